What follows belongs to an exercise in optimizing a design on an open flow for small area, a short achievable clock period and few clock cycles; a production flow would make more cautious choices. RTL that was checked went through simulation tests only; none was proved equivalent to the original. The runs stand in the order in which they began. Some may have run side by side, so a run need not build on the results above it, and the first need not be the original design. Not every run is shown, and edits may drop behaviour that the tests do not exercise. For run 2, only the layout was checked, not whether the RTL still works. Power and IR drop assume default switching activity.

--- run.sh ---
#!/bin/bash
# synth_recipe.tcl (not shown) runs the flow's synth.tcl, then flattens the netlist and writes it again
# the make line also repeats each setting of config.mk as NAME=value (left out here)
make -C /OpenROAD-flow-scripts/flow DESIGN_CONFIG=/design/flow/config.mk WORK_HOME=/design/flow/orfs CLKGATE_MAP_FILE= SYNTH_SCRIPT=/design/flow/synth_recipe.tcl finish
--- config.mk ---
export PLATFORM = sky130hd
export DESIGN_NAME = island_engine
export DESIGN_NICKNAME = island_engine
export VERILOG_FILES = /design/flow/design.v
export SDC_FILE = /design/flow/constraint.sdc
export NUM_CORES = 4
export LEC_CHECK = 0
export CAP_MARGIN = 20
export CORE_MARGIN = 2
export CORE_UTILIZATION = 30
export SLEW_MARGIN = 20
--- constraint.sdc ---
create_clock -name core_clock -period 10.0 [get_ports {clk}]
set_input_delay 2.0000 -clock core_clock [delete_from_list [all_inputs] [get_ports {clk}]]
set_output_delay 2.0000 -clock core_clock [all_outputs]
set_load 0.01 [all_outputs]
--- design.v ---
module island_engine (
    input  wire         clk,
    input  wire         rst,
    input  wire         start_valid,
    output wire         start_ready,
    input  wire [63:0]  node_valid,
    input  wire [63:0]  node_lit,
    input  wire [7:0]   min_lit,
    input  wire [6:0]   lit_min,
    input  wire [7:0]   persist,
    input  wire         rebase,
    input  wire         br_valid,
    output wire         br_ready,
    input  wire [5:0]   br_a,
    input  wire [5:0]   br_b,
    input  wire         br_conn,
    input  wire         br_last,
    output reg          done,
    output reg  [6:0]   count,
    output reg  [6:0]   nlit,
    output reg  [6:0]   nvalid,
    output reg  [15:0]  open_br,
    output reg          eval_valid,
    output reg  [1:0]   kind,
    output reg          island_local,
    output reg  [6:0]   base,
    output reg  [6:0]   ref_count,
    output wire [383:0] root,
    output reg  [63:0]  counted
);
    localparam S_IDLE = 3'd0;
    localparam S_BR   = 3'd1;
    localparam S_FA   = 3'd2;
    localparam S_FB   = 3'd3;
    localparam S_FIN  = 3'd4;
    localparam S_CNT  = 3'd5;
    localparam S_POST = 3'd6;
    reg [2:0] state;
    reg [5:0] parent [0:63];
    reg [6:0] litcnt [0:63];
    reg [63:0] v_q;
    reg [63:0] l_q;
    reg [7:0]  min_lit_q;
    reg [6:0]  lit_min_q;
    reg [7:0]  persist_q;
    reg [5:0]  bb;
    reg        last_q;
    reg [5:0]  x;        
    reg [5:0]  ra;       
    reg [5:0]  n;        
    reg [6:0]  nlit_acc;
    reg [6:0]  nvalid_acc;
    reg [6:0]  count_q;
    reg        ev_q;
    reg        pend_rebase;
    reg [7:0]  up;
    reg [7:0]  down;
    assign start_ready = (state == S_IDLE);
    assign br_ready    = (state == S_BR);
    genvar gi;
    generate
        for (gi = 0; gi < 64; gi = gi + 1) begin : g_root
            assign root[6*gi +: 6] = parent[gi];
        end
    endgenerate
    wire [5:0] px  = parent[x];
    wire [5:0] ppx = parent[px];
    wire [5:0] pn    = parent[n];
    wire [5:0] root_n = parent[pn];
    reg [63:0] counted_c;
    reg [6:0]  count_c;
    integer i;
    always @* begin
        count_c = 7'd0;
        for (i = 0; i < 64; i = i + 1) begin
            counted_c[i] = v_q[i] && (parent[i] == i[5:0]) && ({1'b0, litcnt[i]} >= min_lit_q);
            count_c = count_c + {6'd0, counted_c[i]};
        end
    end
    wire [13:0] lit_pct   = nlit_acc * 7'd100;
    wire [13:0] valid_pct = lit_min_q * nvalid_acc;
    wire        ev_c      = (nvalid_acc != 7'd0) && (lit_pct >= valid_pct);
    reg [7:0] up_n, down_n;
    reg [6:0] ref_n;
    reg [1:0] kind_n;
    always @* begin
        up_n   = (count_q > ref_count) ? up + 8'd1 : 8'd0;
        down_n = (count_q < ref_count) ? down + 8'd1 : 8'd0;
        ref_n  = ref_count;
        kind_n = 2'd0;
        if (up_n >= persist_q) begin
            ref_n  = count_q;
            up_n   = 8'd0;
            kind_n = 2'd1;
        end
        if (down_n >= persist_q) begin
            ref_n  = count_q;
            down_n = 8'd0;
            kind_n = 2'd2;
        end
    end
    integer k;
    always @(posedge clk) begin
        done <= 1'b0;
        if (rst) begin
            state        <= S_IDLE;
            pend_rebase  <= 1'b1;
            up           <= 8'd0;
            down         <= 8'd0;
            base         <= 7'd0;
            ref_count    <= 7'd0;
            island_local <= 1'b0;
            kind         <= 2'd0;
            eval_valid   <= 1'b0;
            count        <= 7'd0;
            nlit         <= 7'd0;
            nvalid       <= 7'd0;
            open_br      <= 16'd0;
            counted      <= 64'd0;
        end else begin
            case (state)
                S_IDLE: begin
                    if (start_valid) begin
                        v_q         <= node_valid;
                        l_q         <= node_lit & node_valid;
                        min_lit_q   <= min_lit;
                        lit_min_q   <= lit_min;
                        persist_q   <= persist;
                        pend_rebase <= pend_rebase | rebase;
                        open_br     <= 16'd0;
                        for (k = 0; k < 64; k = k + 1) begin
                            parent[k] <= k[5:0];
                            litcnt[k] <= 7'd0;
                        end
                        state <= S_BR;
                    end
                end
                S_BR: begin
                    if (br_valid) begin
                        bb     <= br_b;
                        last_q <= br_last;
                        if (v_q[br_a] && v_q[br_b] && br_conn) begin
                            x     <= br_a;
                            state <= S_FA;
                        end else begin
                            if (v_q[br_a] && v_q[br_b])
                                open_br <= open_br + 16'd1;
                            if (br_last) begin
                                n          <= 6'd0;
                                nlit_acc   <= 7'd0;
                                nvalid_acc <= 7'd0;
                                state      <= S_FIN;
                            end
                        end
                    end
                end
                S_FA: begin
                    if (px == x) begin
                        ra    <= x;
                        x     <= bb;
                        state <= S_FB;
                    end else begin
                        parent[x] <= ppx;
                        x         <= ppx;
                    end
                end
                S_FB: begin
                    if (px == x) begin
                        if (ra > x)
                            parent[ra] <= x;
                        else if (ra < x)
                            parent[x] <= ra;
                        if (last_q) begin
                            n          <= 6'd0;
                            nlit_acc   <= 7'd0;
                            nvalid_acc <= 7'd0;
                            state      <= S_FIN;
                        end else begin
                            state <= S_BR;
                        end
                    end else begin
                        parent[x] <= ppx;
                        x         <= ppx;
                    end
                end
                S_FIN: begin
                    parent[n] <= root_n;
                    if (l_q[n])
                        litcnt[root_n] <= litcnt[root_n] + 7'd1;
                    nlit_acc   <= nlit_acc + {6'd0, l_q[n]};
                    nvalid_acc <= nvalid_acc + {6'd0, v_q[n]};
                    n <= n + 6'd1;
                    if (n == 6'd63)
                        state <= S_CNT;
                end
                S_CNT: begin
                    counted <= counted_c;
                    count_q <= count_c;
                    ev_q    <= ev_c;
                    state   <= S_POST;
                end
                S_POST: begin
                    count      <= count_q;
                    nlit       <= nlit_acc;
                    nvalid     <= nvalid_acc;
                    eval_valid <= ev_q;
                    if (ev_q) begin
                        if (pend_rebase) begin
                            pend_rebase  <= 1'b0;
                            base         <= count_q;
                            ref_count    <= count_q;
                            up           <= 8'd0;
                            down         <= 8'd0;
                            island_local <= 1'b0;
                            kind         <= 2'd3;
                        end else begin
                            up           <= up_n;
                            down         <= down_n;
                            ref_count    <= ref_n;
                            kind         <= kind_n;
                            island_local <= (ref_n > base);
                        end
                    end else begin
                        kind <= 2'd0;
                    end
                    done  <= 1'b1;
                    state <= S_IDLE;
                end
                default: state <= S_IDLE;
            endcase
        end
    end
endmodule
==> flow_summary.json, run 1 <==
{
  "final_util_pct": 37.20,
  "synth_common_cells": "edfxtp_1, nand2_1, nor2_1",
  "place_congestion": 1.087,
  "r2r-end": "litcnt[45][2]$_SDFFCE_PN0P_",
  "grt_pass1_vias": 66740,
  "cts_resized": 0,
  "wl_um": 432000,
  "num_io_pins": 676,
  "cp-start-kind": "flip-flop",
  "synth-edff-count": 1030,
  "tightest_slew_ns": 1.266,
  "area_growth_syn_to_layout_pct": 23.54,
  "synth.avg_cell_area_um2": 11.03,
  "num_rows": 189,
  "power_leakage_nw": 36.83,
  "syn_inst": 7233,
  "required_ns": 10.53,
  "hold_viol": 0,
  "start_util_pct": 30.11,
  "path_max_fanout": 18,
  "synth_area_leaders": "edfxtp_1, mux4_2, ha_1, mux2i_1, nand2_1",
  "ys_types": 116,
  "drc_errors": 0,
  "grt_use_total_pct": 30.77,
  "cts_root_buf": "clkbuf_16",
  "antenna_left": 0,
  "antenna_found_initial": 67,
  "grt_max_degree": 96,
  "hold_class": "flip-flop to flip-flop",
  "fin_crit_sh_pct": 92.69,
  "ys_seq_area_share_pct": 42.59,
  "maxCapViolations": 0,
  "whs_path_depth": 2,
  "min_period_ns": 9.269,
  "cts_tree": "done",
  "die_x_um": 519.6,
  "rsz0062_at_grt": "no",
  "wire_per_inst_um": 36.73,
  "firstDrtPassIters": 6,
  "yosysWarnings": 1,
  "cp-end-kind": "flip-flop",
  "fin_skew_ns": 0.09505,
  "dp_hpwl_um": 332500,
  "clkTransAtPathRegs_ns": 0.06,
  "port_buffers": 675,
  "drt-initial-drc-count": 10540,
  "r2r_setup_slack_ns": 0.73,
  "cts_made_buffers": 146,
  "clock_sinks": 1182,
  "fp.dieH_um": 519.6,
  "synthFlopType": "edfxtp_1",
  "vias": 70940,
  "fmax_ghz": 0.1079,
  "grt_pass1_wl_um": 577800,
  "yosysMostFrequentCell": "edfxtp_1",
  "coreArea_um2": 264900,
  "drv_slew": 0,
  "clk_latency_ns": 0.87,
  "hold_end": "counted[48]$_SDFFE_PP0N_",
  "die_area_um2": 270000,
  "vias_per_cell": 6.032,
  "setup_viol": 0,
  "outcome": "complete, no violations",
  "worst_slew_margin_rel_pct": 15.26,
  "worstHoldStart": "counted[48]$_SDFFE_PP0N_",
  "htree_levels": 4,
  "critPathArrivalTime_ns": 9.80,
  "synthesis.area_um2": 79760,
  "power_density_nw_per_um2": 424.4,
  "nNetsFinal": 8922,
  "async_flop_share_pct": 0,
  "yosys.area.top_type": "edfxtp_1",
  "holdBufCountCts": 0,
  "synth-seq-cells": 1182,
  "overflow": 0,
  "drive_gt1_share_pct": 16.48,
  "crit_type": "flip-flop to flip-flop",
  "worstRegToRegCells": 23,
  "finalSetupTns_ns": 0,
  "postCtsSetupBuffers": 0,
  "peakVddDrop_uv": 1243,
  "synth_top_area_share_pct": 38.78,
  "clockBufferDepth": 4
}
## final cells by class
type                       count  area (µm²)
fill                       26010      166300
multi-input combinational   5381       43130
sequential                  1182       33990
timing repair buffer        1151       11220
tap                         3533        4420
clock buffer                 173        3859
clock inverter                81       960.9
inverter                     232       875.8
antenna                       28       70.07
## flip-flops by register name (all words and copies together) (netlist names), 3 cells and up, named ones only
name and flops:
n 6, min_lit_q 8, parent 384, state 3, nvalid 7, ra 6
lit_min_q 7, l_q 64, bb 6, down 8, nvalid_acc 7, count 7
counted 64, persist_q 8, nlit_acc 7, v_q 64, ref_count 7, open_br 16
x 6, up 8, count_q 7, nlit 7, litcnt 448, base 7
## where the power goes
group	internal (W)	switching, W	total [W]	leakage, nW
Sequential	0.00597	0.000839	0.00681	10.3
Combinational	0.0103	0.0192	0.0295	24.2
Clock	0.00325	0.00226	0.00552	2.32
Total	0.0195	0.0223	0.0418	36.8
## worst max-delay path: stages (launching register included)
cell and delay [ns]:
dfxtp_1 0.95, nand2_1 0.67, nor3_1 0.85, and4b_1 0.37, mux2_2 0.47, nor3_4 0.80, buf_4 0.30, a32o_1 0.17
o21ai_1 0.15, and4_1 0.30, buf_12 0.15, nand3_4 0.27, buf_12 0.16, buf_4 0.22, mux2i_1 0.19, mux2_2 0.28
o41ai_1 0.09, a2111oi_0 0.83, nand4b_1 0.30, ha_1 0.29, buf_4 0.16, xnor2_4 0.56, buf_12 0.25, nor2_1 0.06
## stage by stage
| stage | hold slack [ns] | instances | setup WS, ns | instance area (µm²) | total power, W |
|---|---|---|---|---|---|
| after floorplan | 0.4498 | 7233 | 1.642 | 79760 | 0.01975 |
| after global placement | 0.4459 | 11470 | 1.325 | 93490 | 0.03524 |
| after detailed placement | 0.4461 | 11480 | 1.237 | 93610 | 0.03538 |
| after CTS | 0.4546 | 11730 | 1.318 | 98430 | 0.04097 |
| after global routing | 0.4692 | 11740 | 0.9967 | 98470 | 0.04236 |
| final | 0.4538 | 11760 | 0.7311 | 98530 | 0.04182 |
## layout by cell type (no fill, tap or decap), types with 34 or more instances in the layout
cell	Yosys	layout
edfxtp_1	1030	1030
nand2_1	892	890
nor2_1	885	874
clkdlybuf4s50_1	0	674
ha_1	578	578
buf_4	47	404
mux2i_1	369	365
mux4_2	365	363
a21oi_1	319	316
inv_1	229	222
o21ai_0	224	215
nand3_1	207	206
nand2b_1	166	165
clkbuf_16	0	149
dfxtp_1	152	145
nor2b_1	130	130
a21o_1	107	107
and2_1	100	100
mux2_2	81	81
fa_1	80	80
buf_12	2	67
nor3_2	68	66
and3_1	66	64
a22oi_1	58	58
o211ai_1	53	53
a211oi_1	50	50
nand4_1	44	44
nor3_1	44	38
xnor2_1	36	36
nand4b_1	34	34
## layer usage
layer  track usage, %  wire (µm)  part of all wire (%)
met1            40.71     167800                    39
met3            13.93      67020                    16
met2            42.14     171400                    40
met5                0        402                 0.093
met4            14.92      25350                   5.9
## logic make-up (layout without fill, tap and decap cells)
kind of cell | after synthesis | after routing | synth area share (%)
AND/OR/NAND/NOR | 2790 | 2790 | 16.82
flip-flops | 1182 | 1182 | 42.59
XOR/XNOR | 65 | 65 | 0.7514
multiplexers | 830 | 830 | 16.29
adder cells (fa/ha/maj) | 658 | 658 | 11.08
AO/OA/AOI/OAI | 1038 | 1038 | 8.402
buffers and inverters | 670 | 1637 | 4.058
other | 0 | 28 | 0
## worst max-delay path by stage
| stage | startpoint | to | slack, ns | cells after the start |
|---|---|---|---|---|
| 4_1_cts | flip-flop | litcnt[42][2]$_SDFFCE_PN0P_ | 1.32 | 26 |
| 3_3_place_gp | br_a[0] | parent[25][4]$_SDFFCE_PN1P_ | 1.33 | 14 |
| 3_5_place_dp | br_b[0] | parent[28][4]$_SDFFCE_PN1P_ | 1.24 | 14 |
| 5_1_grt | flip-flop | litcnt[45][2]$_SDFFCE_PN0P_ | 1.0 | 24 |
| 2_1_floorplan | min_lit_q[0]$_DFFE_PP_ | count_q[6]$_DFFE_PP_ | 1.64 | 29 |
| 6_report | flip-flop | litcnt[45][2]$_SDFFCE_PN0P_ | 0.73 | 23 |
Testbench counts, summed over its fixed seeds: cycles 55,471.
==> inputs of run 2 (changes only) <==
==> design.v (replaced) <==
module island_engine (
    input  wire         clk,
    input  wire         rst,
    input  wire         start_valid,
    output wire         start_ready,
    input  wire [63:0]  node_valid,
    input  wire [63:0]  node_lit,
    input  wire [7:0]   min_lit,
    input  wire [6:0]   lit_min,
    input  wire [7:0]   persist,
    input  wire         rebase,
    input  wire         br_valid,
    output wire         br_ready,
    input  wire [5:0]   br_a,
    input  wire [5:0]   br_b,
    input  wire         br_conn,
    input  wire         br_last,
    output reg          done,
    output reg  [6:0]   count,
    output reg  [6:0]   nlit,
    output reg  [6:0]   nvalid,
    output reg  [15:0]  open_br,
    output reg          eval_valid,
    output reg  [1:0]   kind,
    output reg          island_local,
    output reg  [6:0]   base,
    output reg  [6:0]   ref_count,
    output wire [383:0] root,
    output wire [63:0]  counted
);
    localparam S_IDLE = 3'd0;    
    localparam S_BR   = 3'd1;    
    localparam S_CNT  = 3'd2;    
    localparam S_TAIL = 3'd3;    
    localparam S_POST = 3'd4;    
    reg [2:0] state;
    reg       init;              
    reg [5:0]  lab [0:63];
    reg [63:0] v;
    reg [63:0] l;
    reg [7:0]  min_lit_q;
    reg [6:0]  lit_min_q;
    reg [7:0]  persist_q;
    reg        a_full;
    reg [5:0]  a_a, a_b;
    reg        a_conn, a_last;
    reg        got_last;         
    reg        r_full, r_first, r_used, r_conn, r_last;
    reg [5:0]  r_a, r_b, r_la, r_lb;
    reg        w_join, w_last;
    reg [5:0]  hi_w, lo_w;
    reg        x_join;
    reg [5:0]  hi_x, lo_x;
    localparam T_NONE = 2'd0, T_V = 2'd1, T_L = 2'd2, T_C = 2'd3;
    reg [3:0]  grp [0:7];
    reg [1:0]  g_tag;
    reg [5:0]  g_r;
    reg [6:0]  cnt;
    reg [1:0]  c_tag;
    reg [5:0]  c_r;
    reg [2:0]  ph;               
    reg        pend_rebase;
    reg [7:0]  up;
    reg [7:0]  down;
    assign start_ready = (state == S_IDLE);
    assign br_ready    = !a_full || (state == S_BR && !got_last);
    assign counted     = l;
    genvar gi;
    generate
        for (gi = 0; gi < 64; gi = gi + 1) begin : g_root
            assign root[6*gi +: 6] = lab[gi];
        end
    endgenerate
    integer i, k;
    wire a_go = (state == S_BR) && a_full && !got_last;
    wire [5:0] ua = r_first ? r_a : r_la;
    wire [5:0] ub = r_first ? r_b : r_lb;
    wire       ax = x_join && (ua == hi_x);
    wire       bx = x_join && (ub == hi_x);
    wire [5:0] ua1 = ax ? lo_x : ua;
    wire [5:0] ub1 = bx ? lo_x : ub;
    wire       aw = w_join && (ax ? (lo_x == hi_w) : (ua == hi_w));
    wire       bw = w_join && (bx ? (lo_x == hi_w) : (ub == hi_w));
    wire [5:0] la = aw ? lo_w : ua1;
    wire [5:0] lb = bw ? lo_w : ub1;
    wire       la_gt = (la > lb);
    wire [5:0] hi_u = la_gt ? la : lb;
    wire [5:0] lo_u = la_gt ? lb : la;
    wire       join_u = r_full && r_used && r_conn;
    reg [63:0] eq;
    always @* begin
        for (i = 0; i < 64; i = i + 1)
            eq[i] = (lab[i] == hi_w);
    end
    wire        cnt_go = (state == S_CNT) && (v != 64'd0);
    wire [63:0] v_left = v & ~eq;
    reg  [5:0]  first_left;
    always @* begin
        first_left = 6'd0;
        for (i = 63; i >= 0; i = i - 1)
            if (v_left[i]) first_left = i[5:0];
    end
    reg  [5:0]  first_v;
    always @* begin
        first_v = 6'd0;
        for (i = 63; i >= 0; i = i - 1)
            if (v[i]) first_v = i[5:0];
    end
    wire [63:0] pc_in = (ph == 3'd0) ? v : (ph == 3'd1) ? l : (l & eq);
    reg  [3:0]  grp_c [0:7];
    always @* begin
        for (i = 0; i < 8; i = i + 1) begin
            grp_c[i] = 4'd0;
            for (k = 0; k < 8; k = k + 1)
                grp_c[i] = grp_c[i] + {3'd0, pc_in[8*i + k]};
        end
    end
    wire [6:0] grp_sum = ({3'd0, grp[0]} + {3'd0, grp[1]}) + ({3'd0, grp[2]} + {3'd0, grp[3]})
                       + ({3'd0, grp[4]} + {3'd0, grp[5]}) + ({3'd0, grp[6]} + {3'd0, grp[7]});
    wire ge = ({1'b0, cnt} >= min_lit_q);
    wire [13:0] lit_pct   = nlit * 7'd100;
    wire [13:0] valid_pct = lit_min_q * nvalid;
    wire        ev_c      = (nvalid != 7'd0) && (lit_pct >= valid_pct);
    reg [7:0] up_n, down_n;
    reg [6:0] ref_n;
    reg [1:0] kind_n;
    always @* begin
        up_n   = (count > ref_count) ? up + 8'd1 : 8'd0;
        down_n = (count < ref_count) ? down + 8'd1 : 8'd0;
        ref_n  = ref_count;
        kind_n = 2'd0;
        if (up_n >= persist_q) begin
            ref_n  = count;
            up_n   = 8'd0;
            kind_n = 2'd1;
        end
        if (down_n >= persist_q) begin
            ref_n  = count;
            down_n = 8'd0;
            kind_n = 2'd2;
        end
    end
    always @(posedge clk) begin
        done <= 1'b0;
        init <= 1'b0;
        if (br_valid && br_ready) begin
            a_full <= 1'b1;
            a_a    <= br_a;
            a_b    <= br_b;
            a_conn <= br_conn;
            a_last <= br_last;
        end else if (a_go) begin
            a_full <= 1'b0;
        end
        if (a_go && a_last)
            got_last <= 1'b1;
        r_full  <= a_go;
        r_first <= init;
        r_a     <= a_a;
        r_b     <= a_b;
        r_la    <= lab[a_a];
        r_lb    <= lab[a_b];
        r_used  <= v[a_a] && v[a_b];
        r_conn  <= a_conn;
        r_last  <= a_go && a_last;
        w_join <= join_u;
        w_last <= r_last;
        hi_w   <= hi_u;
        lo_w   <= lo_u;
        if (r_full && r_used && !r_conn)
            open_br <= open_br + 16'd1;
        x_join <= w_join;
        hi_x   <= hi_w;
        lo_x   <= lo_w;
        for (k = 0; k < 64; k = k + 1) begin
            if (init)
                lab[k] <= k[5:0];
            else if (w_join && eq[k])
                lab[k] <= lo_w;
        end
        for (i = 0; i < 8; i = i + 1)
            grp[i] <= grp_c[i];
        g_tag <= T_NONE;
        if (state == S_BR || state == S_CNT) begin
            if (ph == 3'd0) g_tag <= T_V;
            if (ph == 3'd1) g_tag <= T_L;
        end
        if (cnt_go) g_tag <= T_C;
        g_r   <= hi_w;
        cnt   <= grp_sum;
        c_tag <= g_tag;
        c_r   <= g_r;
        if (c_tag == T_V) nvalid <= cnt;
        if (c_tag == T_L) nlit   <= cnt;
        if (c_tag == T_C && ge) count <= count + 7'd1;
        eval_valid <= ev_c;
        if (ph != 3'd7) ph <= ph + 3'd1;
        for (k = 0; k < 64; k = k + 1) begin
            if (cnt_go && eq[k])
                l[k] <= 1'b0;
            else if (c_tag == T_C && c_r == k[5:0])
                l[k] <= ge;
        end
        case (state)
            S_IDLE: begin
                if (start_valid) begin
                    v           <= node_valid;
                    l           <= node_lit & node_valid;
                    min_lit_q   <= min_lit;
                    lit_min_q   <= lit_min;
                    persist_q   <= persist;
                    pend_rebase <= pend_rebase | rebase;
                    open_br     <= 16'd0;
                    count       <= 7'd0;
                    got_last    <= 1'b0;
                    init        <= 1'b1;
                    ph          <= 3'd0;
                    state       <= S_BR;
                end
            end
            S_BR: begin
                if (w_last) begin
                    hi_w  <= first_v;
                    state <= S_CNT;
                end
            end
            S_CNT: begin
                if (cnt_go) begin
                    v    <= v_left;
                    hi_w <= first_left;
                    if (v_left == 64'd0)
                        state <= S_TAIL;
                end else begin
                    state <= S_TAIL;
                end
            end
            S_TAIL: begin
                if (g_tag == T_NONE && c_tag != T_C && ph == 3'd7)
                    state <= S_POST;
            end
            S_POST: begin
                if (eval_valid) begin
                    if (pend_rebase) begin
                        pend_rebase  <= 1'b0;
                        base         <= count;
                        ref_count    <= count;
                        up           <= 8'd0;
                        down         <= 8'd0;
                        island_local <= 1'b0;
                        kind         <= 2'd3;
                    end else begin
                        up           <= up_n;
                        down         <= down_n;
                        ref_count    <= ref_n;
                        kind         <= kind_n;
                        island_local <= (ref_n > base);
                    end
                end else begin
                    kind <= 2'd0;
                end
                done  <= 1'b1;
                state <= S_IDLE;
            end
            default: state <= S_IDLE;
        endcase
        if (rst) begin
            state        <= S_IDLE;
            a_full       <= 1'b0;
            r_full       <= 1'b0;
            r_last       <= 1'b0;
            w_join       <= 1'b0;
            w_last       <= 1'b0;
            x_join       <= 1'b0;
            g_tag        <= T_NONE;
            c_tag        <= T_NONE;
            done         <= 1'b0;
            init         <= 1'b0;
            pend_rebase  <= 1'b1;
            up           <= 8'd0;
            down         <= 8'd0;
            base         <= 7'd0;
            ref_count    <= 7'd0;
            island_local <= 1'b0;
        end
    end
endmodule
==> flow_summary.json, run 2 <==
{
  "htree_levels": 3,
  "p_comb_share_pct": 48.8,
  "final_cell_count_no_fill": 8273,
  "setup_viol": 0,
  "n_fill_cell": 15480,
  "place_congestion": 1.144,
  "grt_pass1_wl_um": 480200,
  "vias": 51630,
  "antenna_found_initial": 69,
  "num_rows": 143,
  "fmax_ghz": 0.1491,
  "yosysWarnings": 4,
  "syn_inst": 5339,
  "synth-edff-count": 117,
  "path_max_fanout": 18,
  "finalSetupTns_ns": 0,
  "firstDrtPassIters": 7,
  "largest_register_ffs": 384,
  "final_cell_mix": "nor2_1, clkdlybuf4s50_1, dfxtp_1",
  "ys_types": 77,
  "drc_errors": 0,
  "crit_slowest_cell": "and2_1",
  "cp-end-kind": "flip-flop",
  "slowest_delay_ns": 0.65,
  "clkTransAtPathRegs_ns": 0.06,
  "drv_slew": 0,
  "die_x_um": 394.4,
  "synth_top_area_share_pct": 27.10,
  "start_util_pct": 30.14,
  "critPathArrivalTime_ns": 7.29,
  "finalPower_w": 0.01608,
  "synth.avg_cell_area_um2": 8.564,
  "dp_hpwl_um": 292600,
  "antenna_left": 0,
  "async_flop_share_pct": 0,
  "synth_common_cells": "nor2_1, dfxtp_1, nand2_1",
  "clockBufferDepth": 3,
  "drive_gt1_share_pct": 10.31,
  "power_density_nw_per_um2": 269.4,
  "internal_power_w": 0.008618,
  "postCtsSetupBuffers": 0,
  "die_area_um2": 155600,
  "cts_made_buffers": 90,
  "min_period_ns": 6.705,
  "worst_slew_margin_rel_pct": 9.009,
  "clock_sinks": 736,
  "synth_area_leaders": "dfxtp_1, edfxtp_1, xnor2_1, nor2_1, nand2_1",
  "power_leakage_nw": 23.84,
  "grt_max_degree": 113,
  "layout_commonest_cell": "nor2_1",
  "port_buffers": 675,
  "grt_pass1_vias": 48240,
  "reg_top3": "lab x384, l x64, v x64",
  "fin_skew_ns": 0.04356,
  "area_growth_syn_to_layout_pct": 30.51,
  "pwr-share-seq_pct": 29.1,
  "yosysMostFrequentCell": "nor2_1",
  "overflow": 0,
  "dp.cells": 8065,
  "tightest_slew_ns": 1.330,
  "clkPwrFrac_pct": 22.1,
  "pre_cts_slack_ns": 3.289,
  "fin_ws_ns": 3.295,
  "synthesis.area_um2": 45720,
  "hold_class": "flip-flop to flip-flop",
  "synthFlopType": "dfxtp_1",
  "vias_per_cell": 6.241,
  "required_ns": 10.59,
  "peakVddDrop_uv": 225.7,
  "grt_use_total_pct": 46.32,
  "coreArea_um2": 151700,
  "rsz0062_at_grt": "no",
  "holdWs_ns": 0.3475,
  "ys_seq_area_share_pct": 34.79,
  "num_io_pins": 676,
  "clk_latency_ns": 0.74,
  "synth-seq-cells": 736,
  "drt-initial-drc-count": 7009,
  "p_switching_w": 0.007460,
  "wire_per_inst_um": 45.09,
  "crit_type": "flip-flop to flip-flop",
  "fp.dieH_um": 394.4,
  "hold_viol": 0,
  "wl_um": 373100,
  "regMostFlops": "lab",
  "cp-start-kind": "flip-flop",
  "yosys.area.top_type": "dfxtp_1",
  "cts_root_buf": "clkbuf_16",
  "outcome": "complete, no violations",
  "p_sw_share_pct": 46.40,
  "cts_resized": 0,
  "crit_path_frequent_cell": "a21oi_1",
  "cts_tree": "done",
  "fin_crit_sh_pct": 67.05,
  "holdBufCountCts": 0,
  "maxCapViolations": 0,
  "nNetsFinal": 6533
}
## run 2: stage by stage
| stage | instance area (µm²) | utilization [%] |
|---|---|---|
| global route | 59610 | 39.29 |
| finish | 59670 | 39.33 |
| floorplan | 45720 | - |
| detailed placement | 56370 | 37.15 |
| CTS | 59530 | 39.24 |
| global placement | 56350 | 37.14 |
## run 2: layout make-up
type | instances | area [µm²] | area share, %
multi-input cells | 4123 | 28090 | 47.07
flip-flops and latches | 736 | 15950 | 26.72
repair buffers | 986 | 9114 | 15.27
clock buffers | 130 | 2669 | 4.472
well taps | 2030 | 2540 | 4.256
inverters | 195 | 740.7 | 1.241
clock inverters | 38 | 491.7 | 0.8240
diodes | 35 | 87.58 | 0.1468
## run 2: routing by layer
metal,vias up,global-route usage (%),wire length [µm]
met5,-,0,158
met4,24,35.99,34580
met3,972,14.39,40980
met2,3909,68.15,155900
met1,25790,56.10,141500
li1,20940,-,-
## run 2: worst max-delay path: cells and delay by family, from the launching register on
| kind | cells | cell delay (ns) |
|---|---|---|
| simple gates | 8 | 1.44 |
| compound gates | 15 | 3.29 |
| mux | 1 | 0.41 |
| fa+ha+maj | 3 | 0.80 |
| flops | 1 | 0.53 |
| buf+inv | 1 | 0.09 |
## run 2: path summary, 6_finish.rpt
path | from | to | slack (ns) | cells past startpoint
setup / recovery | count[1]$_DFF_P_ | island_local$_SDFFE_PP0P_ | 3.29 | 28
hold / removal | a_conn$_DFFE_PP_ | r_conn$_DFF_P_ | 0.35 | 0
setup reg to reg | count[1]$_DFF_P_ | island_local$_SDFFE_PP0P_ | 3.29 | 28
hold reg to reg | a_conn$_DFFE_PP_ | r_conn$_DFF_P_ | 0.35 | 0
## run 2: kinds of logic (layout without fill, tap and decap cells)
family                   after synthesis  in the layout  synth area share (%)
adder cells (fa/ha/maj)              231            231                 7.651
multiplexers                         220            220                 6.124
XOR/XNOR                             474            474                 9.079
other                                  0             35                     0
AND/OR/NAND/NOR                     1873           1873                 18.17
AO/OA/AOI/OAI                       1325           1325                 20.08
flip-flops                           736            736                 34.79
buffers and inverters                480           1349                 4.113
## run 2: power groups by stage
stage / Combinational (W) / Sequential [W] / Clock (W)
global placement: 0.00752 / 0.00466 / 0
finish: 0.00785 / 0.00467 / 0.00356
floorplan: 0.00490 / 0.00408 / 0
global route: 0.00842 / 0.00466 / 0.00370
CTS: 0.00772 / 0.00461 / 0.00359
detailed placement: 0.00768 / 0.00467 / 0
==> inputs of run 3 (changes only) <==
--- a/design.v
+++ b/design.v
@@ -30,12 +30,14 @@
 );
     localparam S_IDLE = 3'd0;    
     localparam S_BR   = 3'd1;    
-    localparam S_CNT  = 3'd2;    
-    localparam S_TAIL = 3'd3;    
-    localparam S_POST = 3'd4;    
+    localparam S_BULK = 3'd2;    
+    localparam S_CNT  = 3'd3;    
+    localparam S_WAIT = 3'd4;    
+    localparam S_POST = 3'd5;    
     reg [2:0] state;
     reg       init;              
     reg [5:0]  lab [0:63];
+    reg [63:0] t;
     reg [63:0] v;
     reg [63:0] l;
     reg [7:0]  min_lit_q;
@@ -51,14 +53,15 @@
     reg [5:0]  hi_w, lo_w;
     reg        x_join;
     reg [5:0]  hi_x, lo_x;
-    localparam T_NONE = 2'd0, T_V = 2'd1, T_L = 2'd2, T_C = 2'd3;
+    localparam T_NONE = 3'd0, T_V = 3'd1, T_L = 3'd2, T_C = 3'd3, T_S = 3'd4;
     reg [3:0]  grp [0:7];
-    reg [1:0]  g_tag;
+    reg [2:0]  g_tag;
     reg [5:0]  g_r;
     reg [6:0]  cnt;
-    reg [1:0]  c_tag;
+    reg [2:0]  c_tag;
     reg [5:0]  c_r;
-    reg [2:0]  ph;               
+    reg [3:0]  ph;               
+    reg [8:0]  acc;              
     reg        pend_rebase;
     reg [7:0]  up;
     reg [7:0]  down;
@@ -86,27 +89,23 @@
     wire       la_gt = (la > lb);
     wire [5:0] hi_u = la_gt ? la : lb;
     wire [5:0] lo_u = la_gt ? lb : la;
-    wire       join_u = r_full && r_used && r_conn;
+    wire       join_u = r_full && r_used && r_conn && (la != lb);
     reg [63:0] eq;
     always @* begin
         for (i = 0; i < 64; i = i + 1)
             eq[i] = (lab[i] == hi_w);
     end
-    wire        cnt_go = (state == S_CNT) && (v != 64'd0);
-    wire [63:0] v_left = v & ~eq;
+    wire        in_cnt = (state == S_CNT);
+    wire [63:0] v_left = in_cnt ? (v & ~eq) : (v & t);
     reg  [5:0]  first_left;
     always @* begin
         first_left = 6'd0;
         for (i = 63; i >= 0; i = i - 1)
             if (v_left[i]) first_left = i[5:0];
     end
-    reg  [5:0]  first_v;
-    always @* begin
-        first_v = 6'd0;
-        for (i = 63; i >= 0; i = i - 1)
-            if (v[i]) first_v = i[5:0];
-    end
-    wire [63:0] pc_in = (ph == 3'd0) ? v : (ph == 3'd1) ? l : (l & eq);
+    wire        min1 = (min_lit_q == 8'd1);
+    wire [63:0] pc_in = (ph == 4'd0) ? v :
+                        l & ({64{ph == 4'd1}} | ({64{state == S_BULK}} & ~t) | ({64{in_cnt}} & eq));
     reg  [3:0]  grp_c [0:7];
     always @* begin
         for (i = 0; i < 8; i = i + 1) begin
@@ -116,30 +115,24 @@
         end
     end
     wire [6:0] grp_sum = ({3'd0, grp[0]} + {3'd0, grp[1]}) + ({3'd0, grp[2]} + {3'd0, grp[3]})
-                       + ({3'd0, grp[4]} + {3'd0, grp[5]}) + ({3'd0, grp[6]} + {3'd0, grp[7]});
+                   + ({3'd0, grp[4]} + {3'd0, grp[5]}) + ({3'd0, grp[6]} + {3'd0, grp[7]});
     wire ge = ({1'b0, cnt} >= min_lit_q);
-    wire [13:0] lit_pct   = nlit * 7'd100;
-    wire [13:0] valid_pct = lit_min_q * nvalid;
-    wire        ev_c      = (nvalid != 7'd0) && (lit_pct >= valid_pct);
-    reg [7:0] up_n, down_n;
-    reg [6:0] ref_n;
-    reg [1:0] kind_n;
-    always @* begin
-        up_n   = (count > ref_count) ? up + 8'd1 : 8'd0;
-        down_n = (count < ref_count) ? down + 8'd1 : 8'd0;
-        ref_n  = ref_count;
-        kind_n = 2'd0;
-        if (up_n >= persist_q) begin
-            ref_n  = count;
-            up_n   = 8'd0;
-            kind_n = 2'd1;
-        end
-        if (down_n >= persist_q) begin
-            ref_n  = count;
-            down_n = 8'd0;
-            kind_n = 2'd2;
-        end
-    end
+    wire [2:0]  step = ph[2:0] - 3'd4;
+    wire [6:0]  c100 = 7'd100;
+    wire [9:0]  t_l = c100[step] ? {3'd0, nlit} : 10'd0;
+    wire [9:0]  t_v = lit_min_q[step] ? {3'd0, nvalid} : 10'd0;
+    wire [9:0]  acc_s = {acc[8], acc} + t_l - t_v;     
+    wire        ev_step = (ph >= 4'd4) && (ph <= 4'd10);
+    wire        ev_ready = (ph == 4'd11);
+    wire       gt   = (count > ref_count);
+    wire       lt   = (count < ref_count);
+    wire       p0   = (persist_q == 8'd0);
+    wire       upc  = ({1'b0, up} + 9'd1 >= {1'b0, persist_q});
+    wire       dnc  = ({1'b0, down} + 9'd1 >= {1'b0, persist_q});
+    wire       upf  = gt ? upc : p0;
+    wire       dnf  = lt ? dnc : p0;
+    wire       cgtb = (count > base);
+    wire       rgtb = (ref_count > base);
     always @(posedge clk) begin
         done <= 1'b0;
         init <= 1'b0;
@@ -173,30 +166,36 @@
         hi_x   <= hi_w;
         lo_x   <= lo_w;
         for (k = 0; k < 64; k = k + 1) begin
-            if (init)
+            if (init) begin
                 lab[k] <= k[5:0];
-            else if (w_join && eq[k])
-                lab[k] <= lo_w;
+                t[k]   <= 1'b0;
+            end else if (w_join && (eq[k] || lo_w == k[5:0])) begin
+                if (eq[k]) lab[k] <= lo_w;
+                t[k] <= 1'b1;
+            end
         end
         for (i = 0; i < 8; i = i + 1)
             grp[i] <= grp_c[i];
         g_tag <= T_NONE;
-        if (state == S_BR || state == S_CNT) begin
-            if (ph == 3'd0) g_tag <= T_V;
-            if (ph == 3'd1) g_tag <= T_L;
-        end
-        if (cnt_go) g_tag <= T_C;
+        if (state == S_BR || state == S_BULK || state == S_CNT) begin
+            if (ph == 4'd0) g_tag <= T_V;
+            if (ph == 4'd1) g_tag <= T_L;
+        end
         g_r   <= hi_w;
         cnt   <= grp_sum;
         c_tag <= g_tag;
         c_r   <= g_r;
         if (c_tag == T_V) nvalid <= cnt;
         if (c_tag == T_L) nlit   <= cnt;
+        if (c_tag == T_S && min1) count <= cnt;
         if (c_tag == T_C && ge) count <= count + 7'd1;
-        eval_valid <= ev_c;
-        if (ph != 3'd7) ph <= ph + 3'd1;
+        if (ph != 4'd15 && state != S_IDLE) ph <= ph + 4'd1;
+        if (ev_step) acc <= acc_s[9:1];
+        if (ev_ready) eval_valid <= (nvalid != 7'd0) && !acc[8];
         for (k = 0; k < 64; k = k + 1) begin
-            if (cnt_go && eq[k])
+            if (state == S_BULK && !t[k] && !min1)
+                l[k] <= 1'b0;
+            else if (in_cnt && eq[k])
                 l[k] <= 1'b0;
             else if (c_tag == T_C && c_r == k[5:0])
                 l[k] <= ge;
@@ -214,28 +213,32 @@
                     count       <= 7'd0;
                     got_last    <= 1'b0;
                     init        <= 1'b1;
-                    ph          <= 3'd0;
+                    ph          <= 4'd0;
+                    acc         <= 9'd0;
                     state       <= S_BR;
                 end
             end
             S_BR: begin
-                if (w_last) begin
-                    hi_w  <= first_v;
-                    state <= S_CNT;
+                if (w_last)
+                    state <= S_BULK;
+            end
+            S_BULK: begin
+                if (ph >= 4'd2) begin
+                    g_tag <= T_S;
+                    v     <= v_left;
+                    hi_w  <= first_left;
+                    state <= (v_left == 64'd0) ? S_WAIT : S_CNT;
                 end
             end
             S_CNT: begin
-                if (cnt_go) begin
-                    v    <= v_left;
-                    hi_w <= first_left;
-                    if (v_left == 64'd0)
-                        state <= S_TAIL;
-                end else begin
-                    state <= S_TAIL;
-                end
-            end
-            S_TAIL: begin
-                if (g_tag == T_NONE && c_tag != T_C && ph == 3'd7)
+                g_tag <= T_C;
+                v     <= v_left;
+                hi_w  <= first_left;
+                if (v_left == 64'd0)
+                    state <= S_WAIT;
+            end
+            S_WAIT: begin
+                if (g_tag == T_NONE && ph >= 4'd12)
                     state <= S_POST;
             end
             S_POST: begin
@@ -249,11 +252,12 @@
                         island_local <= 1'b0;
                         kind         <= 2'd3;
                     end else begin
-                        up           <= up_n;
-                        down         <= down_n;
-                        ref_count    <= ref_n;
-                        kind         <= kind_n;
-                        island_local <= (ref_n > base);
+                        up           <= upf ? 8'd0 : gt ? up + 8'd1 : 8'd0;
+                        down         <= dnf ? 8'd0 : lt ? down + 8'd1 : 8'd0;
+                        if (upf || dnf)
+                            ref_count <= count;
+                        kind         <= dnf ? 2'd2 : upf ? 2'd1 : 2'd0;
+                        island_local <= (upf || dnf) ? cgtb : rgtb;
                     end
                 end else begin
                     kind <= 2'd0;
--- a/config.mk
+++ b/config.mk
@@ -7,5 +7,6 @@
 export LEC_CHECK = 0
 export CAP_MARGIN = 20
 export CORE_MARGIN = 2
-export CORE_UTILIZATION = 30
+export CORE_UTILIZATION = 55
+export SETUP_SLACK_MARGIN = 5
 export SLEW_MARGIN = 20
==> flow_summary.json, run 3 <==
{
  "synth_area_leaders": "dfxtp_1, edfxtp_1, nor2_1, a21oi_1, a22oi_1",
  "grt_max_degree": 205,
  "num_io_pins": 676,
  "synthesis.area_um2": 47840,
  "synthFlopType": "dfxtp_1",
  "ys_types": 86,
  "grt_pass1_vias": 57530,
  "yosys.area.top_type": "dfxtp_1",
  "synth-edff-count": 118,
  "dp_hpwl_um": 234700,
  "outcome": "did not finish",
  "grt_use_total_pct": 74.47,
  "htree_levels": 3,
  "holdBufCountCts": 0,
  "cts_root_buf": "clkbuf_16",
  "overflow": 3,
  "cts_made_buffers": 86,
  "die_x_um": 298.9,
  "start_util_pct": 55.32,
  "async_flop_share_pct": 0,
  "stop_stage": "global routing",
  "yosysWarnings": 4,
  "syn_inst": 5708,
  "port_buffers": 675,
  "synth_top_area_share_pct": 29.04,
  "place_congestion": 1.413,
  "yosysMostFrequentCell": "nor2_1",
  "clockBufferDepth": 3,
  "ys_seq_area_share_pct": 36.45,
  "error": "[ERROR GRT-0116] Global routing finished with congestion. Check the congestion regions in the DRC Viewer.",
  "synth_common_cells": "nor2_1, dfxtp_1, nand2_1",
  "clock_sinks": 812,
  "synth.avg_cell_area_um2": 8.381,
  "grt_pass1_wl_um": 465700,
  "pre_cts_slack_ns": 4.653,
  "fp.dieH_um": 298.9,
  "synth-seq-cells": 812,
  "num_rows": 108
}
run 3: kinds of logic after synthesis:
group | count (synthesis) | share of synthesized area, %
compound gates | 1601 | 22.16
xor+xnor | 454 | 8.327
fa+ha+maj | 160 | 5.158
buf+inv | 527 | 4.614
flops | 812 | 36.45
mux | 137 | 4.015
simple gates | 2017 | 19.28
run 3: worst min-delay path by stage:
stage / end / from / slack, ns / cells after the start
floorplan: r_conn$_DFF_P_ / a_conn$_DFFE_PP_ / 0.32 / 0
global placement: r_conn$_DFF_P_ / a_conn$_DFFE_PP_ / 0.33 / 0
detailed placement: r_conn$_DFF_P_ / a_conn$_DFFE_PP_ / 0.34 / 0
CTS: r_conn$_DFF_P_ / a_conn$_DFFE_PP_ / 0.35 / 0
run 3: power groups by stage:
stage	sequential [W]	clock, W	combinational, W
detailed placement	0.00411	0	0.00444
floorplan	0.00378	0	0.00313
global placement	0.00410	0	0.00424
CTS	0.00400	0.00343	0.00464
run 3: per-layer routing:
layer | overflow | GRT usage (%)
met5 | 0 | 30.26
met4 | 1 | 67.57
met3 | 0 | 60.76
met2 | 2 | 89.65
met1 | 0 | 77.02
run 3: metrics by stage:
step / instance area, µm² / power, W / std cells
CTS: 59430 / 0.01207 / 7552
detailed placement: 56290 / 0.008551 / 7392
global placement: 56280 / 0.008339 / 7391
floorplan: 47840 / 0.006916 / 5708
run 3: timing repair:
item,CTS
endpoints found under the setup margin,24
setup buffers,3
gates resized for setup,13
gates cloned,0
Testbench counts for the RTL of run 3, summed over its fixed seeds: cycles 19,605.
==> inputs of run 4 (changes only) <==
--- a/design.v
+++ b/design.v
@@ -51,8 +51,6 @@
     reg [5:0]  r_a, r_b, r_la, r_lb;
     reg        w_join, w_last;
     reg [5:0]  hi_w, lo_w;
-    reg        x_join;
-    reg [5:0]  hi_x, lo_x;
     localparam T_NONE = 3'd0, T_V = 3'd1, T_L = 3'd2, T_C = 3'd3, T_S = 3'd4;
     reg [3:0]  grp [0:7];
     reg [2:0]  g_tag;
@@ -76,27 +74,36 @@
     endgenerate
     integer i, k;
     wire a_go = (state == S_BR) && a_full && !got_last;
+    wire [5:0] ra = lab[a_a];
+    wire [5:0] rb = lab[a_b];
     wire [5:0] ua = r_first ? r_a : r_la;
     wire [5:0] ub = r_first ? r_b : r_lb;
-    wire       ax = x_join && (ua == hi_x);
-    wire       bx = x_join && (ub == hi_x);
-    wire [5:0] ua1 = ax ? lo_x : ua;
-    wire [5:0] ub1 = bx ? lo_x : ub;
-    wire       aw = w_join && (ax ? (lo_x == hi_w) : (ua == hi_w));
-    wire       bw = w_join && (bx ? (lo_x == hi_w) : (ub == hi_w));
-    wire [5:0] la = aw ? lo_w : ua1;
-    wire [5:0] lb = bw ? lo_w : ub1;
-    wire       la_gt = (la > lb);
+    wire       aw = w_join && (ua == hi_w);
+    wire       bw = w_join && (ub == hi_w);
+    wire [5:0] la = aw ? lo_w : ua;
+    wire [5:0] lb = bw ? lo_w : ub;
+    wire       g_ab = (ua > ub),    e_ab = (ua != ub);
+    wire       g_aw = (ua > lo_w),  e_aw = (ua != lo_w);
+    wire       g_wb = (lo_w > ub),  e_wb = (lo_w != ub);
+    wire       la_gt = aw ? (!bw && g_wb) : (bw ? g_aw : g_ab);
+    wire       la_ne = aw ? (!bw && e_wb) : (bw ? e_aw : e_ab);
     wire [5:0] hi_u = la_gt ? la : lb;
     wire [5:0] lo_u = la_gt ? lb : la;
-    wire       join_u = r_full && r_used && r_conn && (la != lb);
-    reg [63:0] eq;
+    wire       join_u = r_full && r_used && r_conn && la_ne;
+    reg [63:0] eq, sel, mark;
     always @* begin
-        for (i = 0; i < 64; i = i + 1)
-            eq[i] = (lab[i] == hi_w);
-    end
+        for (i = 0; i < 64; i = i + 1) begin
+            eq[i]   = (lab[i] == hi_w);
+            sel[i]  = init || (w_join && eq[i]);
+            mark[i] = w_join && (eq[i] || lo_w == i[5:0]);
+        end
+    end
+    wire [5:0] lo0 = lo_w & {6{!init}};
+    wire [5:0] lo1 = lo_w | {6{init}};
     wire        in_cnt = (state == S_CNT);
-    wire [63:0] v_left = in_cnt ? (v & ~eq) : (v & t);
+    wire        in_bulk = (state == S_BULK) && (ph[3:1] != 3'd0);
+    wire [63:0] v_clr = in_cnt ? eq : ~t;
+    wire [63:0] v_left = v & ~v_clr;
     reg  [5:0]  first_left;
     always @* begin
         first_left = 6'd0;
@@ -105,7 +112,7 @@
     end
     wire        min1 = (min_lit_q == 8'd1);
     wire [63:0] pc_in = (ph == 4'd0) ? v :
-                        l & ({64{ph == 4'd1}} | ({64{state == S_BULK}} & ~t) | ({64{in_cnt}} & eq));
+                        l & ({64{ph == 4'd1}} | v_clr);
     reg  [3:0]  grp_c [0:7];
     always @* begin
         for (i = 0; i < 8; i = i + 1) begin
@@ -151,8 +158,8 @@
         r_first <= init;
         r_a     <= a_a;
         r_b     <= a_b;
-        r_la    <= lab[a_a];
-        r_lb    <= lab[a_b];
+        r_la    <= (w_join && ra == hi_w) ? lo_w : ra;
+        r_lb    <= (w_join && rb == hi_w) ? lo_w : rb;
         r_used  <= v[a_a] && v[a_b];
         r_conn  <= a_conn;
         r_last  <= a_go && a_last;
@@ -162,17 +169,10 @@
         lo_w   <= lo_u;
         if (r_full && r_used && !r_conn)
             open_br <= open_br + 16'd1;
-        x_join <= w_join;
-        hi_x   <= hi_w;
-        lo_x   <= lo_w;
         for (k = 0; k < 64; k = k + 1) begin
-            if (init) begin
-                lab[k] <= k[5:0];
-                t[k]   <= 1'b0;
-            end else if (w_join && (eq[k] || lo_w == k[5:0])) begin
-                if (eq[k]) lab[k] <= lo_w;
-                t[k] <= 1'b1;
-            end
+            if (sel[k])
+                lab[k] <= (lo0 & ~k[5:0]) | (lo1 & k[5:0]);
+            t[k] <= !init && (t[k] || mark[k]);
         end
         for (i = 0; i < 8; i = i + 1)
             grp[i] <= grp_c[i];
@@ -192,10 +192,9 @@
         if (ph != 4'd15 && state != S_IDLE) ph <= ph + 4'd1;
         if (ev_step) acc <= acc_s[9:1];
         if (ev_ready) eval_valid <= (nvalid != 7'd0) && !acc[8];
+        if (in_cnt || in_bulk) v <= v_left;
         for (k = 0; k < 64; k = k + 1) begin
-            if (state == S_BULK && !t[k] && !min1)
-                l[k] <= 1'b0;
-            else if (in_cnt && eq[k])
+            if ((in_cnt || (in_bulk && !min1)) && v_clr[k])
                 l[k] <= 1'b0;
             else if (c_tag == T_C && c_r == k[5:0])
                 l[k] <= ge;
@@ -223,16 +222,14 @@
                     state <= S_BULK;
             end
             S_BULK: begin
-                if (ph >= 4'd2) begin
+                if (in_bulk) begin
                     g_tag <= T_S;
-                    v     <= v_left;
                     hi_w  <= first_left;
                     state <= (v_left == 64'd0) ? S_WAIT : S_CNT;
                 end
             end
             S_CNT: begin
                 g_tag <= T_C;
-                v     <= v_left;
                 hi_w  <= first_left;
                 if (v_left == 64'd0)
                     state <= S_WAIT;
@@ -274,7 +271,6 @@
             r_last       <= 1'b0;
             w_join       <= 1'b0;
             w_last       <= 1'b0;
-            x_join       <= 1'b0;
             g_tag        <= T_NONE;
             c_tag        <= T_NONE;
             done         <= 1'b0;
--- a/config.mk
+++ b/config.mk
@@ -7,6 +7,6 @@
 export LEC_CHECK = 0
 export CAP_MARGIN = 20
 export CORE_MARGIN = 2
-export CORE_UTILIZATION = 55
+export CORE_UTILIZATION = 40
 export SETUP_SLACK_MARGIN = 5
 export SLEW_MARGIN = 20
==> flow_summary.json, run 4 <==
{
  "outcome": "complete, no violations",
  "p_switching_w": 0.006937,
  "start_util_pct": 40.20,
  "tightest_slew_ns": 1.342,
  "fin_crit_sh_pct": 52.18,
  "synth-edff-count": 438,
  "slowest_delay_ns": 0.77,
  "required_ns": 10.63,
  "synthesis.area_um2": 46530,
  "holdWs_ns": 0.3354,
  "nNetsFinal": 5793,
  "r2r_setup_slack_ns": 4.78,
  "synth_top_area_share_pct": 28.27,
  "cp_top_family": "simple AND/OR/NAND/NOR gates",
  "regArea_um2": 20530,
  "drc_errors": 0,
  "async_flop_share_pct": 0,
  "synth-seq-cells": 805,
  "port_buffers": 675,
  "clkPwrFrac_pct": 22.4,
  "antenna_found_initial": 78,
  "place_congestion": 1.215,
  "fin_skew_ns": 0.05123,
  "synth_common_cells": "nand2_1, nor2_1, edfxtp_1",
  "num_io_pins": 676,
  "crit_slowest_cell": "edfxtp_1",
  "pwr-share-seq_pct": 37.3,
  "holdBufCountCts": 0,
  "cp.depth": 11,
  "synth.avg_cell_area_um2": 9.728,
  "cp-start-kind": "flip-flop",
  "vias": 51950,
  "maxCapViolations": 0,
  "num_rows": 125,
  "drt-initial-drc-count": 10850,
  "fp.dieH_um": 345.1,
  "regMostFlops": "lab",
  "htree_levels": 3,
  "cts_made_buffers": 87,
  "yosysWarnings": 4,
  "setup_viol": 0,
  "synthFlopType": "edfxtp_1",
  "clock_sinks": 805,
  "yosysMostFrequentCell": "nand2_1",
  "n_fill_cell": 10520,
  "critPathArrivalTime_ns": 5.85,
  "drive_gt1_share_pct": 8.855,
  "area_growth_syn_to_layout_pct": 26.94,
  "die_area_um2": 119100,
  "layout_commonest_cell": "clkdlybuf4s50_1",
  "grt_pass1_wl_um": 444300,
  "grtUsageMet1_pct": 62.08,
  "clkTransAtPathRegs_ns": 0.07,
  "overflow": 0,
  "coreArea_um2": 115700,
  "met2_usage_pct": 74.70,
  "fmax_ghz": 0.1917,
  "final_area_um2": 59060,
  "syn_inst": 4783,
  "hold_viol": 0,
  "internal_power_w": 0.008632,
  "peakVddDrop_uv": 297.6,
  "path_buf_inv": 1,
  "clockBufferDepth": 3,
  "clk_latency_ns": 0.74,
  "drv_slew": 0,
  "worstRegToRegCells": 11,
  "hold_class": "flip-flop to flip-flop",
  "synth_area_leaders": "edfxtp_1, dfxtp_1, xor2_1, nand2_1, nor2_1",
  "cts_tree": "done",
  "grt_max_degree": 156,
  "cp-end-kind": "flip-flop",
  "antenna_left": 0,
  "cts_root_buf": "clkbuf_16",
  "multi_input_area_um2": 24550,
  "final_cell_mix": "clkdlybuf4s50_1, nand2_1, edfxtp_1",
  "ys_types": 99,
  "yosys.area.top_type": "edfxtp_1",
  "post_dp_cell_area_um2": 55410,
  "firstDrtPassIters": 9,
  "dp_hpwl_um": 254000,
  "ys_seq_area_share_pct": 44.06,
  "path_max_fanout": 35,
  "power_leakage_nw": 22.04,
  "grt-busiest-layer": "met2",
  "largest_register_ffs": 384,
  "power_density_nw_per_um2": 263.6,
  "crit_type": "flip-flop to flip-flop",
  "wire_per_inst_um": 48.69,
  "grt_use_total_pct": 55.95,
  "rsz0062_at_grt": "no",
  "worst_slew_margin_rel_pct": 10.08,
  "grt_pass1_vias": 46140,
  "die_x_um": 345.1,
  "wl_um": 347000,
  "vias_per_cell": 7.290,
  "met3_usage_pct": 33.49,
  "min_period_ns": 5.218,
  "p_comb_share_pct": 40.3,
  "whs_path_depth": 0,
  "p_sw_share_pct": 44.56,
  "path_cells": "buf_4, nand4bb_1, nor2_1, a221oi_1, nand4_1, or4_1, o22ai_1, xor2_1, nand2_1, nor4_4, mux2i_1",
  "finalSetupTns_ns": 0
}
[run 4: cell types whose count changed after synthesis, sizes merged, moves of 50 or more]
cell / before / now
a21oi: 453 / 249
dfxtp: 694 / 367
a22oi: 299 / 153
a211o: 193 / 1
nor2b: 91 / 41
xnor2: 223 / 96
xor2: 231 / 350
a32oi: 3 / 64
clkbuf: 279 / 152
o211ai: 71 / 5
nand2b: 31 / 85
nor2: 832 / 450
o221ai: 1 / 63
edfxtp: 118 / 438
[run 4: metal layers]
layer / share of wire [%] / up-vias
met4: 10 / 36
li1: - / 19080
met3: 17 / 1724
met1: 34 / 25290
met2: 39 / 5816
met5: 0.26 / -
[run 4: through the flow]
step	cells	setup WS (ns)	total power (W)	util, %
3_3_place_gp	6872	4.450	0.01135	47.82
6_report	7127	4.782	0.01557	51.03
4_1_cts	7039	5.011	0.01500	50.67
5_1_grt	7064	5.005	0.01590	50.90
3_5_place_dp	6874	4.362	0.01149	47.87
2_1_floorplan	4783	5.444	0.008378	-
[run 4: layout make-up]
class / instances / share of cell area, %
multi-input cells: 3547 / 41.56
clock buffers: 119 / 4.171
flip-flops and latches: 805 / 34.76
inverters: 164 / 1.055
well taps: 1524 / 3.229
repair buffers: 846 / 13.92
clock inverters: 41 / 0.9618
diodes: 81 / 0.3432
[run 4: worst paths after layout]
check / from / endpoint
setup / recovery: a_b[5]$_DFFE_PP_ / r_lb[0]$_DFF_P_
hold / removal: g_r[0]$_DFF_P_ / c_r[0]$_DFF_P_
setup reg to reg: a_b[5]$_DFFE_PP_ / r_lb[0]$_DFF_P_
hold reg to reg: g_r[0]$_DFF_P_ / c_r[0]$_DFF_P_
[run 4: worst register-to-register path: cells and delay by family (launching register included)]
kind / cells / cell delay [ns]
multiplexers: 1 / 0.25
AO/OA/AOI/OAI: 2 / 1.14
buffers and inverters: 1 / 0.61
AND/OR/NAND/NOR: 6 / 2.16
flip-flops: 1 / 0.77
XOR/XNOR: 1 / 0.19
[run 4: timing repair]
item / CTS / global route
setup buffers: 3 / 6
pin swaps: 1 / 0
endpoints found under the setup margin: 33 / 29
gates cloned: 2 / 0
resized for setup: 29 / 25
[run 4: cell families (layout without fill, tap and decap cells)]
family,Yosys count,count (layout),share of synthesized area (%)
simple gates,1709,1711,18.15
compound gates,1103,1103,16.07
flops,805,805,44.06
xor+xnor,446,446,8.396
buf+inv,433,1170,3.972
fa+ha+maj,172,172,5.626
mux,115,115,3.725
other cells,0,81,0
[run 4: power groups by stage]
stage          Sequential, W  Combinational (W)  Clock, W
2_1_floorplan        0.00473            0.00365         0
3_3_place_gp         0.00570            0.00564         0
3_5_place_dp         0.00569            0.00580         0
4_1_cts              0.00559            0.00595   0.00346
5_1_grt              0.00564            0.00666   0.00360
6_report             0.00581            0.00628   0.00348
Testbench counts for the RTL of run 4, summed over its fixed seeds: cycles 19,605.
==> inputs of run 5 (changes only) <==
==> flow/run.sh (new file) <==
#!/bin/bash
set -euo pipefail
export SETUP_SLACK_MARGIN=5.5
bash standard.sh > standard_flow.log 2>&1
==> standard.sh (new file) <==
#!/bin/bash
# synth_recipe.tcl (not shown) runs the flow's synth.tcl, then flattens the netlist and writes it again
# the make line also repeats each setting of config.mk as NAME=value (left out here)
make -C /OpenROAD-flow-scripts/flow DESIGN_CONFIG=/design/flow/config.mk WORK_HOME=/design/flow/orfs CLKGATE_MAP_FILE= SYNTH_SCRIPT=/design/flow/synth_recipe.tcl "${@:-finish}"
--- a/config.mk
+++ b/config.mk
@@ -8,5 +8,4 @@
 export CAP_MARGIN = 20
 export CORE_MARGIN = 2
 export CORE_UTILIZATION = 40
-export SETUP_SLACK_MARGIN = 5
 export SLEW_MARGIN = 20
removed: run.sh
==> flow_summary.json, run 5 <==
{
  "clkTransAtPathRegs_ns": 0.07,
  "final_cell_mix": "clkdlybuf4s50_1, nand2_1, edfxtp_1",
  "crit_type": "flip-flop to flip-flop",
  "layout_commonest_cell": "clkdlybuf4s50_1",
  "dp_hpwl_um": 262300,
  "ys_seq_area_share_pct": 44.06,
  "synth-seq-cells": 805,
  "path_cells": "clkbuf_8, buf_8, nor2_2, buf_4, and2_2, a22oi_1, nand4_1, or4_1, o32ai_4, xor2_1, nand2_1, nor4_4, buf_4, mux2i_1",
  "overflow": 0,
  "firstDrtPassIters": 9,
  "peakVddDrop_uv": 262.4,
  "setup_viol": 0,
  "wire_per_inst_um": 49.55,
  "nNetsFinal": 5898,
  "synth_common_cells": "nand2_1, nor2_1, edfxtp_1",
  "final_util_pct": 52.24,
  "vias_per_cell": 7.275,
  "cp-end-kind": "flip-flop",
  "fin_ws_ns": 5.217,
  "yosys.area.top_type": "edfxtp_1",
  "fin_crit_sh_pct": 47.83,
  "num_rows": 125,
  "synth.avg_cell_area_um2": 9.728,
  "finalSetupTns_ns": 0,
  "slowest_delay_ns": 0.63,
  "fin_skew_ns": 0.05824,
  "cts_tree": "done",
  "hold_class": "flip-flop to flip-flop",
  "grt_max_degree": 167,
  "vias": 52510,
  "rsz0062_at_grt": "yes",
  "area_growth_syn_to_layout_pct": 29.95,
  "holdBufCountCts": 0,
  "required_ns": 10.63,
  "hold_viol": 0,
  "port_buffers": 675,
  "synth_top_area_share_pct": 28.27,
  "antenna_found_initial": 77,
  "coreArea_um2": 115700,
  "finalPower_w": 0.01602,
  "clockBufferDepth": 3,
  "crit_path_frequent_cell": "buf_4",
  "synthesis.area_um2": 46530,
  "crit_slowest_cell": "or4_1",
  "syn_inst": 4783,
  "synthFlopType": "edfxtp_1",
  "num_io_pins": 676,
  "async_flop_share_pct": 0,
  "clk_latency_ns": 0.75,
  "drc_errors": 0,
  "outcome": "complete, no violations",
  "pre_cts_slack_ns": 4.366,
  "ys_types": 99,
  "cts_root_buf": "clkbuf_16",
  "grt_use_total_pct": 57.79,
  "grt_pass1_vias": 47060,
  "power_density_nw_per_um2": 264.9,
  "largest_register_ffs": 384,
  "critPathArrivalTime_ns": 5.41,
  "wl_um": 357600,
  "post_dp_cell_area_um2": 55370,
  "fmax_ghz": 0.2091,
  "yosysWarnings": 4,
  "start_util_pct": 40.20,
  "maxCapViolations": 0,
  "cts_made_buffers": 90,
  "htree_levels": 3,
  "tightest_slew_ns": 1.293,
  "die_x_um": 345.1,
  "drive_gt1_share_pct": 11.65,
  "place_congestion": 1.173,
  "path_max_fanout": 33,
  "grt_pass1_wl_um": 457300,
  "die_area_um2": 119100,
  "clock_sinks": 805,
  "fp.dieH_um": 345.1,
  "synth-edff-count": 438,
  "regMostFlops": "lab",
  "worstRegToRegCells": 14,
  "synth_area_leaders": "edfxtp_1, dfxtp_1, xor2_1, nand2_1, nor2_1",
  "yosysMostFrequentCell": "nand2_1",
  "min_period_ns": 4.783,
  "drt-initial-drc-count": 9748,
  "final_area_um2": 60460,
  "worst_slew_margin_rel_pct": 13.73,
  "antenna_left": 0,
  "cp-start-kind": "flip-flop",
  "whs_path_depth": 0,
  "drv_slew": 0,
  "power_leakage_nw": 22.71
}
run 5: cell count changes in the layout (fill, tap and decap cells not counted), moves of 10 or more:
cell	previous run	this run
a31oi_4	2	12
nor4_1	53	41
clkinv_2	5	15
nor4_2	7	19
buf_4	156	233
diode_2	81	61
buf_6	1	13
run 5: cell type report:
class | count | area (µm²)
fillers | 10280 | 55270
flip-flops and latches | 805 | 20540
diodes | 61 | 152.6
multi-input cells | 3547 | 24930
clock inverters | 63 | 719.4
well taps | 1524 | 1907
inverters | 164 | 623.1
clock buffers | 106 | 2352
repair buffers | 948 | 9239
run 5: worst max-delay path: cells and delay by family, from the launching register on:
| kind | cells | cell delay (ns) |
|---|---|---|
| compound gates | 2 | 0.75 |
| xor+xnor | 1 | 0.21 |
| buf+inv | 4 | 1.11 |
| flops | 1 | 0.34 |
| mux | 1 | 0.21 |
| simple gates | 6 | 1.81 |
run 5: power breakdown:
part	internal (W)	switching [W]	leakage, nW
combinational	0.00258	0.00433	14.1
clock	0.00197	0.00158	1.48
sequential	0.00424	0.00131	7.13
total	0.00880	0.00722	22.7
run 5: kinds of logic (layout without fill, tap and decap cells):
kind of cell / count (synthesis) / count (layout) / synth area share (%)
AO/OA/AOI/OAI: 1103 / 1103 / 16.07
XOR/XNOR: 446 / 446 / 8.396
adder cells (fa/ha/maj): 172 / 172 / 5.626
buffers and inverters: 433 / 1281 / 3.972
flip-flops: 805 / 805 / 44.06
multiplexers: 115 / 115 / 3.725
other: 0 / 61 / 0
AND/OR/NAND/NOR: 1709 / 1711 / 18.15
run 5: path summary, 6_finish.rpt:
path,start,to,slack [ns]
worst min register to register,g_r[5]$_DFF_P_,c_r[5]$_DFF_P_,0.34
worst max register to register,a_b[1]$_DFFE_PP_,r_lb[3]$_DFF_P_,5.22
worst min-delay path,g_r[5]$_DFF_P_,c_r[5]$_DFF_P_,0.34
worst max-delay path,a_b[1]$_DFFE_PP_,r_lb[3]$_DFF_P_,5.22
run 5: through the flow:
| step | hold WS (ns) | instances |
|---|---|---|
| final | 0.3353 | 7218 |
| after detailed placement | 0.3161 | 6865 |
| after CTS | 0.3307 | 7073 |
| after floorplan | 0.3096 | 4783 |
| after global routing | 0.3427 | 7172 |
| after global placement | 0.3203 | 6863 |
run 5: per-layer routing:
metal	share of wire (%)	GRT usage, %	up-vias
met5	0.23	2.721	-
met4	11	49.25	53
met3	17	34.39	1741
met2	39	77.21	5888
met1	34	64.55	25550
li1	-	-	19280
run 5: repair_timing:
| item | in CTS | in global routing |
|---|---|---|
| setup endpoints to repair | 52 | 35 |
| pin swaps | 2 | 6 |
| setup buffers | 36 | 81 |
| gates resized for setup | 74 | 65 |
| cloned | 3 | 1 |
==> inputs of run 6 (changes only) <==
--- a/design.v
+++ b/design.v
@@ -2,7 +2,7 @@
     input  wire         clk,
     input  wire         rst,
     input  wire         start_valid,
-    output wire         start_ready,
+    output reg          start_ready,
     input  wire [63:0]  node_valid,
     input  wire [63:0]  node_lit,
     input  wire [7:0]   min_lit,
@@ -10,7 +10,7 @@
     input  wire [7:0]   persist,
     input  wire         rebase,
     input  wire         br_valid,
-    output wire         br_ready,
+    output reg          br_ready,
     input  wire [5:0]   br_a,
     input  wire [5:0]   br_b,
     input  wire         br_conn,
@@ -51,6 +51,8 @@
     reg [5:0]  r_a, r_b, r_la, r_lb;
     reg        w_join, w_last;
     reg [5:0]  hi_w, lo_w;
+    reg        x_join;
+    reg [5:0]  hi_x, lo_x;
     localparam T_NONE = 3'd0, T_V = 3'd1, T_L = 3'd2, T_C = 3'd3, T_S = 3'd4;
     reg [3:0]  grp [0:7];
     reg [2:0]  g_tag;
@@ -63,8 +65,6 @@
     reg        pend_rebase;
     reg [7:0]  up;
     reg [7:0]  down;
-    assign start_ready = (state == S_IDLE);
-    assign br_ready    = !a_full || (state == S_BR && !got_last);
     assign counted     = l;
     genvar gi;
     generate
@@ -73,20 +73,32 @@
         end
     endgenerate
     integer i, k;
+    wire start_go = start_valid && start_ready;
+    wire a_take   = br_valid && br_ready;
     wire a_go = (state == S_BR) && a_full && !got_last;
-    wire [5:0] ra = lab[a_a];
-    wire [5:0] rb = lab[a_b];
     wire [5:0] ua = r_first ? r_a : r_la;
     wire [5:0] ub = r_first ? r_b : r_lb;
-    wire       aw = w_join && (ua == hi_w);
-    wire       bw = w_join && (ub == hi_w);
-    wire [5:0] la = aw ? lo_w : ua;
-    wire [5:0] lb = bw ? lo_w : ub;
-    wire       g_ab = (ua > ub),    e_ab = (ua != ub);
-    wire       g_aw = (ua > lo_w),  e_aw = (ua != lo_w);
-    wire       g_wb = (lo_w > ub),  e_wb = (lo_w != ub);
-    wire       la_gt = aw ? (!bw && g_wb) : (bw ? g_aw : g_ab);
-    wire       la_ne = aw ? (!bw && e_wb) : (bw ? e_aw : e_ab);
+    wire       ax  = x_join && (ua == hi_x);
+    wire       bx  = x_join && (ub == hi_x);
+    wire       aw  = w_join && (ax ? (lo_x == hi_w) : (ua == hi_w));
+    wire       bw  = w_join && (bx ? (lo_x == hi_w) : (ub == hi_w));
+    wire [1:0] ca  = aw ? 2'd2 : ax ? 2'd1 : 2'd0;
+    wire [1:0] cb  = bw ? 2'd2 : bx ? 2'd1 : 2'd0;
+    wire [5:0] la  = aw ? lo_w : ax ? lo_x : ua;
+    wire [5:0] lb  = bw ? lo_w : bx ? lo_x : ub;
+    reg        la_gt, la_ne;
+    always @* begin
+        case ({ca, cb})
+            {2'd0, 2'd0}: begin la_gt = (ua > ub);     la_ne = (ua != ub);     end
+            {2'd0, 2'd1}: begin la_gt = (ua > lo_x);   la_ne = (ua != lo_x);   end
+            {2'd0, 2'd2}: begin la_gt = (ua > lo_w);   la_ne = (ua != lo_w);   end
+            {2'd1, 2'd0}: begin la_gt = (lo_x > ub);   la_ne = (lo_x != ub);   end
+            {2'd1, 2'd2}: begin la_gt = (lo_x > lo_w); la_ne = (lo_x != lo_w); end
+            {2'd2, 2'd0}: begin la_gt = (lo_w > ub);   la_ne = (lo_w != ub);   end
+            {2'd2, 2'd1}: begin la_gt = (lo_w > lo_x); la_ne = (lo_w != lo_x); end
+            default:      begin la_gt = 1'b0;          la_ne = 1'b0;           end
+        endcase
+    end
     wire [5:0] hi_u = la_gt ? la : lb;
     wire [5:0] lo_u = la_gt ? lb : la;
     wire       join_u = r_full && r_used && r_conn && la_ne;
@@ -114,11 +126,19 @@
     wire [63:0] pc_in = (ph == 4'd0) ? v :
                         l & ({64{ph == 4'd1}} | v_clr);
     reg  [3:0]  grp_c [0:7];
+    reg  [7:0]  pb;
+    reg         s0, c0, s1, c1, s2, c2, c3, s4, c4, c5;
     always @* begin
         for (i = 0; i < 8; i = i + 1) begin
-            grp_c[i] = 4'd0;
-            for (k = 0; k < 8; k = k + 1)
-                grp_c[i] = grp_c[i] + {3'd0, pc_in[8*i + k]};
+            pb = pc_in[8*i +: 8];
+            {c0, s0} = {1'b0, pb[0]} + {1'b0, pb[1]} + {1'b0, pb[2]};
+            {c1, s1} = {1'b0, pb[3]} + {1'b0, pb[4]} + {1'b0, pb[5]};
+            {c2, s2} = {1'b0, pb[6]} + {1'b0, pb[7]};
+            {c3, grp_c[i][0]} = {1'b0, s0} + {1'b0, s1} + {1'b0, s2};
+            {c4, s4} = {1'b0, c0} + {1'b0, c1} + {1'b0, c2};
+            {c5, grp_c[i][1]} = {1'b0, s4} + {1'b0, c3};
+            grp_c[i][2] = c4 ^ c5;
+            grp_c[i][3] = c4 & c5;
         end
     end
     wire [6:0] grp_sum = ({3'd0, grp[0]} + {3'd0, grp[1]}) + ({3'd0, grp[2]} + {3'd0, grp[3]})
@@ -140,26 +160,29 @@
     wire       dnf  = lt ? dnc : p0;
     wire       cgtb = (count > base);
     wire       rgtb = (ref_count > base);
+    wire state_idle_n = rst || (state == S_POST) || (state == S_IDLE && !start_go);
+    wire state_br_n   = !rst && ((state == S_IDLE && start_go) || (state == S_BR && !w_last));
+    wire a_full_n     = !rst && (a_take || (a_full && !a_go));
+    wire got_last_n   = start_go ? 1'b0 : (got_last || (a_go && a_last));
     always @(posedge clk) begin
         done <= 1'b0;
         init <= 1'b0;
-        if (br_valid && br_ready) begin
-            a_full <= 1'b1;
+        start_ready <= state_idle_n;
+        br_ready    <= !a_full_n || (state_br_n && !got_last_n);
+        a_full      <= a_full_n;
+        got_last    <= got_last_n;
+        if (a_take) begin
             a_a    <= br_a;
             a_b    <= br_b;
             a_conn <= br_conn;
             a_last <= br_last;
-        end else if (a_go) begin
-            a_full <= 1'b0;
-        end
-        if (a_go && a_last)
-            got_last <= 1'b1;
+        end
         r_full  <= a_go;
         r_first <= init;
         r_a     <= a_a;
         r_b     <= a_b;
-        r_la    <= (w_join && ra == hi_w) ? lo_w : ra;
-        r_lb    <= (w_join && rb == hi_w) ? lo_w : rb;
+        r_la    <= lab[a_a];
+        r_lb    <= lab[a_b];
         r_used  <= v[a_a] && v[a_b];
         r_conn  <= a_conn;
         r_last  <= a_go && a_last;
@@ -167,8 +190,15 @@
         w_last <= r_last;
         hi_w   <= hi_u;
         lo_w   <= lo_u;
+        x_join <= w_join;
+        hi_x   <= hi_w;
+        lo_x   <= lo_w;
         if (r_full && r_used && !r_conn)
             open_br <= open_br + 16'd1;
+        if (init) begin
+            open_br <= 16'd0;
+            count   <= 7'd0;
+        end
         for (k = 0; k < 64; k = k + 1) begin
             if (sel[k])
                 lab[k] <= (lo0 & ~k[5:0]) | (lo1 & k[5:0]);
@@ -201,16 +231,13 @@
         end
         case (state)
             S_IDLE: begin
-                if (start_valid) begin
-                    v           <= node_valid;
-                    l           <= node_lit & node_valid;
-                    min_lit_q   <= min_lit;
-                    lit_min_q   <= lit_min;
-                    persist_q   <= persist;
+                if (start_go) begin
+                    v         <= node_valid;
+                    l         <= node_lit & node_valid;
+                    min_lit_q <= min_lit;
+                    lit_min_q <= lit_min;
+                    persist_q <= persist;
                     pend_rebase <= pend_rebase | rebase;
-                    open_br     <= 16'd0;
-                    count       <= 7'd0;
-                    got_last    <= 1'b0;
                     init        <= 1'b1;
                     ph          <= 4'd0;
                     acc         <= 9'd0;
@@ -266,11 +293,11 @@
         endcase
         if (rst) begin
             state        <= S_IDLE;
-            a_full       <= 1'b0;
             r_full       <= 1'b0;
             r_last       <= 1'b0;
             w_join       <= 1'b0;
             w_last       <= 1'b0;
+            x_join       <= 1'b0;
             g_tag        <= T_NONE;
             c_tag        <= T_NONE;
             done         <= 1'b0;
==> flow/run.sh (replaced) <==
#!/bin/bash
set -euo pipefail
export SETUP_SLACK_MARGIN=5.5
export BUFFER_PORTS_ARGS="-buffer_cell sky130_fd_sc_hd__buf_1"
bash standard.sh > standard_flow.log 2>&1
==> flow_summary.json, run 6 <==
{
  "power_leakage_nw": 20.43,
  "grt_max_degree": 112,
  "fin_ws_ns": 5.160,
  "synth_area_leaders": "edfxtp_1, dfxtp_1, xor2_1, a22oi_1, nor2_1",
  "clockBufferDepth": 3,
  "regArea_um2": 20780,
  "htree_levels": 3,
  "final_util_pct": 47.85,
  "overflow": 0,
  "multi_input_area_um2": 24440,
  "antenna_left": 0,
  "slowest_delay_ns": 0.85,
  "antenna_found_initial": 55,
  "grt_use_total_pct": 57.86,
  "drive_gt1_share_pct": 9.570,
  "dp_hpwl_um": 270200,
  "fmax_ghz": 0.2066,
  "coreArea_um2": 115900,
  "synth-edff-count": 445,
  "syn_inst": 4766,
  "worst_slew_margin_rel_pct": 9.345,
  "yosys.area.top_type": "edfxtp_1",
  "area_growth_syn_to_layout_pct": 18.95,
  "fin_skew_ns": 0.04370,
  "grt_pass1_vias": 46530,
  "rsz0062_at_grt": "yes",
  "drv_slew": 0,
  "layout_commonest_cell": "buf_1",
  "holdWs_ns": 0.3755,
  "setup_viol": 0,
  "fin_crit_sh_pct": 48.40,
  "holdBufCountCts": 0,
  "path_max_fanout": 14,
  "die_area_um2": 119300,
  "hold_viol": 0,
  "outcome": "complete, no violations",
  "crit_type": "flip-flop to flip-flop",
  "place_congestion": 1.262,
  "finalSetupTns_ns": 0,
  "synthFlopType": "edfxtp_1",
  "start_util_pct": 40.23,
  "synthesis.area_um2": 46620,
  "synth.avg_cell_area_um2": 9.782,
  "grt_pass1_wl_um": 457900,
  "largest_register_ffs": 384,
  "cp-start-kind": "flip-flop",
  "clkTransAtPathRegs_ns": 0.06,
  "maxCapViolations": 0,
  "crit_slowest_cell": "a221oi_1",
  "firstDrtPassIters": 10,
  "tightest_slew_ns": 1.355,
  "final_cell_mix": "buf_1, nor2_1, edfxtp_1",
  "drc_errors": 0,
  "num_rows": 125,
  "critPathArrivalTime_ns": 5.33,
  "wl_um": 357000,
  "fp.dieH_um": 345.4,
  "cts_root_buf": "clkbuf_16",
  "synth_top_area_share_pct": 28.66,
  "min_period_ns": 4.840,
  "ys_seq_area_share_pct": 44.51,
  "cts_tree": "done",
  "synth-seq-cells": 814,
  "wire_per_inst_um": 49.71,
  "drt-initial-drc-count": 9560,
  "cp-end-kind": "flip-flop",
  "async_flop_share_pct": 0,
  "hold_class": "flip-flop to flip-flop",
  "peakVddDrop_uv": 379.0,
  "n_fill_cell": 10890,
  "nNetsFinal": 5883,
  "finalPower_w": 0.01992,
  "path_cells": "nor2b_1, nand2_1, nor2_1, buf_4, a22o_1, a221oi_1, nand3_1, nor4_1, a21oi_1",
  "pre_cts_slack_ns": 4.901,
  "die_x_um": 345.4,
  "clk_latency_ns": 0.74,
  "vias_per_cell": 7.154,
  "ys_types": 96,
  "num_io_pins": 676,
  "clock_sinks": 814,
  "synth_common_cells": "nor2_1, edfxtp_1, nand2_1",
  "yosysWarnings": 4,
  "required_ns": 10.49,
  "vias": 51370,
  "power_density_nw_per_um2": 359.3,
  "port_buffers": 675,
  "cts_made_buffers": 90,
  "yosysMostFrequentCell": "nor2_1",
  "regMostFlops": "lab"
}
-- run 6: changes by cell type in the layout (fill, tap and decap cells not counted), sizes merged, moves of 46 or more --
| cell | before | now |
|---|---|---|
| a32oi | 64 | 7 |
| and3 | 93 | 47 |
| a21oi | 249 | 327 |
| nand3 | 226 | 171 |
| clkdlybuf4s50 | 674 | 0 |
| a22oi | 153 | 293 |
| buf | 271 | 900 |
| nand2 | 455 | 383 |
-- run 6: repair_timing --
item / CTS / global route
endpoints found under the setup margin: 19 / 15
pin swaps: 1 / 0
resized for setup: 8 / 26
setup buffers: 3 / 7
gates cloned: 1 / 0
-- run 6: critical path, delay by kind of cell, from the launching register on --
kind                   cells  cell delay [ns]
AOI/OAI and AO/OA          3             1.47
buffers and inverters      1             0.20
DFF                        1             0.83
and+or+nand+nor            5             2.03
-- run 6: per-layer routing --
metal  up-vias  wire [µm]  track usage [%]  part of all wire (%)
met5         -        892            3.361                  0.25
met4        34      39470            51.85                    11
met3      1560      55190            30.52                    15
met2      5414     138500            77.71                    39
met1     25080     122900            65.75                    34
li1      19280          -                -                     -
-- run 6: power by group --
group          switching, W  leakage (nW)  internal, W
Clock               0.00156          1.55      0.00209
Combinational       0.00616          11.7      0.00296
Sequential          0.00237          7.17      0.00478
-- run 6: logic make-up (layout without fill, tap and decap cells) --
| logic type | count (synthesis) | in the layout | synth area share [%] |
|---|---|---|---|
| other cells | 0 | 56 | 0 |
| simple gates | 1503 | 1504 | 15.19 |
| fa+ha+maj | 190 | 190 | 6.098 |
| xor+xnor | 443 | 443 | 8.322 |
| buf+inv | 405 | 1239 | 3.744 |
| compound gates | 1324 | 1324 | 18.96 |
| flops | 814 | 814 | 44.51 |
| mux | 87 | 87 | 3.183 |
-- run 6: metrics by stage --
step | instances | cell area (µm²)
2_1_floorplan | 4766 | 46620
3_3_place_gp | 6935 | 51690
3_5_place_dp | 6936 | 51740
4_1_cts | 7110 | 55040
5_1_grt | 7134 | 55340
6_report | 7181 | 55460
-- run 6: area by class of cell --
cell class,count,area share (%)
clock inverters,53,1.189
clock buffers,117,4.560
inverters,166,1.133
well taps,1524,3.438
multi-input cells,3548,44.07
repair buffers,903,7.885
flip-flops and latches,814,37.48
diodes,56,0.2527
-- run 6: worst paths after layout --
kind                          from              end  slack, ns  depth (start not counted)
setup reg to reg  a_a[2]$_DFFE_PP_  r_la[1]$_DFF_P_       5.16                          9
setup / recovery  a_a[2]$_DFFE_PP_  r_la[1]$_DFF_P_       5.16                          9
hold reg to reg   a_conn$_DFFE_PP_   r_conn$_DFF_P_       0.38                          0
hold / removal    a_conn$_DFFE_PP_   r_conn$_DFF_P_       0.38                          0
Testbench counts for the RTL of run 6, summed over its fixed seeds: cycles 19,605.
==> inputs of run 7 (changes only) <==
==> flow/run.sh (replaced) <==
#!/bin/bash
set -euo pipefail
export SETUP_SLACK_MARGIN=5.8
export BUFFER_PORTS_ARGS="-buffer_cell sky130_fd_sc_hd__buf_1"
bash standard.sh > standard_flow.log 2>&1
==> flow_summary.json, run 7 <==
{
  "outcome": "complete, no violations",
  "final_cell_count_no_fill": 7189,
  "cp-start-kind": "flip-flop",
  "holdBufCountCts": 0,
  "maxCapViolations": 0,
  "cts_tree": "done",
  "worstHoldStart": "a_conn$_DFFE_PP_",
  "overflow": 0,
  "drc_errors": 0,
  "firstDrtPassIters": 10,
  "synthFlopType": "edfxtp_1",
  "regMostFlops": "lab",
  "path_max_fanout": 13,
  "peakVddDrop_uv": 377.1,
  "setup_viol": 0,
  "final_area_um2": 55700,
  "grt_pass1_wl_um": 458800,
  "worstRegToRegCells": 8,
  "drv_slew": 0,
  "synth_top_area_share_pct": 28.66,
  "synth_common_cells": "nor2_1, edfxtp_1, nand2_1",
  "power_leakage_nw": 20.54,
  "yosys.area.top_type": "edfxtp_1",
  "r2r_setup_slack_ns": 5.36,
  "finalSetupTns_ns": 0,
  "grt_max_degree": 112,
  "wl_um": 358200,
  "tightest_slew_ns": 1.316,
  "synth-seq-cells": 814,
  "final_cell_mix": "buf_1, nor2_1, edfxtp_1",
  "critPathArrivalTime_ns": 5.22,
  "fp.dieH_um": 345.4,
  "place_congestion": 1.262,
  "async_flop_share_pct": 0,
  "start_util_pct": 40.23,
  "r2r-end": "r_la[2]$_DFF_P_",
  "clock_sinks": 814,
  "hold_viol": 0,
  "dp_hpwl_um": 270200,
  "worstReg2RegStart": "a_a[2]$_DFFE_PP_",
  "num_rows": 125,
  "grt_pass1_vias": 46540,
  "die_area_um2": 119300,
  "vias_per_cell": 7.208,
  "dp.cells": 6936,
  "num_io_pins": 676,
  "coreArea_um2": 115900,
  "antenna_left": 0,
  "grt_use_total_pct": 58.03,
  "vias": 51820,
  "required_ns": 10.58,
  "n_fill_cell": 10880,
  "whs_path_depth": 0,
  "synth.avg_cell_area_um2": 9.782,
  "hold_end": "r_conn$_DFF_P_",
  "nNetsFinal": 5898,
  "htree_levels": 3,
  "yosysWarnings": 4,
  "drive_gt1_share_pct": 10.11,
  "yosysMostFrequentCell": "nor2_1",
  "synth-edff-count": 445,
  "clockBufferDepth": 3,
  "cts_made_buffers": 90,
  "ys_seq_area_share_pct": 44.51,
  "layout_commonest_cell": "buf_1",
  "power_density_nw_per_um2": 360.3,
  "die_x_um": 345.4,
  "clk_latency_ns": 0.74,
  "final_util_pct": 48.07,
  "fin_crit_sh_pct": 46.39,
  "rsz0062_at_grt": "yes",
  "largest_register_ffs": 384,
  "drt-initial-drc-count": 10120,
  "synth_area_leaders": "edfxtp_1, dfxtp_1, xor2_1, a22oi_1, nor2_1",
  "synthesis.area_um2": 46620,
  "cts_root_buf": "clkbuf_16",
  "ys_types": 96,
  "area_growth_syn_to_layout_pct": 19.48,
  "wire_per_inst_um": 49.83,
  "fmax_ghz": 0.2156,
  "antenna_found_initial": 50,
  "crit_type": "flip-flop to flip-flop",
  "syn_inst": 4766,
  "fin_skew_ns": 0.04342,
  "hold_class": "flip-flop to flip-flop",
  "port_buffers": 675,
  "worst_slew_margin_rel_pct": 11.96,
  "cp-end-kind": "flip-flop",
  "clkTransAtPathRegs_ns": 0.07,
  "post_dp_cell_area_um2": 51740,
  "min_period_ns": 4.639
}
[run 7: kinds of logic (layout without fill, tap and decap cells)]
kind of cell	after synthesis	in the layout	share of synthesized area, %
xor gates and xnor gates	443	443	8.322
other	0	49	0
DFF	814	814	44.51
muxes	87	87	3.183
and+or+nand+nor	1503	1505	15.19
buffers and inverters	405	1253	3.744
adders and majority gates	190	190	6.098
AOI/OAI and AO/OA	1324	1324	18.96
[run 7: layout make-up]
type	instances	area, µm²	area share [%]
inverter	166	628.1	1.128
antenna	49	122.6	0.2201
tap	1524	1907	3.423
clock buffer	117	2529	4.539
timing repair buffer	917	4551	8.169
sequential	814	20790	37.32
multi-input combinational	3549	24520	44.02
clock inverter	53	659.4	1.184
[run 7: report_power, final]
| part | total [W] | internal (W) | leakage (nW) | switching (W) |
|---|---|---|---|---|
| combinational | 0.00931 | 0.00304 | 11.8 | 0.00627 |
| clock | 0.00366 | 0.00209 | 1.55 | 0.00156 |
| sequential | 0.00710 | 0.00478 | 7.18 | 0.00232 |
[run 7: worst max path at each step]
stage                          start               endpoint  slack (ns)  depth (start not counted)
6_report            a_a[2]$_DFFE_PP_        r_la[2]$_DFF_P_        5.36                          8
4_1_cts        state[0]$_SDFFE_PP0P_      grp[1][2]$_DFF_P_        5.78                         12
5_1_grt         lab[60][2]$_DFFE_PP_      grp[7][2]$_DFF_P_        5.76                         13
3_5_place_dp         hi_w[2]$_DFF_P_  state[1]$_SDFFE_PP0P_        4.90                         10
3_3_place_gp         hi_w[2]$_DFF_P_  state[1]$_SDFFE_PP0P_        4.93                         10
2_1_floorplan  state[2]$_SDFFE_PP0P_      grp[2][2]$_DFF_P_        6.04                         18
[run 7: metrics by stage]
stage	setup WS [ns]	power [W]	hold WS, ns
finish	5.361	0.02007	0.3713
global route	5.764	0.02040	0.3960
CTS	5.778	0.01921	0.3773
detailed placement	4.901	0.01541	0.3681
global placement	4.926	0.01523	0.3711
floorplan	6.038	0.01083	0.3233
[run 7: metal layers]
metal | vias up | GRT usage (%) | wire length (µm)
met5 | - | 1.921 | 398
met4 | 26 | 52.46 | 40440
met3 | 1552 | 29.97 | 56090
met2 | 5671 | 77.72 | 138400
met1 | 25280 | 66.49 | 122900
li1 | 19290 | - | -
[run 7: timing repair]
| item | in CTS | in global routing |
|---|---|---|
| cloned | 1 | 1 |
| setup endpoints to repair | 44 | 30 |
| resized for setup | 24 | 40 |
| pin swaps | 2 | 2 |
| setup buffers | 11 | 12 |
[run 7: critical path: stages (launching register included)]
cell	delay, ns
edfxtp_1	1.09
nor2b_1	0.23
nand2_1	0.34
nor2_1	0.33
a221oi_1	0.64
nand3_1	0.69
nor4_1	0.69
buf_4	0.30
a21oi_1	0.13
==> inputs of run 8 (changes only) <==
--- a/design.v
+++ b/design.v
@@ -36,7 +36,7 @@
     localparam S_POST = 3'd5;    
     reg [2:0] state;
     reg       init;              
-    reg [5:0]  lab [0:63];
+    wire [383:0] lab;
     reg [63:0] t;
     reg [63:0] v;
     reg [63:0] l;
@@ -66,12 +66,7 @@
     reg [7:0]  up;
     reg [7:0]  down;
     assign counted     = l;
-    genvar gi;
-    generate
-        for (gi = 0; gi < 64; gi = gi + 1) begin : g_root
-            assign root[6*gi +: 6] = lab[gi];
-        end
-    endgenerate
+    assign root = lab;
     integer i, k;
     wire start_go = start_valid && start_ready;
     wire a_take   = br_valid && br_ready;
@@ -105,13 +100,34 @@
     reg [63:0] eq, sel, mark;
     always @* begin
         for (i = 0; i < 64; i = i + 1) begin
-            eq[i]   = (lab[i] == hi_w);
+            eq[i]   = (lab[6*i +: 6] == hi_w);
             sel[i]  = init || (w_join && eq[i]);
             mark[i] = w_join && (eq[i] || lo_w == i[5:0]);
         end
     end
     wire [5:0] lo0 = lo_w & {6{!init}};
     wire [5:0] lo1 = lo_w | {6{init}};
+    genvar gi;
+    generate
+        for (gi = 0; gi < 64; gi = gi + 1) begin : g_lab
+            localparam integer W = (gi < 2) ? gi : (gi < 4) ? 2 : (gi < 8) ? 3 :
+                                   (gi < 16) ? 4 : (gi < 32) ? 5 : 6;
+            if (W == 0) begin : g_zero
+                assign lab[6*gi +: 6] = 6'd0;
+            end else begin : g_bits
+                wire [5:0] idx = gi;
+                wire [5:0] nl  = (lo0 & ~idx) | (lo1 & idx);
+                reg  [W-1:0] q;
+                always @(posedge clk)
+                    if (sel[gi]) q <= nl[W-1:0];
+                if (W == 6) begin : g_full
+                    assign lab[6*gi +: 6] = q;
+                end else begin : g_part
+                    assign lab[6*gi +: 6] = {{(6-W){1'b0}}, q};
+                end
+            end
+        end
+    endgenerate
     wire        in_cnt = (state == S_CNT);
     wire        in_bulk = (state == S_BULK) && (ph[3:1] != 3'd0);
     wire [63:0] v_clr = in_cnt ? eq : ~t;
@@ -181,8 +197,8 @@
         r_first <= init;
         r_a     <= a_a;
         r_b     <= a_b;
-        r_la    <= lab[a_a];
-        r_lb    <= lab[a_b];
+        r_la    <= lab[6*a_a +: 6];
+        r_lb    <= lab[6*a_b +: 6];
         r_used  <= v[a_a] && v[a_b];
         r_conn  <= a_conn;
         r_last  <= a_go && a_last;
@@ -199,11 +215,8 @@
             open_br <= 16'd0;
             count   <= 7'd0;
         end
-        for (k = 0; k < 64; k = k + 1) begin
-            if (sel[k])
-                lab[k] <= (lo0 & ~k[5:0]) | (lo1 & k[5:0]);
+        for (k = 0; k < 64; k = k + 1)
             t[k] <= !init && (t[k] || mark[k]);
-        end
         for (i = 0; i < 8; i = i + 1)
             grp[i] <= grp_c[i];
         g_tag <= T_NONE;
==> flow/run.sh (replaced) <==
#!/bin/bash
set -euo pipefail
export SETUP_SLACK_MARGIN=6.2
export BUFFER_PORTS_ARGS="-buffer_cell sky130_fd_sc_hd__buf_1"
bash standard.sh > standard_flow.log 2>&1
==> flow_summary.json, run 8 <==
{
  "outcome": "complete, no violations",
  "nNetsFinal": 5106,
  "power_leakage_nw": 19.07,
  "cts_root_buf": "clkbuf_16",
  "wire_per_inst_um": 31.40,
  "peakVddDrop_uv": 246.6,
  "antenna_found_initial": 16,
  "port_buffers": 612,
  "synthFlopType": "edfxtp_1",
  "drc_errors": 0,
  "drive_gt1_share_pct": 13.04,
  "fin_crit_sh_pct": 38.44,
  "syn_inst": 4204,
  "grt_max_degree": 109,
  "final_cell_mix": "buf_1, edfxtp_1, nand2_1",
  "clk_latency_ns": 0.72,
  "firstDrtPassIters": 6,
  "synth.avg_cell_area_um2": 10.70,
  "die_area_um2": 115200,
  "hold_end": "r_conn$_DFF_P_",
  "setup_viol": 0,
  "startpoint": "hi_w[0]$_DFF_P_",
  "power_density_nw_per_um2": 271.2,
  "rsz0062_at_grt": "no",
  "synth_common_cells": "edfxtp_1, dfxtp_1, nand2_1",
  "dp_hpwl_um": 145700,
  "whs_path_depth": 0,
  "critPathArrivalTime_ns": 4.41,
  "r2r_setup_slack_ns": 6.16,
  "p_sw_share_pct": 42.16,
  "internal_power_w": 0.008172,
  "coreArea_um2": 112000,
  "vias_per_cell": 6.219,
  "tightest_slew_ns": 1.285,
  "area_growth_syn_to_layout_pct": 15.80,
  "wl_um": 198400,
  "clkPwrFrac_pct": 23.7,
  "start_util_pct": 40.15,
  "worstReg2RegStart": "hi_w[0]$_DFF_P_",
  "worstHoldStart": "a_conn$_DFFE_PP_",
  "path_max_fanout": 22,
  "yosys.area.top_type": "edfxtp_1",
  "cts_made_buffers": 86,
  "fin_skew_ns": 0.05026,
  "num_io_pins": 676,
  "clockBufferDepth": 3,
  "p_switching_w": 0.005956,
  "hold_viol": 0,
  "cts_tree": "done",
  "fmax_ghz": 0.2602,
  "layout_commonest_cell": "buf_1",
  "ys_types": 98,
  "cp-start-kind": "flip-flop",
  "p_comb_share_pct": 43.3,
  "synth-seq-cells": 751,
  "n_fill_cell": 10640,
  "r2r-end": "grp[7][2]$_DFF_P_",
  "min_period_ns": 3.844,
  "finalPower_w": 0.01413,
  "crit_type": "flip-flop to flip-flop",
  "synth_area_leaders": "edfxtp_1, dfxtp_1, mux4_2, xor2_1, ha_1",
  "die_x_um": 339.3,
  "fp.dieH_um": 339.3,
  "num_rows": 123,
  "yosysMostFrequentCell": "edfxtp_1",
  "regMostFlops": "g_lab.g_bits.q",
  "maxCapViolations": 0,
  "grt_pass1_wl_um": 278800,
  "synthesis.area_um2": 44980,
  "overflow": 0,
  "hold_class": "flip-flop to flip-flop",
  "yosysWarnings": 3,
  "worst_slew_margin_rel_pct": 13.65,
  "finalSetupTns_ns": 0,
  "synth_top_area_share_pct": 25.50,
  "required_ns": 10.57,
  "drv_slew": 0,
  "grt_pass1_vias": 37690,
  "antenna_left": 0,
  "drt-initial-drc-count": 5011,
  "synth-edff-count": 382,
  "worstRegToRegCells": 13,
  "ys_seq_area_share_pct": 41.92,
  "grt_use_total_pct": 33.45,
  "cp-end-kind": "flip-flop",
  "largest_register_ffs": 321,
  "pwr-share-seq_pct": 33.0,
  "async_flop_share_pct": 0,
  "clock_sinks": 751,
  "final_util_pct": 46.49,
  "place_congestion": 1.004,
  "clkTransAtPathRegs_ns": 0.06,
  "htree_levels": 3,
  "vias": 39300
}
==> run 8: metrics by stage <==
| step | std cells | hold slack (ns) | area [µm²] | setup WS (ns) |
|---|---|---|---|---|
| floorplan | 4266 | 0.3233 | 45220 | 6.211 |
| global placement | 6126 | 0.3320 | 48290 | 5.336 |
| detailed placement | 6126 | 0.3372 | 48290 | 5.369 |
| CTS | 6313 | 0.3510 | 51820 | 6.200 |
| global route | 6316 | 0.3736 | 52080 | 6.203 |
| finish | 6319 | 0.3485 | 52090 | 6.156 |
==> run 8: worst max path at each step <==
stage	slack [ns]	end
floorplan	6.21	grp[4][2]$_DFF_P_
global placement	5.34	grp[6][2]$_DFF_P_
detailed placement	5.37	state[1]$_SDFFE_PP0P_
CTS	6.20	grp[2][2]$_DFF_P_
global route	6.20	grp[4][2]$_DFF_P_
finish	6.16	grp[7][2]$_DFF_P_
==> run 8: worst max-delay path: stages (launching register included) <==
cell,delay (ns)
dfxtp_4,0.38
buf_4,0.18
bufbuf_16,0.33
xor2_1,0.18
nor2_1,0.40
a31oi_1,0.47
nand2_1,0.18
and3_1,0.17
a21oi_1,0.05
fa_1,0.51
inv_1,0.05
fa_1,0.36
ha_1,0.21
ha_1,0.26
==> run 8: cell type report <==
class / count / area (µm²) / share of cell area (%)
multi-input combinational: 3040 / 24370 / 46.78
sequential: 751 / 18900 / 36.28
timing repair buffer: 714 / 3385 / 6.497
clock buffer: 117 / 2459 / 4.720
tap: 1500 / 1877 / 3.603
inverter: 153 / 581.8 / 1.117
clock inverter: 41 / 511.7 / 0.9824
antenna: 3 / 7.507 / 0.01441
==> run 8: metal layers <==
metal	GRT usage, %	part of all wire [%]	up-vias
met1	41.24	36	19480
met5	0	0.031	-
li1	-	-	16400
met4	21.92	7.9	8
met3	8.417	11	670
met2	52.15	45	2743
==> run 8: logic make-up (layout without fill, tap and decap cells) <==
logic type      Yosys count  in the layout  share of synthesized area (%)
other cells               1             66                       0.008336
compound gates          808            808                          10.98
buf+inv                 477           1025                          5.215
flops                   751            751                          41.92
xor+xnor                385            385                          7.513
simple gates           1279           1281                          14.00
fa+ha+maj               190            190                          6.320
mux                     313            313                          14.04
==> run 8: power groups by stage <==
stage	combinational, W	clock [W]	sequential [W]
after floorplan	0.00383	0	0.00437
final	0.00611	0.00335	0.00467
after global routing	0.00662	0.00350	0.00468
after CTS	0.00590	0.00337	0.00464
after detailed placement	0.00545	0	0.00482
after global placement	0.00537	0	0.00482
==> run 8: timing repair <==
| item | CTS | global route |
|---|---|---|
| pin swaps | 2 | 8 |
| gates cloned | 4 | 1 |
| hold buffers | 0 | 0 |
| gates resized for setup | 57 | 38 |
| setup buffers | 25 | 1 |
| endpoints found under the setup margin | 53 | 36 |
Testbench counts for the RTL of run 8, summed over its fixed seeds: cycles 19,605.
==> inputs of run 9 (changes only) <==
==> flow/run.sh (replaced) <==
#!/bin/bash
set -euo pipefail
export SETUP_SLACK_MARGIN=6.4
export BUFFER_PORTS_ARGS="-buffer_cell sky130_fd_sc_hd__buf_1"
bash standard.sh > standard_flow.log 2>&1
==> flow_summary.json, run 9 <==
{
  "critPathArrivalTime_ns": 4.28,
  "wl_um": 199700,
  "synthesis.area_um2": 44980,
  "r2r-end": "grp[5][2]$_DFF_P_",
  "peakVddDrop_uv": 233.6,
  "internal_power_w": 0.008117,
  "fp.dieH_um": 339.3,
  "synth-seq-cells": 751,
  "drc_errors": 0,
  "grt_pass1_vias": 37090,
  "antenna_left": 0,
  "clockBufferDepth": 3,
  "nNetsFinal": 5142,
  "outcome": "complete, no violations",
  "finalPower_w": 0.01418,
  "slowest_delay_ns": 0.56,
  "required_ns": 10.58,
  "ys_types": 98,
  "synth_top_area_share_pct": 25.50,
  "maxCapViolations": 0,
  "clkTransAtPathRegs_ns": 0.07,
  "overflow": 0,
  "firstDrtPassIters": 8,
  "ys_seq_area_share_pct": 41.92,
  "num_rows": 123,
  "antenna_found_initial": 12,
  "p_comb_share_pct": 44.6,
  "fin_crit_sh_pct": 37.05,
  "crit_path_end": "grp[5][2]$_DFF_P_",
  "htree_levels": 3,
  "grt_pass1_wl_um": 276300,
  "final_cell_mix": "buf_1, edfxtp_1, nand2_1",
  "cp.depth": 15,
  "regArea_um2": 18910,
  "yosys.area.top_type": "edfxtp_1",
  "tightest_slew_ns": 1.296,
  "drv_slew": 0,
  "grt_max_degree": 103,
  "fmax_ghz": 0.2699,
  "path_cells": "buf_16, xor2_1, nor4_2, buf_4, nor3b_4, nand2_2, o21ai_4, o21ai_1, nor2_1, a21oi_1, fa_1, inv_1, fa_1, ha_1, ha_1",
  "p_switching_w": 0.006064,
  "cts_made_buffers": 85,
  "multi_input_area_um2": 24880,
  "holdWs_ns": 0.3445,
  "die_area_um2": 115200,
  "cp-end-kind": "flip-flop",
  "worstRegToRegCells": 15,
  "grt_use_total_pct": 33.12,
  "clk_latency_ns": 0.71,
  "cts_tree": "done",
  "wire_per_inst_um": 31.43,
  "place_congestion": 0.9963,
  "async_flop_share_pct": 0,
  "holdBufCountCts": 0,
  "synth.avg_cell_area_um2": 10.70,
  "rsz0062_at_grt": "yes",
  "drive_gt1_share_pct": 14.78,
  "met3_usage_pct": 8.384,
  "clkPwrFrac_pct": 22.3,
  "cp-start-kind": "flip-flop",
  "pwr-share-seq_pct": 33.1,
  "power_leakage_nw": 19.35,
  "path_max_fanout": 20,
  "crit_type": "flip-flop to flip-flop",
  "met2_usage_pct": 52.07,
  "layout_commonest_cell": "buf_1",
  "cts_root_buf": "clkbuf_16",
  "num_io_pins": 676,
  "vias": 39440,
  "path_buf_inv": 3,
  "hold_class": "flip-flop to flip-flop",
  "startpoint": "hi_w[0]$_DFF_P_",
  "hold_viol": 0,
  "syn_inst": 4204,
  "worst_slew_margin_rel_pct": 12.93,
  "port_buffers": 612,
  "dp_hpwl_um": 143500,
  "yosysMostFrequentCell": "edfxtp_1",
  "regMostFlops": "g_lab.g_bits.q",
  "fin_skew_ns": 0.04220,
  "min_period_ns": 3.705,
  "pre_cts_slack_ns": 4.934,
  "synth-edff-count": 382,
  "crit_slowest_cell": "fa_1",
  "grt-busiest-layer": "met2",
  "worstReg2RegStart": "hi_w[0]$_DFF_P_",
  "coreArea_um2": 112000,
  "yosysWarnings": 3,
  "n_fill_cell": 10620,
  "r2r_setup_slack_ns": 6.30,
  "synth_common_cells": "edfxtp_1, dfxtp_1, nand2_1",
  "grtUsageMet1_pct": 41.30,
  "vias_per_cell": 6.206,
  "drt-initial-drc-count": 5041,
  "clock_sinks": 751,
  "die_x_um": 339.3,
  "power_density_nw_per_um2": 268.0,
  "largest_register_ffs": 321,
  "finalSetupTns_ns": 0,
  "synth_area_leaders": "edfxtp_1, dfxtp_1, mux4_2, xor2_1, ha_1",
  "synthFlopType": "edfxtp_1",
  "area_growth_syn_to_layout_pct": 17.63,
  "setup_viol": 0,
  "p_sw_share_pct": 42.76,
  "cp_top_family": "adder cells",
  "start_util_pct": 40.15,
  "fin_ws_ns": 6.295
}
[run 9: kinds of logic (layout without fill, tap and decap cells)]
family | Yosys count | after routing | synth area share [%]
compound gates | 808 | 808 | 10.98
xor+xnor | 385 | 385 | 7.513
fa+ha+maj | 190 | 190 | 6.320
buf+inv | 477 | 1063 | 5.215
flops | 751 | 751 | 41.92
mux | 313 | 313 | 14.04
other cells | 1 | 66 | 0.008336
simple gates | 1279 | 1279 | 14.00
[run 9: how the worst min path moves through the flow]
stage / start / to / slack (ns) / cells past startpoint
detailed placement: a_conn$_DFFE_PP_ / r_conn$_DFF_P_ / 0.33 / 0
floorplan: a_conn$_DFFE_PP_ / r_conn$_DFF_P_ / 0.32 / 0
global route: a_conn$_DFFE_PP_ / r_conn$_DFF_P_ / 0.36 / 0
global placement: a_conn$_DFFE_PP_ / r_conn$_DFF_P_ / 0.33 / 0
CTS: a_conn$_DFFE_PP_ / r_conn$_DFF_P_ / 0.35 / 0
finish: a_conn$_DFFE_PP_ / r_conn$_DFF_P_ / 0.34 / 0
[run 9: what timing repair did]
item | CTS | global route
hold endpoints to repair | 0 | 0
pin swaps | 12 | 37
setup buffers | 30 | 35
endpoints found under the setup margin | 107 | 64
gates resized for setup | 128 | 90
gates cloned | 5 | 5
[run 9: per-layer routing]
layer / routed length (µm) / part of all wire [%]
met1: 71450 / 36
met2: 90440 / 45
met3: 23540 / 12
met4: 14190 / 7.1
met5: 85 / 0.043
[run 9: final cells by class]
type | count | share of cell area, %
Multi-Input combinational cell | 3038 | 47.02
Sequential cell | 751 | 35.73
Antenna cell | 3 | 0.01419
Clock buffer | 114 | 4.417
Tap cell | 1500 | 3.547
Inverter | 153 | 1.135
Timing Repair inverter | 1 | 0.01655
Timing Repair Buffer | 752 | 7.342
Clock inverter | 43 | 0.7780
[run 9: power by group through the flow]
stage / logic (W) / registers [W] / clock network (W)
2_1_floorplan: 0.00384 / 0.00437 / 0
3_3_place_gp: 0.00531 / 0.00484 / 0
3_5_place_dp: 0.00537 / 0.00484 / 0
4_1_cts: 0.00595 / 0.00465 / 0.00319
5_1_grt: 0.00676 / 0.00470 / 0.00330
6_report: 0.00633 / 0.00469 / 0.00316
[run 9: through the flow]
step / std cells / cell area, µm² / util [%]
after floorplan: 4266 / 45240 / -
after global placement: 6120 / 48250 / 43.06
after detailed placement: 6120 / 48260 / 43.07
after CTS: 6312 / 52070 / 46.47
after global routing: 6353 / 52910 / 47.22
final: 6355 / 52910 / 47.23
==> inputs of run 10 (changes only) <==
--- a/design.v
+++ b/design.v
@@ -129,8 +129,9 @@
         end
     endgenerate
     wire        in_cnt = (state == S_CNT);
-    wire        in_bulk = (state == S_BULK) && (ph[3:1] != 3'd0);
-    wire [63:0] v_clr = in_cnt ? eq : ~t;
+    wire        in_bulk = ((state == S_BR && w_last) || state == S_BULK) && (ph[3:1] != 3'd0);
+    wire [63:0] t_fin   = t | mark;
+    wire [63:0] v_clr = in_cnt ? eq : ~t_fin;
     wire [63:0] v_left = v & ~v_clr;
     reg  [5:0]  first_left;
     always @* begin
@@ -257,15 +258,13 @@
                     state       <= S_BR;
                 end
             end
-            S_BR: begin
-                if (w_last)
-                    state <= S_BULK;
-            end
-            S_BULK: begin
+            S_BR, S_BULK: begin
                 if (in_bulk) begin
                     g_tag <= T_S;
                     hi_w  <= first_left;
                     state <= (v_left == 64'd0) ? S_WAIT : S_CNT;
+                end else if (w_last) begin
+                    state <= S_BULK;
                 end
             end
             S_CNT: begin
==> flow_summary.json, run 10 <==
{
  "grt_max_degree": 116,
  "synth-seq-cells": 751,
  "r2r_setup_slack_ns": 6.21,
  "hold_class": "flip-flop to flip-flop",
  "antenna_found_initial": 13,
  "fp.dieH_um": 339.8,
  "finalSetupTns_ns": 0,
  "nNetsFinal": 5296,
  "drc_errors": 0,
  "power_leakage_nw": 20.86,
  "area_growth_syn_to_layout_pct": 25.31,
  "cts_made_buffers": 88,
  "grt_pass1_wl_um": 291400,
  "required_ns": 10.56,
  "final_cell_count_no_fill": 6513,
  "synth_common_cells": "nand2_1, edfxtp_1, dfxtp_1",
  "antenna_left": 0,
  "hold_end": "r_conn$_DFF_P_",
  "multi_input_area_um2": 26260,
  "wire_per_inst_um": 33.11,
  "firstDrtPassIters": 7,
  "finalPower_w": 0.01911,
  "dp.cells": 6127,
  "whs_path_depth": 0,
  "path_max_fanout": 14,
  "yosysMostFrequentCell": "nand2_1",
  "peakVddDrop_uv": 225.2,
  "synth_area_leaders": "edfxtp_1, dfxtp_1, mux4_2, xor2_1, ha_1",
  "port_buffers": 612,
  "die_area_um2": 115500,
  "worstHoldStart": "a_conn$_DFFE_PP_",
  "die_x_um": 339.8,
  "r2r-end": "grp[7][2]$_DFF_P_",
  "ys_seq_area_share_pct": 41.81,
  "fin_crit_sh_pct": 37.85,
  "ys_types": 108,
  "regMostFlops": "g_lab.g_bits.q",
  "cts_tree": "done",
  "async_flop_share_pct": 0,
  "drive_gt1_share_pct": 21.83,
  "fmax_ghz": 0.2642,
  "clk_latency_ns": 0.71,
  "critPathArrivalTime_ns": 4.34,
  "tightest_slew_ns": 1.152,
  "worstRegToRegCells": 13,
  "wl_um": 215700,
  "htree_levels": 3,
  "layout_commonest_cell": "buf_1",
  "grt_pass1_vias": 38340,
  "drt-initial-drc-count": 6315,
  "clock_sinks": 751,
  "hold_viol": 0,
  "synth.avg_cell_area_um2": 10.75,
  "outcome": "complete, no violations",
  "power_density_nw_per_um2": 338.2,
  "place_congestion": 1.021,
  "vias": 41750,
  "fin_skew_ns": 0.05097,
  "yosysWarnings": 3,
  "grt_use_total_pct": 35.21,
  "clkTransAtPathRegs_ns": 0.06,
  "worst_slew_margin_rel_pct": 22.51,
  "num_io_pins": 676,
  "synth_top_area_share_pct": 25.43,
  "yosys.area.top_type": "edfxtp_1",
  "min_period_ns": 3.785,
  "num_rows": 123,
  "cp-start-kind": "flip-flop",
  "syn_inst": 4197,
  "clockBufferDepth": 3,
  "regArea_um2": 18920,
  "final_cell_mix": "buf_1, edfxtp_1, nand2_1",
  "overflow": 0,
  "rsz0062_at_grt": "yes",
  "worstReg2RegStart": "hi_w[3]$_DFF_P_",
  "largest_register_ffs": 321,
  "cp-end-kind": "flip-flop",
  "vias_per_cell": 6.409,
  "holdBufCountCts": 0,
  "cts_root_buf": "clkbuf_16",
  "synth-edff-count": 382,
  "synthFlopType": "edfxtp_1",
  "maxCapViolations": 0,
  "final_util_pct": 50.37,
  "drv_slew": 0,
  "crit_type": "flip-flop to flip-flop",
  "setup_viol": 0,
  "dp_hpwl_um": 149300,
  "n_fill_cell": 10120,
  "synthesis.area_um2": 45100,
  "coreArea_um2": 112200,
  "start_util_pct": 40.20
}
[run 10: cell types whose count changed after synthesis, sizes merged, moves of 22 or more]
cell | previous run | this run
nor2 | 268 | 240
a21oi | 281 | 239
xnor2 | 138 | 179
nand2b | 93 | 20
xor2 | 247 | 211
nand2 | 366 | 388
[run 10: how the worst max path moves through the flow]
stage	start	to	cells past startpoint
final	hi_w[3]$_DFF_P_	grp[7][2]$_DFF_P_	13
after global routing	hi_w[5]$_DFF_P_	grp[7][2]$_DFF_P_	16
after CTS	start_valid	l[25]$_DFF_P_	6
after global placement	start_valid	l[25]$_DFF_P_	6
after floorplan	ph[0]$_DFF_P_	acc[8]$_DFF_P_	17
after detailed placement	start_valid	l[25]$_DFF_P_	6
[run 10: logic make-up (layout without fill, tap and decap cells)]
kind of cell    Yosys count  count (layout)  synth area share (%)
compound gates          825             825                 11.50
xor+xnor                390             390                 7.590
fa+ha+maj               190             190                 6.303
buf+inv                 498            1246                 5.266
flops                   751             751                 41.81
mux                     322             322                 14.27
other cells               1              69              0.008315
simple gates           1220            1220                 13.25
[run 10: routing by layer]
layer	up-vias	part of all wire, %	GRT usage [%]
met5	-	0.026	0
met4	8	8.7	23.12
met3	847	13	9.274
met2	3553	43	53.23
met1	20440	35	44.48
li1	16890	-	-
[run 10: worst max-delay path, stage by stage (launching register included)]
cell	delay, ns
dfxtp_4	0.46
buf_4	0.16
bufbuf_16	0.32
xnor2_1	0.14
nand4_1	0.20
o21a_1	0.39
a21oi_2	0.41
nand2_1	0.10
nand3_1	0.11
o21ai_0	0.13
ha_1	0.34
fa_1	0.40
ha_1	0.21
ha_1	0.27
[run 10: what timing repair did]
| item | CTS | global route |
|---|---|---|
| setup buffers | 73 | 121 |
| gates resized for setup | 210 | 275 |
| gates cloned | 13 | 11 |
| setup endpoints to repair | 153 | 112 |
| pin swaps | 33 | 139 |
[run 10: through the flow]
| stage | hold slack [ns] | setup WS (ns) | instance area, µm² |
|---|---|---|---|
| 2_1_floorplan | 0.3233 | 6.416 | 45360 |
| 3_3_place_gp | 0.3394 | 5.115 | 48600 |
| 3_5_place_dp | 0.3316 | 5.090 | 48610 |
| 4_1_cts | 0.3450 | 6.248 | 53910 |
| 5_1_grt | 0.3620 | 6.196 | 56500 |
| 6_report | 0.3446 | 6.215 | 56510 |
[run 10: final cells by class]
class / instances / area share, %
Tap cell: 1500 / 3.321
Clock inverter: 62 / 1.262
Sequential cell: 751 / 33.48
Multi-Input combinational cell: 3010 / 46.46
Timing Repair inverter: 1 / 0.01550
Inverter: 175 / 1.231
Clock buffer: 99 / 4.116
Timing Repair Buffer: 909 / 10.09
Antenna cell: 6 / 0.02657
[run 10: report_power, final]
group	switching, W	internal [W]	total [W]	leakage [nW]
Combinational	0.00607	0.00408	0.0102	12.8
Clock	0.00146	0.00200	0.00346	1.48
Sequential	0.00118	0.00433	0.00550	6.58
Total	0.00870	0.0104	0.0191	20.9
Testbench counts for the RTL of run 10, summed over its fixed seeds: cycles 19,413.
==> inputs of run 11 (changes only) <==
--- a/config.mk
+++ b/config.mk
@@ -7,5 +7,5 @@
 export LEC_CHECK = 0
 export CAP_MARGIN = 20
 export CORE_MARGIN = 2
-export CORE_UTILIZATION = 40
+export CORE_UTILIZATION = 50
 export SLEW_MARGIN = 20
==> flow_summary.json, run 11 <==
{
  "area_growth_syn_to_layout_pct": 24.35,
  "drt-met1-wl_um": 71300,
  "regArea_um2": 18920,
  "dp_hpwl_um": 140300,
  "path_max_fanout": 5,
  "hold_class": "flip-flop to flip-flop",
  "coreArea_um2": 89740,
  "rsz0062_at_grt": "yes",
  "drive_gt1_share_pct": 21.95,
  "post_dp_cell_area_um2": 48200,
  "synthSimpleGateAreaFrac_pct": 13.25,
  "num_io_pins": 676,
  "holdWs_ns": 0.3554,
  "grt_use_total_pct": 41.12,
  "synthMuxAreaShare_pct": 14.27,
  "dr.max_layer_used": "met5",
  "min_period_ns": 3.725,
  "synthesis.area_um2": 45100,
  "nNetsFinal": 5334,
  "wl_met3_um": 24610,
  "final_area_um2": 56090,
  "clock_sinks": 751,
  "required_ns": 10.57,
  "final_cell_mix": "buf_1, edfxtp_1, nand2_1",
  "async_flop_share_pct": 0,
  "die_x_um": 304.3,
  "outcome": "complete, no violations",
  "finalSetupTns_ns": 0,
  "overflow": 0,
  "place_congestion": 1.008,
  "peakVddDrop_uv": 337.4,
  "fmax_ghz": 0.2685,
  "clockBufferDepth": 3,
  "wire_per_inst_um": 32.58,
  "grt_max_degree": 138,
  "htree_levels": 3,
  "fin_skew_ns": 0.03944,
  "clkTransAtPathRegs_ns": 0.07,
  "vias_per_cell": 6.647,
  "cp-end-kind": "flip-flop",
  "synth-edff-count": 382,
  "antenna_found_initial": 17,
  "setup_viol": 0,
  "synthFlopType": "edfxtp_1",
  "synth_area_leaders": "edfxtp_1, dfxtp_1, mux4_2, xor2_1, ha_1",
  "port_buffers": 612,
  "drt-initial-drc-count": 6181,
  "critPathArrivalTime_ns": 4.29,
  "power_leakage_nw": 20.96,
  "fin_ws_ns": 6.275,
  "maxCapViolations": 0,
  "vias": 41380,
  "regMostFlops": "g_lab.g_bits.q",
  "cp-start-kind": "flip-flop",
  "cts_made_buffers": 85,
  "ys_types": 108,
  "hold_viol": 0,
  "synthXorXnorAreaFrac_pct": 7.590,
  "synth_top_area_share_pct": 25.43,
  "syn_inst": 4197,
  "drv_slew": 0,
  "synth-seq-cells": 751,
  "wl_um": 202800,
  "synth_comb_area_leader": "multiplexers",
  "die_area_um2": 92620,
  "clk_latency_ns": 0.69,
  "n_fill_cell": 7454,
  "worst_slew_margin_rel_pct": 19.44,
  "firstDrtPassIters": 6,
  "yosysMostFrequentCell": "nand2_1",
  "cts_tree": "done",
  "synth.avg_cell_area_um2": 10.75,
  "yosysWarnings": 3,
  "drc_errors": 0,
  "tightest_slew_ns": 1.204,
  "grt_pass1_vias": 38250,
  "grt_pass1_wl_um": 274900,
  "r2r_setup_slack_ns": 6.28,
  "multi_input_area_um2": 26210,
  "power_density_nw_per_um2": 336.5,
  "cts_root_buf": "clkbuf_16",
  "synth-compound-area-share_pct": 11.50,
  "yosys.area.top_type": "edfxtp_1",
  "fin_crit_sh_pct": 37.25,
  "crit_type": "flip-flop to flip-flop",
  "start_util_pct": 50.26,
  "layout_commonest_cell": "buf_1",
  "largest_register_ffs": 321,
  "pre_cts_slack_ns": 5.068,
  "synth-adder-area-share_pct": 6.303,
  "num_rows": 110,
  "synth_common_cells": "nand2_1, edfxtp_1, dfxtp_1",
  "wl_met2_um": 90810,
  "fp.dieH_um": 304.3,
  "antenna_left": 0,
  "ys_seq_area_share_pct": 41.81
}
==> run 11: area by class of cell <==
| class | count | share of cell area (%) |
|---|---|---|
| clock buffer | 120 | 4.433 |
| multi-input combinational | 3010 | 46.73 |
| tap | 1176 | 2.624 |
| clock inverter | 36 | 0.7964 |
| timing repair buffer | 951 | 10.43 |
| inverter | 175 | 1.227 |
| antenna | 7 | 0.03123 |
| sequential | 751 | 33.73 |
==> run 11: cells by family after synthesis <==
| family | Yosys count |
|---|---|
| buffers and inverters | 498 |
| adders and majority gates | 190 |
| other | 1 |
| muxes | 322 |
| AOI/OAI and AO/OA | 825 |
| DFF | 751 |
| xor gates and xnor gates | 390 |
| and+or+nand+nor | 1220 |
==> run 11: per-layer routing <==
metal,GRT usage [%],up-vias
met2,64.54,3236
li1,-,16950
met4,24.86,10
met1,51.03,20290
met3,10.85,892
met5,0,-
==> run 11: path summary, 6_finish.rpt <==
kind,from,endpoint,depth (start not counted)
max,hi_w[4]$_DFF_P_,grp[0][2]$_DFF_P_,14
min,a_conn$_DFFE_PP_,r_conn$_DFF_P_,0
max reg2reg,hi_w[4]$_DFF_P_,grp[0][2]$_DFF_P_,14
min reg2reg,a_conn$_DFFE_PP_,r_conn$_DFF_P_,0
==> run 11: what timing repair did <==
action,CTS,global route
setup endpoints to repair,132,72
gates resized for setup,205,270
hold buffers,0,0
pin swaps,33,119
setup buffers,73,161
gates cloned,6,16
==> run 11: worst max-delay path, cell delays in order (launching register included) <==
cell,delay [ns]
dfxtp_4,0.40
buf_12,0.16
buf_8,0.12
or4_4,0.53
or4_4,0.53
a31oi_1,0.18
buf_4,0.18
nand2_2,0.05
and3_4,0.21
a21oi_4,0.13
fa_2,0.22
inv_2,0.04
fa_1,0.48
ha_4,0.19
ha_4,0.20
==> run 11: stage by stage <==
step / instances / power (W) / utilization [%]
after floorplan: 4259 / 0.01038 / -
after global placement: 5807 / 0.01322 / 53.71
after detailed placement: 5807 / 0.01330 / 53.71
after CTS: 6042 / 0.01732 / 59.13
after global routing: 6220 / 0.01965 / 62.48
final: 6226 / 0.01887 / 62.50
==> run 11: where the power goes <==
part | switching [W] | internal [W]
sequential | 0.00122 | 0.00433
combinational | 0.00585 | 0.00411
clock | 0.00139 | 0.00197
==> inputs of run 12 (changes only) <==
--- a/design.v
+++ b/design.v
@@ -35,6 +35,7 @@
     localparam S_WAIT = 3'd4;    
     localparam S_POST = 3'd5;    
     reg [2:0] state;
+    reg       st_bulk, st_cnt;   
     reg       init;              
     wire [383:0] lab;
     reg [63:0] t;
@@ -60,7 +61,7 @@
     reg [6:0]  cnt;
     reg [2:0]  c_tag;
     reg [5:0]  c_r;
-    reg [3:0]  ph;               
+    reg [4:0]  ph;               
     reg [8:0]  acc;              
     reg        pend_rebase;
     reg [7:0]  up;
@@ -128,10 +129,9 @@
             end
         end
     endgenerate
-    wire        in_cnt = (state == S_CNT);
-    wire        in_bulk = ((state == S_BR && w_last) || state == S_BULK) && (ph[3:1] != 3'd0);
-    wire [63:0] t_fin   = t | mark;
-    wire [63:0] v_clr = in_cnt ? eq : ~t_fin;
+    wire        in_cnt = st_cnt;
+    wire        in_bulk = st_bulk && (ph[4:1] != 4'd0);
+    wire [63:0] v_clr = in_cnt ? eq : ~t;
     wire [63:0] v_left = v & ~v_clr;
     reg  [5:0]  first_left;
     always @* begin
@@ -140,8 +140,8 @@
             if (v_left[i]) first_left = i[5:0];
     end
     wire        min1 = (min_lit_q == 8'd1);
-    wire [63:0] pc_in = (ph == 4'd0) ? v :
-                        l & ({64{ph == 4'd1}} | v_clr);
+    wire [63:0] pc_in = (ph == 5'd0) ? v :
+                        l & ({64{ph == 5'd1}} | v_clr);
     reg  [3:0]  grp_c [0:7];
     reg  [7:0]  pb;
     reg         s0, c0, s1, c1, s2, c2, c3, s4, c4, c5;
@@ -161,13 +161,14 @@
     wire [6:0] grp_sum = ({3'd0, grp[0]} + {3'd0, grp[1]}) + ({3'd0, grp[2]} + {3'd0, grp[3]})
                    + ({3'd0, grp[4]} + {3'd0, grp[5]}) + ({3'd0, grp[6]} + {3'd0, grp[7]});
     wire ge = ({1'b0, cnt} >= min_lit_q);
-    wire [2:0]  step = ph[2:0] - 3'd4;
-    wire [6:0]  c100 = 7'd100;
-    wire [9:0]  t_l = c100[step] ? {3'd0, nlit} : 10'd0;
-    wire [9:0]  t_v = lit_min_q[step] ? {3'd0, nvalid} : 10'd0;
-    wire [9:0]  acc_s = {acc[8], acc} + t_l - t_v;     
-    wire        ev_step = (ph >= 4'd4) && (ph <= 4'd10);
-    wire        ev_ready = (ph == 4'd11);
+    wire [3:0]  sstep = ph[3:0] - 4'd4;
+    wire [2:0]  step  = sstep[3:1];
+    wire [6:0]  c100  = 7'd100;
+    wire [9:0]  t_l   = c100[step] ? {3'd0, nlit} : 10'd0;
+    wire [9:0]  t_v   = lit_min_q[step] ? {3'd0, nvalid} : 10'd0;
+    wire [9:0]  acc_s = {acc[8], acc} + (sstep[0] ? (10'd0 - t_v) : t_l);
+    wire        ev_step  = (ph >= 5'd4) && (ph <= 5'd17);
+    wire        ev_ready = (ph == 5'd18);
     wire       gt   = (count > ref_count);
     wire       lt   = (count < ref_count);
     wire       p0   = (persist_q == 8'd0);
@@ -185,6 +186,8 @@
         done <= 1'b0;
         init <= 1'b0;
         start_ready <= state_idle_n;
+        st_bulk     <= !rst && ((state == S_BR && w_last) || (state == S_BULK && !in_bulk));
+        st_cnt      <= !rst && (in_cnt || in_bulk) && (v_left != 64'd0);
         br_ready    <= !a_full_n || (state_br_n && !got_last_n);
         a_full      <= a_full_n;
         got_last    <= got_last_n;
@@ -222,8 +225,8 @@
             grp[i] <= grp_c[i];
         g_tag <= T_NONE;
         if (state == S_BR || state == S_BULK || state == S_CNT) begin
-            if (ph == 4'd0) g_tag <= T_V;
-            if (ph == 4'd1) g_tag <= T_L;
+            if (ph == 5'd0) g_tag <= T_V;
+            if (ph == 5'd1) g_tag <= T_L;
         end
         g_r   <= hi_w;
         cnt   <= grp_sum;
@@ -233,8 +236,8 @@
         if (c_tag == T_L) nlit   <= cnt;
         if (c_tag == T_S && min1) count <= cnt;
         if (c_tag == T_C && ge) count <= count + 7'd1;
-        if (ph != 4'd15 && state != S_IDLE) ph <= ph + 4'd1;
-        if (ev_step) acc <= acc_s[9:1];
+        if (ph != 5'd31 && state != S_IDLE) ph <= ph + 5'd1;
+        if (ev_step) acc <= sstep[0] ? acc_s[9:1] : acc_s[8:0];
         if (ev_ready) eval_valid <= (nvalid != 7'd0) && !acc[8];
         if (in_cnt || in_bulk) v <= v_left;
         for (k = 0; k < 64; k = k + 1) begin
@@ -253,18 +256,20 @@
                     persist_q <= persist;
                     pend_rebase <= pend_rebase | rebase;
                     init        <= 1'b1;
-                    ph          <= 4'd0;
+                    ph          <= 5'd0;
                     acc         <= 9'd0;
                     state       <= S_BR;
                 end
             end
-            S_BR, S_BULK: begin
+            S_BR: begin
+                if (w_last)
+                    state <= S_BULK;
+            end
+            S_BULK: begin
                 if (in_bulk) begin
                     g_tag <= T_S;
                     hi_w  <= first_left;
                     state <= (v_left == 64'd0) ? S_WAIT : S_CNT;
-                end else if (w_last) begin
-                    state <= S_BULK;
                 end
             end
             S_CNT: begin
@@ -274,7 +279,7 @@
                     state <= S_WAIT;
             end
             S_WAIT: begin
-                if (g_tag == T_NONE && ph >= 4'd12)
+                if (g_tag == T_NONE && ph >= 5'd19)
                     state <= S_POST;
             end
             S_POST: begin
--- a/config.mk
+++ b/config.mk
@@ -7,5 +7,5 @@
 export LEC_CHECK = 0
 export CAP_MARGIN = 20
 export CORE_MARGIN = 2
-export CORE_UTILIZATION = 50
+export CORE_UTILIZATION = 40
 export SLEW_MARGIN = 20
==> flow_summary.json, run 12 <==
{
  "htree_levels": 3,
  "overflow": 0,
  "drv_slew": 0,
  "drive_gt1_share_pct": 16.64,
  "final_cell_count_no_fill": 6437,
  "clockBufferDepth": 3,
  "fp.dieH_um": 339.9,
  "clkTransAtPathRegs_ns": 0.06,
  "ys_seq_area_share_pct": 41.93,
  "fin_skew_ns": 0.04865,
  "die_x_um": 339.9,
  "drc_errors": 0,
  "nNetsFinal": 5218,
  "synth-compound-area-share_pct": 12.35,
  "synth.avg_cell_area_um2": 10.67,
  "power_density_nw_per_um2": 283.0,
  "ys_types": 89,
  "cp.depth": 20,
  "p_comb_share_pct": 45.8,
  "wl_um": 202000,
  "synth_common_cells": "edfxtp_1, nand2_1, dfxtp_1",
  "worst_slew_margin_rel_pct": 21.36,
  "area_growth_syn_to_layout_pct": 19.50,
  "n_fill_cell": 10460,
  "fin_ws_ns": 6.302,
  "yosysMostFrequentCell": "edfxtp_1",
  "peakVddDrop_uv": 257.1,
  "grt_use_total_pct": 33.22,
  "cts_root_buf": "clkbuf_16",
  "yosysWarnings": 3,
  "hold_class": "flip-flop to flip-flop",
  "p_switching_w": 0.006441,
  "grt_pass1_vias": 37550,
  "crit_path_frequent_cell": "a21oi_2",
  "synthesis.area_um2": 45120,
  "setup_viol": 0,
  "fmax_ghz": 0.2704,
  "finalSetupTns_ns": 0,
  "slowest_delay_ns": 0.36,
  "grt_pass1_wl_um": 278000,
  "cp-end-kind": "flip-flop",
  "synthMuxAreaShare_pct": 13.71,
  "hold_viol": 0,
  "synth_area_leaders": "edfxtp_1, dfxtp_1, mux4_2, xor2_1, ha_1",
  "vias": 40460,
  "clkPwrFrac_pct": 22.5,
  "required_ns": 10.60,
  "wire_per_inst_um": 31.38,
  "async_flop_share_pct": 0,
  "rsz0062_at_grt": "yes",
  "maxCapViolations": 0,
  "fin_crit_sh_pct": 36.98,
  "vias_per_cell": 6.286,
  "internal_power_w": 0.008820,
  "tightest_slew_ns": 1.177,
  "antenna_left": 0,
  "synthFlopType": "edfxtp_1",
  "grt_max_degree": 110,
  "path_buf_inv": 2,
  "crit_slowest_cell": "dfxtp_4",
  "min_period_ns": 3.698,
  "path_cells": "clkinvlp_4, ha_4, mux2i_1, nor2_1, a31oi_1, o21ai_2, nand2_2, ha_4, a22o_1, ha_1, a21o_1, a21oi_2, o21bai_1, a21oi_2, o21bai_2, a21oi_2, xnor2_2, buf_4, nand2_2, a31oi_1",
  "port_buffers": 612,
  "cts_made_buffers": 89,
  "regMostFlops": "g_lab.g_bits.q",
  "synth-adder-area-share_pct": 6.256,
  "drt-initial-drc-count": 5327,
  "start_util_pct": 40.22,
  "synthSimpleGateAreaFrac_pct": 13.31,
  "synthXorXnorAreaFrac_pct": 7.668,
  "synth-edff-count": 382,
  "final_cell_mix": "buf_1, edfxtp_1, nand2_1",
  "layout_commonest_cell": "buf_1",
  "antenna_found_initial": 10,
  "place_congestion": 0.9797,
  "largest_register_ffs": 321,
  "cts_tree": "done",
  "synth-seq-cells": 754,
  "pre_cts_slack_ns": 5.203,
  "dp.cells": 6140,
  "whs_path_depth": 0,
  "clock_sinks": 754,
  "holdWs_ns": 0.3418,
  "cp_top_family": "compound AO/OA/AOI/OAI gates",
  "p_sw_share_pct": 42.21,
  "cp-start-kind": "flip-flop",
  "outcome": "complete, no violations",
  "num_io_pins": 676,
  "synth_comb_area_leader": "multiplexers",
  "worstRegToRegCells": 20,
  "synth_top_area_share_pct": 25.42,
  "firstDrtPassIters": 6,
  "critPathArrivalTime_ns": 4.30,
  "finalPower_w": 0.01526,
  "die_area_um2": 115500,
  "holdBufCountCts": 0,
  "yosys.area.top_type": "edfxtp_1",
  "clk_latency_ns": 0.71,
  "path_max_fanout": 4,
  "syn_inst": 4229,
  "crit_type": "flip-flop to flip-flop",
  "num_rows": 123,
  "pwr-share-seq_pct": 31.7,
  "dp_hpwl_um": 143700,
  "coreArea_um2": 112200,
  "power_leakage_nw": 20.06
}
[run 12: cell types whose count changed in the layout (fill, tap and decap cells not counted), sizes merged, moves of 30 or more]
cell | before | now
nor3 | 98 | 49
inv | 177 | 137
o211ai | 7 | 58
buf | 933 | 794
o31ai | 72 | 6
a21oi | 239 | 281
o21ai | 191 | 242
nor4 | 38 | 75
o22ai | 56 | 11
nand2b | 20 | 80
a21o | 34 | 66
a31oi | 48 | 18
[run 12: what timing repair did]
item,in CTS,in global routing
setup endpoints to repair,102,58
pin swaps,21,67
setup buffers,49,67
cloned,2,7
gates resized for setup,101,141
[run 12: power groups by stage]
stage                     Combinational, W  Sequential (W)  Clock, W
after floorplan                    0.00415         0.00452         0
after global placement             0.00578         0.00494         0
after detailed placement           0.00592         0.00495         0
after CTS                          0.00641         0.00478   0.00345
after global routing               0.00753         0.00485   0.00357
final                              0.00699         0.00484   0.00343
[run 12: through the flow]
step	area, µm²	utilization, %
6_report	53920	48.06
5_1_grt	53900	48.05
4_1_cts	52570	46.85
3_5_place_dp	48560	43.28
3_3_place_gp	48550	43.28
2_1_floorplan	45370	-
[run 12: cell families after synthesis]
group	after synthesis
compound gates	890
xor+xnor	395
fa+ha+maj	192
buf+inv	466
flops	754
mux	304
other cells	1
simple gates	1227
[run 12: worst paths after layout]
| path | end | slack, ns | startpoint |
|---|---|---|---|
| worst min register to register | r_conn$_DFF_P_ | 0.34 | a_conn$_DFFE_PP_ |
| worst max register to register | acc[7]$_DFF_P_ | 6.30 | ph[2]$_DFF_P_ |
| worst min-delay path | r_conn$_DFF_P_ | 0.34 | a_conn$_DFFE_PP_ |
| worst max-delay path | acc[7]$_DFF_P_ | 6.30 | ph[2]$_DFF_P_ |
[run 12: layout make-up]
cell class                 count  area, µm²  area share [%]
multi-input combinational   3071      25150           46.64
sequential                   754      18960           35.17
timing repair buffer         802       4335           8.041
clock buffer                 122       2514           4.662
tap                         1500       1877           3.481
inverter                     137      535.5          0.9932
clock inverter                42      523.0          0.9700
antenna                        8      20.02         0.03713
timing repair inverter         1      5.005        0.009282
[run 12: per-layer routing]
| metal | wire length [µm] | up-vias | GRT usage, % |
|---|---|---|---|
| met5 | 87 | - | 0 |
| met4 | 13120 | 12 | 18.09 |
| met3 | 25520 | 534 | 8.708 |
| met2 | 87820 | 3092 | 49.48 |
| met1 | 75460 | 20010 | 44.12 |
| li1 | - | 16810 | - |
Testbench counts for the RTL of run 12, summed over its fixed seeds: cycles 19,605.
==> inputs of run 13 (changes only) <==
==> flow/run.sh (replaced) <==
#!/bin/bash
set -euo pipefail
export SETUP_SLACK_MARGIN=6.6
export BUFFER_PORTS_ARGS="-buffer_cell sky130_fd_sc_hd__buf_1"
bash standard.sh > standard_flow.log 2>&1
==> flow_summary.json, run 13 <==
{
  "outcome": "complete, no violations",
  "clkTransAtPathRegs_ns": 0.06,
  "cts_tree": "done",
  "p_sw_share_pct": 42.29,
  "dp_hpwl_um": 144700,
  "vias_per_cell": 6.240,
  "firstDrtPassIters": 8,
  "cp-start-kind": "flip-flop",
  "drive_gt1_share_pct": 25.48,
  "fmax_ghz": 0.2799,
  "worstReg2RegStart": "ph[3]$_DFF_P_",
  "worstRegToRegCells": 19,
  "crit_path_end": "acc[8]$_DFF_P_",
  "port_buffers": 612,
  "r2r-end": "acc[8]$_DFF_P_",
  "synth_top_area_share_pct": 25.42,
  "required_ns": 10.60,
  "synth_area_leaders": "edfxtp_1, dfxtp_1, mux4_2, xor2_1, ha_1",
  "htree_levels": 3,
  "path_cells": "inv_4, ha_4, mux2i_1, nor2_1, a31oi_1, o21ai_2, nand2_2, ha_4, a22o_1, ha_1, a21o_1, a21oi_2, o21bai_1, a21oi_2, o21bai_2, buf_4, a311oi_1, o221ai_1, a21oi_1",
  "cts_made_buffers": 87,
  "yosysWarnings": 3,
  "grt_max_degree": 180,
  "drt-initial-drc-count": 6010,
  "wire_per_inst_um": 31.28,
  "peakVddDrop_uv": 250.9,
  "holdBufCountCts": 0,
  "rsz0062_at_grt": "yes",
  "synthFlopType": "edfxtp_1",
  "num_rows": 123,
  "clkPwrFrac_pct": 20.5,
  "hold_viol": 0,
  "power_density_nw_per_um2": 287.6,
  "min_period_ns": 3.572,
  "cp-end-kind": "flip-flop",
  "ys_types": 89,
  "num_io_pins": 676,
  "p_switching_w": 0.007025,
  "dp.cells": 6135,
  "place_congestion": 0.9757,
  "grt_pass1_vias": 38440,
  "critPathArrivalTime_ns": 4.17,
  "start_util_pct": 40.22,
  "path_max_fanout": 4,
  "final_cell_mix": "buf_1, buf_4, edfxtp_1",
  "maxCapViolations": 0,
  "grt_use_total_pct": 33.99,
  "p_comb_share_pct": 50.6,
  "clk_latency_ns": 0.72,
  "area_growth_syn_to_layout_pct": 27.99,
  "synth_common_cells": "edfxtp_1, nand2_1, dfxtp_1",
  "antenna_found_initial": 5,
  "die_x_um": 339.9,
  "fin_skew_ns": 0.05310,
  "r2r_setup_slack_ns": 6.43,
  "tightest_slew_ns": 1.306,
  "synthesis.area_um2": 45120,
  "grt_pass1_wl_um": 283700,
  "power_leakage_nw": 22.04,
  "slowest_delay_ns": 0.36,
  "coreArea_um2": 112200,
  "synth-seq-cells": 754,
  "regMostFlops": "g_lab.g_bits.q",
  "fp.dieH_um": 339.9,
  "yosysMostFrequentCell": "edfxtp_1",
  "setup_viol": 0,
  "final_util_pct": 51.47,
  "layout_commonest_cell": "buf_1",
  "yosys.area.top_type": "edfxtp_1",
  "clockBufferDepth": 3,
  "drc_errors": 0,
  "synth-edff-count": 382,
  "startpoint": "ph[3]$_DFF_P_",
  "crit_type": "flip-flop to flip-flop",
  "cts_root_buf": "clkbuf_16",
  "drv_slew": 0,
  "largest_register_ffs": 321,
  "vias": 41940,
  "hold_class": "flip-flop to flip-flop",
  "ys_seq_area_share_pct": 41.93,
  "die_area_um2": 115500,
  "nNetsFinal": 5504,
  "fin_crit_sh_pct": 35.72,
  "synth.avg_cell_area_um2": 10.67,
  "final_cell_count_no_fill": 6720,
  "crit_slowest_cell": "dfxtp_4",
  "async_flop_share_pct": 0,
  "syn_inst": 4229,
  "pwr-share-seq_pct": 28.9,
  "wl_um": 210200,
  "clock_sinks": 754,
  "overflow": 0,
  "antenna_left": 0,
  "internal_power_w": 0.009586,
  "worst_slew_margin_rel_pct": 12.64,
  "finalSetupTns_ns": 0
}
==> run 13: layout make-up <==
type / instances / area (µm²)
inverter: 137 / 548.0
timing repair buffer: 1090 / 7211
sequential: 754 / 18980
timing repair inverter: 1 / 5.005
fill: 10010 / 54440
tap: 1500 / 1877
clock buffer: 114 / 2410
antenna: 4 / 10.01
multi-input combinational: 3071 / 26100
clock inverter: 49 / 603.1
==> run 13: worst max-delay path: cells and delay by family (launching register included) <==
| kind | cells | cell delay, ns |
|---|---|---|
| multiplexers | 1 | 0.12 |
| AND/OR/NAND/NOR | 2 | 0.23 |
| AO/OA/AOI/OAI | 11 | 1.83 |
| buffers and inverters | 2 | 0.18 |
| flip-flops | 1 | 0.36 |
| adder cells (fa/ha/maj) | 3 | 0.77 |
==> run 13: routing by layer <==
layer	routed length, µm	global-route usage (%)	vias up
met5	21	0	-
met1	75370	44.06	20510
li1	-	-	17370
met2	89360	49.99	3383
met3	30440	11.29	669
met4	15050	18.78	4
==> run 13: worst min path at each step <==
stage                           from              to  slack, ns  depth (start not counted)
floorplan           a_conn$_DFFE_PP_  r_conn$_DFF_P_       0.32                          0
global placement    a_conn$_DFFE_PP_  r_conn$_DFF_P_       0.33                          0
detailed placement  a_conn$_DFFE_PP_  r_conn$_DFF_P_       0.33                          0
CTS                 a_conn$_DFFE_PP_  r_conn$_DFF_P_       0.35                          0
global route        a_conn$_DFFE_PP_  r_conn$_DFF_P_       0.36                          0
finish              a_conn$_DFFE_PP_  r_conn$_DFF_P_       0.34                          0
==> run 13: through the flow <==
stage               instance area (µm²)  total power, W  setup WS, ns  hold WS (ns)
floorplan                         45420        0.008684         6.603        0.3233
finish                            57750         0.01661         6.428        0.3440
detailed placement                48570         0.01093         5.215        0.3308
global placement                  48530         0.01078         5.289        0.3308
global route                      57740         0.01732         6.236        0.3614
CTS                               54520         0.01515         6.504        0.3473
==> run 13: repair_timing <==
item / CTS / global route
endpoints found under the hold margin: 0 / 0
gates cloned: 5 / 11
gates resized for setup: 277 / 304
pin swaps: 47 / 138
setup buffers: 206 / 196
setup endpoints to repair: 293 / 174
==> run 13: cells by family after synthesis <==
| kind of cell | count (synthesis) | synth area share (%) |
|---|---|---|
| buffers and inverters | 466 | 4.770 |
| DFF | 754 | 41.93 |
| AOI/OAI and AO/OA | 890 | 12.35 |
| and+or+nand+nor | 1227 | 13.31 |
| other | 1 | 0.008311 |
| adders and majority gates | 192 | 6.256 |
| muxes | 304 | 13.71 |
| xor gates and xnor gates | 395 | 7.668 |
==> run 13: power by group through the flow <==
stage,registers [W],logic (W),clock network (W)
finish,0.00479,0.00841,0.00341
global route,0.00481,0.00897,0.00354
floorplan,0.00452,0.00417,0
global placement,0.00500,0.00578,0
CTS,0.00476,0.00696,0.00342
detailed placement,0.00500,0.00593,0
==> inputs of run 14 (changes only) <==
==> design.v: back to that of run 8 <==
==> flow/run.sh (replaced) <==
#!/bin/bash
set -euo pipefail
export SETUP_SLACK_MARGIN=6.3
export BUFFER_PORTS_ARGS="-buffer_cell sky130_fd_sc_hd__buf_1"
bash standard.sh > standard_flow.log 2>&1
--- a/config.mk
+++ b/config.mk
@@ -8,4 +8,6 @@
 export CAP_MARGIN = 20
 export CORE_MARGIN = 2
 export CORE_UTILIZATION = 40
+export CTS_CLUSTER_DIAMETER = 80
+export CTS_CLUSTER_SIZE = 25
 export SLEW_MARGIN = 20
==> flow_summary.json, run 14 <==
{
  "antenna_found_initial": 14,
  "drt-met1-wl_um": 72210,
  "crit_type": "flip-flop to flip-flop",
  "grt_max_degree": 134,
  "holdWs_ns": 0.3387,
  "cts_root_buf": "clkbuf_16",
  "drc_errors": 0,
  "clkTransAtPathRegs_ns": 0.11,
  "htree_levels": 2,
  "min_period_ns": 3.746,
  "place_congestion": 1.005,
  "fin_ws_ns": 6.254,
  "synth.avg_cell_area_um2": 10.70,
  "finalSetupTns_ns": 0,
  "fin_crit_sh_pct": 37.46,
  "num_rows": 123,
  "firstDrtPassIters": 6,
  "synthFlopType": "edfxtp_1",
  "cp-start-kind": "flip-flop",
  "async_flop_share_pct": 0,
  "synth_area_leaders": "edfxtp_1, dfxtp_1, mux4_2, xor2_1, ha_1",
  "largest_register_ffs": 321,
  "pre_cts_slack_ns": 5.086,
  "dp_hpwl_um": 146100,
  "grt_pass1_wl_um": 276300,
  "drt-initial-drc-count": 5153,
  "clockBufferDepth": 3,
  "layout_commonest_cell": "buf_1",
  "path_max_fanout": 40,
  "maxCapViolations": 0,
  "clock_sinks": 751,
  "dr.max_layer_used": "met5",
  "post_dp_cell_area_um2": 48290,
  "wire_per_inst_um": 31.92,
  "cts_made_buffers": 46,
  "yosysMostFrequentCell": "edfxtp_1",
  "wl_met2_um": 90660,
  "hold_viol": 0,
  "peakVddDrop_uv": 326.5,
  "tightest_slew_ns": 1.164,
  "fin_skew_ns": 0.05485,
  "power_density_nw_per_um2": 255.2,
  "die_area_um2": 115200,
  "overflow": 0,
  "drive_gt1_share_pct": 12.75,
  "grt_pass1_vias": 36710,
  "cts_tree": "done",
  "port_buffers": 612,
  "vias_per_cell": 6.262,
  "grt_use_total_pct": 33.14,
  "ys_types": 98,
  "synth-edff-count": 382,
  "start_util_pct": 40.15,
  "num_io_pins": 676,
  "antenna_left": 0,
  "yosys.area.top_type": "edfxtp_1",
  "coreArea_um2": 112000,
  "critPathArrivalTime_ns": 4.33,
  "required_ns": 10.59,
  "hold_class": "flip-flop to flip-flop",
  "clk_latency_ns": 0.71,
  "fp.dieH_um": 339.3,
  "final_cell_mix": "buf_1, edfxtp_1, nand2_1",
  "outcome": "complete, no violations",
  "drv_slew": 0,
  "vias": 39230,
  "final_area_um2": 51180,
  "wl_met3_um": 21840,
  "wl_um": 200000,
  "holdBufCountCts": 0,
  "synth_top_area_share_pct": 25.50,
  "fmax_ghz": 0.2669,
  "final_util_pct": 45.68,
  "synth-seq-cells": 751,
  "synth_common_cells": "edfxtp_1, dfxtp_1, nand2_1",
  "synthesis.area_um2": 44980,
  "nNetsFinal": 5081,
  "ys_seq_area_share_pct": 41.92,
  "yosysWarnings": 3,
  "die_x_um": 339.3,
  "rsz0062_at_grt": "yes",
  "power_leakage_nw": 18.55,
  "worst_slew_margin_rel_pct": 22.40,
  "syn_inst": 4204,
  "cp-end-kind": "flip-flop",
  "area_growth_syn_to_layout_pct": 13.77,
  "regMostFlops": "g_lab.g_bits.q",
  "setup_viol": 0
}
[run 14: cell types whose count changed after synthesis, moves of 20 or more]
cell	change
nand4_1	-27
o22ai_1	+38
o211ai_1	-51
nor2_1	+21
a31oi_1	+21
buf_6	+20
o31ai_1	+60
nor4_1	-36
xor2_1	+32
o21ai_0	-49
xnor2_1	-43
nor3_1	+55
a21o_1	-35
a31o_2	-20
[run 14: logic make-up (layout without fill, tap and decap cells)]
group	Yosys count	after routing	synth area share [%]
mux	313	313	14.04
simple gates	1279	1281	14.00
flops	751	751	41.92
xor+xnor	385	385	7.513
compound gates	808	808	10.98
other cells	1	69	0.008336
buf+inv	477	968	5.215
fa+ha+maj	190	190	6.320
[run 14: cell type report]
class / instances / area, µm²
Fill cell: 10730 / 60860
Clock inverter: 31 / 397.9
Clock buffer: 55 / 1227
Timing Repair inverter: 1 / 8.758
Timing Repair Buffer: 728 / 3573
Sequential cell: 751 / 18900
Multi-Input combinational cell: 3040 / 24570
Antenna cell: 6 / 15.01
Inverter: 153 / 600.6
Tap cell: 1500 / 1877
[run 14: final timing paths]
check	slack, ns	depth (start not counted)	end	from
max	6.25	13	grp[5][2]$_DFF_P_	hi_w[4]$_DFF_P_
min	0.34	0	r_conn$_DFF_P_	a_conn$_DFFE_PP_
max reg2reg	6.25	13	grp[5][2]$_DFF_P_	hi_w[4]$_DFF_P_
min reg2reg	0.34	0	r_conn$_DFF_P_	a_conn$_DFFE_PP_
[run 14: metrics by stage]
| step | power (W) | instances |
|---|---|---|
| 6_report | 0.01306 | 6265 |
| 2_1_floorplan | 0.008210 | 4266 |
| 4_1_cts | 0.01272 | 6234 |
| 3_3_place_gp | 0.01008 | 6124 |
| 3_5_place_dp | 0.01016 | 6124 |
| 5_1_grt | 0.01364 | 6259 |
[run 14: repair_timing]
action	CTS	global route
pin swaps	5	16
setup endpoints to repair	143	61
gates cloned	3	4
gates resized for setup	81	65
hold endpoints to repair	0	0
setup buffers	21	20
[run 14: where the power goes]
part           switching (W)  total [W]  internal (W)
sequential          0.000778    0.00471       0.00393
combinational        0.00376    0.00609       0.00233
clock                0.00127    0.00226      0.000988
total                0.00581     0.0131       0.00725
[run 14: worst max-delay path: stages (launching register included)]
cell	delay [ns]
dfxtp_4	0.42
buf_16	0.28
xor2_1	0.16
nor4_4	0.41
nor3b_2	0.29
a21oi_1	0.22
nand2_1	0.10
and3_1	0.16
a21oi_1	0.05
fa_1	0.53
inv_1	0.06
fa_1	0.42
ha_1	0.21
ha_1	0.27
[run 14: routing by layer]
layer | track usage (%) | up-vias
li1 | - | 16330
met1 | 40.64 | 19400
met2 | 52.13 | 2829
met3 | 8.356 | 660
met4 | 21.23 | 8
met5 | 0 | -
Testbench counts for the RTL of run 14, summed over its fixed seeds: cycles 19,605.
==> inputs of run 15 (changes only) <==
--- a/design.v
+++ b/design.v
@@ -216,7 +216,7 @@
             count   <= 7'd0;
         end
         for (k = 0; k < 64; k = k + 1)
-            t[k] <= !init && (t[k] || mark[k]);
+            t[k] <= init ? (min_lit_q == 8'd0) : (t[k] || mark[k]);
         for (i = 0; i < 8; i = i + 1)
             grp[i] <= grp_c[i];
         g_tag <= T_NONE;
==> flow_summary.json, run 15 <==
{
  "fmax_ghz": 0.2717,
  "htree_levels": 2,
  "die_area_um2": 114500,
  "drc_errors": 0,
  "num_io_pins": 676,
  "layout_commonest_cell": "buf_1",
  "drt-initial-drc-count": 5329,
  "ys_seq_area_share_pct": 42.15,
  "antenna_found_initial": 17,
  "critPathArrivalTime_ns": 4.17,
  "maxCapViolations": 0,
  "cp-end-kind": "flip-flop",
  "worstHoldStart": "a_conn$_DFFE_PP_",
  "grt_max_degree": 100,
  "vias": 39770,
  "num_rows": 122,
  "slowest_delay_ns": 0.56,
  "drive_gt1_share_pct": 14.30,
  "yosysMostFrequentCell": "edfxtp_1",
  "cp.depth": 13,
  "overflow": 0,
  "largest_register_ffs": 321,
  "nNetsFinal": 5093,
  "outcome": "complete, no violations",
  "firstDrtPassIters": 6,
  "port_buffers": 612,
  "synth-seq-cells": 751,
  "worstReg2RegStart": "r_first$_DFF_P_",
  "hold_viol": 0,
  "area_growth_syn_to_layout_pct": 15.95,
  "tightest_slew_ns": 1.222,
  "regMostFlops": "g_lab.g_bits.q",
  "r2r-end": "hi_w[0]$_DFF_P_",
  "power_density_nw_per_um2": 285.6,
  "grt_pass1_vias": 37520,
  "rsz0062_at_grt": "yes",
  "crit_slowest_cell": "or4_1",
  "multi_input_area_um2": 24790,
  "hold_class": "flip-flop to flip-flop",
  "place_congestion": 0.9981,
  "synth.avg_cell_area_um2": 10.72,
  "worst_slew_margin_rel_pct": 18.12,
  "fin_ws_ns": 6.319,
  "grt_pass1_wl_um": 280900,
  "hold_end": "r_conn$_DFF_P_",
  "holdBufCountCts": 0,
  "n_fill_cell": 10490,
  "start_util_pct": 40.37,
  "r2r_setup_slack_ns": 6.32,
  "antenna_left": 0,
  "crit_type": "flip-flop to flip-flop",
  "final_cell_mix": "buf_1, edfxtp_1, dfxtp_1",
  "cp_top_family": "simple AND/OR/NAND/NOR gates",
  "wire_per_inst_um": 32.43,
  "syn_inst": 4174,
  "drv_slew": 0,
  "path_buf_inv": 4,
  "synth_area_leaders": "edfxtp_1, dfxtp_1, mux4_2, xor2_1, ha_1",
  "cts_root_buf": "clkbuf_16",
  "worstRegToRegCells": 13,
  "clk_latency_ns": 0.71,
  "coreArea_um2": 110800,
  "synthFlopType": "edfxtp_1",
  "grt_use_total_pct": 33.87,
  "die_x_um": 338.4,
  "fin_skew_ns": 0.05931,
  "min_period_ns": 3.681,
  "wl_um": 203100,
  "path_cells": "clkbuf_4, buf_4, mux2i_4, buf_4, xnor2_1, or4_1, nor4b_1, a31oi_1, o22ai_1, a211oi_2, buf_6, mux2_2, nand4b_1",
  "synthesis.area_um2": 44740,
  "vias_per_cell": 6.351,
  "peakVddDrop_uv": 211.6,
  "synth_common_cells": "edfxtp_1, dfxtp_1, nand2_1",
  "synth-edff-count": 382,
  "power_leakage_nw": 19.41,
  "pre_cts_slack_ns": 5.054,
  "fin_crit_sh_pct": 36.81,
  "synth_top_area_share_pct": 25.64,
  "crit_path_frequent_cell": "buf_4",
  "cts_tree": "done",
  "cts_made_buffers": 47,
  "dp_hpwl_um": 148400,
  "fp.dieH_um": 338.4,
  "holdWs_ns": 0.3697,
  "finalSetupTns_ns": 0,
  "path_max_fanout": 12,
  "yosys.area.top_type": "edfxtp_1",
  "setup_viol": 0,
  "clkTransAtPathRegs_ns": 0.11,
  "regArea_um2": 18910,
  "required_ns": 10.49,
  "clockBufferDepth": 3,
  "whs_path_depth": 0,
  "ys_types": 86,
  "cp-start-kind": "flip-flop",
  "clock_sinks": 751,
  "async_flop_share_pct": 0,
  "yosysWarnings": 3
}
run 15: timing repair:
item	CTS	global route
cloned	6	4
endpoints found under the setup margin	86	49
pin swaps	9	21
setup buffers	35	36
gates resized for setup	102	78
run 15: final cells by class:
| class | count | share of cell area (%) |
|---|---|---|
| clock buffers | 56 | 2.414 |
| repair buffers | 772 | 7.708 |
| multi-input cells | 3004 | 47.79 |
| well taps | 1488 | 3.589 |
| inverters | 157 | 1.150 |
| flip-flops and latches | 751 | 36.45 |
| clock inverters | 30 | 0.8827 |
| diodes | 4 | 0.01929 |
run 15: logic make-up (layout without fill, tap and decap cells):
group	count (synthesis)	in the layout	share of synthesized area (%)
and+or+nand+nor	1072	1075	11.50
other	1	67	0.008382
DFF	751	751	42.15
adders and majority gates	190	190	6.354
xor gates and xnor gates	386	386	7.556
AOI/OAI and AO/OA	989	989	13.83
buffers and inverters	484	1015	4.793
muxes	301	301	13.81
run 15: layer usage:
metal  share of wire, %  vias to the layer above  GRT usage [%]
met1                 36                    19740          41.27
met3                 10                      729          7.884
met4                8.2                       18          22.31
met5              0.069                        -              0
met2                 46                     2797          53.76
li1                   -                    16490              -
run 15: metrics by stage:
step                      power, W  cell area, µm²  instances  util, %
final                      0.01482           51880       6262    46.81
after global routing       0.01562           51870       6258    46.80
after CTS                  0.01441           51050       6218    46.06
after detailed placement   0.01162           48370       6091    43.65
after global placement     0.01155           48370       6091    43.64
after floorplan           0.009099           44990       4236        -
run 15: worst max-delay path by stage:
stage / slack, ns / endpoint / start
global route: 6.25 / grp[4][2]$_DFF_P_ / hi_w[4]$_DFF_P_
finish: 6.32 / hi_w[0]$_DFF_P_ / r_first$_DFF_P_
global placement: 5.10 / grp[3][2]$_DFF_P_ / state[0]$_SDFFE_PP0P_
detailed placement: 5.05 / grp[2][2]$_DFF_P_ / state[0]$_SDFFE_PP0P_
floorplan: 6.31 / acc[8]$_DFF_P_ / ph[0]$_DFF_P_
CTS: 6.26 / grp[2][2]$_DFF_P_ / hi_w[4]$_DFF_P_
run 15: power breakdown:
part | switching (W) | internal (W)
clock | 0.00129 | 0.00104
sequential | 0.000937 | 0.00406
combinational | 0.00458 | 0.00291
Testbench counts for the RTL of run 15, summed over its fixed seeds: cycles 19,605.
==> inputs of run 16 (changes only) <==
--- a/config.mk
+++ b/config.mk
@@ -8,6 +8,6 @@
 export CAP_MARGIN = 20
 export CORE_MARGIN = 2
 export CORE_UTILIZATION = 40
-export CTS_CLUSTER_DIAMETER = 80
-export CTS_CLUSTER_SIZE = 25
+export CTS_CLUSTER_DIAMETER = 60
+export CTS_CLUSTER_SIZE = 20
 export SLEW_MARGIN = 20
==> flow_summary.json, run 16 <==
{
  "clkTransAtPathRegs_ns": 0.07,
  "antenna_found_initial": 13,
  "clock_sinks": 751,
  "hold_class": "flip-flop to flip-flop",
  "power_density_nw_per_um2": 298.5,
  "drv_slew": 0,
  "synth.avg_cell_area_um2": 10.72,
  "regMostFlops": "g_lab.g_bits.q",
  "p_switching_w": 0.007117,
  "setup_viol": 0,
  "slowest_delay_ns": 0.47,
  "synth_area_leaders": "edfxtp_1, dfxtp_1, mux4_2, xor2_1, ha_1",
  "cp-start-kind": "flip-flop",
  "yosysWarnings": 3,
  "finalPower_w": 0.01585,
  "ys_seq_area_share_pct": 42.15,
  "vias_per_cell": 6.339,
  "wire_per_inst_um": 32.35,
  "die_x_um": 338.4,
  "fin_crit_sh_pct": 37.28,
  "peakVddDrop_uv": 225.5,
  "grt_use_total_pct": 34.15,
  "synth_top_area_share_pct": 25.64,
  "place_congestion": 0.9981,
  "async_flop_share_pct": 0,
  "largest_register_ffs": 321,
  "p_sw_share_pct": 44.91,
  "clk_latency_ns": 0.70,
  "holdBufCountCts": 0,
  "synthesis.area_um2": 44740,
  "drive_gt1_share_pct": 15.38,
  "rsz0062_at_grt": "yes",
  "tightest_slew_ns": 1.233,
  "required_ns": 10.56,
  "path_max_fanout": 25,
  "fin_skew_ns": 0.04790,
  "holdWs_ns": 0.3446,
  "min_period_ns": 3.728,
  "firstDrtPassIters": 6,
  "cts_made_buffers": 80,
  "grt_pass1_wl_um": 282900,
  "p_comb_share_pct": 48.1,
  "clkPwrFrac_pct": 20.3,
  "hold_viol": 0,
  "crit_path_frequent_cell": "ha_1",
  "antenna_left": 0,
  "outcome": "complete, no violations",
  "yosys.area.top_type": "edfxtp_1",
  "cts_root_buf": "clkbuf_16",
  "critPathArrivalTime_ns": 4.29,
  "layout_commonest_cell": "buf_1",
  "overflow": 0,
  "wl_um": 204700,
  "drt-initial-drc-count": 5146,
  "final_cell_mix": "buf_1, edfxtp_1, dfxtp_1",
  "nNetsFinal": 5126,
  "port_buffers": 612,
  "area_growth_syn_to_layout_pct": 18.65,
  "htree_levels": 3,
  "vias": 40110,
  "clockBufferDepth": 3,
  "worstRegToRegCells": 12,
  "worst_slew_margin_rel_pct": 17.28,
  "fmax_ghz": 0.2682,
  "r2r_setup_slack_ns": 6.27,
  "start_util_pct": 40.37,
  "power_leakage_nw": 19.96,
  "crit_slowest_cell": "dfxtp_2",
  "final_util_pct": 47.90,
  "crit_type": "flip-flop to flip-flop",
  "synth-seq-cells": 751,
  "ys_types": 86,
  "cts_tree": "done",
  "cp-end-kind": "flip-flop",
  "coreArea_um2": 110800,
  "grt_pass1_vias": 38130,
  "dp_hpwl_um": 148400,
  "pwr-share-seq_pct": 31.6,
  "synthFlopType": "edfxtp_1",
  "drc_errors": 0,
  "fp.dieH_um": 338.4,
  "die_area_um2": 114500,
  "num_io_pins": 676,
  "grt_max_degree": 100,
  "syn_inst": 4174,
  "internal_power_w": 0.008730,
  "whs_path_depth": 0,
  "maxCapViolations": 0,
  "path_cells": "buf_16, xnor2_1, nand4_1, nor2_2, a21boi_1, nand2_1, nand3_1, nand2_1, ha_1, fa_1, ha_1, ha_1",
  "num_rows": 122,
  "finalSetupTns_ns": 0,
  "synth_common_cells": "edfxtp_1, dfxtp_1, nand2_1",
  "yosysMostFrequentCell": "edfxtp_1",
  "synth-edff-count": 382
}
## run 16: cell count changes in the layout (fill, tap and decap cells not counted), moves of 4 or more
cell and delta:
clkinv_8 +5, a21oi_2 -5, inv_8 +5, clkbuf_16 +34, inv_12 -4, nor4_2 -4
clkinvlp_4 +5, inv_6 +16
## run 16: worst paths after layout
path / start / to
worst max-delay path: hi_w[5]$_DFF_P_ / grp[7][2]$_DFF_P_
worst min-delay path: a_conn$_DFFE_PP_ / r_conn$_DFF_P_
worst max register to register: hi_w[5]$_DFF_P_ / grp[7][2]$_DFF_P_
worst min register to register: a_conn$_DFFE_PP_ / r_conn$_DFF_P_
## run 16: per-stage QoR
stage,instances,worst slack [ns],area [µm²]
detailed placement,6091,5.054,48370
global placement,6091,5.098,48370
CTS,6290,6.269,52310
finish,6327,6.272,53080
floorplan,4236,6.310,44990
global route,6321,6.230,53070
## run 16: cell families after synthesis
group | Yosys count | share of synthesized area, %
compound gates | 989 | 13.83
xor+xnor | 386 | 7.556
fa+ha+maj | 190 | 6.354
buf+inv | 484 | 4.793
flops | 751 | 42.15
mux | 301 | 13.81
other cells | 1 | 0.008382
simple gates | 1072 | 11.50
## run 16: layout make-up
type	count	area, µm²
timing repair buffer	772	4029
tap	1488	1862
clock inverter	57	676.9
sequential	751	18900
clock buffer	91	2127
fill	10380	57740
inverter	157	596.8
antenna	7	17.52
multi-input combinational	3004	24870
## run 16: worst max-delay path, delay by kind of cell (launching register included)
kind                       cells  cell delay [ns]
AOI/OAI and AO/OA              1             0.34
xor gates and xnor gates       1             0.15
adders and majority gates      4             1.14
buffers and inverters          1             0.26
DFF                            1             0.47
and+or+nand+nor                5             1.17
## run 16: routing by layer
metal	vias up	GRT usage, %	part of all wire [%]
met2	2934	54.09	46
met1	19820	41.12	35
li1	16610	-	-
met4	12	23.15	7.9
met5	-	0	0.099
met3	742	8.446	10
## run 16: what timing repair did
| item | CTS | global route |
|---|---|---|
| endpoints found under the hold margin | 0 | 0 |
| endpoints found under the setup margin | 90 | 47 |
| pin swaps | 9 | 21 |
| setup buffers | 44 | 23 |
| gates cloned | 7 | 5 |
| gates resized for setup | 106 | 86 |
## run 16: power groups by stage
| stage | Sequential (W) | Combinational, W | Clock [W] |
|---|---|---|---|
| final | 0.00501 | 0.00762 | 0.00322 |
| after global routing | 0.00501 | 0.00826 | 0.00336 |
| after CTS | 0.00496 | 0.00719 | 0.00325 |
| after detailed placement | 0.00511 | 0.00651 | 0 |
| after global placement | 0.00511 | 0.00644 | 0 |
| after floorplan | 0.00457 | 0.00453 | 0 |
==> inputs of run 17 (changes only) <==
--- a/config.mk
+++ b/config.mk
@@ -8,6 +8,7 @@
 export CAP_MARGIN = 20
 export CORE_MARGIN = 2
 export CORE_UTILIZATION = 40
-export CTS_CLUSTER_DIAMETER = 60
-export CTS_CLUSTER_SIZE = 20
+export CTS_CLUSTER_DIAMETER = 80
+export CTS_CLUSTER_SIZE = 25
+export PLACE_DENSITY = 0.7
 export SLEW_MARGIN = 20
==> flow_summary.json, run 17 <==
{
  "outcome": "complete, no violations",
  "synth-seq-cells": 751,
  "synth_area_leaders": "edfxtp_1, dfxtp_1, mux4_2, xor2_1, ha_1",
  "fin_crit_sh_pct": 37.96,
  "drc_errors": 0,
  "ys_seq_area_share_pct": 42.15,
  "syn_inst": 4174,
  "pwr-share-seq_pct": 33.4,
  "met2_usage_pct": 52.39,
  "fin_skew_ns": 0.06101,
  "clockBufferDepth": 3,
  "die_x_um": 338.4,
  "yosysMostFrequentCell": "edfxtp_1",
  "layout_commonest_cell": "buf_1",
  "die_area_um2": 114500,
  "dp_hpwl_um": 151700,
  "tightest_slew_ns": 1.264,
  "drive_gt1_share_pct": 14.11,
  "worst_slew_margin_rel_pct": 15.75,
  "grtUsageMet1_pct": 41.56,
  "overflow": 0,
  "cp-start-kind": "flip-flop",
  "met3_usage_pct": 11.26,
  "fin_ws_ns": 6.204,
  "synth_common_cells": "edfxtp_1, dfxtp_1, nand2_1",
  "final_cell_mix": "buf_1, edfxtp_1, dfxtp_1",
  "fmax_ghz": 0.2634,
  "start_util_pct": 40.37,
  "grt_pass1_vias": 37880,
  "ys_types": 86,
  "htree_levels": 2,
  "largest_register_ffs": 321,
  "yosysWarnings": 3,
  "finalPower_w": 0.01497,
  "setup_viol": 0,
  "grt_max_degree": 116,
  "num_io_pins": 676,
  "min_period_ns": 3.796,
  "synthFlopType": "edfxtp_1",
  "n_fill_cell": 10390,
  "required_ns": 10.58,
  "clkTransAtPathRegs_ns": 0.09,
  "grt_use_total_pct": 34.79,
  "place_congestion": 1.019,
  "grt_pass1_wl_um": 288300,
  "grt-busiest-layer": "met2",
  "internal_power_w": 0.008024,
  "holdWs_ns": 0.3531,
  "num_rows": 122,
  "fp.dieH_um": 338.4,
  "vias_per_cell": 6.496,
  "synth.avg_cell_area_um2": 10.72,
  "antenna_left": 0,
  "critPathArrivalTime_ns": 4.38,
  "p_switching_w": 0.006944,
  "pre_cts_slack_ns": 4.878,
  "p_comb_share_pct": 51.7,
  "cp-end-kind": "flip-flop",
  "power_leakage_nw": 19.37,
  "nNetsFinal": 5093,
  "area_growth_syn_to_layout_pct": 15.66,
  "drv_slew": 0,
  "synthesis.area_um2": 44740,
  "clk_latency_ns": 0.71,
  "async_flop_share_pct": 0,
  "maxCapViolations": 0,
  "synth-edff-count": 382,
  "antenna_found_initial": 16,
  "synth_top_area_share_pct": 25.64,
  "wire_per_inst_um": 33.34,
  "finalSetupTns_ns": 0,
  "regMostFlops": "g_lab.g_bits.q",
  "final_util_pct": 46.70,
  "path_max_fanout": 8,
  "drt-initial-drc-count": 5768,
  "cts_made_buffers": 45,
  "yosys.area.top_type": "edfxtp_1",
  "coreArea_um2": 110800,
  "cts_tree": "done",
  "power_density_nw_per_um2": 289.3,
  "rsz0062_at_grt": "yes",
  "peakVddDrop_uv": 226.2,
  "cts_root_buf": "clkbuf_16",
  "firstDrtPassIters": 6,
  "clkPwrFrac_pct": 14.9,
  "clock_sinks": 751,
  "crit_type": "flip-flop to flip-flop",
  "p_sw_share_pct": 46.39,
  "vias": 40680,
  "hold_class": "flip-flop to flip-flop",
  "holdBufCountCts": 0,
  "wl_um": 208800,
  "port_buffers": 612,
  "hold_viol": 0
}
## run 17: cell counts after synthesis
No cell type changed its count.
## run 17: kinds of logic (layout without fill, tap and decap cells)
logic type / Yosys count / after routing / synth area share [%]
AO/OA/AOI/OAI: 989 / 989 / 13.83
XOR/XNOR: 386 / 386 / 7.556
adder cells (fa/ha/maj): 190 / 190 / 6.354
buffers and inverters: 484 / 1017 / 4.793
flip-flops: 751 / 751 / 42.15
multiplexers: 301 / 301 / 13.81
other: 1 / 68 / 0.008382
AND/OR/NAND/NOR: 1072 / 1072 / 11.50
## run 17: critical path: stages, from the launching register on
cell       delay [ns]
dfxtp_4          0.38
buf_12           0.15
buf_16           0.16
buf_12           0.15
xor2_1           0.18
nor4_2           0.44
a31oi_1          0.17
buf_4            0.20
a2111oi_1        0.58
nand3_1          0.28
nor4_4           0.47
nand4b_1         0.28
a21o_1           0.23
## run 17: metrics by stage
step	instances	cell area, µm²
final	6262	51750
after CTS	6221	51020
after detailed placement	6104	48490
after global placement	6104	48450
after floorplan	4236	44990
after global routing	6257	51740
## run 17: power by group through the flow
stage | sequential [W] | combinational, W | clock (W)
floorplan | 0.00457 | 0.00453 | 0
global placement | 0.00511 | 0.00646 | 0
detailed placement | 0.00512 | 0.00659 | 0
CTS | 0.00493 | 0.00723 | 0.00224
global route | 0.00500 | 0.00833 | 0.00235
finish | 0.00500 | 0.00774 | 0.00223
## run 17: worst paths after layout
path	from	to	slack (ns)	depth (start not counted)
hold reg to reg	a_conn$_DFFE_PP_	r_conn$_DFF_P_	0.35	0
setup reg to reg	hi_w[5]$_DFF_P_	state[1]$_SDFFE_PP0P_	6.20	12
hold / removal	a_conn$_DFFE_PP_	r_conn$_DFF_P_	0.35	0
setup / recovery	hi_w[5]$_DFF_P_	state[1]$_SDFFE_PP0P_	6.20	12
## run 17: timing repair
item / CTS / global route
setup buffers: 29 / 32
setup endpoints to repair: 109 / 100
pin swaps: 13 / 29
hold endpoints to repair: 0 / 0
resized for setup: 104 / 84
gates cloned: 5 / 4
## run 17: routing by layer
layer  wire, µm  vias to the layer above  part of all wire (%)
met5         95                        -                 0.046
met4      19990                       14                   9.6
met3      28450                      957                    14
met2      89550                     3544                    43
met1      70690                    19660                    34
li1           -                    16500                     -
## run 17: final cells by class
cell class / instances / area [µm²] / area share (%)
multi-input combinational: 3001 / 24680 / 47.70
sequential: 751 / 18900 / 36.53
timing repair buffer: 777 / 4120 / 7.962
tap: 1488 / 1862 / 3.598
clock buffer: 56 / 1210 / 2.338
inverter: 157 / 605.6 / 1.170
clock inverter: 27 / 349.1 / 0.6746
antenna: 5 / 12.51 / 0.02418
==> inputs of run 18 (changes only) <==
==> flow/run.sh (replaced) <==
#!/bin/bash
set -euo pipefail
export SETUP_SLACK_MARGIN=6.15
export BUFFER_PORTS_ARGS="-buffer_cell sky130_fd_sc_hd__buf_1"
bash standard.sh > standard_flow.log 2>&1
--- a/config.mk
+++ b/config.mk
@@ -10,5 +10,4 @@
 export CORE_UTILIZATION = 40
 export CTS_CLUSTER_DIAMETER = 80
 export CTS_CLUSTER_SIZE = 25
-export PLACE_DENSITY = 0.7
 export SLEW_MARGIN = 20
==> flow_summary.json, run 18 <==
{
  "cp-start-kind": "flip-flop",
  "grt_max_degree": 121,
  "critPathArrivalTime_ns": 4.39,
  "p_sw_share_pct": 45.68,
  "power_leakage_nw": 19.23,
  "ys_seq_area_share_pct": 42.15,
  "drv_slew": 0,
  "synthSimpleGateAreaFrac_pct": 11.50,
  "final_util_pct": 46.22,
  "start_util_pct": 40.37,
  "async_flop_share_pct": 0,
  "synth.avg_cell_area_um2": 10.72,
  "dp_hpwl_um": 147400,
  "worst_slew_margin_rel_pct": 19.13,
  "regMostFlops": "g_lab.g_bits.q",
  "finalPower_w": 0.01466,
  "cp-end-kind": "flip-flop",
  "p_switching_w": 0.006699,
  "num_io_pins": 676,
  "required_ns": 10.58,
  "clock_sinks": 751,
  "cts_root_buf": "clkbuf_16",
  "fin_crit_sh_pct": 38.03,
  "clkPwrFrac_pct": 16.5,
  "pwr-share-seq_pct": 34.0,
  "firstDrtPassIters": 6,
  "hold_class": "flip-flop to flip-flop",
  "clockBufferDepth": 3,
  "whs_path_depth": 0,
  "fp.dieH_um": 338.4,
  "min_period_ns": 3.803,
  "tightest_slew_ns": 1.207,
  "synthesis.area_um2": 44740,
  "synthXorXnorAreaFrac_pct": 7.556,
  "worstRegToRegCells": 14,
  "synth-edff-count": 382,
  "yosysWarnings": 3,
  "synthMuxAreaShare_pct": 13.81,
  "nNetsFinal": 5057,
  "port_buffers": 612,
  "overflow": 0,
  "synth_common_cells": "edfxtp_1, dfxtp_1, nand2_1",
  "n_fill_cell": 10600,
  "hold_end": "r_conn$_DFF_P_",
  "holdBufCountCts": 0,
  "vias": 39430,
  "p_comb_share_pct": 49.4,
  "num_rows": 122,
  "path_max_fanout": 23,
  "regArea_um2": 18900,
  "fin_skew_ns": 0.06083,
  "grt_pass1_vias": 37480,
  "synth-adder-area-share_pct": 6.354,
  "peakVddDrop_uv": 410.9,
  "synth_area_leaders": "edfxtp_1, dfxtp_1, mux4_2, xor2_1, ha_1",
  "rsz0062_at_grt": "yes",
  "synth-compound-area-share_pct": 13.83,
  "antenna_left": 0,
  "r2r_setup_slack_ns": 6.20,
  "r2r-end": "grp[6][2]$_DFF_P_",
  "grt_use_total_pct": 33.71,
  "drc_errors": 0,
  "cts_tree": "done",
  "antenna_found_initial": 9,
  "yosysMostFrequentCell": "edfxtp_1",
  "clkTransAtPathRegs_ns": 0.10,
  "outcome": "complete, no violations",
  "yosys.area.top_type": "edfxtp_1",
  "clk_latency_ns": 0.70,
  "drive_gt1_share_pct": 12.67,
  "synthFlopType": "edfxtp_1",
  "finalSetupTns_ns": 0,
  "synth_top_area_share_pct": 25.64,
  "cts_made_buffers": 48,
  "coreArea_um2": 110800,
  "worstHoldStart": "a_conn$_DFFE_PP_",
  "synth-seq-cells": 751,
  "final_cell_mix": "buf_1, edfxtp_1, dfxtp_1",
  "setup_viol": 0,
  "htree_levels": 2,
  "maxCapViolations": 0,
  "crit_type": "flip-flop to flip-flop",
  "die_x_um": 338.4,
  "largest_register_ffs": 321,
  "syn_inst": 4174,
  "wl_um": 200200,
  "multi_input_area_um2": 24420,
  "vias_per_cell": 6.332,
  "drt-initial-drc-count": 5297,
  "ys_types": 86,
  "internal_power_w": 0.007965,
  "power_density_nw_per_um2": 286.3,
  "grt_pass1_wl_um": 279500,
  "worstReg2RegStart": "hi_w[3]$_DFF_P_",
  "synth_comb_area_leader": "compound AO/OA/AOI/OAI gates",
  "wire_per_inst_um": 32.14,
  "fmax_ghz": 0.2630,
  "hold_viol": 0,
  "layout_commonest_cell": "buf_1",
  "place_congestion": 1.012,
  "area_growth_syn_to_layout_pct": 14.49,
  "die_area_um2": 114500
}
-- run 18: cell counts after synthesis --
Identical to the previous run, type by type.
-- run 18: power by group through the flow --
stage	Clock, W	Combinational [W]	Sequential [W]
2_1_floorplan	0	0.00453	0.00457
3_3_place_gp	0	0.00639	0.00511
3_5_place_dp	0	0.00652	0.00511
4_1_cts	0.00245	0.00693	0.00498
5_1_grt	0.00256	0.00787	0.00500
6_report	0.00242	0.00725	0.00499
-- run 18: worst max-delay path: stages (launching register included) --
cell	delay, ns
dfxtp_4	0.50
buf_16	0.25
xor2_1	0.13
nor4_1	0.48
buf_4	0.24
a31oi_1	0.09
buf_4	0.19
nand2_1	0.05
and3_1	0.17
a21oi_1	0.07
fa_1	0.52
inv_1	0.05
fa_1	0.41
ha_1	0.21
ha_1	0.27
-- run 18: logic make-up after synthesis --
family	Yosys count
AO/OA/AOI/OAI	989
other	1
flip-flops	751
adder cells (fa/ha/maj)	190
XOR/XNOR	386
multiplexers	301
AND/OR/NAND/NOR	1072
buffers and inverters	484
-- run 18: how the worst max path moves through the flow --
stage,start,endpoint,slack [ns]
CTS,hi_w[5]$_DFF_P_,grp[7][2]$_DFF_P_,6.16
floorplan,hi_w[4]$_DFF_P_,grp[7][2]$_DFF_P_,6.16
global placement,hi_w[0]$_DFF_P_,state[1]$_SDFFE_PP0P_,5.21
detailed placement,hi_w[0]$_DFF_P_,state[2]$_SDFFE_PP0P_,5.13
global route,state[2]$_SDFFE_PP0P_,grp[1][2]$_DFF_P_,6.08
finish,hi_w[3]$_DFF_P_,grp[6][2]$_DFF_P_,6.20
-- run 18: routing by layer --
layer | global-route usage [%] | up-vias | part of all wire, %
met5 | 0 | - | 0.039
met2 | 53.42 | 2850 | 46
li1 | - | 16410 | -
met3 | 6.856 | 729 | 10
met1 | 40.72 | 19440 | 36
met4 | 24.88 | 10 | 8.7
-- run 18: area by class of cell --
cell class                      count  share of cell area, %
Antenna cell                        4                0.01954
Clock buffer                       58                  2.645
Clock inverter                     31                 0.9307
Inverter                          157                  1.177
Multi-Input combinational cell   3002                  47.67
Sequential cell                   751                  36.90
Tap cell                         1488                  3.635
Timing Repair Buffer              737                  7.020
-- run 18: timing repair --
action / CTS / global route
pin swaps: 2 / 5
setup buffers: 13 / 14
setup endpoints to repair: 46 / 75
gates cloned: 4 / 1
gates resized for setup: 82 / 35
-- run 18: per-stage QoR --
stage | setup slack, ns | hold WS, ns | cell area (µm²) | cells
after floorplan | 6.161 | 0.3233 | 44980 | 4236
after global placement | 5.212 | 0.3282 | 48430 | 6101
after detailed placement | 5.129 | 0.3285 | 48440 | 6102
after CTS | 6.157 | 0.3518 | 50870 | 6208
after global routing | 6.080 | 0.3612 | 51210 | 6224
final | 6.197 | 0.3486 | 51220 | 6228
==> inputs of run 19 (changes only) <==
==> flow/run.sh (replaced) <==
#!/bin/bash
set -euo pipefail
export SETUP_SLACK_MARGIN=6.45
export BUFFER_PORTS_ARGS="-buffer_cell sky130_fd_sc_hd__buf_1"
bash standard.sh > standard_flow.log 2>&1
==> flow_summary.json, run 19 <==
{
  "outcome": "complete, no violations",
  "synth_top_area_share_pct": 25.64,
  "fp.dieH_um": 338.4,
  "fin_ws_ns": 6.417,
  "start_util_pct": 40.37,
  "peakVddDrop_uv": 224.5,
  "crit_type": "flip-flop to output pin",
  "path_max_fanout": 4,
  "drv_slew": 0,
  "hold_viol": 0,
  "synth-seq-cells": 751,
  "synthFlopType": "edfxtp_1",
  "cts_tree": "done",
  "overflow": 0,
  "synthXorXnorAreaFrac_pct": 7.556,
  "cts_made_buffers": 50,
  "antenna_left": 0,
  "final_cell_count_no_fill": 6297,
  "setup_viol": 0,
  "slowest_delay_ns": 0.50,
  "die_x_um": 338.4,
  "grt_use_total_pct": 34.03,
  "clkPwrFrac_pct": 16.1,
  "vias": 40110,
  "required_ns": 8.00,
  "ys_seq_area_share_pct": 42.15,
  "drt-initial-drc-count": 5514,
  "die_area_um2": 114500,
  "place_congestion": 0.9910,
  "area_growth_syn_to_layout_pct": 17.47,
  "crit_slowest_cell": "edfxtp_1",
  "path_buf_inv": 1,
  "pwr-share-seq_pct": 32.8,
  "hold_class": "flip-flop to flip-flop",
  "fin_skew_ns": 0.07948,
  "power_leakage_nw": 19.67,
  "cp-start-kind": "flip-flop",
  "grt_pass1_wl_um": 282800,
  "tightest_slew_ns": 1.258,
  "cp_top_family": "flip-flops",
  "nNetsFinal": 5121,
  "multi_input_area_um2": 25030,
  "p_switching_w": 0.007026,
  "p_sw_share_pct": 46.21,
  "grt_pass1_vias": 37830,
  "vias_per_cell": 6.370,
  "htree_levels": 2,
  "regMostFlops": "g_lab.g_bits.q",
  "yosysWarnings": 3,
  "antenna_found_initial": 14,
  "num_rows": 122,
  "yosys.area.top_type": "edfxtp_1",
  "async_flop_share_pct": 0,
  "synth-compound-area-share_pct": 13.83,
  "ys_types": 86,
  "r2r_setup_slack_ns": 6.43,
  "synth_comb_area_leader": "compound AO/OA/AOI/OAI gates",
  "coreArea_um2": 110800,
  "yosysMostFrequentCell": "edfxtp_1",
  "clock_sinks": 751,
  "path_cells": "buf_1",
  "port_buffers": 612,
  "drc_errors": 0,
  "internal_power_w": 0.008178,
  "p_comb_share_pct": 51.1,
  "syn_inst": 4174,
  "min_period_ns": 3.583,
  "final_area_um2": 52560,
  "rsz0062_at_grt": "yes",
  "clockBufferDepth": 3,
  "power_density_nw_per_um2": 289.3,
  "wl_um": 205500,
  "largest_register_ffs": 321,
  "firstDrtPassIters": 6,
  "drive_gt1_share_pct": 15.57,
  "num_io_pins": 676,
  "synthesis.area_um2": 44740,
  "wire_per_inst_um": 32.64,
  "synthSimpleGateAreaFrac_pct": 11.50,
  "critPathArrivalTime_ns": 1.58,
  "cts_root_buf": "clkbuf_16",
  "post_dp_cell_area_um2": 48400,
  "synth-edff-count": 382,
  "pre_cts_slack_ns": 5.134,
  "dp_hpwl_um": 148200,
  "worst_slew_margin_rel_pct": 15.45,
  "finalSetupTns_ns": 0,
  "synth_common_cells": "edfxtp_1, dfxtp_1, nand2_1",
  "synthMuxAreaShare_pct": 13.81,
  "fin_crit_sh_pct": 35.83,
  "dp.cells": 6091,
  "regArea_um2": 18910,
  "maxCapViolations": 0,
  "cp-end-kind": "output pin",
  "final_cell_mix": "buf_1, edfxtp_1, dfxtp_1",
  "clk_latency_ns": 0.74,
  "layout_commonest_cell": "buf_1",
  "final_util_pct": 47.42,
  "grt_max_degree": 118,
  "fmax_ghz": 0.2791,
  "synth-adder-area-share_pct": 6.354,
  "clkTransAtPathRegs_ns": 0.12,
  "synth.avg_cell_area_um2": 10.72,
  "synth_area_leaders": "edfxtp_1, dfxtp_1, mux4_2, xor2_1, ha_1",
  "n_fill_cell": 10430
}
[run 19: cell count changes in the layout (fill, tap and decap cells not counted), sizes merged]
cell / before / now
buf: 732 / 786
clkbuf: 60 / 70
bufinv: 4 / 1
nor3: 85 / 86
inv: 170 / 179
clkinv: 14 / 12
diode: 4 / 6
and3b: 4 / 5
bufbuf: 3 / 0
[run 19: per-layer routing]
| metal | global-route usage, % | wire length [µm] | vias to the layer above |
|---|---|---|---|
| li1 | - | - | 16550 |
| met2 | 54.23 | 93650 | 2978 |
| met4 | 24.45 | 18090 | 12 |
| met3 | 7.890 | 21210 | 810 |
| met1 | 40.50 | 72480 | 19770 |
| met5 | 0 | 83 | - |
[run 19: kinds of logic (layout without fill, tap and decap cells)]
family / count (synthesis) / in the layout
muxes: 301 / 301
adders and majority gates: 190 / 190
other: 1 / 69
xor gates and xnor gates: 386 / 386
and+or+nand+nor: 1072 / 1075
DFF: 751 / 751
AOI/OAI and AO/OA: 989 / 989
buffers and inverters: 484 / 1048
[run 19: final timing paths]
check / depth (start not counted) / endpoint / from
min reg2reg: 0 / r_conn$_DFF_P_ / a_conn$_DFFE_PP_
max: 1 / root[202] / g_lab[33].g_bits.q[4]$_DFFE_PP_
min: 0 / r_conn$_DFF_P_ / a_conn$_DFFE_PP_
max reg2reg: 12 / grp[7][2]$_DFF_P_ / hi_w[2]$_DFF_P_
[run 19: worst reg2reg max path, cell delays in order (launching register included)]
cell and delay [ns]:
dfxtp_4 0.41, buf_4 0.32, xor2_1 0.15, nor4_2 0.56, a21oi_1 0.31, nand2_1 0.11, and3_1 0.16, a21oi_1 0.05
fa_1 0.51, inv_1 0.05, fa_1 0.36, ha_1 0.20, ha_1 0.28
[run 19: power groups by stage]
| stage | combinational, W | clock [W] | sequential, W |
|---|---|---|---|
| finish | 0.00777 | 0.00245 | 0.00498 |
| global route | 0.00842 | 0.00257 | 0.00499 |
| CTS | 0.00713 | 0.00246 | 0.00493 |
| detailed placement | 0.00650 | 0 | 0.00515 |
| global placement | 0.00639 | 0 | 0.00515 |
| floorplan | 0.00456 | 0 | 0.00457 |
[run 19: final cells by class]
| class | instances | area share (%) |
|---|---|---|
| well taps | 1488 | 3.542 |
| clock inverters | 35 | 1.019 |
| inverters | 157 | 1.145 |
| clock buffers | 59 | 2.526 |
| repair buffers | 797 | 8.144 |
| flip-flops and latches | 751 | 35.98 |
| multi-input cells | 3004 | 47.62 |
| diodes | 6 | 0.02857 |
[run 19: through the flow]
stage,total power (W),hold WS [ns]
5_1_grt,0.01598,0.3548
4_1_cts,0.01452,0.3504
3_5_place_dp,0.01166,0.3285
6_report,0.01520,0.3508
3_3_place_gp,0.01155,0.3239
2_1_floorplan,0.009126,0.3233
[run 19: what timing repair did]
action	4_1_cts	5_1_grt
setup endpoints to repair	105	86
pin swaps	19	39
hold buffers	0	0
setup buffers	37	55
resized for setup	139	110
cloned	4	8
==> inputs of run 20 (changes only) <==
==> flow/run.sh (replaced) <==
#!/bin/bash
set -euo pipefail
export SETUP_SLACK_MARGIN=6.3
export BUFFER_PORTS_ARGS="-buffer_cell sky130_fd_sc_hd__buf_1"
bash standard.sh > standard_flow.log 2>&1
--- a/config.mk
+++ b/config.mk
@@ -7,7 +7,7 @@
 export LEC_CHECK = 0
 export CAP_MARGIN = 20
 export CORE_MARGIN = 2
-export CORE_UTILIZATION = 40
+export CORE_UTILIZATION = 45
 export CTS_CLUSTER_DIAMETER = 80
 export CTS_CLUSTER_SIZE = 25
 export SLEW_MARGIN = 20
==> flow_summary.json, run 20 <==
{
  "outcome": "complete, no violations",
  "synth.avg_cell_area_um2": 10.72,
  "worstHoldStart": "a_conn$_DFFE_PP_",
  "drt-initial-drc-count": 5270,
  "cts_made_buffers": 46,
  "ys_seq_area_share_pct": 42.15,
  "syn_inst": 4174,
  "cts_tree": "done",
  "synth-edff-count": 382,
  "hold_class": "flip-flop to flip-flop",
  "finalSetupTns_ns": 0,
  "vias_per_cell": 6.558,
  "clkPwrFrac_pct": 15.3,
  "vias": 39660,
  "p_comb_share_pct": 51.0,
  "firstDrtPassIters": 6,
  "place_congestion": 1.006,
  "synthesis.area_um2": 44740,
  "fin_skew_ns": 0.05155,
  "regMostFlops": "g_lab.g_bits.q",
  "grt_pass1_wl_um": 274900,
  "tightest_slew_ns": 1.232,
  "grt_use_total_pct": 37.39,
  "path_max_fanout": 20,
  "ys_types": 86,
  "cp-end-kind": "flip-flop",
  "die_x_um": 319.3,
  "htree_levels": 2,
  "yosysMostFrequentCell": "edfxtp_1",
  "yosys.area.top_type": "edfxtp_1",
  "whs_path_depth": 0,
  "p_switching_w": 0.006763,
  "overflow": 0,
  "hold_end": "r_conn$_DFF_P_",
  "yosysWarnings": 3,
  "pre_cts_slack_ns": 5.234,
  "port_buffers": 612,
  "fmax_ghz": 0.2696,
  "worstRegToRegCells": 12,
  "drv_slew": 0,
  "area_growth_syn_to_layout_pct": 14.67,
  "die_area_um2": 102000,
  "grt_max_degree": 107,
  "dp_hpwl_um": 143800,
  "clockBufferDepth": 3,
  "antenna_found_initial": 15,
  "synth-seq-cells": 751,
  "holdWs_ns": 0.3536,
  "r2r-end": "grp[0][2]$_DFF_P_",
  "worst_slew_margin_rel_pct": 17.29,
  "start_util_pct": 45.46,
  "fin_crit_sh_pct": 37.09,
  "critPathArrivalTime_ns": 4.29,
  "clk_latency_ns": 0.70,
  "maxCapViolations": 0,
  "final_cell_mix": "buf_1, edfxtp_1, dfxtp_1",
  "antenna_left": 0,
  "clkTransAtPathRegs_ns": 0.10,
  "pwr-share-seq_pct": 33.6,
  "r2r_setup_slack_ns": 6.29,
  "coreArea_um2": 98420,
  "clock_sinks": 751,
  "wire_per_inst_um": 32.68,
  "p_sw_share_pct": 45.96,
  "internal_power_w": 0.007951,
  "drc_errors": 0,
  "grt_pass1_vias": 37600,
  "num_rows": 115,
  "wl_um": 197600,
  "worstReg2RegStart": "hi_w[3]$_DFF_P_",
  "num_io_pins": 676,
  "rsz0062_at_grt": "yes",
  "synth_top_area_share_pct": 25.64,
  "largest_register_ffs": 321,
  "synth_area_leaders": "edfxtp_1, dfxtp_1, mux4_2, xor2_1, ha_1",
  "synthFlopType": "edfxtp_1",
  "cp-start-kind": "flip-flop",
  "cts_root_buf": "clkbuf_16",
  "fp.dieH_um": 319.3,
  "peakVddDrop_uv": 318.3,
  "hold_viol": 0,
  "required_ns": 10.58,
  "synth_common_cells": "edfxtp_1, dfxtp_1, nand2_1",
  "setup_viol": 0,
  "fin_ws_ns": 6.291,
  "async_flop_share_pct": 0,
  "nNetsFinal": 5075,
  "layout_commonest_cell": "buf_1",
  "power_density_nw_per_um2": 286.8,
  "crit_type": "flip-flop to flip-flop",
  "min_period_ns": 3.709,
  "drive_gt1_share_pct": 13.76,
  "power_leakage_nw": 19.28
}
run 20: cells by family (layout without fill, tap and decap cells):
group | count (synthesis) | count (layout) | share of synthesized area (%)
adder cells (fa/ha/maj) | 190 | 190 | 6.354
flip-flops | 751 | 751 | 42.15
AND/OR/NAND/NOR | 1072 | 1074 | 11.50
XOR/XNOR | 386 | 386 | 7.556
AO/OA/AOI/OAI | 989 | 989 | 13.83
other | 1 | 70 | 0.008382
buffers and inverters | 484 | 999 | 4.793
multiplexers | 301 | 301 | 13.81
run 20: per-stage QoR:
| step | total power, W | cell area [µm²] | util (%) | std cells |
|---|---|---|---|---|
| after floorplan | 0.009099 | 44990 | - | 4236 |
| after global placement | 0.01152 | 48150 | 48.92 | 5897 |
| after detailed placement | 0.01162 | 48160 | 48.93 | 5898 |
| after CTS | 0.01424 | 50780 | 51.60 | 6021 |
| after global routing | 0.01549 | 51290 | 52.11 | 6041 |
| final | 0.01471 | 51300 | 52.13 | 6047 |
run 20: metal layers:
layer / track usage [%] / part of all wire [%] / vias to the layer above
li1: - / - / 16450
met1: 44.72 / 35 / 19560
met2: 59.43 / 46 / 2819
met3: 9.310 / 11 / 818
met4: 25.70 / 8.3 / 12
met5: 0 / 0.039 / -
run 20: cell type report:
class	instances	area, µm²
sequential	751	18900
clock buffer	52	1237
antenna	7	17.52
tap	1287	1610
fill	9079	47120
inverter	157	596.8
clock inverter	34	417.9
timing repair buffer	756	3774
multi-input combinational	3003	24750
run 20: power by group through the flow:
stage | logic (W) | clock network, W | registers (W)
after floorplan | 0.00453 | 0 | 0.00457
after global placement | 0.00645 | 0 | 0.00508
final | 0.00751 | 0.00226 | 0.00494
after global routing | 0.00816 | 0.00238 | 0.00496
after detailed placement | 0.00654 | 0 | 0.00508
after CTS | 0.00706 | 0.00228 | 0.00490
run 20: worst max path at each step:
stage,from,end,slack [ns],cells past startpoint
2_1_floorplan,ph[0]$_DFF_P_,acc[8]$_DFF_P_,6.31,16
3_3_place_gp,hi_w[3]$_DFF_P_,grp[7][2]$_DFF_P_,5.31,12
3_5_place_dp,hi_w[3]$_DFF_P_,grp[7][2]$_DFF_P_,5.23,12
4_1_cts,hi_w[5]$_DFF_P_,grp[7][2]$_DFF_P_,6.28,14
5_1_grt,ph[0]$_DFF_P_,acc[5]$_DFF_P_,6.17,17
6_report,hi_w[3]$_DFF_P_,grp[0][2]$_DFF_P_,6.29,12
run 20: what timing repair did:
item                                   4_1_cts  5_1_grt
hold buffers                                 0        0
gates cloned                                 4        3
setup endpoints to repair                  113       51
endpoints found under the hold margin        0        0
setup buffers                               33       15
resized for setup                          118       67
pin swaps                                    7       22
run 20: critical path, cell delays in order (launching register included):
cell	delay [ns]
dfxtp_4	0.43
bufbuf_16	0.35
or4_4	0.57
nor2_4	0.28
a21oi_2	0.20
nand2_1	0.09
and3_1	0.16
a21oi_1	0.05
fa_1	0.50
inv_1	0.06
fa_1	0.42
ha_1	0.21
ha_1	0.26
==> inputs of run 21 (changes only) <==
--- a/design.v
+++ b/design.v
@@ -35,7 +35,6 @@
     localparam S_WAIT = 3'd4;    
     localparam S_POST = 3'd5;    
     reg [2:0] state;
-    reg       init;              
     wire [383:0] lab;
     reg [63:0] t;
     reg [63:0] v;
@@ -47,8 +46,8 @@
     reg [5:0]  a_a, a_b;
     reg        a_conn, a_last;
     reg        got_last;         
-    reg        r_full, r_first, r_used, r_conn, r_last;
-    reg [5:0]  r_a, r_b, r_la, r_lb;
+    reg        r_full, r_used, r_conn, r_last;
+    reg [5:0]  r_la, r_lb;
     reg        w_join, w_last;
     reg [5:0]  hi_w, lo_w;
     reg        x_join;
@@ -69,10 +68,11 @@
     assign root = lab;
     integer i, k;
     wire start_go = start_valid && start_ready;
+    wire idle     = (state == S_IDLE);
     wire a_take   = br_valid && br_ready;
     wire a_go = (state == S_BR) && a_full && !got_last;
-    wire [5:0] ua = r_first ? r_a : r_la;
-    wire [5:0] ub = r_first ? r_b : r_lb;
+    wire [5:0] ua = r_la;
+    wire [5:0] ub = r_lb;
     wire       ax  = x_join && (ua == hi_x);
     wire       bx  = x_join && (ub == hi_x);
     wire       aw  = w_join && (ax ? (lo_x == hi_w) : (ua == hi_w));
@@ -101,12 +101,12 @@
     always @* begin
         for (i = 0; i < 64; i = i + 1) begin
             eq[i]   = (lab[6*i +: 6] == hi_w);
-            sel[i]  = init || (w_join && eq[i]);
+            sel[i]  = idle || (w_join && eq[i]);
             mark[i] = w_join && (eq[i] || lo_w == i[5:0]);
         end
     end
-    wire [5:0] lo0 = lo_w & {6{!init}};
-    wire [5:0] lo1 = lo_w | {6{init}};
+    wire [5:0] lo0 = lo_w & {6{!idle}};
+    wire [5:0] lo1 = lo_w | {6{idle}};
     genvar gi;
     generate
         for (gi = 0; gi < 64; gi = gi + 1) begin : g_lab
@@ -182,7 +182,6 @@
     wire got_last_n   = start_go ? 1'b0 : (got_last || (a_go && a_last));
     always @(posedge clk) begin
         done <= 1'b0;
-        init <= 1'b0;
         start_ready <= state_idle_n;
         br_ready    <= !a_full_n || (state_br_n && !got_last_n);
         a_full      <= a_full_n;
@@ -194,9 +193,6 @@
             a_last <= br_last;
         end
         r_full  <= a_go;
-        r_first <= init;
-        r_a     <= a_a;
-        r_b     <= a_b;
         r_la    <= lab[6*a_a +: 6];
         r_lb    <= lab[6*a_b +: 6];
         r_used  <= v[a_a] && v[a_b];
@@ -211,12 +207,12 @@
         lo_x   <= lo_w;
         if (r_full && r_used && !r_conn)
             open_br <= open_br + 16'd1;
-        if (init) begin
+        if (idle) begin
             open_br <= 16'd0;
             count   <= 7'd0;
         end
         for (k = 0; k < 64; k = k + 1)
-            t[k] <= init ? (min_lit_q == 8'd0) : (t[k] || mark[k]);
+            t[k] <= start_go ? (min_lit == 8'd0) : (t[k] || mark[k]);
         for (i = 0; i < 8; i = i + 1)
             grp[i] <= grp_c[i];
         g_tag <= T_NONE;
@@ -251,7 +247,6 @@
                     lit_min_q <= lit_min;
                     persist_q <= persist;
                     pend_rebase <= pend_rebase | rebase;
-                    init        <= 1'b1;
                     ph          <= 4'd0;
                     acc         <= 9'd0;
                     state       <= S_BR;
@@ -314,7 +309,6 @@
             g_tag        <= T_NONE;
             c_tag        <= T_NONE;
             done         <= 1'b0;
-            init         <= 1'b0;
             pend_rebase  <= 1'b1;
             up           <= 8'd0;
             down         <= 8'd0;
==> flow/run.sh (replaced) <==
#!/bin/bash
set -euo pipefail
export SETUP_SLACK_MARGIN=6.45
export BUFFER_PORTS_ARGS="-buffer_cell sky130_fd_sc_hd__buf_1"
bash standard.sh > standard_flow.log 2>&1
--- a/config.mk
+++ b/config.mk
@@ -7,7 +7,7 @@
 export LEC_CHECK = 0
 export CAP_MARGIN = 20
 export CORE_MARGIN = 2
-export CORE_UTILIZATION = 45
+export CORE_UTILIZATION = 40
 export CTS_CLUSTER_DIAMETER = 80
 export CTS_CLUSTER_SIZE = 25
 export SLEW_MARGIN = 20
==> flow_summary.json, run 21 <==
{
  "outcome": "complete, no violations",
  "p_comb_share_pct": 49.2,
  "layout_commonest_cell": "buf_1",
  "setup_viol": 0,
  "rsz0062_at_grt": "yes",
  "synth.avg_cell_area_um2": 10.65,
  "synth_area_leaders": "edfxtp_1, dfxtp_1, mux4_2, xor2_1, nand2_1",
  "synth-edff-count": 382,
  "critPathArrivalTime_ns": 4.12,
  "synthesis.area_um2": 44620,
  "n_fill_cell": 10560,
  "coreArea_um2": 110700,
  "drive_gt1_share_pct": 14.33,
  "r2r_setup_slack_ns": 6.41,
  "yosysMostFrequentCell": "nand2_1",
  "path_cells": "buf_4, buf_4, mux4_2, mux4_2, mux4_2, and2_1",
  "p_switching_w": 0.006313,
  "synth-seq-cells": 737,
  "cts_root_buf": "clkbuf_16",
  "drv_slew": 0,
  "min_period_ns": 3.586,
  "async_flop_share_pct": 0,
  "holdBufCountCts": 0,
  "fin_crit_sh_pct": 35.86,
  "clock_sinks": 737,
  "slowest_delay_ns": 0.78,
  "grt_pass1_vias": 37010,
  "largest_register_ffs": 321,
  "num_rows": 122,
  "grt_max_degree": 99,
  "cts_tree": "done",
  "clkTransAtPathRegs_ns": 0.09,
  "cp_top_family": "multiplexers",
  "crit_path_frequent_cell": "mux4_2",
  "worstReg2RegStart": "a_b[1]$_DFFE_PP_",
  "ys_seq_area_share_pct": 41.63,
  "grt_use_total_pct": 33.23,
  "wire_per_inst_um": 31.63,
  "synth_top_area_share_pct": 25.71,
  "pwr-share-seq_pct": 34.9,
  "yosysWarnings": 3,
  "cts_made_buffers": 45,
  "hold_class": "flip-flop to flip-flop",
  "fmax_ghz": 0.2789,
  "finalSetupTns_ns": 0,
  "place_congestion": 1.010,
  "die_area_um2": 114200,
  "tightest_slew_ns": 1.263,
  "cp-end-kind": "flip-flop",
  "required_ns": 10.54,
  "nNetsFinal": 5090,
  "fin_skew_ns": 0.06366,
  "htree_levels": 2,
  "startpoint": "a_b[1]$_DFFE_PP_",
  "area_growth_syn_to_layout_pct": 15.37,
  "yosys.area.top_type": "edfxtp_1",
  "antenna_found_initial": 15,
  "ys_types": 95,
  "synth_common_cells": "nand2_1, edfxtp_1, dfxtp_1",
  "crit_type": "flip-flop to flip-flop",
  "regMostFlops": "g_lab.g_bits.q",
  "drc_errors": 0,
  "overflow": 0,
  "worstRegToRegCells": 6,
  "clockBufferDepth": 3,
  "wl_um": 198000,
  "crit_slowest_cell": "buf_4",
  "synthFlopType": "edfxtp_1",
  "vias": 39440,
  "hold_viol": 0,
  "maxCapViolations": 0,
  "clkPwrFrac_pct": 15.9,
  "vias_per_cell": 6.301,
  "multi_input_area_um2": 24640,
  "fp.dieH_um": 338.0,
  "p_sw_share_pct": 45.19,
  "grt_pass1_wl_um": 272200,
  "clk_latency_ns": 0.70,
  "holdWs_ns": 0.3520,
  "path_buf_inv": 2,
  "num_io_pins": 676,
  "antenna_left": 0,
  "syn_inst": 4191,
  "die_x_um": 338.0,
  "internal_power_w": 0.007656,
  "cp.depth": 6,
  "r2r-end": "r_used$_DFF_P_",
  "power_leakage_nw": 18.31,
  "final_cell_mix": "buf_1, nand2_1, edfxtp_1",
  "cp-start-kind": "flip-flop",
  "firstDrtPassIters": 6,
  "power_density_nw_per_um2": 271.4,
  "regArea_um2": 18620,
  "dp_hpwl_um": 143000,
  "crit_path_end": "r_used$_DFF_P_",
  "port_buffers": 612,
  "drt-initial-drc-count": 5372,
  "worst_slew_margin_rel_pct": 15.12,
  "peakVddDrop_uv": 210.9,
  "start_util_pct": 40.32,
  "path_max_fanout": 60
}
==> run 21: cell types whose count changed after synthesis, moves of 25 or more <==
| cell | previous run | this run |
|---|---|---|
| xor2_1 | 305 | 234 |
| nor2_1 | 256 | 303 |
| a21oi_1 | 287 | 167 |
| xnor2_1 | 81 | 151 |
| nand2_1 | 327 | 443 |
| a21o_1 | 121 | 18 |
| nor4_1 | 56 | 31 |
| a31o_2 | 1 | 35 |
==> run 21: repair_timing <==
item / in CTS / in global routing
endpoints found under the hold margin: 0 / 0
cloned: 6 / 8
setup buffers: 31 / 40
setup endpoints to repair: 158 / 88
resized for setup: 103 / 101
pin swaps: 19 / 39
==> run 21: logic make-up after synthesis <==
kind of cell,Yosys count,synth area share (%)
xor gates and xnor gates,385,7.557
muxes,288,13.46
buffers and inverters,484,5.210
other,1,0.008404
AOI/OAI and AO/OA,853,12.43
and+or+nand+nor,1253,13.33
DFF,737,41.63
adders and majority gates,190,6.371
==> run 21: cell type report <==
class,count,area share (%)
well taps,1488,3.617
clock buffers,61,2.426
clock inverters,23,0.6733
diodes,4,0.01944
flip-flops and latches,737,36.18
repair buffers,763,8.084
inverters,151,1.133
multi-input cells,3032,47.87
==> run 21: how the worst min path moves through the flow <==
stage | startpoint | endpoint | slack (ns) | cells after the start
5_1_grt | a_conn$_DFFE_PP_ | r_conn$_DFF_P_ | 0.37 | 0
6_report | a_conn$_DFFE_PP_ | r_conn$_DFF_P_ | 0.35 | 0
2_1_floorplan | a_conn$_DFFE_PP_ | r_conn$_DFF_P_ | 0.32 | 0
4_1_cts | a_conn$_DFFE_PP_ | r_conn$_DFF_P_ | 0.35 | 0
3_3_place_gp | a_conn$_DFFE_PP_ | r_conn$_DFF_P_ | 0.33 | 0
3_5_place_dp | a_conn$_DFFE_PP_ | r_conn$_DFF_P_ | 0.33 | 0
==> run 21: metrics by stage <==
stage               power [W]  area, µm²  util, %  setup slack (ns)  cells
finish                0.01397      51480    46.52             6.414   6259
global route          0.01465      51470    46.51             6.302   6255
CTS                   0.01337      50430    45.57             6.429   6205
detailed placement    0.01076      47880    43.27             5.009   6084
global placement      0.01067      47880    43.27             5.005   6084
floorplan            0.008633      44900        -             6.454   4253
==> run 21: layer usage <==
metal | track usage [%] | share of wire (%)
met5 | 0 | 0.055
met1 | 40.53 | 35
met3 | 8.684 | 11
met2 | 51.28 | 44
met4 | 23.40 | 8.8
==> run 21: power by group through the flow <==
stage / combinational, W / sequential [W] / clock, W
after floorplan: 0.00412 / 0.00452 / 0
after global placement: 0.00565 / 0.00502 / 0
after detailed placement: 0.00573 / 0.00503 / 0
after CTS: 0.00631 / 0.00482 / 0.00224
after global routing: 0.00743 / 0.00489 / 0.00233
final: 0.00688 / 0.00487 / 0.00222
Testbench counts for the RTL of run 21, summed over its fixed seeds: cycles 19,605.
==> inputs of run 22 (changes only) <==
==> flow/run.sh (replaced) <==
#!/bin/bash
set -euo pipefail
export SETUP_SLACK_MARGIN=6.55
export BUFFER_PORTS_ARGS="-buffer_cell sky130_fd_sc_hd__buf_1"
bash standard.sh > standard_flow.log 2>&1
==> flow_summary.json, run 22 <==
{
  "outcome": "complete, no violations",
  "required_ns": 8.00,
  "wl_met3_um": 24270,
  "synth-compound-area-share_pct": 12.43,
  "power_density_nw_per_um2": 275.4,
  "ys_seq_area_share_pct": 41.63,
  "synth_area_leaders": "edfxtp_1, dfxtp_1, mux4_2, xor2_1, nand2_1",
  "vias_per_cell": 6.302,
  "antenna_left": 0,
  "clk_latency_ns": 0.72,
  "power_leakage_nw": 18.90,
  "hold_viol": 0,
  "synth_top_area_share_pct": 25.71,
  "largest_register_ffs": 321,
  "clock_sinks": 737,
  "synthMuxAreaShare_pct": 13.46,
  "cts_tree": "done",
  "regMostFlops": "g_lab.g_bits.q",
  "grt_pass1_vias": 37270,
  "peakVddDrop_uv": 288.8,
  "cp-start-kind": "flip-flop",
  "async_flop_share_pct": 0,
  "path_buf_inv": 1,
  "yosysMostFrequentCell": "nand2_1",
  "synth_comb_area_leader": "multiplexers",
  "antenna_found_initial": 17,
  "grt_max_degree": 107,
  "synth-adder-area-share_pct": 6.371,
  "dp_hpwl_um": 141500,
  "cts_made_buffers": 45,
  "critPathArrivalTime_ns": 1.65,
  "fin_skew_ns": 0.06285,
  "final_cell_mix": "buf_1, nand2_1, edfxtp_1",
  "coreArea_um2": 110700,
  "fp.dieH_um": 338.0,
  "yosys.area.top_type": "edfxtp_1",
  "maxCapViolations": 0,
  "place_congestion": 0.9861,
  "num_rows": 122,
  "crit_type": "flip-flop to output pin",
  "hold_class": "flip-flop to flip-flop",
  "tightest_slew_ns": 1.328,
  "synth_common_cells": "nand2_1, edfxtp_1, dfxtp_1",
  "dr.max_layer_used": "met5",
  "area_growth_syn_to_layout_pct": 18.22,
  "firstDrtPassIters": 9,
  "r2r_setup_slack_ns": 6.46,
  "port_buffers": 612,
  "nNetsFinal": 5168,
  "drive_gt1_share_pct": 17.50,
  "drv_slew": 0,
  "synth.avg_cell_area_um2": 10.65,
  "synthXorXnorAreaFrac_pct": 7.557,
  "cp-end-kind": "output pin",
  "grt_use_total_pct": 33.63,
  "fmax_ghz": 0.2741,
  "yosysWarnings": 3,
  "path_cells": "buf_1",
  "start_util_pct": 40.32,
  "vias": 39950,
  "synthesis.area_um2": 44620,
  "fin_crit_sh_pct": 36.49,
  "synth-seq-cells": 737,
  "crit_slowest_cell": "edfxtp_1",
  "wl_um": 202700,
  "grt_pass1_wl_um": 274500,
  "finalSetupTns_ns": 0,
  "path_max_fanout": 4,
  "post_dp_cell_area_um2": 47870,
  "clkTransAtPathRegs_ns": 0.10,
  "htree_levels": 2,
  "final_area_um2": 52750,
  "clockBufferDepth": 3,
  "n_fill_cell": 10250,
  "worst_slew_margin_rel_pct": 11.12,
  "setup_viol": 0,
  "num_io_pins": 676,
  "synth-edff-count": 382,
  "ys_types": 95,
  "min_period_ns": 3.649,
  "drt-initial-drc-count": 5422,
  "cts_root_buf": "clkbuf_16",
  "cp_top_family": "flip-flops",
  "drc_errors": 0,
  "synthSimpleGateAreaFrac_pct": 13.33,
  "slowest_delay_ns": 0.73,
  "layout_commonest_cell": "buf_1",
  "die_x_um": 338.0,
  "rsz0062_at_grt": "yes",
  "syn_inst": 4191,
  "wl_met2_um": 89330,
  "drt-met1-wl_um": 70320,
  "wire_per_inst_um": 31.98,
  "holdBufCountCts": 0,
  "overflow": 0,
  "die_area_um2": 114200,
  "synthFlopType": "edfxtp_1"
}
-- run 22: changes by cell type in the layout (fill, tap and decap cells not counted), moves of 6 or more --
cell	delta
a21oi_1	-6
a21oi_4	+6
and3_4	+6
buf_1	-14
buf_2	+9
buf_4	+61
buf_6	+7
fa_1	-8
fa_2	+8
nor4_4	+9
xnor2_1	-10
xnor2_2	+9
-- run 22: per-stage QoR --
step	power, W	setup WS [ns]	utilization, %	cells	hold slack [ns]
after detailed placement	0.01076	4.767	43.26	6082	0.3334
after floorplan	0.008635	6.534	-	4253	0.3233
after global placement	0.01063	4.853	43.26	6082	0.3245
after CTS	0.01367	6.451	46.19	6246	0.3562
after global routing	0.01517	6.361	47.65	6333	0.3685
final	0.01453	6.351	47.67	6339	0.3509
-- run 22: path summary, 6_finish.rpt --
| check | startpoint | endpoint | cells after the start |
|---|---|---|---|
| min | a_conn$_DFFE_PP_ | r_conn$_DFF_P_ | 0 |
| min reg2reg | a_conn$_DFFE_PP_ | r_conn$_DFF_P_ | 0 |
| max reg2reg | hi_w[4]$_DFF_P_ | grp[7][2]$_DFF_P_ | 13 |
| max | g_lab[21].g_bits.q[0]$_DFFE_PP_ | root[126] | 1 |
-- run 22: final cells by class --
class                           count  area [µm²]  share of cell area (%)
Timing Repair inverter              1       11.26                 0.02135
Antenna cell                        6       15.01                 0.02846
Timing Repair Buffer              837        4846                   9.186
Clock buffer                       58        1257                   2.384
Tap cell                         1488        1862                   3.529
Inverter                          151       593.1                   1.124
Multi-Input combinational cell   3035       25150                   47.68
Sequential cell                   737       18630                   35.32
Clock inverter                     26       382.9                  0.7258
-- run 22: repair_timing --
| item | in CTS | in global routing |
|---|---|---|
| pin swaps | 33 | 81 |
| setup buffers | 74 | 71 |
| gates cloned | 6 | 16 |
| endpoints found under the hold margin | 0 | 0 |
| setup endpoints to repair | 242 | 161 |
| gates resized for setup | 166 | 150 |
-- run 22: power by group --
part / leakage, nW / internal (W) / switching, W / total, W
clock network: 0.791 / 0.00101 / 0.00125 / 0.00225
registers: 6.54 / 0.00390 / 0.000954 / 0.00485
logic: 11.6 / 0.00308 / 0.00434 / 0.00742
total: 18.9 / 0.00799 / 0.00653 / 0.0145
-- run 22: cells by family after synthesis --
kind of cell	count (synthesis)
adders and majority gates	190
xor gates and xnor gates	385
buffers and inverters	484
and+or+nand+nor	1253
AOI/OAI and AO/OA	853
muxes	288
other	1
DFF	737
-- run 22: routing by layer --
metal,vias up,GRT usage (%)
met5,-,0
met4,16,25.18
met3,803,9.485
met2,3010,51.52
met1,19520,40.30
li1,16610,-
==> inputs of run 23 (changes only) <==
--- a/design.v
+++ b/design.v
@@ -33,7 +33,6 @@
     localparam S_BULK = 3'd2;    
     localparam S_CNT  = 3'd3;    
     localparam S_WAIT = 3'd4;    
-    localparam S_POST = 3'd5;    
     reg [2:0] state;
     wire [383:0] lab;
     reg [63:0] t;
@@ -167,16 +166,19 @@
     wire [9:0]  acc_s = {acc[8], acc} + t_l - t_v;     
     wire        ev_step = (ph >= 4'd4) && (ph <= 4'd10);
     wire        ev_ready = (ph == 4'd11);
-    wire       gt   = (count > ref_count);
-    wire       lt   = (count < ref_count);
+    wire [6:0] count_f = (c_tag == T_C) ? count + {6'd0, ge} :
+                         (c_tag == T_S) ? (min1 ? cnt : 7'd0) : count;
+    wire       gt   = (count_f > ref_count);
+    wire       lt   = (count_f < ref_count);
     wire       p0   = (persist_q == 8'd0);
     wire       upc  = ({1'b0, up} + 9'd1 >= {1'b0, persist_q});
     wire       dnc  = ({1'b0, down} + 9'd1 >= {1'b0, persist_q});
     wire       upf  = gt ? upc : p0;
     wire       dnf  = lt ? dnc : p0;
-    wire       cgtb = (count > base);
+    wire       cgtb = (count_f > base);
     wire       rgtb = (ref_count > base);
-    wire state_idle_n = rst || (state == S_POST) || (state == S_IDLE && !start_go);
+    wire wait_done    = (state == S_WAIT) && (g_tag == T_NONE) && (ph >= 4'd12);
+    wire state_idle_n = rst || wait_done || (state == S_IDLE && !start_go);
     wire state_br_n   = !rst && ((state == S_IDLE && start_go) || (state == S_BR && !w_last));
     wire a_full_n     = !rst && (a_take || (a_full && !a_go));
     wire got_last_n   = start_go ? 1'b0 : (got_last || (a_go && a_last));
@@ -226,8 +228,7 @@
         c_r   <= g_r;
         if (c_tag == T_V) nvalid <= cnt;
         if (c_tag == T_L) nlit   <= cnt;
-        if (c_tag == T_S && min1) count <= cnt;
-        if (c_tag == T_C && ge) count <= count + 7'd1;
+        if (c_tag == T_S || c_tag == T_C) count <= count_f;
         if (ph != 4'd15 && state != S_IDLE) ph <= ph + 4'd1;
         if (ev_step) acc <= acc_s[9:1];
         if (ev_ready) eval_valid <= (nvalid != 7'd0) && !acc[8];
@@ -269,16 +270,12 @@
                 if (v_left == 64'd0)
                     state <= S_WAIT;
             end
-            S_WAIT: begin
-                if (g_tag == T_NONE && ph >= 4'd12)
-                    state <= S_POST;
-            end
-            S_POST: begin
+            S_WAIT: if (wait_done) begin
                 if (eval_valid) begin
                     if (pend_rebase) begin
                         pend_rebase  <= 1'b0;
-                        base         <= count;
-                        ref_count    <= count;
+                        base         <= count_f;
+                        ref_count    <= count_f;
                         up           <= 8'd0;
                         down         <= 8'd0;
                         island_local <= 1'b0;
@@ -287,7 +284,7 @@
                         up           <= upf ? 8'd0 : gt ? up + 8'd1 : 8'd0;
                         down         <= dnf ? 8'd0 : lt ? down + 8'd1 : 8'd0;
                         if (upf || dnf)
-                            ref_count <= count;
+                            ref_count <= count_f;
                         kind         <= dnf ? 2'd2 : upf ? 2'd1 : 2'd0;
                         island_local <= (upf || dnf) ? cgtb : rgtb;
                     end
==> flow/run.sh (replaced) <==
#!/bin/bash
set -euo pipefail
export SETUP_SLACK_MARGIN=6.45
export BUFFER_PORTS_ARGS="-buffer_cell sky130_fd_sc_hd__buf_1"
bash standard.sh > standard_flow.log 2>&1
==> flow_summary.json, run 23 <==
{
  "firstDrtPassIters": 8,
  "grt_max_degree": 99,
  "fin_skew_ns": 0.06952,
  "power_leakage_nw": 19.70,
  "cts_root_buf": "clkbuf_16",
  "synth_top_area_share_pct": 25.81,
  "cts_made_buffers": 45,
  "wire_per_inst_um": 32.60,
  "overflow": 0,
  "pre_cts_slack_ns": 4.482,
  "clockBufferDepth": 3,
  "synthesis.area_um2": 44450,
  "maxCapViolations": 0,
  "r2r-end": "ref_count[2]$_SDFFE_PP0P_",
  "hold_end": "r_conn$_DFF_P_",
  "finalSetupTns_ns": 0,
  "drt-initial-drc-count": 6524,
  "regMostFlops": "g_lab.g_bits.q",
  "place_congestion": 1.007,
  "yosys.area.top_type": "edfxtp_1",
  "cp-end-kind": "flip-flop",
  "coreArea_um2": 110500,
  "num_io_pins": 676,
  "final_cell_count_no_fill": 6488,
  "finalPower_w": 0.01438,
  "vias_per_cell": 6.369,
  "dr.max_layer_used": "met5",
  "critPathArrivalTime_ns": 5.24,
  "drv_slew": 0,
  "vias": 41320,
  "ys_seq_area_share_pct": 41.80,
  "regArea_um2": 18620,
  "rsz0062_at_grt": "yes",
  "wl_met3_um": 30790,
  "crit_type": "flip-flop to flip-flop",
  "holdBufCountCts": 0,
  "clk_latency_ns": 0.72,
  "required_ns": 10.55,
  "r2r_setup_slack_ns": 5.31,
  "syn_inst": 4215,
  "power_density_nw_per_um2": 264.2,
  "antenna_found_initial": 41,
  "area_growth_syn_to_layout_pct": 22.46,
  "grt_use_total_pct": 35.83,
  "synth-edff-count": 382,
  "largest_register_ffs": 321,
  "die_x_um": 337.3,
  "synth_common_cells": "nand2_1, edfxtp_1, dfxtp_1",
  "htree_levels": 2,
  "grt_pass1_vias": 38430,
  "final_util_pct": 49.25,
  "cts_tree": "done",
  "fin_ws_ns": 5.311,
  "clock_sinks": 737,
  "port_buffers": 612,
  "min_period_ns": 4.689,
  "cp-start-kind": "flip-flop",
  "worstRegToRegCells": 25,
  "yosysWarnings": 3,
  "synth-seq-cells": 737,
  "start_util_pct": 40.22,
  "worstHoldStart": "a_conn$_DFFE_PP_",
  "tightest_slew_ns": 1.283,
  "nNetsFinal": 5310,
  "peakVddDrop_uv": 228.4,
  "clkTransAtPathRegs_ns": 0.10,
  "multi_input_area_um2": 26110,
  "async_flop_share_pct": 0,
  "drc_errors": 0,
  "ys_types": 86,
  "layout_commonest_cell": "buf_1",
  "fmax_ghz": 0.2132,
  "path_max_fanout": 5,
  "dp_hpwl_um": 148600,
  "worstReg2RegStart": "min_lit_q[0]$_DFFE_PP_",
  "num_rows": 122,
  "n_fill_cell": 10240,
  "grt_pass1_wl_um": 290600,
  "antenna_left": 0,
  "synth_area_leaders": "edfxtp_1, dfxtp_1, mux4_2, xor2_1, nand2_1",
  "drive_gt1_share_pct": 21.50,
  "setup_viol": 0,
  "die_area_um2": 113800,
  "wl_met2_um": 90410,
  "final_cell_mix": "buf_1, nand2_1, edfxtp_1",
  "fin_crit_sh_pct": 46.89,
  "drt-met1-wl_um": 73970,
  "outcome": "complete, no violations",
  "synth.avg_cell_area_um2": 10.54,
  "whs_path_depth": 0,
  "synthFlopType": "edfxtp_1",
  "worst_slew_margin_rel_pct": 14.18,
  "fp.dieH_um": 337.3,
  "wl_um": 211500,
  "hold_class": "flip-flop to flip-flop",
  "dp.cells": 6156,
  "yosysMostFrequentCell": "nand2_1",
  "hold_viol": 0
}
==> run 23: cell count changes in the layout (fill, tap and decap cells not counted), sizes merged, moves of 21 or more <==
cell	change
o21ai	-24
a2111oi	+33
o221ai	-21
a31oi	-35
a21oi	+61
buf	+121
nand2	+55
==> run 23: kinds of logic (layout without fill, tap and decap cells) <==
| group | Yosys count | count (layout) | synth area share [%] |
|---|---|---|---|
| xor gates and xnor gates | 380 | 380 | 7.488 |
| DFF | 737 | 737 | 41.80 |
| buffers and inverters | 477 | 1180 | 5.081 |
| and+or+nand+nor | 1276 | 1281 | 13.21 |
| adders and majority gates | 191 | 191 | 6.424 |
| muxes | 285 | 285 | 13.42 |
| AOI/OAI and AO/OA | 868 | 869 | 12.58 |
| other | 1 | 77 | 0.008437 |
==> run 23: timing repair <==
item                       4_1_cts  5_1_grt
setup buffers                  138       81
pin swaps                      104      134
setup endpoints to repair      250       84
cloned                          14        1
resized for setup              333      213
==> run 23: worst max-delay path by stage <==
stage	from	slack (ns)	cells past startpoint	to
3_5_place_dp	start_valid	4.48	8	l[39]$_DFF_P_
4_1_cts	min_lit_q[0]$_DFFE_PP_	5.26	24	ref_count[0]$_SDFFE_PP0P_
6_report	min_lit_q[0]$_DFFE_PP_	5.31	25	ref_count[2]$_SDFFE_PP0P_
3_3_place_gp	start_valid	4.57	8	l[42]$_DFF_P_
2_1_floorplan	min_lit_q[0]$_DFFE_PP_	5.56	24	ref_count[1]$_SDFFE_PP0P_
5_1_grt	min_lit_q[0]$_DFFE_PP_	5.07	25	ref_count[4]$_SDFFE_PP0P_
==> run 23: layout make-up <==
class	count	share of cell area (%)
timing repair buffer	943	10.18
inverter	152	1.101
clock buffer	55	2.234
tap	1488	3.421
timing repair inverter	1	0.01609
multi-input combinational	3069	47.96
sequential	737	34.22
clock inverter	29	0.8023
antenna	14	0.06437
==> run 23: worst max-delay path: stages (launching register included) <==
cell	delay [ns]
edfxtp_1	0.41
ha_1	0.29
nand2b_4	0.13
a21o_1	0.15
a21o_1	0.14
a21o_1	0.15
a21o_1	0.15
a21o_1	0.19
a21oi_2	0.13
nor2_2	0.06
ha_2	0.19
ha_4	0.17
nand2_4	0.08
nor2_4	0.05
a311oi_4	0.34
ha_1	0.31
a21o_1	0.17
a21oi_2	0.13
nor2b_2	0.09
nor3_4	0.23
and3_4	0.25
a2111oi_4	0.05
buf_4	0.16
a21oi_4	0.26
mux2i_1	0.24
nor2_1	0.05
==> run 23: per-layer routing <==
layer  vias up  GRT usage (%)
met2      3264          52.72
met3       776          12.68
met4        50          22.78
met1     20310          44.72
met5         -              0
li1      16920              -
==> run 23: power breakdown <==
part           internal [W]  switching [W]
combinational       0.00309        0.00431
clock               0.00102        0.00128
sequential          0.00383       0.000849
total               0.00794        0.00644
==> run 23: stage by stage <==
step | area, µm² | hold WS (ns)
global route | 54400 | 0.3751
global placement | 48150 | 0.3284
CTS | 52690 | 0.3655
finish | 54430 | 0.3617
floorplan | 44800 | 0.3233
detailed placement | 48150 | 0.3430
Testbench counts for the RTL of run 23, summed over its fixed seeds: cycles 19,413.
==> inputs of run 24 (changes only) <==
==> design.v: back to that of run 21 <==
--- a/config.mk
+++ b/config.mk
@@ -5,9 +5,9 @@
 export SDC_FILE = /design/flow/constraint.sdc
 export NUM_CORES = 4
 export LEC_CHECK = 0
-export CAP_MARGIN = 20
+export CAP_MARGIN = 10
 export CORE_MARGIN = 2
 export CORE_UTILIZATION = 40
 export CTS_CLUSTER_DIAMETER = 80
 export CTS_CLUSTER_SIZE = 25
-export SLEW_MARGIN = 20
+export SLEW_MARGIN = 10
==> flow_summary.json, run 24 <==
{
  "outcome": "complete, no violations",
  "htree_levels": 2,
  "pre_cts_slack_ns": 5.009,
  "power_density_nw_per_um2": 272.0,
  "whs_path_depth": 0,
  "synth-seq-cells": 737,
  "r2r_setup_slack_ns": 6.39,
  "coreArea_um2": 110700,
  "min_period_ns": 3.611,
  "synth_common_cells": "nand2_1, edfxtp_1, dfxtp_1",
  "die_x_um": 338.0,
  "power_leakage_nw": 18.31,
  "final_area_um2": 51480,
  "place_congestion": 1.010,
  "area_growth_syn_to_layout_pct": 15.37,
  "rsz0062_at_grt": "yes",
  "hold_viol": 0,
  "num_rows": 122,
  "num_io_pins": 676,
  "finalPower_w": 0.01400,
  "start_util_pct": 40.32,
  "dp_hpwl_um": 143000,
  "wl_um": 198200,
  "overflow": 0,
  "final_cell_mix": "buf_1, nand2_1, edfxtp_1",
  "fmax_ghz": 0.2769,
  "drive_gt1_share_pct": 14.39,
  "async_flop_share_pct": 0,
  "syn_inst": 4191,
  "crit_type": "flip-flop to flip-flop",
  "antenna_left": 0,
  "cts_root_buf": "clkbuf_16",
  "grt_max_degree": 99,
  "cp-end-kind": "flip-flop",
  "path_max_fanout": 60,
  "cts_tree": "done",
  "post_dp_cell_area_um2": 47880,
  "n_fill_cell": 10550,
  "wire_per_inst_um": 31.67,
  "grt_pass1_wl_um": 272200,
  "synth-adder-area-share_pct": 6.371,
  "synth_area_leaders": "edfxtp_1, dfxtp_1, mux4_2, xor2_1, nand2_1",
  "cp-start-kind": "flip-flop",
  "clockBufferDepth": 3,
  "critPathArrivalTime_ns": 4.15,
  "fin_skew_ns": 0.06148,
  "worst_slew_margin_rel_pct": 15.67,
  "clock_sinks": 737,
  "fp.dieH_um": 338.0,
  "peakVddDrop_uv": 215.2,
  "cts_made_buffers": 45,
  "synth_top_area_share_pct": 25.71,
  "ys_seq_area_share_pct": 41.63,
  "finalSetupTns_ns": 0,
  "vias": 39570,
  "clk_latency_ns": 0.71,
  "fin_crit_sh_pct": 36.11,
  "maxCapViolations": 0,
  "worstRegToRegCells": 6,
  "vias_per_cell": 6.321,
  "hold_class": "flip-flop to flip-flop",
  "hold_end": "r_conn$_DFF_P_",
  "synth.avg_cell_area_um2": 10.65,
  "nNetsFinal": 5089,
  "required_ns": 10.54,
  "die_area_um2": 114200,
  "regMostFlops": "g_lab.g_bits.q",
  "synth_comb_area_leader": "multiplexers",
  "synthFlopType": "edfxtp_1",
  "port_buffers": 612,
  "drc_errors": 0,
  "synthMuxAreaShare_pct": 13.46,
  "final_cell_count_no_fill": 6260,
  "yosysMostFrequentCell": "nand2_1",
  "yosys.area.top_type": "edfxtp_1",
  "grt_use_total_pct": 33.23,
  "largest_register_ffs": 321,
  "tightest_slew_ns": 1.255,
  "synthSimpleGateAreaFrac_pct": 13.33,
  "holdBufCountCts": 0,
  "grt_pass1_vias": 37010,
  "firstDrtPassIters": 6,
  "antenna_found_initial": 15,
  "yosysWarnings": 3,
  "r2r-end": "r_used$_DFF_P_",
  "synthesis.area_um2": 44620,
  "worstHoldStart": "a_conn$_DFFE_PP_",
  "synth-edff-count": 382,
  "layout_commonest_cell": "buf_1",
  "clkTransAtPathRegs_ns": 0.10,
  "synth-compound-area-share_pct": 12.43,
  "drt-initial-drc-count": 5534,
  "ys_types": 95,
  "drv_slew": 0,
  "synthXorXnorAreaFrac_pct": 7.557,
  "worstReg2RegStart": "a_b[1]$_DFFE_PP_",
  "setup_viol": 0,
  "dp.cells": 6084,
  "fin_ws_ns": 6.389
}
-- run 24: worst max-delay path: stages (launching register included) --
cell,delay (ns)
edfxtp_1,0.33
buf_4,0.49
buf_4,0.79
mux4_2,0.45
mux4_2,0.52
mux4_2,0.47
and2_1,0.23
-- run 24: worst max-delay path by stage --
stage	from	end	slack [ns]	cells past startpoint
floorplan	ph[0]$_DFF_P_	acc[8]$_DFF_P_	6.45	16
global placement	start_valid	lit_min_q[4]$_DFFE_PP_	5.00	7
detailed placement	start_valid	lit_min_q[5]$_DFFE_PP_	5.01	7
CTS	hi_w[0]$_DFF_P_	grp[3][2]$_DFF_P_	6.43	12
global route	ph[0]$_DFF_P_	acc[6]$_DFF_P_	6.36	15
finish	a_b[1]$_DFFE_PP_	r_used$_DFF_P_	6.39	6
-- run 24: final cells by class --
| cell class | count | area [µm²] | area share (%) |
|---|---|---|---|
| inverter | 151 | 583.1 | 1.133 |
| clock buffer | 61 | 1249 | 2.426 |
| multi-input combinational | 3032 | 24650 | 47.89 |
| tap | 1488 | 1862 | 3.617 |
| sequential | 737 | 18620 | 36.18 |
| timing repair buffer | 762 | 4145 | 8.052 |
| clock inverter | 23 | 346.6 | 0.6733 |
| antenna | 6 | 15.01 | 0.02917 |
-- run 24: repair_timing --
item                                    CTS  global route
pin swaps                                19            40
setup buffers                            31            40
endpoints found under the setup margin  158            88
resized for setup                       103           104
gates cloned                              6             9
-- run 24: through the flow --
step / hold WS (ns) / utilization, %
detailed placement: 0.3316 / 43.27
global placement: 0.3264 / 43.27
global route: 0.3736 / 46.50
finish: 0.3522 / 46.52
floorplan: 0.3233 / -
CTS: 0.3546 / 45.57
-- run 24: power by group --
group	leakage (nW)	total (W)	internal (W)	switching, W
clock	0.771	0.00222	0.000956	0.00126
sequential	6.54	0.00487	0.00390	0.000972
combinational	11.0	0.00691	0.00281	0.00410
total	18.3	0.0140	0.00767	0.00633
-- run 24: metal layers --
layer | wire (µm) | vias up | track usage [%]
li1 | - | 16440 | -
met1 | 69980 | 19420 | 40.53
met2 | 87600 | 2952 | 51.28
met3 | 23120 | 739 | 8.684
met4 | 17420 | 16 | 23.40
met5 | 105 | - | 0
-- run 24: kinds of logic after synthesis --
group / count (synthesis)
fa+ha+maj: 190
buf+inv: 484
mux: 288
compound gates: 853
simple gates: 1253
flops: 737
other cells: 1
xor+xnor: 385
Testbench counts for the RTL of run 24, summed over its fixed seeds: cycles 19,605.
==> inputs of run 25 (changes only) <==
--- a/config.mk
+++ b/config.mk
@@ -5,9 +5,9 @@
 export SDC_FILE = /design/flow/constraint.sdc
 export NUM_CORES = 4
 export LEC_CHECK = 0
-export CAP_MARGIN = 10
+export CAP_MARGIN = 20
 export CORE_MARGIN = 2
-export CORE_UTILIZATION = 40
+export CORE_UTILIZATION = 35
 export CTS_CLUSTER_DIAMETER = 80
 export CTS_CLUSTER_SIZE = 25
-export SLEW_MARGIN = 10
+export SLEW_MARGIN = 20
==> flow_summary.json, run 25 <==
{
  "holdBufCountCts": 0,
  "power_leakage_nw": 18.93,
  "yosys.area.top_type": "edfxtp_1",
  "path_max_fanout": 8,
  "vias": 40830,
  "wl_um": 209900,
  "coreArea_um2": 127000,
  "async_flop_share_pct": 0,
  "wire_per_inst_um": 32.08,
  "power_density_nw_per_um2": 280.8,
  "startpoint": "hi_w[3]$_DFF_P_",
  "crit_slowest_cell": "o311ai_0",
  "holdWs_ns": 0.3936,
  "regMostFlops": "g_lab.g_bits.q",
  "hold_class": "flip-flop to flip-flop",
  "layout_commonest_cell": "buf_1",
  "synth_top_area_share_pct": 25.71,
  "min_period_ns": 3.629,
  "fmax_ghz": 0.2755,
  "synth_common_cells": "nand2_1, edfxtp_1, dfxtp_1",
  "drive_gt1_share_pct": 17.69,
  "ys_seq_area_share_pct": 41.63,
  "port_buffers": 612,
  "drt-initial-drc-count": 5924,
  "crit_path_frequent_cell": "nand4_1",
  "yosysWarnings": 3,
  "htree_levels": 2,
  "required_ns": 10.53,
  "die_area_um2": 130400,
  "setup_viol": 0,
  "crit_type": "flip-flop to flip-flop",
  "clk_latency_ns": 0.71,
  "drc_errors": 0,
  "maxCapViolations": 0,
  "fp.dieH_um": 361.1,
  "num_rows": 131,
  "peakVddDrop_uv": 256.5,
  "grt_pass1_wl_um": 282400,
  "synth-edff-count": 382,
  "start_util_pct": 35.13,
  "overflow": 0,
  "worstReg2RegStart": "hi_w[3]$_DFF_P_",
  "cp_top_family": "compound AO/OA/AOI/OAI gates",
  "area_growth_syn_to_layout_pct": 18.74,
  "drv_slew": 0,
  "tightest_slew_ns": 1.343,
  "grt_pass1_vias": 37080,
  "outcome": "complete, no violations",
  "clkTransAtPathRegs_ns": 0.11,
  "path_cells": "buf_4, clkbuf_16, xnor2_1, nand4_1, o31ai_4, nand2_1, o311ai_0, nand4_1, a21oi_1, o41a_1, o22ai_2",
  "yosysMostFrequentCell": "nand2_1",
  "num_io_pins": 676,
  "nNetsFinal": 5192,
  "fin_ws_ns": 6.371,
  "slowest_delay_ns": 0.59,
  "die_x_um": 361.1,
  "critPathArrivalTime_ns": 4.16,
  "cts_tree": "done",
  "synthesis.area_um2": 44620,
  "final_cell_mix": "buf_1, nand2_1, edfxtp_1",
  "fin_crit_sh_pct": 36.29,
  "pre_cts_slack_ns": 5.262,
  "largest_register_ffs": 321,
  "synth_area_leaders": "edfxtp_1, dfxtp_1, mux4_2, xor2_1, nand2_1",
  "grt_use_total_pct": 30.15,
  "cp-end-kind": "flip-flop",
  "antenna_found_initial": 26,
  "place_congestion": 0.9967,
  "rsz0062_at_grt": "yes",
  "synth.avg_cell_area_um2": 10.65,
  "finalSetupTns_ns": 0,
  "syn_inst": 4191,
  "worstHoldStart": "a_conn$_DFFE_PP_",
  "synthFlopType": "edfxtp_1",
  "clockBufferDepth": 3,
  "path_buf_inv": 2,
  "cp-start-kind": "flip-flop",
  "cts_made_buffers": 50,
  "grt_max_degree": 99,
  "vias_per_cell": 6.241,
  "cts_root_buf": "clkbuf_16",
  "ys_types": 95,
  "dp_hpwl_um": 148800,
  "worst_slew_margin_rel_pct": 9.796,
  "firstDrtPassIters": 5,
  "n_fill_cell": 12290,
  "hold_viol": 0,
  "synth-seq-cells": 737,
  "antenna_left": 0,
  "fin_skew_ns": 0.06040,
  "clock_sinks": 737
}
[run 25: cell types whose count changed in the layout (fill, tap and decap cells not counted), moves of 7 or more]
cell / delta
nor2_2: +8
a21oi_1: -9
nor2_1: -10
buf_4: +80
buf_6: +10
inv_6: +8
fa_2: +7
xor2_1: -8
clkbuf_1: -8
buf_12: +12
fa_1: -7
xor2_2: +7
[run 25: worst paths after layout]
check | end | slack [ns] | cells past startpoint
worst max-delay path | hi_w[2]$_DFF_P_ | 6.37 | 11
worst min-delay path | r_conn$_DFF_P_ | 0.39 | 0
worst max register to register | hi_w[2]$_DFF_P_ | 6.37 | 11
worst min register to register | r_conn$_DFF_P_ | 0.39 | 0
[run 25: report_power, final]
group	internal, W	total, W	switching [W]
Clock	0.00105	0.00239	0.00134
Sequential	0.00390	0.00494	0.00104
Combinational	0.00315	0.00755	0.00440
[run 25: cell type report]
| class | instances | area (µm²) | area share, % |
|---|---|---|---|
| clock inverters | 37 | 490.5 | 0.9257 |
| flip-flops and latches | 737 | 18620 | 35.14 |
| multi-input cells | 3034 | 25020 | 47.23 |
| clock buffers | 56 | 1294 | 2.442 |
| repair buffers | 858 | 4887 | 9.224 |
| diodes | 7 | 17.52 | 0.03306 |
| inverters | 151 | 574.3 | 1.084 |
| well taps | 1662 | 2079 | 3.925 |
[run 25: per-layer routing]
layer	vias up	part of all wire [%]	global-route usage, %
li1	16680	-	-
met1	19970	35	36.56
met2	3270	44	46.79
met3	877	12	8.185
met4	36	8.7	20.55
met5	-	0.11	0
[run 25: metrics by stage]
step / instances / power, W / area (µm²) / utilization [%]
6_report: 6542 / 0.01488 / 52990 / 41.71
2_1_floorplan: 4253 / 0.008633 / 44900 / -
4_1_cts: 6388 / 0.01374 / 50730 / 39.93
5_1_grt: 6535 / 0.01551 / 52970 / 41.70
3_3_place_gp: 6262 / 0.01084 / 48120 / 37.88
3_5_place_dp: 6262 / 0.01096 / 48130 / 37.89
[run 25: logic make-up (layout without fill, tap and decap cells)]
| kind of cell | count (synthesis) | in the layout | share of synthesized area [%] |
|---|---|---|---|
| buffers and inverters | 484 | 1102 | 5.210 |
| adder cells (fa/ha/maj) | 190 | 190 | 6.371 |
| other | 1 | 70 | 0.008404 |
| XOR/XNOR | 385 | 385 | 7.557 |
| AO/OA/AOI/OAI | 853 | 853 | 12.43 |
| flip-flops | 737 | 737 | 41.63 |
| multiplexers | 288 | 288 | 13.46 |
| AND/OR/NAND/NOR | 1253 | 1255 | 13.33 |
[run 25: timing repair]
item                                    4_1_cts  5_1_grt
setup buffers                                31      137
endpoints found under the setup margin      160      147
pin swaps                                    19       86
resized for setup                           102      180
cloned                                        2       10

[what the ideal ports hide]
How much do the figures lean on ideal ports? The routed layouts below were timed once more, with nothing changed but the port constraints.
Step 1 assumes that a clkbuf_16 drives the clock port and a buf_2 every other input.
Step 2 adds t to the input delays and takes it off the output delays; t is the mean of the earliest and latest rising clock arrival at the registers after step 1. Input paths then give back, and output paths get back, about the clock's delay inside the block.
Three values: no drivers, after step 1, after step 2; two values: the first two.
| run | t (ns) | setup slack, ns | hold WS [ns] |
|---|---|---|---|
| run 1 | 0.916 | 0.731 / 0.731 / 0.731 | 0.454 / 0.454 / 0.454 |
| run 2 | 0.813 | 3.295 / 3.295 / 3.295 | 0.348 / 0.348 / 0.348 |
| run 4 | 0.800 | 4.782 / 4.782 / 4.782 | 0.335 / 0.335 / 0.335 |
| run 5 | 0.816 | 5.217 / 5.217 / 5.217 | 0.335 / 0.335 / 0.335 |
| run 6 | 0.815 | 5.160 / 5.160 / 5.160 | 0.375 / 0.375 / 0.375 |
| run 7 | 0.810 | 5.361 / 5.361 / 5.175 | 0.371 / 0.371 / 0.371 |
| run 8 | 0.768 | 6.156 / 6.156 / 5.696 | 0.348 / 0.348 / 0.348 |
| run 9 | 0.764 | 6.295 / 6.295 / 5.710 | 0.345 / 0.345 / 0.345 |
| run 10 | 0.760 | 6.215 / 6.215 / 5.857 | 0.345 / 0.345 / 0.345 |
| run 11 | 0.754 | 6.275 / 6.275 / 5.741 | 0.355 / 0.355 / 0.355 |
| run 12 | 0.768 | 6.302 / 6.302 / 5.645 | 0.342 / 0.342 / 0.342 |
| run 13 | 0.773 | 6.428 / 6.428 / 5.972 | 0.344 / 0.344 / 0.344 |
| run 14 | 0.760 | 6.254 / 6.254 / 5.595 | 0.339 / 0.339 / 0.339 |
| run 15 | 0.758 | 6.319 / 6.319 / 5.676 | 0.370 / 0.370 / 0.370 |
| run 16 | 0.752 | 6.272 / 6.272 / 5.705 | 0.345 / 0.345 / 0.345 |
| run 17 | 0.760 | 6.204 / 6.204 / 5.702 | 0.353 / 0.353 / 0.353 |
| run 18 | 0.746 | 6.197 / 6.197 / 5.660 | 0.349 / 0.349 / 0.349 |
| run 19 | 0.777 | 6.417 / 6.340 / 5.983 | 0.351 / 0.351 / 0.351 |
| run 20 | 0.748 | 6.291 / 6.291 / 5.763 | 0.354 / 0.354 / 0.354 |
| run 21 | 0.758 | 6.414 / 6.414 / 5.859 | 0.352 / 0.352 / 0.352 |
| run 22 | 0.753 | 6.351 / 6.271 / 5.956 | 0.351 / 0.351 / 0.351 |
| run 23 | 0.767 | 5.311 / 5.311 / 5.311 | 0.362 / 0.362 / 0.362 |
| run 24 | 0.758 | 6.389 / 6.389 / 5.873 | 0.352 / 0.352 / 0.352 |
| run 25 | 0.758 | 6.371 / 6.371 / 5.725 | 0.394 / 0.394 / 0.394 |
After both steps every run listed still meets setup and hold. For run 14, which loses most, drivers alone change the setup slack by 0.000 ns; drivers and shift together by -0.659 ns.
